Context: an optimization exercise on an open-source flow, tuned for small area, a short achievable clock period and few clock cycles per item. The choices shown serve that exercise and are no tape-out recipe. RTL that was checked went through simulation tests only; none was proved equivalent to the original. Runs are listed by start time; runs that overlapped did not see each other's results, and the first one shown may already differ from the original design. Some runs may be left out. An edit can pass the tests and still lose a function that they never use. Function not checked in run 1: the RTL went through the layout flow alone. No activity file was given, so power comes from the tool's default toggle rates.

<file path="flow/design.v">
  function automatic [7:0] gf_mul(input [7:0] a, input [7:0] b);
    reg [7:0] p;
    reg [7:0] aa;
    integer i;
    begin
      p  = 8'h00;
      aa = a;
      for (i = 0; i < 8; i = i + 1) begin
        if (b[i]) p = p ^ aa;
        aa = {aa[6:0], 1'b0} ^ (aa[7] ? 8'h1d : 8'h00);
      end
      gf_mul = p;
    end
  endfunction
  function automatic [7:0] gf_sq(input [7:0] a);
    begin
      gf_sq = (a[0] ? 8'h01 : 8'h00) ^ (a[1] ? 8'h04 : 8'h00) ^
              (a[2] ? 8'h10 : 8'h00) ^ (a[3] ? 8'h40 : 8'h00) ^
              (a[4] ? 8'h1d : 8'h00) ^ (a[5] ? 8'h74 : 8'h00) ^
              (a[6] ? 8'hcd : 8'h00) ^ (a[7] ? 8'h13 : 8'h00);
    end
  endfunction
  function automatic [7:0] gf_inv(input [7:0] a);
    reg [7:0] a2, a4, a8, a16, a32, a64, a128;
    begin
      a2   = gf_sq(a);
      a4   = gf_sq(a2);
      a8   = gf_sq(a4);
      a16  = gf_sq(a8);
      a32  = gf_sq(a16);
      a64  = gf_sq(a32);
      a128 = gf_sq(a64);
      gf_inv = gf_mul(gf_mul(gf_mul(a2, a4), gf_mul(a8, a16)),
                      gf_mul(gf_mul(a32, a64), a128));
    end
  endfunction
module rs68_decoder (
  input  wire        clk,
  input  wire        clear,
  input  wire        sym_valid,
  input  wire [31:0] syms,         
  input  wire        do_solve,
  input  wire        do_search,
  input  wire        do_fix,
  output reg  [1:0]  fix_count,    
  output reg         bad,          
  output reg  [6:0]  pos1,         
  output reg  [6:0]  pos2,         
  output reg  [7:0]  val1,         
  output reg  [7:0]  val2          
);
  function automatic [7:0] gf_mul(input [7:0] a, input [7:0] b);
    reg [7:0] p;
    reg [7:0] aa;
    integer i;
    begin
      p  = 8'h00;
      aa = a;
      for (i = 0; i < 8; i = i + 1) begin
        if (b[i]) p = p ^ aa;
        aa = {aa[6:0], 1'b0} ^ (aa[7] ? 8'h1d : 8'h00);
      end
      gf_mul = p;
    end
  endfunction
  function automatic [7:0] gf_sq(input [7:0] a);
    begin
      gf_sq = (a[0] ? 8'h01 : 8'h00) ^ (a[1] ? 8'h04 : 8'h00) ^
              (a[2] ? 8'h10 : 8'h00) ^ (a[3] ? 8'h40 : 8'h00) ^
              (a[4] ? 8'h1d : 8'h00) ^ (a[5] ? 8'h74 : 8'h00) ^
              (a[6] ? 8'hcd : 8'h00) ^ (a[7] ? 8'h13 : 8'h00);
    end
  endfunction
  function automatic [7:0] gf_inv(input [7:0] a);
    reg [7:0] a2, a4, a8, a16, a32, a64, a128;
    begin
      a2   = gf_sq(a);
      a4   = gf_sq(a2);
      a8   = gf_sq(a4);
      a16  = gf_sq(a8);
      a32  = gf_sq(a16);
      a64  = gf_sq(a32);
      a128 = gf_sq(a64);
      gf_inv = gf_mul(gf_mul(gf_mul(a2, a4), gf_mul(a8, a16)),
                      gf_mul(gf_mul(a32, a64), a128));
    end
  endfunction
  reg [7:0] s0, s1, s2, s3;
  reg [7:0] n0, n1, n2, n3;
  integer   i;
  always @(*) begin
    n0 = s0;
    n1 = s1;
    n2 = s2;
    n3 = s3;
    for (i = 0; i < 4; i = i + 1) begin
      n0 = n0 ^ syms[8*i +: 8];
      n1 = gf_mul(n1, 8'h02) ^ syms[8*i +: 8];
      n2 = gf_mul(n2, 8'h04) ^ syms[8*i +: 8];
      n3 = gf_mul(n3, 8'h08) ^ syms[8*i +: 8];
    end
  end
  always @(posedge clk) begin
    if (clear) begin
      s0 <= 8'h00;
      s1 <= 8'h00;
      s2 <= 8'h00;
      s3 <= 8'h00;
    end else if (sym_valid) begin
      s0 <= n0;
      s1 <= n1;
      s2 <= n2;
      s3 <= n3;
    end
  end
  reg  [1:0] expect_cnt;      
  reg        solve_fail;
  wire [7:0] det     = gf_mul(s0, s2) ^ gf_mul(s1, s1);
  wire [7:0] det_inv = gf_inv(det);
  wire [7:0] s0_inv  = gf_inv(s0);
  wire [7:0] x_one   = gf_mul(s1, s0_inv);
  wire       synd_zero = (s0 == 8'h00) && (s1 == 8'h00) &&
                         (s2 == 8'h00) && (s3 == 8'h00);
  wire       one_ok  = (s0 != 8'h00) &&
                       (s2 == gf_mul(s1, x_one)) &&
                       (s3 == gf_mul(s2, x_one));
  reg  [7:0] sig1, sig2;
  always @(*) begin
    if (synd_zero) begin
      sig1 = 8'h00;
      sig2 = 8'h00;
    end else if (det != 8'h00) begin
      sig1 = gf_mul(gf_mul(s1, s2) ^ gf_mul(s0, s3), det_inv);
      sig2 = gf_mul(gf_mul(s1, s3) ^ gf_mul(s2, s2), det_inv);
    end else begin
      sig1 = x_one;
      sig2 = 8'h00;
    end
  end
  always @(posedge clk) begin
    if (do_solve) begin
      if (synd_zero) begin
        expect_cnt <= 2'd0;
        solve_fail <= 1'b0;
      end else if (det != 8'h00) begin
        expect_cnt <= 2'd2;
        solve_fail <= 1'b0;
      end else begin
        expect_cnt <= 2'd1;
        solve_fail <= !one_ok;
      end
    end
  end
  reg  [7:0] t1, t2, xr;
  reg  [6:0] m0;
  reg  [1:0] nroots;          
  reg  [7:0] x1, x2;          
  reg  [6:0] p1, p2;          
  reg  [1:0] nroots_n;
  reg  [7:0] x1_n, x2_n;
  reg  [6:0] p1_n, p2_n;
  reg  [7:0] ev, tt1, tt2, xx;
  integer    j;
  always @(*) begin
    nroots_n = nroots;
    x1_n     = x1;
    x2_n     = x2;
    p1_n     = p1;
    p2_n     = p2;
    tt1      = t1;
    tt2      = t2;
    xx       = xr;
    for (j = 0; j < 4; j = j + 1) begin
      ev = 8'h01 ^ tt1 ^ tt2;
      if (ev == 8'h00) begin
        case (nroots_n)
          2'd0: begin
            x1_n     = xx;
            p1_n     = m0 + j[6:0];
            nroots_n = 2'd1;
          end
          2'd1: begin
            x2_n     = xx;
            p2_n     = m0 + j[6:0];
            nroots_n = 2'd2;
          end
          default: nroots_n = 2'd3;
        endcase
      end
      tt1 = gf_mul(tt1, 8'h02);    
      tt2 = gf_mul(tt2, 8'h04);    
      xx  = gf_mul(xx, 8'h8e);     
    end
  end
  always @(posedge clk) begin
    if (do_solve) begin
      t1     <= gf_mul(sig1, 8'ha5);    
      t2     <= gf_mul(sig2, 8'h76);    
      xr     <= 8'hc2;                  
      m0     <= 7'd0;
      nroots <= 2'd0;
      x1     <= 8'h00;
      x2     <= 8'h00;
      p1     <= 7'd0;
      p2     <= 7'd0;
    end else if (do_search) begin
      t1     <= tt1;
      t2     <= tt2;
      xr     <= xx;
      m0     <= m0 + 7'd4;
      nroots <= nroots_n;
      x1     <= x1_n;
      x2     <= x2_n;
      p1     <= p1_n;
      p2     <= p2_n;
    end
  end
  wire [7:0] y1_two = gf_mul(s1 ^ gf_mul(s0, x2), gf_inv(x1 ^ x2));
  always @(posedge clk) begin
    if (clear) begin
      fix_count <= 2'd0;
      bad       <= 1'b0;
      pos1      <= 7'd0;
      pos2      <= 7'd0;
      val1      <= 8'h00;
      val2      <= 8'h00;
    end else if (do_fix) begin
      pos1 <= p1;
      pos2 <= p2;
      if (solve_fail || nroots != expect_cnt) begin
        fix_count <= 2'd0;
        bad       <= 1'b1;
        val1      <= 8'h00;
        val2      <= 8'h00;
      end else begin
        fix_count <= expect_cnt;
        bad       <= 1'b0;
        case (expect_cnt)
          2'd1: begin
            val1 <= s0;
            val2 <= 8'h00;
          end
          2'd2: begin
            val1 <= y1_two;
            val2 <= y1_two ^ s0;
          end
          default: begin
            val1 <= 8'h00;
            val2 <= 8'h00;
          end
        endcase
      end
    end
  end
endmodule
module idior_fec_rx (
  input  wire        clk,
  input  wire        rst,           
  input  wire        in_valid,
  output wire        in_ready,
  input  wire [63:0] in_data,       
  output wire        out_valid,
  input  wire        out_ready,
  output reg  [63:0] out_data,      
  output wire        out_last,
  output wire [1:0]  out_fix_even,  
  output wire        out_bad_even,  
  output wire [1:0]  out_fix_odd,
  output wire        out_bad_odd,
  output reg         out_crc_ok
);
  localparam [2:0] ST_RECV   = 3'd0,
                   ST_SOLVE  = 3'd1,
                   ST_SEARCH = 3'd2,
                   ST_FIX    = 3'd3,
                   ST_OUT    = 3'd4;
  reg [2:0] state;
  reg [4:0] beat;
  reg [63:0] unit_buf [0:15];
  wire in_fire  = in_valid && in_ready;
  wire out_fire = out_valid && out_ready;
  assign in_ready  = (state == ST_RECV);
  assign out_valid = (state == ST_OUT);
  assign out_last  = (state == ST_OUT) && (beat == 5'd15);
  always @(posedge clk) begin
    if (rst) begin
      state <= ST_RECV;
      beat  <= 5'd0;
    end else begin
      case (state)
        ST_RECV:
          if (in_fire) begin
            if (beat == 5'd16) begin
              beat  <= 5'd0;
              state <= ST_SOLVE;
            end else begin
              beat <= beat + 5'd1;
            end
          end
        ST_SOLVE:
          state <= ST_SEARCH;
        ST_SEARCH:
          if (beat == 5'd16) begin
            beat  <= 5'd0;
            state <= ST_FIX;
          end else begin
            beat <= beat + 5'd1;
          end
        ST_FIX:
          state <= ST_OUT;
        ST_OUT:
          if (out_fire) begin
            if (beat == 5'd15) begin
              beat  <= 5'd0;
              state <= ST_RECV;
            end else begin
              beat <= beat + 5'd1;
            end
          end
        default: begin
          state <= ST_RECV;
          beat  <= 5'd0;
        end
      endcase
    end
  end
  always @(posedge clk) begin
    if (in_fire && beat != 5'd16)
      unit_buf[beat[3:0]] <= in_data;
  end
  wire clear_cw  = rst || (out_fire && beat == 5'd15);
  wire solve_cw  = (state == ST_SOLVE);
  wire search_cw = (state == ST_SEARCH);
  wire fix_cw    = (state == ST_FIX);
  wire [31:0] even_syms = {in_data[55:48], in_data[39:32], in_data[23:16], in_data[7:0]};
  wire [31:0] odd_syms  = {in_data[63:56], in_data[47:40], in_data[31:24], in_data[15:8]};
  wire [6:0] even_pos1, even_pos2, odd_pos1, odd_pos2;
  wire [7:0] even_val1, even_val2, odd_val1, odd_val2;
  rs68_decoder u_even (
    .clk       (clk),
    .clear     (clear_cw),
    .sym_valid (in_fire),
    .syms      (even_syms),
    .do_solve  (solve_cw),
    .do_search (search_cw),
    .do_fix    (fix_cw),
    .fix_count (out_fix_even),
    .bad       (out_bad_even),
    .pos1      (even_pos1),
    .pos2      (even_pos2),
    .val1      (even_val1),
    .val2      (even_val2)
  );
  rs68_decoder u_odd (
    .clk       (clk),
    .clear     (clear_cw),
    .sym_valid (in_fire),
    .syms      (odd_syms),
    .do_solve  (solve_cw),
    .do_search (search_cw),
    .do_fix    (fix_cw),
    .fix_count (out_fix_odd),
    .bad       (out_bad_odd),
    .pos1      (odd_pos1),
    .pos2      (odd_pos2),
    .val1      (odd_val1),
    .val2      (odd_val2)
  );
  reg [31:0] crc;           
  reg [31:0] crc_n;
  reg [7:0]  byte_v;
  reg [6:0]  sym;
  integer    b;
  always @(*) begin
    for (b = 0; b < 8; b = b + 1) begin
      byte_v = unit_buf[beat[3:0]][8*b +: 8];
      sym    = {1'b0, beat[3:0], b[2:1]};
      if (b[0] == 1'b0) begin
        if (sym == even_pos1) byte_v = byte_v ^ even_val1;
        if (sym == even_pos2) byte_v = byte_v ^ even_val2;
      end else begin
        if (sym == odd_pos1) byte_v = byte_v ^ odd_val1;
        if (sym == odd_pos2) byte_v = byte_v ^ odd_val2;
      end
      out_data[8*b +: 8] = byte_v;
    end
  end
  function automatic [31:0] crc32_byte(input [31:0] c, input [7:0] d);
    reg [31:0] r;
    integer    k;
    begin
      r = c ^ {24'h000000, d};
      for (k = 0; k < 8; k = k + 1)
        r = (r >> 1) ^ (r[0] ? 32'hedb88320 : 32'h00000000);
      crc32_byte = r;
    end
  endfunction
  integer q;
  reg [31:0] crc_tail;
  always @(*) begin
    crc_n = crc;
    for (q = 0; q < 8; q = q + 1)
      crc_n = crc32_byte(crc_n, out_data[8*q +: 8]);
    crc_tail = crc;
    for (q = 0; q < 4; q = q + 1)
      crc_tail = crc32_byte(crc_tail, out_data[8*q +: 8]);
    out_crc_ok = ((crc_tail ^ 32'hffffffff) == out_data[63:32]);
  end
  always @(posedge clk) begin
    if (state != ST_OUT)
      crc <= 32'hffffffff;
    else if (out_fire)
      crc <= crc_n;
  end
endmodule
</file>
<file path="flow/run.sh">
#!/bin/bash
# synth_recipe.tcl (not shown) runs the flow's synth.tcl, then flattens the netlist and writes it again
# the make line also repeats each setting of config.mk as NAME=value (left out here)
make -C /OpenROAD-flow-scripts/flow DESIGN_CONFIG=/design/flow/config.mk WORK_HOME=/design/flow/orfs CLKGATE_MAP_FILE= SYNTH_SCRIPT=/design/flow/synth_recipe.tcl finish
</file>
<file path="flow/config.mk">
export PLATFORM = sky130hd
export DESIGN_NAME = idior_fec_rx
export DESIGN_NICKNAME = idior_fec_rx
export VERILOG_FILES = /design/flow/design.v
export SDC_FILE = /design/flow/constraint.sdc
export NUM_CORES = 4
export LEC_CHECK = 0
export CAP_MARGIN = 20
export CORE_MARGIN = 2
export CORE_UTILIZATION = 30
export SLEW_MARGIN = 20
</file>
<file path="flow/constraint.sdc">
create_clock -name core_clock -period 12.0 [get_ports {clk}]
set_input_delay 2.4000 -clock core_clock [delete_from_list [all_inputs] [get_ports {clk}]]
set_output_delay 2.4000 -clock core_clock [all_outputs]
set_load 0.01 [all_outputs]
</file>
==> results of run 1 <==
[worst max path at each step]
stage,from,end,slack [ps],cells past startpoint
3_5_place_dp,u_even.s1[0]$_SDFFE_PP0P_,u_even.t2[2]$_DFFE_PN_,180,41
3_3_place_gp,u_odd.s0[2]$_SDFFE_PP0P_,u_odd.solve_fail$_SDFFCE_PP0P_,210,43
5_1_grt,u_even.s1[0]$_SDFFE_PP0P_,u_even.t2[2]$_DFFE_PN_,-10,42
2_1_floorplan,u_even.s0[6]$_SDFFE_PP0P_,u_even.t2[2]$_DFFE_PN_,30,48
4_1_cts,u_even.s1[0]$_SDFFE_PP0P_,u_even.t2[2]$_DFFE_PN_,80,41
6_report,u_even.s0[3]$_SDFFE_PP0P_,u_even.solve_fail$_SDFFCE_PP0P_,480,43
[routing by layer]
layer / wire length (microns) / global-route usage / vias to the layer above
met5: 85 / 0 / -
met4: 20000 / 0.0698 / 12
met3: 46400 / 0.0279 / 1046
met2: 240000 / 0.322 / 6324
met1: 223000 / 0.279 / 62580
li1: - / - / 59053
[area by class of cell]
type / instances / area (sq um)
Fill cell: 50744 / 327000
Multi-Input combinational cell: 14280 / 107000
Sequential cell: 1326 / 37300
Timing Repair Buffer: 1128 / 9050
Tap cell: 6500 / 8130
Clock buffer: 181 / 3840
Clock inverter: 86 / 1040
Inverter: 205 / 769
Antenna cell: 9 / 22.5
[worst register-to-register path, delay by kind of cell (launching register included)]
kind | cells | cell delay (ps)
adder cells (fa/ha/maj) | 3 | 1040
flip-flops | 1 | 410
AND/OR/NAND/NOR | 5 | 920
buffers and inverters | 7 | 1740
XOR/XNOR | 22 | 5770
AO/OA/AOI/OAI | 6 | 1330
[kinds of logic (layout without fill, tap and decap cells)]
| kind of cell | after synthesis | count (layout) |
|---|---|---|
| fa+ha+maj | 60 | 60 |
| xor+xnor | 5224 | 5225 |
| compound gates | 2968 | 2968 |
| flops | 1326 | 1326 |
| simple gates | 5314 | 5314 |
| buf+inv | 1523 | 1600 |
| mux | 713 | 713 |
| other cells | 0 | 9 |
[Yosys cell counts, types with 42 or more instances]
cell type  count
xor3_1        57
xnor2_2       55
nand2_1     2278
nand3_1      305
xnor2_1     3739
mux2_2        69
nor2b_1      166
ha_1          45
buf_1        189
inv_1        169
nor3_1       365
o21ai_0      721
mux2i_1      313
nor4_1        58
edfxtp_1    1062
o22ai_1      215
a31oi_1      100
clkbuf_1     850
dfxtp_1      264
nand4_1       52
a211oi_1     178
a22oi_1      128
a21o_1        42
nor2_1      1598
and2_1        78
buf_4         65
xor2_1      1038
and3_1        73
a21oi_1      824
nand2b_1     132
or3_1         58
xnor3_1      290
mux4_2       331
o211ai_1     132
o221ai_1      71
buf_2        199
a221oi_1      66
[what timing repair did]
| item | in CTS | in global routing |
|---|---|---|
| setup buffers | 0 | 14 |
| setup endpoints to repair | 0 | 51 |
| resized for setup | 0 | 94 |
| hold buffers | 0 | 0 |
[through the flow]
stage	hold slack [ps]	TNS, ps	instances
floorplan	428	0	17128
global placement	438	0	23422
detailed placement	448	0	23422
CTS	432	0	23689
global route	461	-16.5	23713
finish	432	0	23715
==> notes.md, run 1 <==
status timing/DRC/antenna clean; Hold EP u_even.pos2[0]$_SDFFE_PP0P_; CP Max Fanout 13; synth warn 2; grt ovf 0; fin util 0.338; Required @ worst endpoint 12,480 ps; input/output buffers 141; first-pass GRT wire length 791,000 microns; #FFs+latches synth 1,326; maximum root-to-sink buffer count 3; largest area contributor in the netlist xnor2_1; largest family of logic cells by synthesized area XOR/XNOR gates; XOR/XNOR Fraction of Synth Area 0.347; hold depth 2; routed vias 129,015; hold path startpoint u_even.p2[0]$_SDFFE_PP0P_; Synth top area share 0.220; post-synthesis mux area share 0.0764; Netlist cell types 104; nets 17,199; initial core utilization 0.301; HPWL after DPL 373,000 microns; Worst Skew 50.3 ps; worst setup margin 480 ps; slew margin rel. 0.193; CTS tree done; total wire length 530,000 microns; design area 167,000 sq um; Reg2Reg Setup Slack 480 ps; post-route DRC violation count 0; Synth Area per Inst 8.69 sq um; top cells by area, synth xnor2_1 (22%), edfxtp_1 (21%), xor2_1 (6.1%); reg2reg path depth 43; Final Setup Violations 0; die height 708 microns; Critical Path End Type flop; Reg-to-Reg Start u_even.s0[3]$_SDFFE_PP0P_; Top Ports 142; RSZ-0062 raised after global routing yes; post-synthesis simple-gate area fraction 0.154; post-synthesis sequential area ratio 0.250; share of cells above drive strength 1 0.118; clk latency of the worst-skew pair 790 ps; CP bufs+invs 7; arrival time worst endpoint 12,000 ps; Pins Over Slew Limit 0; syn_nets 17,241; Max-cap violations 0; cells after synthesis 17,128; Crit Path Class flop to flop; largest net degree at the start of global routing 90; Die W 708 microns; Final ANT Viol Nets 0; Post-Syn Area 149,000 sq um; Starting DRT DRC Count 15,835; Total Routing Usage GR 0.202; min-delay worst type flop to flop; max reg flops 1,024; pre-CTS setup slack 183 ps; Slowest cell on crit path xnor2_2; ys flop type edfxtp_1; Final Cycle Share 0.960; Root Driver clkbuf_16; clock-pin slew on the worst setup and hold paths 70 ps; Max Clk Rate 86.8 MHz; cell seen most often among critical-path stages xnor2_1; vias in the first global route 121,161; compound-cell area share of the yosys netlist 0.126; DR WL/cell 22.3 microns; Area growth, synth to finish 12.3%; most frequent cells in the layout xnor2_1 (3,635), nand2_1 (2,276), nor2_1 (1,595), edfxtp_1 (1,062), xor2_1 (1,001); FF-to-FF End u_even.solve_fail$_SDFFCE_PP0P_; slowest stage delay, CP 680 ps; CTS Buf Count 145; iteration count of the initial detailed-routing pass 8; Via-to-Cell Ratio 5.44; most common cell after layout, fill and taps aside xnor2_1; Post-synth ARST share 0; Post-synth EDFFs 1,062; CTS Sinks 1,326; Final Critical Period 11,520 ps; Placed Area 161,000 sq um; antenna violations before repair 19; final hold vios 0; H-tree levels 4; die area 502,000 sq um; post-synthesis adder-cell area fraction 0.00479; Routability Congestion 0.979; Core Rows 258; Worst Setup Start Kind flop; delay-heaviest family, CP XOR/XNOR gates; CORE AREA 494,000 sq um; measured slew at the worst slew-check pin 1200 ps
Power of run 1 is left out: the tool's default activity adds up to more than one toggle a clock period on the data nets, which glitch-free logic cannot reach.
==> run 2, diff against run 1 <==
==> flow/design.v (replaced) <==
  function automatic [7:0] gf_mul(input [7:0] a, input [7:0] b);
    reg [7:0] p;
    reg [7:0] aa;
    integer i;
    begin
      p  = 8'h00;
      aa = a;
      for (i = 0; i < 8; i = i + 1) begin
        if (b[i]) p = p ^ aa;
        aa = {aa[6:0], 1'b0} ^ (aa[7] ? 8'h1d : 8'h00);
      end
      gf_mul = p;
    end
  endfunction
  function automatic [7:0] gf_sq(input [7:0] a);
    begin
      gf_sq = (a[0] ? 8'h01 : 8'h00) ^
            (a[1] ? 8'h04 : 8'h00) ^
            (a[2] ? 8'h10 : 8'h00) ^
            (a[3] ? 8'h40 : 8'h00) ^
            (a[4] ? 8'h1d : 8'h00) ^
            (a[5] ? 8'h74 : 8'h00) ^
            (a[6] ? 8'hcd : 8'h00) ^
            (a[7] ? 8'h13 : 8'h00);
    end
  endfunction
  function automatic [7:0] gf_inv(input [7:0] a);
    begin
      case (a)
        8'h00: gf_inv = 8'h00;
        8'h01: gf_inv = 8'h01;
        8'h02: gf_inv = 8'h8e;
        8'h03: gf_inv = 8'hf4;
        8'h04: gf_inv = 8'h47;
        8'h05: gf_inv = 8'ha7;
        8'h06: gf_inv = 8'h7a;
        8'h07: gf_inv = 8'hba;
        8'h08: gf_inv = 8'had;
        8'h09: gf_inv = 8'h9d;
        8'h0a: gf_inv = 8'hdd;
        8'h0b: gf_inv = 8'h98;
        8'h0c: gf_inv = 8'h3d;
        8'h0d: gf_inv = 8'haa;
        8'h0e: gf_inv = 8'h5d;
        8'h0f: gf_inv = 8'h96;
        8'h10: gf_inv = 8'hd8;
        8'h11: gf_inv = 8'h72;
        8'h12: gf_inv = 8'hc0;
        8'h13: gf_inv = 8'h58;
        8'h14: gf_inv = 8'he0;
        8'h15: gf_inv = 8'h3e;
        8'h16: gf_inv = 8'h4c;
        8'h17: gf_inv = 8'h66;
        8'h18: gf_inv = 8'h90;
        8'h19: gf_inv = 8'hde;
        8'h1a: gf_inv = 8'h55;
        8'h1b: gf_inv = 8'h80;
        8'h1c: gf_inv = 8'ha0;
        8'h1d: gf_inv = 8'h83;
        8'h1e: gf_inv = 8'h4b;
        8'h1f: gf_inv = 8'h2a;
        8'h20: gf_inv = 8'h6c;
        8'h21: gf_inv = 8'hed;
        8'h22: gf_inv = 8'h39;
        8'h23: gf_inv = 8'h51;
        8'h24: gf_inv = 8'h60;
        8'h25: gf_inv = 8'h56;
        8'h26: gf_inv = 8'h2c;
        8'h27: gf_inv = 8'h8a;
        8'h28: gf_inv = 8'h70;
        8'h29: gf_inv = 8'hd0;
        8'h2a: gf_inv = 8'h1f;
        8'h2b: gf_inv = 8'h4a;
        8'h2c: gf_inv = 8'h26;
        8'h2d: gf_inv = 8'h8b;
        8'h2e: gf_inv = 8'h33;
        8'h2f: gf_inv = 8'h6e;
        8'h30: gf_inv = 8'h48;
        8'h31: gf_inv = 8'h89;
        8'h32: gf_inv = 8'h6f;
        8'h33: gf_inv = 8'h2e;
        8'h34: gf_inv = 8'ha4;
        8'h35: gf_inv = 8'hc3;
        8'h36: gf_inv = 8'h40;
        8'h37: gf_inv = 8'h5e;
        8'h38: gf_inv = 8'h50;
        8'h39: gf_inv = 8'h22;
        8'h3a: gf_inv = 8'hcf;
        8'h3b: gf_inv = 8'ha9;
        8'h3c: gf_inv = 8'hab;
        8'h3d: gf_inv = 8'h0c;
        8'h3e: gf_inv = 8'h15;
        8'h3f: gf_inv = 8'he1;
        8'h40: gf_inv = 8'h36;
        8'h41: gf_inv = 8'h5f;
        8'h42: gf_inv = 8'hf8;
        8'h43: gf_inv = 8'hd5;
        8'h44: gf_inv = 8'h92;
        8'h45: gf_inv = 8'h4e;
        8'h46: gf_inv = 8'ha6;
        8'h47: gf_inv = 8'h04;
        8'h48: gf_inv = 8'h30;
        8'h49: gf_inv = 8'h88;
        8'h4a: gf_inv = 8'h2b;
        8'h4b: gf_inv = 8'h1e;
        8'h4c: gf_inv = 8'h16;
        8'h4d: gf_inv = 8'h67;
        8'h4e: gf_inv = 8'h45;
        8'h4f: gf_inv = 8'h93;
        8'h50: gf_inv = 8'h38;
        8'h51: gf_inv = 8'h23;
        8'h52: gf_inv = 8'h68;
        8'h53: gf_inv = 8'h8c;
        8'h54: gf_inv = 8'h81;
        8'h55: gf_inv = 8'h1a;
        8'h56: gf_inv = 8'h25;
        8'h57: gf_inv = 8'h61;
        8'h58: gf_inv = 8'h13;
        8'h59: gf_inv = 8'hc1;
        8'h5a: gf_inv = 8'hcb;
        8'h5b: gf_inv = 8'h63;
        8'h5c: gf_inv = 8'h97;
        8'h5d: gf_inv = 8'h0e;
        8'h5e: gf_inv = 8'h37;
        8'h5f: gf_inv = 8'h41;
        8'h60: gf_inv = 8'h24;
        8'h61: gf_inv = 8'h57;
        8'h62: gf_inv = 8'hca;
        8'h63: gf_inv = 8'h5b;
        8'h64: gf_inv = 8'hb9;
        8'h65: gf_inv = 8'hc4;
        8'h66: gf_inv = 8'h17;
        8'h67: gf_inv = 8'h4d;
        8'h68: gf_inv = 8'h52;
        8'h69: gf_inv = 8'h8d;
        8'h6a: gf_inv = 8'hef;
        8'h6b: gf_inv = 8'hb3;
        8'h6c: gf_inv = 8'h20;
        8'h6d: gf_inv = 8'hec;
        8'h6e: gf_inv = 8'h2f;
        8'h6f: gf_inv = 8'h32;
        8'h70: gf_inv = 8'h28;
        8'h71: gf_inv = 8'hd1;
        8'h72: gf_inv = 8'h11;
        8'h73: gf_inv = 8'hd9;
        8'h74: gf_inv = 8'he9;
        8'h75: gf_inv = 8'hfb;
        8'h76: gf_inv = 8'hda;
        8'h77: gf_inv = 8'h79;
        8'h78: gf_inv = 8'hdb;
        8'h79: gf_inv = 8'h77;
        8'h7a: gf_inv = 8'h06;
        8'h7b: gf_inv = 8'hbb;
        8'h7c: gf_inv = 8'h84;
        8'h7d: gf_inv = 8'hcd;
        8'h7e: gf_inv = 8'hfe;
        8'h7f: gf_inv = 8'hfc;
        8'h80: gf_inv = 8'h1b;
        8'h81: gf_inv = 8'h54;
        8'h82: gf_inv = 8'ha1;
        8'h83: gf_inv = 8'h1d;
        8'h84: gf_inv = 8'h7c;
        8'h85: gf_inv = 8'hcc;
        8'h86: gf_inv = 8'he4;
        8'h87: gf_inv = 8'hb0;
        8'h88: gf_inv = 8'h49;
        8'h89: gf_inv = 8'h31;
        8'h8a: gf_inv = 8'h27;
        8'h8b: gf_inv = 8'h2d;
        8'h8c: gf_inv = 8'h53;
        8'h8d: gf_inv = 8'h69;
        8'h8e: gf_inv = 8'h02;
        8'h8f: gf_inv = 8'hf5;
        8'h90: gf_inv = 8'h18;
        8'h91: gf_inv = 8'hdf;
        8'h92: gf_inv = 8'h44;
        8'h93: gf_inv = 8'h4f;
        8'h94: gf_inv = 8'h9b;
        8'h95: gf_inv = 8'hbc;
        8'h96: gf_inv = 8'h0f;
        8'h97: gf_inv = 8'h5c;
        8'h98: gf_inv = 8'h0b;
        8'h99: gf_inv = 8'hdc;
        8'h9a: gf_inv = 8'hbd;
        8'h9b: gf_inv = 8'h94;
        8'h9c: gf_inv = 8'hac;
        8'h9d: gf_inv = 8'h09;
        8'h9e: gf_inv = 8'hc7;
        8'h9f: gf_inv = 8'ha2;
        8'ha0: gf_inv = 8'h1c;
        8'ha1: gf_inv = 8'h82;
        8'ha2: gf_inv = 8'h9f;
        8'ha3: gf_inv = 8'hc6;
        8'ha4: gf_inv = 8'h34;
        8'ha5: gf_inv = 8'hc2;
        8'ha6: gf_inv = 8'h46;
        8'ha7: gf_inv = 8'h05;
        8'ha8: gf_inv = 8'hce;
        8'ha9: gf_inv = 8'h3b;
        8'haa: gf_inv = 8'h0d;
        8'hab: gf_inv = 8'h3c;
        8'hac: gf_inv = 8'h9c;
        8'had: gf_inv = 8'h08;
        8'hae: gf_inv = 8'hbe;
        8'haf: gf_inv = 8'hb7;
        8'hb0: gf_inv = 8'h87;
        8'hb1: gf_inv = 8'he5;
        8'hb2: gf_inv = 8'hee;
        8'hb3: gf_inv = 8'h6b;
        8'hb4: gf_inv = 8'heb;
        8'hb5: gf_inv = 8'hf2;
        8'hb6: gf_inv = 8'hbf;
        8'hb7: gf_inv = 8'haf;
        8'hb8: gf_inv = 8'hc5;
        8'hb9: gf_inv = 8'h64;
        8'hba: gf_inv = 8'h07;
        8'hbb: gf_inv = 8'h7b;
        8'hbc: gf_inv = 8'h95;
        8'hbd: gf_inv = 8'h9a;
        8'hbe: gf_inv = 8'hae;
        8'hbf: gf_inv = 8'hb6;
        8'hc0: gf_inv = 8'h12;
        8'hc1: gf_inv = 8'h59;
        8'hc2: gf_inv = 8'ha5;
        8'hc3: gf_inv = 8'h35;
        8'hc4: gf_inv = 8'h65;
        8'hc5: gf_inv = 8'hb8;
        8'hc6: gf_inv = 8'ha3;
        8'hc7: gf_inv = 8'h9e;
        8'hc8: gf_inv = 8'hd2;
        8'hc9: gf_inv = 8'hf7;
        8'hca: gf_inv = 8'h62;
        8'hcb: gf_inv = 8'h5a;
        8'hcc: gf_inv = 8'h85;
        8'hcd: gf_inv = 8'h7d;
        8'hce: gf_inv = 8'ha8;
        8'hcf: gf_inv = 8'h3a;
        8'hd0: gf_inv = 8'h29;
        8'hd1: gf_inv = 8'h71;
        8'hd2: gf_inv = 8'hc8;
        8'hd3: gf_inv = 8'hf6;
        8'hd4: gf_inv = 8'hf9;
        8'hd5: gf_inv = 8'h43;
        8'hd6: gf_inv = 8'hd7;
        8'hd7: gf_inv = 8'hd6;
        8'hd8: gf_inv = 8'h10;
        8'hd9: gf_inv = 8'h73;
        8'hda: gf_inv = 8'h76;
        8'hdb: gf_inv = 8'h78;
        8'hdc: gf_inv = 8'h99;
        8'hdd: gf_inv = 8'h0a;
        8'hde: gf_inv = 8'h19;
        8'hdf: gf_inv = 8'h91;
        8'he0: gf_inv = 8'h14;
        8'he1: gf_inv = 8'h3f;
        8'he2: gf_inv = 8'he6;
        8'he3: gf_inv = 8'hf0;
        8'he4: gf_inv = 8'h86;
        8'he5: gf_inv = 8'hb1;
        8'he6: gf_inv = 8'he2;
        8'he7: gf_inv = 8'hf1;
        8'he8: gf_inv = 8'hfa;
        8'he9: gf_inv = 8'h74;
        8'hea: gf_inv = 8'hf3;
        8'heb: gf_inv = 8'hb4;
        8'hec: gf_inv = 8'h6d;
        8'hed: gf_inv = 8'h21;
        8'hee: gf_inv = 8'hb2;
        8'hef: gf_inv = 8'h6a;
        8'hf0: gf_inv = 8'he3;
        8'hf1: gf_inv = 8'he7;
        8'hf2: gf_inv = 8'hb5;
        8'hf3: gf_inv = 8'hea;
        8'hf4: gf_inv = 8'h03;
        8'hf5: gf_inv = 8'h8f;
        8'hf6: gf_inv = 8'hd3;
        8'hf7: gf_inv = 8'hc9;
        8'hf8: gf_inv = 8'h42;
        8'hf9: gf_inv = 8'hd4;
        8'hfa: gf_inv = 8'he8;
        8'hfb: gf_inv = 8'h75;
        8'hfc: gf_inv = 8'h7f;
        8'hfd: gf_inv = 8'hff;
        8'hfe: gf_inv = 8'h7e;
        8'hff: gf_inv = 8'hfd;
        default: gf_inv = 8'h00;
      endcase
    end
  endfunction
  function automatic [7:0] gf_pos(input [7:0] x);
    begin
      case (x)
        8'h01: gf_pos = 8'hc3;
        8'h02: gf_pos = 8'hc2;
        8'h04: gf_pos = 8'hc1;
        8'h08: gf_pos = 8'hc0;
        8'h10: gf_pos = 8'hbf;
        8'h20: gf_pos = 8'hbe;
        8'h40: gf_pos = 8'hbd;
        8'h80: gf_pos = 8'hbc;
        8'h1d: gf_pos = 8'hbb;
        8'h3a: gf_pos = 8'hba;
        8'h74: gf_pos = 8'hb9;
        8'he8: gf_pos = 8'hb8;
        8'hcd: gf_pos = 8'hb7;
        8'h87: gf_pos = 8'hb6;
        8'h13: gf_pos = 8'hb5;
        8'h26: gf_pos = 8'hb4;
        8'h4c: gf_pos = 8'hb3;
        8'h98: gf_pos = 8'hb2;
        8'h2d: gf_pos = 8'hb1;
        8'h5a: gf_pos = 8'hb0;
        8'hb4: gf_pos = 8'haf;
        8'h75: gf_pos = 8'hae;
        8'hea: gf_pos = 8'had;
        8'hc9: gf_pos = 8'hac;
        8'h8f: gf_pos = 8'hab;
        8'h03: gf_pos = 8'haa;
        8'h06: gf_pos = 8'ha9;
        8'h0c: gf_pos = 8'ha8;
        8'h18: gf_pos = 8'ha7;
        8'h30: gf_pos = 8'ha6;
        8'h60: gf_pos = 8'ha5;
        8'hc0: gf_pos = 8'ha4;
        8'h9d: gf_pos = 8'ha3;
        8'h27: gf_pos = 8'ha2;
        8'h4e: gf_pos = 8'ha1;
        8'h9c: gf_pos = 8'ha0;
        8'h25: gf_pos = 8'h9f;
        8'h4a: gf_pos = 8'h9e;
        8'h94: gf_pos = 8'h9d;
        8'h35: gf_pos = 8'h9c;
        8'h6a: gf_pos = 8'h9b;
        8'hd4: gf_pos = 8'h9a;
        8'hb5: gf_pos = 8'h99;
        8'h77: gf_pos = 8'h98;
        8'hee: gf_pos = 8'h97;
        8'hc1: gf_pos = 8'h96;
        8'h9f: gf_pos = 8'h95;
        8'h23: gf_pos = 8'h94;
        8'h46: gf_pos = 8'h93;
        8'h8c: gf_pos = 8'h92;
        8'h05: gf_pos = 8'h91;
        8'h0a: gf_pos = 8'h90;
        8'h14: gf_pos = 8'h8f;
        8'h28: gf_pos = 8'h8e;
        8'h50: gf_pos = 8'h8d;
        8'ha0: gf_pos = 8'h8c;
        8'h5d: gf_pos = 8'h8b;
        8'hba: gf_pos = 8'h8a;
        8'h69: gf_pos = 8'h89;
        8'hd2: gf_pos = 8'h88;
        8'hb9: gf_pos = 8'h87;
        8'h6f: gf_pos = 8'h86;
        8'hde: gf_pos = 8'h85;
        8'ha1: gf_pos = 8'h84;
        8'h5f: gf_pos = 8'h83;
        8'hbe: gf_pos = 8'h82;
        8'h61: gf_pos = 8'h81;
        8'hc2: gf_pos = 8'h80;
        default: gf_pos = 8'h00;
      endcase
    end
  endfunction
  function automatic [7:0] gf_qsolve(input [7:0] c);
    begin
      gf_qsolve = (c[0] ? 8'hd6 : 8'h00) ^
                (c[1] ? 8'he8 : 8'h00) ^
                (c[2] ? 8'hea : 8'h00) ^
                (c[3] ? 8'h2c : 8'h00) ^
                (c[4] ? 8'hee : 8'h00) ^
                (c[5] ? 8'h00 : 8'h00) ^
                (c[6] ? 8'h24 : 8'h00) ^
                (c[7] ? 8'h50 : 8'h00);
    end
  endfunction
  function automatic gf_tr(input [7:0] c);
    begin
      gf_tr = ^(c & 8'h20);
    end
  endfunction
module rs68_decoder (
  input  wire        clk,
  input  wire        load,
  input  wire [31:0] synd,         
  input  wire        r_load,
  output reg  [1:0]  fix_count,    
  output reg         bad,          
  output reg  [6:0]  pos1,         
  output reg  [6:0]  pos2,         
  output reg  [7:0]  val1,         
  output reg  [7:0]  val2          
);
  function automatic [7:0] gf_mul(input [7:0] a, input [7:0] b);
    reg [7:0] p;
    reg [7:0] aa;
    integer i;
    begin
      p  = 8'h00;
      aa = a;
      for (i = 0; i < 8; i = i + 1) begin
        if (b[i]) p = p ^ aa;
        aa = {aa[6:0], 1'b0} ^ (aa[7] ? 8'h1d : 8'h00);
      end
      gf_mul = p;
    end
  endfunction
  function automatic [7:0] gf_sq(input [7:0] a);
    begin
      gf_sq = (a[0] ? 8'h01 : 8'h00) ^
            (a[1] ? 8'h04 : 8'h00) ^
            (a[2] ? 8'h10 : 8'h00) ^
            (a[3] ? 8'h40 : 8'h00) ^
            (a[4] ? 8'h1d : 8'h00) ^
            (a[5] ? 8'h74 : 8'h00) ^
            (a[6] ? 8'hcd : 8'h00) ^
            (a[7] ? 8'h13 : 8'h00);
    end
  endfunction
  function automatic [7:0] gf_inv(input [7:0] a);
    begin
      case (a)
        8'h00: gf_inv = 8'h00;
        8'h01: gf_inv = 8'h01;
        8'h02: gf_inv = 8'h8e;
        8'h03: gf_inv = 8'hf4;
        8'h04: gf_inv = 8'h47;
        8'h05: gf_inv = 8'ha7;
        8'h06: gf_inv = 8'h7a;
        8'h07: gf_inv = 8'hba;
        8'h08: gf_inv = 8'had;
        8'h09: gf_inv = 8'h9d;
        8'h0a: gf_inv = 8'hdd;
        8'h0b: gf_inv = 8'h98;
        8'h0c: gf_inv = 8'h3d;
        8'h0d: gf_inv = 8'haa;
        8'h0e: gf_inv = 8'h5d;
        8'h0f: gf_inv = 8'h96;
        8'h10: gf_inv = 8'hd8;
        8'h11: gf_inv = 8'h72;
        8'h12: gf_inv = 8'hc0;
        8'h13: gf_inv = 8'h58;
        8'h14: gf_inv = 8'he0;
        8'h15: gf_inv = 8'h3e;
        8'h16: gf_inv = 8'h4c;
        8'h17: gf_inv = 8'h66;
        8'h18: gf_inv = 8'h90;
        8'h19: gf_inv = 8'hde;
        8'h1a: gf_inv = 8'h55;
        8'h1b: gf_inv = 8'h80;
        8'h1c: gf_inv = 8'ha0;
        8'h1d: gf_inv = 8'h83;
        8'h1e: gf_inv = 8'h4b;
        8'h1f: gf_inv = 8'h2a;
        8'h20: gf_inv = 8'h6c;
        8'h21: gf_inv = 8'hed;
        8'h22: gf_inv = 8'h39;
        8'h23: gf_inv = 8'h51;
        8'h24: gf_inv = 8'h60;
        8'h25: gf_inv = 8'h56;
        8'h26: gf_inv = 8'h2c;
        8'h27: gf_inv = 8'h8a;
        8'h28: gf_inv = 8'h70;
        8'h29: gf_inv = 8'hd0;
        8'h2a: gf_inv = 8'h1f;
        8'h2b: gf_inv = 8'h4a;
        8'h2c: gf_inv = 8'h26;
        8'h2d: gf_inv = 8'h8b;
        8'h2e: gf_inv = 8'h33;
        8'h2f: gf_inv = 8'h6e;
        8'h30: gf_inv = 8'h48;
        8'h31: gf_inv = 8'h89;
        8'h32: gf_inv = 8'h6f;
        8'h33: gf_inv = 8'h2e;
        8'h34: gf_inv = 8'ha4;
        8'h35: gf_inv = 8'hc3;
        8'h36: gf_inv = 8'h40;
        8'h37: gf_inv = 8'h5e;
        8'h38: gf_inv = 8'h50;
        8'h39: gf_inv = 8'h22;
        8'h3a: gf_inv = 8'hcf;
        8'h3b: gf_inv = 8'ha9;
        8'h3c: gf_inv = 8'hab;
        8'h3d: gf_inv = 8'h0c;
        8'h3e: gf_inv = 8'h15;
        8'h3f: gf_inv = 8'he1;
        8'h40: gf_inv = 8'h36;
        8'h41: gf_inv = 8'h5f;
        8'h42: gf_inv = 8'hf8;
        8'h43: gf_inv = 8'hd5;
        8'h44: gf_inv = 8'h92;
        8'h45: gf_inv = 8'h4e;
        8'h46: gf_inv = 8'ha6;
        8'h47: gf_inv = 8'h04;
        8'h48: gf_inv = 8'h30;
        8'h49: gf_inv = 8'h88;
        8'h4a: gf_inv = 8'h2b;
        8'h4b: gf_inv = 8'h1e;
        8'h4c: gf_inv = 8'h16;
        8'h4d: gf_inv = 8'h67;
        8'h4e: gf_inv = 8'h45;
        8'h4f: gf_inv = 8'h93;
        8'h50: gf_inv = 8'h38;
        8'h51: gf_inv = 8'h23;
        8'h52: gf_inv = 8'h68;
        8'h53: gf_inv = 8'h8c;
        8'h54: gf_inv = 8'h81;
        8'h55: gf_inv = 8'h1a;
        8'h56: gf_inv = 8'h25;
        8'h57: gf_inv = 8'h61;
        8'h58: gf_inv = 8'h13;
        8'h59: gf_inv = 8'hc1;
        8'h5a: gf_inv = 8'hcb;
        8'h5b: gf_inv = 8'h63;
        8'h5c: gf_inv = 8'h97;
        8'h5d: gf_inv = 8'h0e;
        8'h5e: gf_inv = 8'h37;
        8'h5f: gf_inv = 8'h41;
        8'h60: gf_inv = 8'h24;
        8'h61: gf_inv = 8'h57;
        8'h62: gf_inv = 8'hca;
        8'h63: gf_inv = 8'h5b;
        8'h64: gf_inv = 8'hb9;
        8'h65: gf_inv = 8'hc4;
        8'h66: gf_inv = 8'h17;
        8'h67: gf_inv = 8'h4d;
        8'h68: gf_inv = 8'h52;
        8'h69: gf_inv = 8'h8d;
        8'h6a: gf_inv = 8'hef;
        8'h6b: gf_inv = 8'hb3;
        8'h6c: gf_inv = 8'h20;
        8'h6d: gf_inv = 8'hec;
        8'h6e: gf_inv = 8'h2f;
        8'h6f: gf_inv = 8'h32;
        8'h70: gf_inv = 8'h28;
        8'h71: gf_inv = 8'hd1;
        8'h72: gf_inv = 8'h11;
        8'h73: gf_inv = 8'hd9;
        8'h74: gf_inv = 8'he9;
        8'h75: gf_inv = 8'hfb;
        8'h76: gf_inv = 8'hda;
        8'h77: gf_inv = 8'h79;
        8'h78: gf_inv = 8'hdb;
        8'h79: gf_inv = 8'h77;
        8'h7a: gf_inv = 8'h06;
        8'h7b: gf_inv = 8'hbb;
        8'h7c: gf_inv = 8'h84;
        8'h7d: gf_inv = 8'hcd;
        8'h7e: gf_inv = 8'hfe;
        8'h7f: gf_inv = 8'hfc;
        8'h80: gf_inv = 8'h1b;
        8'h81: gf_inv = 8'h54;
        8'h82: gf_inv = 8'ha1;
        8'h83: gf_inv = 8'h1d;
        8'h84: gf_inv = 8'h7c;
        8'h85: gf_inv = 8'hcc;
        8'h86: gf_inv = 8'he4;
        8'h87: gf_inv = 8'hb0;
        8'h88: gf_inv = 8'h49;
        8'h89: gf_inv = 8'h31;
        8'h8a: gf_inv = 8'h27;
        8'h8b: gf_inv = 8'h2d;
        8'h8c: gf_inv = 8'h53;
        8'h8d: gf_inv = 8'h69;
        8'h8e: gf_inv = 8'h02;
        8'h8f: gf_inv = 8'hf5;
        8'h90: gf_inv = 8'h18;
        8'h91: gf_inv = 8'hdf;
        8'h92: gf_inv = 8'h44;
        8'h93: gf_inv = 8'h4f;
        8'h94: gf_inv = 8'h9b;
        8'h95: gf_inv = 8'hbc;
        8'h96: gf_inv = 8'h0f;
        8'h97: gf_inv = 8'h5c;
        8'h98: gf_inv = 8'h0b;
        8'h99: gf_inv = 8'hdc;
        8'h9a: gf_inv = 8'hbd;
        8'h9b: gf_inv = 8'h94;
        8'h9c: gf_inv = 8'hac;
        8'h9d: gf_inv = 8'h09;
        8'h9e: gf_inv = 8'hc7;
        8'h9f: gf_inv = 8'ha2;
        8'ha0: gf_inv = 8'h1c;
        8'ha1: gf_inv = 8'h82;
        8'ha2: gf_inv = 8'h9f;
        8'ha3: gf_inv = 8'hc6;
        8'ha4: gf_inv = 8'h34;
        8'ha5: gf_inv = 8'hc2;
        8'ha6: gf_inv = 8'h46;
        8'ha7: gf_inv = 8'h05;
        8'ha8: gf_inv = 8'hce;
        8'ha9: gf_inv = 8'h3b;
        8'haa: gf_inv = 8'h0d;
        8'hab: gf_inv = 8'h3c;
        8'hac: gf_inv = 8'h9c;
        8'had: gf_inv = 8'h08;
        8'hae: gf_inv = 8'hbe;
        8'haf: gf_inv = 8'hb7;
        8'hb0: gf_inv = 8'h87;
        8'hb1: gf_inv = 8'he5;
        8'hb2: gf_inv = 8'hee;
        8'hb3: gf_inv = 8'h6b;
        8'hb4: gf_inv = 8'heb;
        8'hb5: gf_inv = 8'hf2;
        8'hb6: gf_inv = 8'hbf;
        8'hb7: gf_inv = 8'haf;
        8'hb8: gf_inv = 8'hc5;
        8'hb9: gf_inv = 8'h64;
        8'hba: gf_inv = 8'h07;
        8'hbb: gf_inv = 8'h7b;
        8'hbc: gf_inv = 8'h95;
        8'hbd: gf_inv = 8'h9a;
        8'hbe: gf_inv = 8'hae;
        8'hbf: gf_inv = 8'hb6;
        8'hc0: gf_inv = 8'h12;
        8'hc1: gf_inv = 8'h59;
        8'hc2: gf_inv = 8'ha5;
        8'hc3: gf_inv = 8'h35;
        8'hc4: gf_inv = 8'h65;
        8'hc5: gf_inv = 8'hb8;
        8'hc6: gf_inv = 8'ha3;
        8'hc7: gf_inv = 8'h9e;
        8'hc8: gf_inv = 8'hd2;
        8'hc9: gf_inv = 8'hf7;
        8'hca: gf_inv = 8'h62;
        8'hcb: gf_inv = 8'h5a;
        8'hcc: gf_inv = 8'h85;
        8'hcd: gf_inv = 8'h7d;
        8'hce: gf_inv = 8'ha8;
        8'hcf: gf_inv = 8'h3a;
        8'hd0: gf_inv = 8'h29;
        8'hd1: gf_inv = 8'h71;
        8'hd2: gf_inv = 8'hc8;
        8'hd3: gf_inv = 8'hf6;
        8'hd4: gf_inv = 8'hf9;
        8'hd5: gf_inv = 8'h43;
        8'hd6: gf_inv = 8'hd7;
        8'hd7: gf_inv = 8'hd6;
        8'hd8: gf_inv = 8'h10;
        8'hd9: gf_inv = 8'h73;
        8'hda: gf_inv = 8'h76;
        8'hdb: gf_inv = 8'h78;
        8'hdc: gf_inv = 8'h99;
        8'hdd: gf_inv = 8'h0a;
        8'hde: gf_inv = 8'h19;
        8'hdf: gf_inv = 8'h91;
        8'he0: gf_inv = 8'h14;
        8'he1: gf_inv = 8'h3f;
        8'he2: gf_inv = 8'he6;
        8'he3: gf_inv = 8'hf0;
        8'he4: gf_inv = 8'h86;
        8'he5: gf_inv = 8'hb1;
        8'he6: gf_inv = 8'he2;
        8'he7: gf_inv = 8'hf1;
        8'he8: gf_inv = 8'hfa;
        8'he9: gf_inv = 8'h74;
        8'hea: gf_inv = 8'hf3;
        8'heb: gf_inv = 8'hb4;
        8'hec: gf_inv = 8'h6d;
        8'hed: gf_inv = 8'h21;
        8'hee: gf_inv = 8'hb2;
        8'hef: gf_inv = 8'h6a;
        8'hf0: gf_inv = 8'he3;
        8'hf1: gf_inv = 8'he7;
        8'hf2: gf_inv = 8'hb5;
        8'hf3: gf_inv = 8'hea;
        8'hf4: gf_inv = 8'h03;
        8'hf5: gf_inv = 8'h8f;
        8'hf6: gf_inv = 8'hd3;
        8'hf7: gf_inv = 8'hc9;
        8'hf8: gf_inv = 8'h42;
        8'hf9: gf_inv = 8'hd4;
        8'hfa: gf_inv = 8'he8;
        8'hfb: gf_inv = 8'h75;
        8'hfc: gf_inv = 8'h7f;
        8'hfd: gf_inv = 8'hff;
        8'hfe: gf_inv = 8'h7e;
        8'hff: gf_inv = 8'hfd;
        default: gf_inv = 8'h00;
      endcase
    end
  endfunction
  function automatic [7:0] gf_pos(input [7:0] x);
    begin
      case (x)
        8'h01: gf_pos = 8'hc3;
        8'h02: gf_pos = 8'hc2;
        8'h04: gf_pos = 8'hc1;
        8'h08: gf_pos = 8'hc0;
        8'h10: gf_pos = 8'hbf;
        8'h20: gf_pos = 8'hbe;
        8'h40: gf_pos = 8'hbd;
        8'h80: gf_pos = 8'hbc;
        8'h1d: gf_pos = 8'hbb;
        8'h3a: gf_pos = 8'hba;
        8'h74: gf_pos = 8'hb9;
        8'he8: gf_pos = 8'hb8;
        8'hcd: gf_pos = 8'hb7;
        8'h87: gf_pos = 8'hb6;
        8'h13: gf_pos = 8'hb5;
        8'h26: gf_pos = 8'hb4;
        8'h4c: gf_pos = 8'hb3;
        8'h98: gf_pos = 8'hb2;
        8'h2d: gf_pos = 8'hb1;
        8'h5a: gf_pos = 8'hb0;
        8'hb4: gf_pos = 8'haf;
        8'h75: gf_pos = 8'hae;
        8'hea: gf_pos = 8'had;
        8'hc9: gf_pos = 8'hac;
        8'h8f: gf_pos = 8'hab;
        8'h03: gf_pos = 8'haa;
        8'h06: gf_pos = 8'ha9;
        8'h0c: gf_pos = 8'ha8;
        8'h18: gf_pos = 8'ha7;
        8'h30: gf_pos = 8'ha6;
        8'h60: gf_pos = 8'ha5;
        8'hc0: gf_pos = 8'ha4;
        8'h9d: gf_pos = 8'ha3;
        8'h27: gf_pos = 8'ha2;
        8'h4e: gf_pos = 8'ha1;
        8'h9c: gf_pos = 8'ha0;
        8'h25: gf_pos = 8'h9f;
        8'h4a: gf_pos = 8'h9e;
        8'h94: gf_pos = 8'h9d;
        8'h35: gf_pos = 8'h9c;
        8'h6a: gf_pos = 8'h9b;
        8'hd4: gf_pos = 8'h9a;
        8'hb5: gf_pos = 8'h99;
        8'h77: gf_pos = 8'h98;
        8'hee: gf_pos = 8'h97;
        8'hc1: gf_pos = 8'h96;
        8'h9f: gf_pos = 8'h95;
        8'h23: gf_pos = 8'h94;
        8'h46: gf_pos = 8'h93;
        8'h8c: gf_pos = 8'h92;
        8'h05: gf_pos = 8'h91;
        8'h0a: gf_pos = 8'h90;
        8'h14: gf_pos = 8'h8f;
        8'h28: gf_pos = 8'h8e;
        8'h50: gf_pos = 8'h8d;
        8'ha0: gf_pos = 8'h8c;
        8'h5d: gf_pos = 8'h8b;
        8'hba: gf_pos = 8'h8a;
        8'h69: gf_pos = 8'h89;
        8'hd2: gf_pos = 8'h88;
        8'hb9: gf_pos = 8'h87;
        8'h6f: gf_pos = 8'h86;
        8'hde: gf_pos = 8'h85;
        8'ha1: gf_pos = 8'h84;
        8'h5f: gf_pos = 8'h83;
        8'hbe: gf_pos = 8'h82;
        8'h61: gf_pos = 8'h81;
        8'hc2: gf_pos = 8'h80;
        default: gf_pos = 8'h00;
      endcase
    end
  endfunction
  function automatic [7:0] gf_qsolve(input [7:0] c);
    begin
      gf_qsolve = (c[0] ? 8'hd6 : 8'h00) ^
                (c[1] ? 8'he8 : 8'h00) ^
                (c[2] ? 8'hea : 8'h00) ^
                (c[3] ? 8'h2c : 8'h00) ^
                (c[4] ? 8'hee : 8'h00) ^
                (c[5] ? 8'h00 : 8'h00) ^
                (c[6] ? 8'h24 : 8'h00) ^
                (c[7] ? 8'h50 : 8'h00);
    end
  endfunction
  function automatic gf_tr(input [7:0] c);
    begin
      gf_tr = ^(c & 8'h20);
    end
  endfunction
  wire [7:0] s0 = synd[7:0];
  wire [7:0] s1 = synd[15:8];
  wire [7:0] s2 = synd[23:16];
  wire [7:0] s3 = synd[31:24];
  reg [7:0] a_s0, a_s1, a_det, a_num1, a_num2;
  reg       a_szero;
  always @(posedge clk) begin
    if (load) begin
      a_s0    <= s0;
      a_s1    <= s1;
      a_det   <= gf_mul(s0, s2) ^ gf_sq(s1);
      a_num1  <= gf_mul(s1, s2) ^ gf_mul(s0, s3);
      a_num2  <= gf_mul(s1, s3) ^ gf_sq(s2);
      a_szero <= (synd == 32'd0);
    end
  end
  wire       a_det0 = (a_det == 8'h00);
  reg [7:0] b_ia, b_b, b_inn, b_t, b_u, b_s0;
  reg       b_det0, b_szero, b_n1z, b_s0z;
  always @(posedge clk) begin
    b_ia    <= gf_inv(a_det0 ? a_s0 : a_det);
    b_b     <= a_det0 ? a_s1 : a_num1;
    b_inn   <= gf_inv(a_num1);
    b_t     <= gf_mul(a_num2, a_det);
    b_u     <= gf_mul(a_s1, a_det);
    b_s0    <= a_s0;
    b_det0  <= a_det0;
    b_szero <= a_szero;
    b_n1z   <= (a_num1 == 8'h00);
    b_s0z   <= (a_s0 == 8'h00);
  end
  wire [7:0] b_c = gf_mul(b_t, gf_sq(b_inn));
  reg [7:0] c_sig, c_z1, c_q, c_s0;
  reg       c_tr, c_det0, c_szero, c_n1z, c_s0z;
  always @(posedge clk) begin
    c_sig   <= gf_mul(b_b, b_ia);
    c_z1    <= gf_qsolve(b_c);
    c_tr    <= gf_tr(b_c);
    c_q     <= gf_mul(b_u, b_inn);
    c_s0    <= b_s0;
    c_det0  <= b_det0;
    c_szero <= b_szero;
    c_n1z   <= b_n1z;
    c_s0z   <= b_s0z;
  end
  wire [7:0] x1  = c_det0 ? c_sig : gf_mul(c_sig, c_z1);
  wire [7:0] x2  = x1 ^ c_sig;
  wire [7:0] y1  = c_det0 ? c_s0 : (c_q ^ gf_mul(c_s0, c_z1 ^ 8'h01));
  wire [7:0] y2  = y1 ^ c_s0;
  wire [7:0] p1  = gf_pos(x1);
  wire [7:0] p2  = gf_pos(x2);
  wire one_ok = c_det0 && !c_szero && !c_s0z && c_n1z && p1[7];
  wire two_ok = !c_det0 && !c_tr && p1[7] && p2[7];
  always @(posedge clk) begin
    if (r_load) begin
      pos1 <= p1[6:0];
      pos2 <= p2[6:0];
      if (c_szero) begin
        fix_count <= 2'd0;
        bad       <= 1'b0;
        val1      <= 8'h00;
        val2      <= 8'h00;
      end else if (one_ok) begin
        fix_count <= 2'd1;
        bad       <= 1'b0;
        val1      <= y1;
        val2      <= 8'h00;
      end else if (two_ok) begin
        fix_count <= 2'd2;
        bad       <= 1'b0;
        val1      <= y1;
        val2      <= y2;
      end else begin
        fix_count <= 2'd0;
        bad       <= 1'b1;
        val1      <= 8'h00;
        val2      <= 8'h00;
      end
    end
  end
endmodule
module idior_fec_rx (
  input  wire        clk,
  input  wire        rst,           
  input  wire        in_valid,
  output wire        in_ready,
  input  wire [63:0] in_data,       
  output wire        out_valid,
  input  wire        out_ready,
  output reg  [63:0] out_data,      
  output wire        out_last,
  output reg  [1:0]  out_fix_even,  
  output reg         out_bad_even,  
  output reg  [1:0]  out_fix_odd,
  output reg         out_bad_odd,
  output reg         out_crc_ok
);
  function automatic [7:0] gf_mul(input [7:0] a, input [7:0] b);
    reg [7:0] p;
    reg [7:0] aa;
    integer i;
    begin
      p  = 8'h00;
      aa = a;
      for (i = 0; i < 8; i = i + 1) begin
        if (b[i]) p = p ^ aa;
        aa = {aa[6:0], 1'b0} ^ (aa[7] ? 8'h1d : 8'h00);
      end
      gf_mul = p;
    end
  endfunction
  function automatic [7:0] gf_sq(input [7:0] a);
    begin
      gf_sq = (a[0] ? 8'h01 : 8'h00) ^
            (a[1] ? 8'h04 : 8'h00) ^
            (a[2] ? 8'h10 : 8'h00) ^
            (a[3] ? 8'h40 : 8'h00) ^
            (a[4] ? 8'h1d : 8'h00) ^
            (a[5] ? 8'h74 : 8'h00) ^
            (a[6] ? 8'hcd : 8'h00) ^
            (a[7] ? 8'h13 : 8'h00);
    end
  endfunction
  function automatic [7:0] gf_inv(input [7:0] a);
    begin
      case (a)
        8'h00: gf_inv = 8'h00;
        8'h01: gf_inv = 8'h01;
        8'h02: gf_inv = 8'h8e;
        8'h03: gf_inv = 8'hf4;
        8'h04: gf_inv = 8'h47;
        8'h05: gf_inv = 8'ha7;
        8'h06: gf_inv = 8'h7a;
        8'h07: gf_inv = 8'hba;
        8'h08: gf_inv = 8'had;
        8'h09: gf_inv = 8'h9d;
        8'h0a: gf_inv = 8'hdd;
        8'h0b: gf_inv = 8'h98;
        8'h0c: gf_inv = 8'h3d;
        8'h0d: gf_inv = 8'haa;
        8'h0e: gf_inv = 8'h5d;
        8'h0f: gf_inv = 8'h96;
        8'h10: gf_inv = 8'hd8;
        8'h11: gf_inv = 8'h72;
        8'h12: gf_inv = 8'hc0;
        8'h13: gf_inv = 8'h58;
        8'h14: gf_inv = 8'he0;
        8'h15: gf_inv = 8'h3e;
        8'h16: gf_inv = 8'h4c;
        8'h17: gf_inv = 8'h66;
        8'h18: gf_inv = 8'h90;
        8'h19: gf_inv = 8'hde;
        8'h1a: gf_inv = 8'h55;
        8'h1b: gf_inv = 8'h80;
        8'h1c: gf_inv = 8'ha0;
        8'h1d: gf_inv = 8'h83;
        8'h1e: gf_inv = 8'h4b;
        8'h1f: gf_inv = 8'h2a;
        8'h20: gf_inv = 8'h6c;
        8'h21: gf_inv = 8'hed;
        8'h22: gf_inv = 8'h39;
        8'h23: gf_inv = 8'h51;
        8'h24: gf_inv = 8'h60;
        8'h25: gf_inv = 8'h56;
        8'h26: gf_inv = 8'h2c;
        8'h27: gf_inv = 8'h8a;
        8'h28: gf_inv = 8'h70;
        8'h29: gf_inv = 8'hd0;
        8'h2a: gf_inv = 8'h1f;
        8'h2b: gf_inv = 8'h4a;
        8'h2c: gf_inv = 8'h26;
        8'h2d: gf_inv = 8'h8b;
        8'h2e: gf_inv = 8'h33;
        8'h2f: gf_inv = 8'h6e;
        8'h30: gf_inv = 8'h48;
        8'h31: gf_inv = 8'h89;
        8'h32: gf_inv = 8'h6f;
        8'h33: gf_inv = 8'h2e;
        8'h34: gf_inv = 8'ha4;
        8'h35: gf_inv = 8'hc3;
        8'h36: gf_inv = 8'h40;
        8'h37: gf_inv = 8'h5e;
        8'h38: gf_inv = 8'h50;
        8'h39: gf_inv = 8'h22;
        8'h3a: gf_inv = 8'hcf;
        8'h3b: gf_inv = 8'ha9;
        8'h3c: gf_inv = 8'hab;
        8'h3d: gf_inv = 8'h0c;
        8'h3e: gf_inv = 8'h15;
        8'h3f: gf_inv = 8'he1;
        8'h40: gf_inv = 8'h36;
        8'h41: gf_inv = 8'h5f;
        8'h42: gf_inv = 8'hf8;
        8'h43: gf_inv = 8'hd5;
        8'h44: gf_inv = 8'h92;
        8'h45: gf_inv = 8'h4e;
        8'h46: gf_inv = 8'ha6;
        8'h47: gf_inv = 8'h04;
        8'h48: gf_inv = 8'h30;
        8'h49: gf_inv = 8'h88;
        8'h4a: gf_inv = 8'h2b;
        8'h4b: gf_inv = 8'h1e;
        8'h4c: gf_inv = 8'h16;
        8'h4d: gf_inv = 8'h67;
        8'h4e: gf_inv = 8'h45;
        8'h4f: gf_inv = 8'h93;
        8'h50: gf_inv = 8'h38;
        8'h51: gf_inv = 8'h23;
        8'h52: gf_inv = 8'h68;
        8'h53: gf_inv = 8'h8c;
        8'h54: gf_inv = 8'h81;
        8'h55: gf_inv = 8'h1a;
        8'h56: gf_inv = 8'h25;
        8'h57: gf_inv = 8'h61;
        8'h58: gf_inv = 8'h13;
        8'h59: gf_inv = 8'hc1;
        8'h5a: gf_inv = 8'hcb;
        8'h5b: gf_inv = 8'h63;
        8'h5c: gf_inv = 8'h97;
        8'h5d: gf_inv = 8'h0e;
        8'h5e: gf_inv = 8'h37;
        8'h5f: gf_inv = 8'h41;
        8'h60: gf_inv = 8'h24;
        8'h61: gf_inv = 8'h57;
        8'h62: gf_inv = 8'hca;
        8'h63: gf_inv = 8'h5b;
        8'h64: gf_inv = 8'hb9;
        8'h65: gf_inv = 8'hc4;
        8'h66: gf_inv = 8'h17;
        8'h67: gf_inv = 8'h4d;
        8'h68: gf_inv = 8'h52;
        8'h69: gf_inv = 8'h8d;
        8'h6a: gf_inv = 8'hef;
        8'h6b: gf_inv = 8'hb3;
        8'h6c: gf_inv = 8'h20;
        8'h6d: gf_inv = 8'hec;
        8'h6e: gf_inv = 8'h2f;
        8'h6f: gf_inv = 8'h32;
        8'h70: gf_inv = 8'h28;
        8'h71: gf_inv = 8'hd1;
        8'h72: gf_inv = 8'h11;
        8'h73: gf_inv = 8'hd9;
        8'h74: gf_inv = 8'he9;
        8'h75: gf_inv = 8'hfb;
        8'h76: gf_inv = 8'hda;
        8'h77: gf_inv = 8'h79;
        8'h78: gf_inv = 8'hdb;
        8'h79: gf_inv = 8'h77;
        8'h7a: gf_inv = 8'h06;
        8'h7b: gf_inv = 8'hbb;
        8'h7c: gf_inv = 8'h84;
        8'h7d: gf_inv = 8'hcd;
        8'h7e: gf_inv = 8'hfe;
        8'h7f: gf_inv = 8'hfc;
        8'h80: gf_inv = 8'h1b;
        8'h81: gf_inv = 8'h54;
        8'h82: gf_inv = 8'ha1;
        8'h83: gf_inv = 8'h1d;
        8'h84: gf_inv = 8'h7c;
        8'h85: gf_inv = 8'hcc;
        8'h86: gf_inv = 8'he4;
        8'h87: gf_inv = 8'hb0;
        8'h88: gf_inv = 8'h49;
        8'h89: gf_inv = 8'h31;
        8'h8a: gf_inv = 8'h27;
        8'h8b: gf_inv = 8'h2d;
        8'h8c: gf_inv = 8'h53;
        8'h8d: gf_inv = 8'h69;
        8'h8e: gf_inv = 8'h02;
        8'h8f: gf_inv = 8'hf5;
        8'h90: gf_inv = 8'h18;
        8'h91: gf_inv = 8'hdf;
        8'h92: gf_inv = 8'h44;
        8'h93: gf_inv = 8'h4f;
        8'h94: gf_inv = 8'h9b;
        8'h95: gf_inv = 8'hbc;
        8'h96: gf_inv = 8'h0f;
        8'h97: gf_inv = 8'h5c;
        8'h98: gf_inv = 8'h0b;
        8'h99: gf_inv = 8'hdc;
        8'h9a: gf_inv = 8'hbd;
        8'h9b: gf_inv = 8'h94;
        8'h9c: gf_inv = 8'hac;
        8'h9d: gf_inv = 8'h09;
        8'h9e: gf_inv = 8'hc7;
        8'h9f: gf_inv = 8'ha2;
        8'ha0: gf_inv = 8'h1c;
        8'ha1: gf_inv = 8'h82;
        8'ha2: gf_inv = 8'h9f;
        8'ha3: gf_inv = 8'hc6;
        8'ha4: gf_inv = 8'h34;
        8'ha5: gf_inv = 8'hc2;
        8'ha6: gf_inv = 8'h46;
        8'ha7: gf_inv = 8'h05;
        8'ha8: gf_inv = 8'hce;
        8'ha9: gf_inv = 8'h3b;
        8'haa: gf_inv = 8'h0d;
        8'hab: gf_inv = 8'h3c;
        8'hac: gf_inv = 8'h9c;
        8'had: gf_inv = 8'h08;
        8'hae: gf_inv = 8'hbe;
        8'haf: gf_inv = 8'hb7;
        8'hb0: gf_inv = 8'h87;
        8'hb1: gf_inv = 8'he5;
        8'hb2: gf_inv = 8'hee;
        8'hb3: gf_inv = 8'h6b;
        8'hb4: gf_inv = 8'heb;
        8'hb5: gf_inv = 8'hf2;
        8'hb6: gf_inv = 8'hbf;
        8'hb7: gf_inv = 8'haf;
        8'hb8: gf_inv = 8'hc5;
        8'hb9: gf_inv = 8'h64;
        8'hba: gf_inv = 8'h07;
        8'hbb: gf_inv = 8'h7b;
        8'hbc: gf_inv = 8'h95;
        8'hbd: gf_inv = 8'h9a;
        8'hbe: gf_inv = 8'hae;
        8'hbf: gf_inv = 8'hb6;
        8'hc0: gf_inv = 8'h12;
        8'hc1: gf_inv = 8'h59;
        8'hc2: gf_inv = 8'ha5;
        8'hc3: gf_inv = 8'h35;
        8'hc4: gf_inv = 8'h65;
        8'hc5: gf_inv = 8'hb8;
        8'hc6: gf_inv = 8'ha3;
        8'hc7: gf_inv = 8'h9e;
        8'hc8: gf_inv = 8'hd2;
        8'hc9: gf_inv = 8'hf7;
        8'hca: gf_inv = 8'h62;
        8'hcb: gf_inv = 8'h5a;
        8'hcc: gf_inv = 8'h85;
        8'hcd: gf_inv = 8'h7d;
        8'hce: gf_inv = 8'ha8;
        8'hcf: gf_inv = 8'h3a;
        8'hd0: gf_inv = 8'h29;
        8'hd1: gf_inv = 8'h71;
        8'hd2: gf_inv = 8'hc8;
        8'hd3: gf_inv = 8'hf6;
        8'hd4: gf_inv = 8'hf9;
        8'hd5: gf_inv = 8'h43;
        8'hd6: gf_inv = 8'hd7;
        8'hd7: gf_inv = 8'hd6;
        8'hd8: gf_inv = 8'h10;
        8'hd9: gf_inv = 8'h73;
        8'hda: gf_inv = 8'h76;
        8'hdb: gf_inv = 8'h78;
        8'hdc: gf_inv = 8'h99;
        8'hdd: gf_inv = 8'h0a;
        8'hde: gf_inv = 8'h19;
        8'hdf: gf_inv = 8'h91;
        8'he0: gf_inv = 8'h14;
        8'he1: gf_inv = 8'h3f;
        8'he2: gf_inv = 8'he6;
        8'he3: gf_inv = 8'hf0;
        8'he4: gf_inv = 8'h86;
        8'he5: gf_inv = 8'hb1;
        8'he6: gf_inv = 8'he2;
        8'he7: gf_inv = 8'hf1;
        8'he8: gf_inv = 8'hfa;
        8'he9: gf_inv = 8'h74;
        8'hea: gf_inv = 8'hf3;
        8'heb: gf_inv = 8'hb4;
        8'hec: gf_inv = 8'h6d;
        8'hed: gf_inv = 8'h21;
        8'hee: gf_inv = 8'hb2;
        8'hef: gf_inv = 8'h6a;
        8'hf0: gf_inv = 8'he3;
        8'hf1: gf_inv = 8'he7;
        8'hf2: gf_inv = 8'hb5;
        8'hf3: gf_inv = 8'hea;
        8'hf4: gf_inv = 8'h03;
        8'hf5: gf_inv = 8'h8f;
        8'hf6: gf_inv = 8'hd3;
        8'hf7: gf_inv = 8'hc9;
        8'hf8: gf_inv = 8'h42;
        8'hf9: gf_inv = 8'hd4;
        8'hfa: gf_inv = 8'he8;
        8'hfb: gf_inv = 8'h75;
        8'hfc: gf_inv = 8'h7f;
        8'hfd: gf_inv = 8'hff;
        8'hfe: gf_inv = 8'h7e;
        8'hff: gf_inv = 8'hfd;
        default: gf_inv = 8'h00;
      endcase
    end
  endfunction
  function automatic [7:0] gf_pos(input [7:0] x);
    begin
      case (x)
        8'h01: gf_pos = 8'hc3;
        8'h02: gf_pos = 8'hc2;
        8'h04: gf_pos = 8'hc1;
        8'h08: gf_pos = 8'hc0;
        8'h10: gf_pos = 8'hbf;
        8'h20: gf_pos = 8'hbe;
        8'h40: gf_pos = 8'hbd;
        8'h80: gf_pos = 8'hbc;
        8'h1d: gf_pos = 8'hbb;
        8'h3a: gf_pos = 8'hba;
        8'h74: gf_pos = 8'hb9;
        8'he8: gf_pos = 8'hb8;
        8'hcd: gf_pos = 8'hb7;
        8'h87: gf_pos = 8'hb6;
        8'h13: gf_pos = 8'hb5;
        8'h26: gf_pos = 8'hb4;
        8'h4c: gf_pos = 8'hb3;
        8'h98: gf_pos = 8'hb2;
        8'h2d: gf_pos = 8'hb1;
        8'h5a: gf_pos = 8'hb0;
        8'hb4: gf_pos = 8'haf;
        8'h75: gf_pos = 8'hae;
        8'hea: gf_pos = 8'had;
        8'hc9: gf_pos = 8'hac;
        8'h8f: gf_pos = 8'hab;
        8'h03: gf_pos = 8'haa;
        8'h06: gf_pos = 8'ha9;
        8'h0c: gf_pos = 8'ha8;
        8'h18: gf_pos = 8'ha7;
        8'h30: gf_pos = 8'ha6;
        8'h60: gf_pos = 8'ha5;
        8'hc0: gf_pos = 8'ha4;
        8'h9d: gf_pos = 8'ha3;
        8'h27: gf_pos = 8'ha2;
        8'h4e: gf_pos = 8'ha1;
        8'h9c: gf_pos = 8'ha0;
        8'h25: gf_pos = 8'h9f;
        8'h4a: gf_pos = 8'h9e;
        8'h94: gf_pos = 8'h9d;
        8'h35: gf_pos = 8'h9c;
        8'h6a: gf_pos = 8'h9b;
        8'hd4: gf_pos = 8'h9a;
        8'hb5: gf_pos = 8'h99;
        8'h77: gf_pos = 8'h98;
        8'hee: gf_pos = 8'h97;
        8'hc1: gf_pos = 8'h96;
        8'h9f: gf_pos = 8'h95;
        8'h23: gf_pos = 8'h94;
        8'h46: gf_pos = 8'h93;
        8'h8c: gf_pos = 8'h92;
        8'h05: gf_pos = 8'h91;
        8'h0a: gf_pos = 8'h90;
        8'h14: gf_pos = 8'h8f;
        8'h28: gf_pos = 8'h8e;
        8'h50: gf_pos = 8'h8d;
        8'ha0: gf_pos = 8'h8c;
        8'h5d: gf_pos = 8'h8b;
        8'hba: gf_pos = 8'h8a;
        8'h69: gf_pos = 8'h89;
        8'hd2: gf_pos = 8'h88;
        8'hb9: gf_pos = 8'h87;
        8'h6f: gf_pos = 8'h86;
        8'hde: gf_pos = 8'h85;
        8'ha1: gf_pos = 8'h84;
        8'h5f: gf_pos = 8'h83;
        8'hbe: gf_pos = 8'h82;
        8'h61: gf_pos = 8'h81;
        8'hc2: gf_pos = 8'h80;
        default: gf_pos = 8'h00;
      endcase
    end
  endfunction
  function automatic [7:0] gf_qsolve(input [7:0] c);
    begin
      gf_qsolve = (c[0] ? 8'hd6 : 8'h00) ^
                (c[1] ? 8'he8 : 8'h00) ^
                (c[2] ? 8'hea : 8'h00) ^
                (c[3] ? 8'h2c : 8'h00) ^
                (c[4] ? 8'hee : 8'h00) ^
                (c[5] ? 8'h00 : 8'h00) ^
                (c[6] ? 8'h24 : 8'h00) ^
                (c[7] ? 8'h50 : 8'h00);
    end
  endfunction
  function automatic gf_tr(input [7:0] c);
    begin
      gf_tr = ^(c & 8'h20);
    end
  endfunction
  localparam integer NSLOT = 20;
  reg  [4:0]  in_cnt;       
  reg         in_rdy;
  reg  [63:0] ir_data;
  reg         ir_full;      
  reg         ir_first;     
  reg         ir_chk;       
  reg  [4:0]  cnt;          
  reg  [NSLOT-1:0] wsel;    
  reg  [NSLOT-1:0] rsel;    
  wire in_fire  = in_valid && in_rdy;
  wire space    = (cnt != NSLOT);
  wire ir_go    = ir_full && (ir_chk || space);    
  wire wr_en    = ir_full && !ir_chk && space;
  wire launch   = ir_full && ir_chk;
  wire ir_open  = !ir_full || ir_go;               
  assign in_ready = in_rdy;
  reg         ov;           
  reg         olast;
  reg  [3:0]  ok;           
  reg         rv;           
  reg         d1, d2, rdy;  
  wire out_adv = !ov || out_ready;
  wire rd_en   = out_adv && rv;
  wire r_load  = rdy && !rv;
  wire [4:0] cnt_n = cnt + {4'd0, wr_en} - {4'd0, rd_en};
  wire       irf_n = (in_fire && ir_open) || (ir_full && !ir_go);
  assign out_valid = ov;
  assign out_last  = olast;
  always @(posedge clk) begin
    if (ir_open)
      ir_data <= in_data;
  end
  always @(posedge clk) begin
    if (rst) begin
      in_cnt   <= 5'd0;
      in_rdy   <= 1'b0;
      ir_full  <= 1'b0;
      ir_first <= 1'b0;
      ir_chk   <= 1'b0;
      cnt      <= 5'd0;
      wsel     <= {{(NSLOT-1){1'b0}}, 1'b1};
      rsel     <= {{(NSLOT-1){1'b0}}, 1'b1};
      ov       <= 1'b0;
      olast    <= 1'b0;
      ok       <= 4'd0;
      rv       <= 1'b0;
      d1       <= 1'b0;
      d2       <= 1'b0;
      rdy      <= 1'b0;
    end else begin
      if (in_fire)
        in_cnt <= (in_cnt == 5'd16) ? 5'd0 : in_cnt + 5'd1;
      if (ir_open) begin
        ir_full  <= in_fire;
        ir_first <= (in_cnt == 5'd0);
        ir_chk   <= (in_cnt == 5'd16);
      end
      in_rdy <= !irf_n || (cnt_n != NSLOT);
      cnt    <= cnt_n;
      if (wr_en)
        wsel <= {wsel[NSLOT-2:0], wsel[NSLOT-1]};
      if (rd_en) begin
        rsel  <= {rsel[NSLOT-2:0], rsel[NSLOT-1]};
        ov    <= 1'b1;
        olast <= (ok == 4'd15);
        ok    <= ok + 4'd1;
      end else if (out_adv) begin
        ov    <= 1'b0;
      end
      d1  <= launch;
      d2  <= d1;
      rdy <= d2 || (rdy && !r_load);
      if (r_load)
        rv <= 1'b1;
      else if (rd_en && ok == 4'd15)
        rv <= 1'b0;
    end
  end
  reg  [63:0] slot [0:NSLOT-1];
  reg  [63:0] rdata;
  integer si;
  genvar gi;
  generate
    for (gi = 0; gi < NSLOT; gi = gi + 1) begin : g_slot
      always @(posedge clk) begin
        if (wr_en && wsel[gi])
          slot[gi] <= ir_data;
      end
    end
  endgenerate
  always @(*) begin
    rdata = 64'd0;
    for (si = 0; si < NSLOT; si = si + 1)
      rdata = rdata | (rsel[si] ? slot[si] : 64'd0);
  end
  reg  [31:0] se_acc, so_acc;
  reg  [31:0] se_n, so_n;
  integer j, i;
  always @(*) begin
    for (j = 0; j < 4; j = j + 1) begin
      se_n[8*j +: 8] = ir_first ? 8'h00 : se_acc[8*j +: 8];
      so_n[8*j +: 8] = ir_first ? 8'h00 : so_acc[8*j +: 8];
      for (i = 0; i < 4; i = i + 1) begin
        se_n[8*j +: 8] = gf_mul(se_n[8*j +: 8], 8'h01 << j) ^ ir_data[16*i +: 8];
        so_n[8*j +: 8] = gf_mul(so_n[8*j +: 8], 8'h01 << j) ^ ir_data[16*i+8 +: 8];
      end
    end
  end
  always @(posedge clk) begin
    if (ir_go) begin
      se_acc <= se_n;
      so_acc <= so_n;
    end
  end
  wire [6:0] e_p1, e_p2, o_p1, o_p2;
  wire [7:0] e_v1, e_v2, o_v1, o_v2;
  wire [1:0] e_fix, o_fix;
  wire       e_bad, o_bad;
  rs68_decoder u_even (
    .clk(clk), .load(launch), .synd(se_n), .r_load(r_load),
    .fix_count(e_fix), .bad(e_bad),
    .pos1(e_p1), .pos2(e_p2), .val1(e_v1), .val2(e_v2)
  );
  rs68_decoder u_odd (
    .clk(clk), .load(launch), .synd(so_n), .r_load(r_load),
    .fix_count(o_fix), .bad(o_bad),
    .pos1(o_p1), .pos2(o_p2), .val1(o_v1), .val2(o_v2)
  );
  reg  [63:0] cdata;
  reg  [5:0]  sym;
  integer b;
  always @(*) begin
    for (b = 0; b < 8; b = b + 1) begin
      sym = {ok, b[2:1]};
      cdata[8*b +: 8] = rdata[8*b +: 8];
      if (b[0] == 1'b0) begin
        if (e_p1 == {1'b0, sym}) cdata[8*b +: 8] = cdata[8*b +: 8] ^ e_v1;
        if (e_p2 == {1'b0, sym}) cdata[8*b +: 8] = cdata[8*b +: 8] ^ e_v2;
      end else begin
        if (o_p1 == {1'b0, sym}) cdata[8*b +: 8] = cdata[8*b +: 8] ^ o_v1;
        if (o_p2 == {1'b0, sym}) cdata[8*b +: 8] = cdata[8*b +: 8] ^ o_v2;
      end
    end
  end
  function automatic [31:0] crc32_byte(input [31:0] c, input [7:0] d);
    reg [31:0] r;
    integer    k;
    begin
      r = c ^ {24'h000000, d};
      for (k = 0; k < 8; k = k + 1)
        r = (r >> 1) ^ (r[0] ? 32'hedb88320 : 32'h00000000);
      crc32_byte = r;
    end
  endfunction
  reg [31:0] crc;           
  reg [31:0] crc_n, crc_t;
  integer q;
  always @(*) begin
    crc_n = crc;
    for (q = 0; q < 8; q = q + 1)
      crc_n = crc32_byte(crc_n, cdata[8*q +: 8]);
    crc_t = crc;
    for (q = 0; q < 4; q = q + 1)
      crc_t = crc32_byte(crc_t, cdata[8*q +: 8]);
  end
  always @(posedge clk) begin
    if (rst)
      crc <= 32'hffffffff;
    else if (rd_en)
      crc <= (ok == 4'd15) ? 32'hffffffff : crc_n;
  end
  always @(posedge clk) begin
    if (rd_en) begin
      out_data <= cdata;
      if (ok == 4'd15) begin
        out_crc_ok   <= ((crc_t ^ 32'hffffffff) == cdata[63:32]);
        out_fix_even <= e_fix;
        out_bad_even <= e_bad;
        out_fix_odd  <= o_fix;
        out_bad_odd  <= o_bad;
      end
    end
  end
endmodule
==> notes.md, run 2 <==
status timing/DRC/antenna clean (unchanged); Netlist cell types 89 (was 104); largest family of logic cells by synthesized area XOR/XNOR gates (unchanged); multi-input logic area 62,200 sq um (was 107,000 sq um); post-synthesis sequential area ratio 0.452 (was 0.250); Final Setup Violations 0 (unchanged); compound-cell area share of the yosys netlist 0.151 (was 0.126); clock-pin slew on the worst setup and hold paths 70 ps (about the same); HPWL after DPL 279,000 microns (was 373,000 microns); reg2reg path depth 19 (was 43); worst setup margin 3030 ps (was 480 ps); most frequent cells in the layout xnor2_1 (1,998), edfxtp_1 (1,627), nand2_1 (1,512), nor2_1 (952), a21oi_1 (634) (was xnor2_1 (3,635), nand2_1 (2,276), nor2_1 (1,595), edfxtp_1 (1,062), xor2_1 (1,001)); Post-synth EDFFs 1,627 (was 1,062); Post-synth ARST share 0 (unchanged); Area growth, synth to finish 12.0% (was 12.3%); syn_nets 12,144 (was 17,241); share of cells above drive strength 1 0.0730 (was 0.118); grt ovf 0 (unchanged); clk latency of the worst-skew pair 930 ps (was 790 ps); CTS Buf Count 206 (was 145); largest area contributor in the netlist edfxtp_1 (was xnor2_1); antenna violations before repair 27 (was 19); Top Ports 142 (unchanged); largest net degree at the start of global routing 88 (was 90); FF-to-FF End crc[19]$_SDFFE_PP1P_ (was u_even.solve_fail$_SDFFCE_PP0P_); post-synthesis adder-cell area fraction 0.00880 (was 0.00479); cts hold-fix bufs 0 (unchanged); Root Driver clkbuf_16 (unchanged); Final Critical Period 8970 ps (was 11,520 ps); Crit Path Class flop to flop (unchanged); die height 637 microns (was 708 microns); Post-synth top cells xnor2_1 (2,021), edfxtp_1 (1,627), nand2_1 (1,513) (was xnor2_1 (3,739), nand2_1 (2,278), nor2_1 (1,598)); Pins Over Slew Limit 0 (unchanged); setup tns final 0 ps (unchanged); arrival time worst endpoint 9680 ps (was 12,000 ps); CORE AREA 399,000 sq um (was 494,000 sq um); Max Clk Rate 112 MHz (was 86.8 MHz); hold path startpoint u_even.b_det0$_DFF_P_ (was u_even.p2[0]$_SDFFE_PP0P_); post-route DRC violation count 0 (unchanged); top cells by area, synth edfxtp_1 (41%), xnor2_1 (15%), nand2_1 (4.7%) (was xnor2_1 (22%), edfxtp_1 (21%), xor2_1 (6.1%)); critical-path cell list buf_4 > a221oi_1 > and3_1 > nand4_1 > xor3_1 > xnor2_2 > xor3_2 > xnor3_2 > xnor2_1 > xnor3_1 > xnor3_1 > xor3_2 > xnor3_1 > xor2_2 > xnor3_2 > xnor3_2 > xnor2_2 > xnor3_1 > o211ai_2; most frequent cell after synthesis xnor2_1 (unchanged); #FFs+latches synth 1,899 (was 1,326); Final Cycle Share 0.747 (was 0.960); Routability Congestion 0.956 (was 0.979); H-tree levels 4 (unchanged); postcts setup bufs 0 (unchanged); input/output buffers 141 (unchanged); maximum root-to-sink buffer count 4 (was 3); ys flop type edfxtp_1 (unchanged); min-delay worst type flop to flop (unchanged); die area 406,000 sq um (was 502,000 sq um); vias in the first global route 88,657 (was 121,161); measured slew at the worst slew-check pin 1190 ps (was 1200 ps); Synth Area per Inst 10.0 sq um (was 8.69 sq um); pre-CTS setup slack 3240 ps (was 183 ps); hold depth 0 (was 2); Critical Path End Type flop (unchanged); Reg2Reg Setup Slack 3030 ps (was 480 ps); Reg area 54,400 sq um (was 37,300 sq um); cells after synthesis 11,992 (was 17,128); iteration count of the initial detailed-routing pass 7 (was 8); slowest stage delay, CP 710 ps (was 680 ps); total wire length 429,000 microns (was 530,000 microns); most common cell after layout, fill and taps aside xnor2_1 (unchanged); Max-cap violations 0 (unchanged); # fillers 39,791 (was 50,744); Post-Syn Area 120,000 sq um (was 149,000 sq um); Post-CTS Resized 0 (unchanged); Slowest cell on crit path buf_4 (was xnor2_2); Die W 637 microns (was 708 microns); Worst Skew 145 ps (was 50.3 ps); initial core utilization 0.301 (about the same); XOR/XNOR Fraction of Synth Area 0.223 (was 0.347); max reg flops 1,280 (was 1,024); Worst Setup Start Kind flop (unchanged); cell seen most often among critical-path stages xnor3_1 (was xnor2_1); CP Max Fanout 39 (was 13); Hold EP u_even.c_det0$_DFF_P_ (was u_even.pos2[0]$_SDFFE_PP0P_); Total Routing Usage GR 0.202 (about the same); Final ANT Viol Nets 0 (unchanged); post-synthesis simple-gate area fraction 0.117 (was 0.154); Core Rows 232 (was 258); CTS Sinks 1,899 (was 1,326); routed vias 95,284 (was 129,015); synth warn 3 (was 2); Synth top area share 0.406 (was 0.220); nets 11,905 (was 17,199); Required @ worst endpoint 12,720 ps (was 12,480 ps); first-pass GRT wire length 622,000 microns (was 791,000 microns); Reg-to-Reg Start rsel[2]$_SDFFE_PP0P_ (was u_even.s0[3]$_SDFFE_PP0P_); RSZ-0062 raised after global routing no (was yes); post-synthesis mux area share 0.0142 (was 0.0764); final hold vios 0 (unchanged); DR WL/cell 25.0 microns (was 22.3 microns); slew margin rel. 0.202 (was 0.193); Starting DRT DRC Count 13,291 (was 15,835); Via-to-Cell Ratio 5.54 (was 5.44); CTS tree done (unchanged)
-- run 2: cell types whose count changed after synthesis, moves of 174 or more --
cell,before,now
xor2_1,1038,517
a22oi_1,128,332
mux4_2,331,27
mux2i_1,313,79
nor3_1,365,189
nor2_1,1598,957
edfxtp_1,1062,1627
buf_2,199,9
xnor2_1,3739,2021
a21oi_1,824,650
nand2_1,2278,1513
-- run 2: layout make-up --
class | count | share of cell area
antenna | 6 | 0.000112
clock buffer | 243 | 0.0402
clock inverter | 129 | 0.0107
inverter | 191 | 0.00571
multi-input combinational | 8995 | 0.462
sequential | 1899 | 0.404
tap | 5265 | 0.0489
timing repair buffer | 460 | 0.0288
-- run 2: stage by stage --
stage                     utilization  hold slack (ps)  cell area, sq um  instances
after floorplan                     -              310            120000      11992
after global placement          0.320              310            128000      16804
after detailed placement        0.320              312            128000      16805
after CTS                       0.337              312            135000      17177
after global routing            0.337              328            135000      17186
final                           0.337              310            135000      17188
-- run 2: logic make-up after synthesis --
logic type / Yosys count
buf+inv: 1098
mux: 133
flops: 1899
compound gates: 2741
fa+ha+maj: 84
xor+xnor: 2742
simple gates: 3295
-- run 2: per-layer routing --
layer,track usage,vias up,wire length (microns)
met3,0.0315,852,43200
met1,0.278,46328,176000
met2,0.317,5691,190000
met4,0.0800,8,19300
met5,0,-,58
li1,-,42405,-
-- run 2: how the worst max path moves through the flow --
stage                           endpoint                  from
floorplan           crc[19]$_SDFFE_PP1P_    ok[3]$_SDFFE_PP0P_
global placement    crc[19]$_SDFFE_PP1P_  rsel[2]$_SDFFE_PP0P_
detailed placement  crc[19]$_SDFFE_PP1P_  rsel[2]$_SDFFE_PP0P_
CTS                 crc[19]$_SDFFE_PP1P_  rsel[2]$_SDFFE_PP0P_
global route        crc[19]$_SDFFE_PP1P_  rsel[5]$_SDFFE_PP0P_
finish              crc[19]$_SDFFE_PP1P_  rsel[2]$_SDFFE_PP0P_
-- run 2: worst max-delay path: cells and delay by family (launching register included) --
family,cells,cell delay (ps)
xor+xnor,14,6540
simple gates,2,430
flops,1,700
buf+inv,1,710
compound gates,2,340
Testbench counts for the RTL of run 2, summed over its fixed seeds: cycles 6,696, items 384.
Power of run 2 is left out for the same reason.
==> run 3: too many edits to list; what changed since run 2 <==
flow/design.v: 1437 -> 3478 lines; modules unchanged: 0
  rs68_decoder: edited, 474 -> 1177 lines, not shown
  idior_fec_rx: edited, 582 -> 1256 lines, shown in part
  code outside the modules changed too, not shown
==> module idior_fec_rx as of run 3, first 64 of 1256 lines <==
module idior_fec_rx (
  input  wire        clk,
  input  wire        rst,           
  input  wire        in_valid,
  output wire        in_ready,
  input  wire [63:0] in_data,       
  output wire        out_valid,
  input  wire        out_ready,
  output reg  [63:0] out_data,      
  output wire        out_last,
  output reg  [1:0]  out_fix_even,  
  output reg         out_bad_even,  
  output reg  [1:0]  out_fix_odd,
  output reg         out_bad_odd,
  output reg         out_crc_ok
);
  function automatic [7:0] gf_mul(input [7:0] a, input [7:0] b);
    reg [7:0] p;
    reg [7:0] aa;
    integer i;
    begin
      p  = 8'h00;
      aa = a;
      for (i = 0; i < 8; i = i + 1) begin
        if (b[i]) p = p ^ aa;
        aa = {aa[6:0], 1'b0} ^ (aa[7] ? 8'h1d : 8'h00);
      end
      gf_mul = p;
    end
  endfunction
  function automatic [7:0] gf_sq(input [7:0] a);
    begin
      gf_sq = (a[0] ? 8'h01 : 8'h00) ^
            (a[1] ? 8'h04 : 8'h00) ^
            (a[2] ? 8'h10 : 8'h00) ^
            (a[3] ? 8'h40 : 8'h00) ^
            (a[4] ? 8'h1d : 8'h00) ^
            (a[5] ? 8'h74 : 8'h00) ^
            (a[6] ? 8'hcd : 8'h00) ^
            (a[7] ? 8'h13 : 8'h00);
    end
  endfunction
  function automatic [7:0] gf_inv(input [7:0] a);
    reg [654:0] t;
    reg [7:0] y;
    begin
      t[0] = ~a[3];
      t[1] = ~a[1];
      t[2] = ~a[4];
      t[3] = a[0] | a[1];
      t[4] = t[2] & t[3];
      t[5] = a[3] | ~(a[2]);
      t[6] = t[2] & t[5];
      t[7] = t[0] & ~(t[3]);
      t[8] = t[4] | t[6];
      t[9] = a[2] | ~(a[3]);
      t[10] = a[0] & ~(a[1]);
      t[11] = ~(t[5] & t[10]);
      t[12] = ~(a[2] & a[1]);
      t[13] = a[0] | ~(a[2]);
      t[14] = t[10] | ~(a[2]);
      t[15] = t[0] & ~(t[10]);
      t[16] = t[9] & t[11];
      t[17] = ~(t[8] & t[16]);
--- a/flow/config.mk
+++ b/flow/config.mk
@@ -7,5 +7,5 @@
 export LEC_CHECK = 0
 export CAP_MARGIN = 20
 export CORE_MARGIN = 2
-export CORE_UTILIZATION = 30
+export CORE_UTILIZATION = 50
 export SLEW_MARGIN = 20
==> notes.md, run 3 <==
Post-synth top cells edfxtp_1 (1,550), xnor2_1 (1,213), nand2_1 (814) (was xnor2_1 (2,021), edfxtp_1 (1,627), nand2_1 (1,513)); most common cell after layout, fill and taps aside edfxtp_1 (was xnor2_1); compound-cell area share of the yosys netlist 0.116 (was 0.151); Routability Congestion 0.998 (was 0.956); Synth Area per Inst 11.8 sq um (was 10.0 sq um); Total Routing Usage GR 0.329 (was 0.202); Pins Over Slew Limit 0 (unchanged); status timing/DRC/antenna clean (unchanged); clk latency of the worst-skew pair 850 ps (was 930 ps); post-synthesis sequential area ratio 0.526 (was 0.452); vias in the first global route 62,919 (was 88,657); largest family of logic cells by synthesized area XOR/XNOR gates (unchanged); Reg2Reg Setup Slack 5270 ps (was 3030 ps); Critical Path End Type flop (unchanged); Post-Syn Area 93,600 sq um (was 120,000 sq um); Max Clk Rate 149 MHz (was 112 MHz); initial core utilization 0.504 (was 0.301); Root Driver clkbuf_16 (unchanged); largest net degree at the start of global routing 84 (was 88); arrival time worst endpoint 7240 ps (was 9680 ps); Die W 437 microns (was 637 microns); most frequent cells in the layout edfxtp_1 (1,550), xnor2_1 (1,210), nand2_1 (814), nor2_1 (484), xor2_1 (410) (was xnor2_1 (1,998), edfxtp_1 (1,627), nand2_1 (1,512), nor2_1 (952), a21oi_1 (634)); most frequent cell after synthesis edfxtp_1 (was xnor2_1); clock-pin slew on the worst setup and hold paths 60 ps (was 70 ps); die height 437 microns (was 637 microns); DR WL/cell 30.5 microns (was 25.0 microns); cts hold-fix bufs 0 (unchanged); Synth top area share 0.497 (was 0.406); CTS Buf Count 174 (was 206); reg2reg path depth 15 (was 19); first-pass GRT wire length 458,000 microns (was 622,000 microns); CP Max Fanout 24 (was 39); Core Rows 158 (was 232); Crit Path Class flop to flop (unchanged); Hold EP u_dec.pos2_e[0]$_DFFE_PP_ (was u_even.c_det0$_DFF_P_); Required @ worst endpoint 12,510 ps (was 12,720 ps); post-synthesis mux area share 0.0114 (was 0.0142); fin util 0.560 (was 0.337); CTS tree done (unchanged); Final Cycle Share 0.561 (was 0.747); CORE AREA 186,000 sq um (was 399,000 sq um); final hold vios 0 (unchanged); H-tree levels 4 (unchanged); synth warn 3 (unchanged); grt ovf 0 (unchanged); FF-to-FF End u_dec.c_z1[2]$_DFFE_PN_ (was crc[19]$_SDFFE_PP1P_); Post-synth EDFFs 1,550 (was 1,627); Post-synth ARST share 0 (unchanged); Worst Setup Start Kind flop (unchanged); Netlist cell types 121 (was 89); antenna violations before repair 22 (was 27); die area 191,000 sq um (was 406,000 sq um); min-delay worst type flop to flop (unchanged); Post-CTS Resized 0 (unchanged); HPWL after DPL 207,000 microns (was 279,000 microns); post-route DRC violation count 0 (unchanged); Reg-to-Reg Start u_dec.a_num1[0]$_DFF_P_ (was rsel[2]$_SDFFE_PP0P_); hold depth 0 (unchanged); hold path startpoint u_dec.d_p2[0]$_DFFE_PP_ (was u_even.b_det0$_DFF_P_); measured slew at the worst slew-check pin 1170 ps (was 1190 ps); maximum root-to-sink buffer count 3 (was 4); slew margin rel. 0.218 (was 0.202); Top Ports 142 (unchanged); setup tns final 0 ps (unchanged); XOR/XNOR Fraction of Synth Area 0.209 (was 0.223); postcts setup bufs 0 (unchanged); Worst Skew 75.4 ps (was 145 ps); top cells by area, synth edfxtp_1 (50%), xnor2_1 (11%), xor2_1 (3.8%) (was edfxtp_1 (41%), xnor2_1 (15%), nand2_1 (4.7%)); Max-cap violations 0 (unchanged); iteration count of the initial detailed-routing pass 6 (was 7); cells after synthesis 7,903 (was 11,992); input/output buffers 141 (unchanged); syn_nets 8,031 (was 12,144); Final ANT Viol Nets 0 (unchanged); total wire length 322,000 microns (was 429,000 microns); Via-to-Cell Ratio 6.33 (was 5.54); post-synthesis simple-gate area fraction 0.0996 (was 0.117); largest area contributor in the netlist edfxtp_1 (unchanged); #FFs+latches synth 1,687 (was 1,899); Starting DRT DRC Count 9,285 (was 13,291); Area growth, synth to finish 11.1% (was 12.0%); max reg flops 1,216 (was 1,280); ys flop type edfxtp_1 (unchanged); post-synthesis adder-cell area fraction 0.00810 (was 0.00880); nets 8,054 (was 11,905); Final Setup Violations 0 (unchanged); RSZ-0062 raised after global routing no (unchanged); Final Critical Period 6730 ps (was 8970 ps); routed vias 66,823 (was 95,284); share of cells above drive strength 1 0.0921 (was 0.0730); CTS Sinks 1,687 (was 1,899)
-- run 3: stage by stage --
step	instances	instance area (sq um)	worst slack [ps]	hold WS, ps
finish	10564	104000	5270	389
global route	10560	104000	4810	395
CTS	10559	104000	5370	393
detailed placement	10229	98000	4750	405
global placement	10228	97900	4840	401
floorplan	7903	93600	5850	386
-- run 3: layout make-up --
cell class | count | area [sq um]
diodes | 4 | 10.0
clock buffers | 208 | 4530
clock inverters | 122 | 1490
fillers | 15605 | 81800
inverters | 142 | 536
multi-input cells | 5558 | 41900
flip-flops and latches | 1687 | 49400
well taps | 2480 | 3100
repair buffers | 363 | 3110
-- run 3: cells by family after synthesis --
logic type / after synthesis
simple gates: 2012
fa+ha+maj: 60
buf+inv: 658
compound gates: 1516
xor+xnor: 1873
mux: 97
flops: 1687
-- run 3: worst max path at each step --
stage	start	end
2_1_floorplan	in_valid	cnt[4]$_SDFFE_PP0P_
3_3_place_gp	in_data[2]	u_dec.a_num1[3]$_DFF_P_
3_5_place_dp	in_data[39]	u_dec.a_num1[3]$_DFF_P_
4_1_cts	u_dec.a_num1[0]$_DFF_P_	u_dec.c_z1[5]$_DFFE_PN_
5_1_grt	u_dec.c_sig[7]$_DFFE_PN_	u_dec.bad_o$_DFFE_PP_
6_report	u_dec.a_num1[0]$_DFF_P_	u_dec.c_z1[2]$_DFFE_PN_
-- run 3: critical path: stages (launching register included) --
cell and delay [ps]:
dfxtp_1 880, inv_1 410, ha_1 1000, nand3b_1 350, a221o_1 390, a31oi_1 200, a32o_1 240, buf_4 330
clkinv_1 410, nor2_1 320, nor2_1 70, a211oi_1 200, nor2_1 80, a311oi_1 530, xnor3_2 590, xor3_1 400
-- run 3: routing by layer --
| metal | wire [microns] | global-route usage | part of all wire |
|---|---|---|---|
| met3 | 33900 | 0.0616 | 0.11 |
| met1 | 129000 | 0.460 | 0.40 |
| met5 | 115 | 0 | 0.00036 |
| met4 | 10700 | 0.100 | 0.033 |
| met2 | 148000 | 0.520 | 0.46 |
Testbench counts for the RTL of run 3, summed over its fixed seeds: cycles 6,688, items 384.
Power of run 3 is left out for the same reason.
==> run 4, diff against run 3 <==
--- a/flow/design.v
+++ b/flow/design.v
@@ -2109,30 +2109,40 @@
       gf_tr = ^(c & 8'h20);
     end
   endfunction
-  reg v1, o1, v2, o2, v3, load_d;
-  assign r_load = v2 && o2 && v3 && !busy;
-  wire   hold2  = v2 && o2 && !r_load;
+  reg l1, l2, v1, o1, v2, o2, v3, o3, v4, o4, v5;
+  assign r_load = v4 && o4 && v5 && !busy;
+  wire   hold4  = v4 && o4 && !r_load;
   always @(posedge clk) begin
     if (rst) begin
-      load_d <= 1'b0;
+      l1 <= 1'b0; l2 <= 1'b0;
       v1 <= 1'b0; o1 <= 1'b0;
       v2 <= 1'b0; o2 <= 1'b0;
-      v3 <= 1'b0;
+      v3 <= 1'b0; o3 <= 1'b0;
+      v4 <= 1'b0; o4 <= 1'b0;
+      v5 <= 1'b0;
     end else begin
-      load_d <= load;
-      v1 <= load || load_d;
-      o1 <= load_d;
-      if (!hold2) begin
-        v2 <= v1;
-        o2 <= o1;
+      l1 <= load;
+      l2 <= l1;
+      v1 <= l1 || l2;
+      o1 <= l2;
+      v2 <= v1;
+      o2 <= o1;
+      v3 <= v2;
+      o3 <= o2;
+      if (!hold4) begin
+        v4 <= v3;
+        o4 <= o3;
       end
-      if (v2 && !o2)
-        v3 <= 1'b1;
+      if (v4 && !o4)
+        v5 <= 1'b1;
       else if (r_load)
-        v3 <= 1'b0;
+        v5 <= 1'b0;
     end
   end
-  wire [31:0] synd = load_d ? synd_o : synd_e;
+  reg [31:0] so_h;
+  always @(posedge clk)
+    so_h <= synd_o;
+  wire [31:0] synd = l1 ? synd_e : so_h;
   wire [7:0] s0 = synd[7:0];
   wire [7:0] s1 = synd[15:8];
   wire [7:0] s2 = synd[23:16];
@@ -2148,69 +2158,91 @@
     a_szero <= (synd == 32'd0);
   end
   wire       a_det0 = (a_det == 8'h00);
-  wire [7:0] a_ia   = gf_inv(a_det0 ? a_s0 : a_det);
-  wire [7:0] a_b    = a_det0 ? a_s1 : a_num1;
-  wire [7:0] a_inn  = gf_inv(a_num1);
-  wire [7:0] a_c    = gf_mul(gf_mul(a_num2, a_det), gf_sq(a_inn));
+  reg [7:0] b_ia, b_b, b_inn, b_t, b_u, b_s0;
+  reg       b_det0, b_szero, b_n1z, b_s0z;
+  always @(posedge clk) begin
+    b_ia    <= gf_inv(a_det0 ? a_s0 : a_det);
+    b_b     <= a_det0 ? a_s1 : a_num1;
+    b_inn   <= gf_inv(a_num1);
+    b_t     <= gf_mul(a_num2, a_det);
+    b_u     <= gf_mul(a_s1, a_det);
+    b_s0    <= a_s0;
+    b_det0  <= a_det0;
+    b_szero <= a_szero;
+    b_n1z   <= (a_num1 == 8'h00);
+    b_s0z   <= (a_s0 == 8'h00);
+  end
+  wire [7:0] b_c = gf_mul(b_t, gf_sq(b_inn));
   reg [7:0] c_sig, c_z1, c_q, c_s0;
   reg       c_tr, c_det0, c_szero, c_n1z, c_s0z;
   always @(posedge clk) begin
-    if (!hold2) begin
-      c_sig   <= gf_mul(a_b, a_ia);
-      c_z1    <= gf_qsolve(a_c);
-      c_tr    <= gf_tr(a_c);
-      c_q     <= gf_mul(gf_mul(a_s1, a_det), a_inn);
-      c_s0    <= a_s0;
-      c_det0  <= a_det0;
-      c_szero <= a_szero;
-      c_n1z   <= (a_num1 == 8'h00);
-      c_s0z   <= (a_s0 == 8'h00);
+    c_sig   <= gf_mul(b_b, b_ia);
+    c_z1    <= gf_qsolve(b_c);
+    c_tr    <= gf_tr(b_c);
+    c_q     <= gf_mul(b_u, b_inn);
+    c_s0    <= b_s0;
+    c_det0  <= b_det0;
+    c_szero <= b_szero;
+    c_n1z   <= b_n1z;
+    c_s0z   <= b_s0z;
+  end
+  reg [7:0] d_x1, d_sig, d_y1, d_s0;
+  reg       d_tr, d_det0, d_szero, d_n1z, d_s0z;
+  always @(posedge clk) begin
+    if (!hold4) begin
+      d_x1    <= c_det0 ? c_sig : gf_mul(c_sig, c_z1);
+      d_sig   <= c_sig;
+      d_y1    <= c_det0 ? c_s0 : (c_q ^ gf_mul(c_s0, c_z1 ^ 8'h01));
+      d_s0    <= c_s0;
+      d_tr    <= c_tr;
+      d_det0  <= c_det0;
+      d_szero <= c_szero;
+      d_n1z   <= c_n1z;
+      d_s0z   <= c_s0z;
     end
   end
-  wire [7:0] x1  = c_det0 ? c_sig : gf_mul(c_sig, c_z1);
-  wire [7:0] x2  = x1 ^ c_sig;
-  wire [7:0] y1  = c_det0 ? c_s0 : (c_q ^ gf_mul(c_s0, c_z1 ^ 8'h01));
-  wire [7:0] y2  = y1 ^ c_s0;
-  wire [7:0] p1  = gf_pos(x1);
+  wire [7:0] x2  = d_x1 ^ d_sig;
+  wire [7:0] y2  = d_y1 ^ d_s0;
+  wire [7:0] p1  = gf_pos(d_x1);
   wire [7:0] p2  = gf_pos(x2);
-  wire one_ok = c_det0 && !c_szero && !c_s0z && c_n1z && p1[7];
-  wire two_ok = !c_det0 && !c_tr && p1[7] && p2[7];
+  wire one_ok = d_det0 && !d_szero && !d_s0z && d_n1z && p1[7];
+  wire two_ok = !d_det0 && !d_tr && p1[7] && p2[7];
   reg [1:0] r_fix;
   reg       r_bad;
   reg [7:0] r_v1, r_v2;
   always @(*) begin
-    if (c_szero) begin
+    if (d_szero) begin
       r_fix = 2'd0; r_bad = 1'b0; r_v1 = 8'h00; r_v2 = 8'h00;
     end else if (one_ok) begin
-      r_fix = 2'd1; r_bad = 1'b0; r_v1 = y1;    r_v2 = 8'h00;
+      r_fix = 2'd1; r_bad = 1'b0; r_v1 = d_y1;  r_v2 = 8'h00;
     end else if (two_ok) begin
-      r_fix = 2'd2; r_bad = 1'b0; r_v1 = y1;    r_v2 = y2;
+      r_fix = 2'd2; r_bad = 1'b0; r_v1 = d_y1;  r_v2 = y2;
     end else begin
       r_fix = 2'd0; r_bad = 1'b1; r_v1 = 8'h00; r_v2 = 8'h00;
     end
   end
-  reg [1:0] d_fix;
-  reg       d_bad;
-  reg [6:0] d_p1, d_p2;
-  reg [7:0] d_v1, d_v2;
+  reg [1:0] e_fix;
+  reg       e_bad;
+  reg [6:0] e_p1, e_p2;
+  reg [7:0] e_v1, e_v2;
   always @(posedge clk) begin
-    if (v2 && !o2) begin
-      d_fix <= r_fix;
-      d_bad <= r_bad;
-      d_p1  <= p1[6:0];
-      d_p2  <= p2[6:0];
-      d_v1  <= r_v1;
-      d_v2  <= r_v2;
+    if (v4 && !o4) begin
+      e_fix <= r_fix;
+      e_bad <= r_bad;
+      e_p1  <= p1[6:0];
+      e_p2  <= p2[6:0];
+      e_v1  <= r_v1;
+      e_v2  <= r_v2;
     end
   end
   always @(posedge clk) begin
     if (r_load) begin
-      fix_e  <= d_fix;
-      bad_e  <= d_bad;
-      pos1_e <= d_p1;
-      pos2_e <= d_p2;
-      val1_e <= d_v1;
-      val2_e <= d_v2;
+      fix_e  <= e_fix;
+      bad_e  <= e_bad;
+      pos1_e <= e_p1;
+      pos2_e <= e_p2;
+      val1_e <= e_v1;
+      val2_e <= e_v2;
       fix_o  <= r_fix;
       bad_o  <= r_bad;
       pos1_o <= p1[6:0];
@@ -3281,11 +3313,13 @@
       gf_tr = ^(c & 8'h20);
     end
   endfunction
-  localparam integer NSLOT = 19;
+  localparam integer NSLOT = 22;
+  localparam [31:0] CRC_RESIDUE = 32'hdebb20e3;
   reg  [4:0]  in_cnt;       
   reg         in_rdy;
   reg  [4:0]  cnt;          
   reg         full;         
+  reg         nempty;       
   reg  [NSLOT-1:0] wsel;    
   reg  [NSLOT-1:0] rsel;    
   wire in_fire  = in_valid && in_rdy;
@@ -3297,18 +3331,21 @@
   reg         olast;
   reg  [3:0]  ok;           
   reg         rv;           
+  reg         lastp;        
+  reg         cv;           
   wire        r_load;       
   reg         pf_v;         
   reg  [63:0] pf;
   wire out_adv = !ov || out_ready;
-  wire mv      = out_adv && rv && pf_v;              
-  wire rd_en   = (cnt != 5'd0) && (!pf_v || mv);     
+  wire mv      = out_adv && rv && pf_v && !lastp;    
+  wire rd_en   = nempty && (!pf_v || mv);            
+  wire up   = wr_en && !rd_en;
+  wire down = rd_en && !wr_en;
   wire [4:0] cnt_p1 = cnt + 5'd1;
   wire [4:0] cnt_m1 = cnt - 5'd1;
-  wire [4:0] cnt_n  = (wr_en && !rd_en) ? cnt_p1 :
-                      (rd_en && !wr_en) ? cnt_m1 : cnt;
-  wire       full_n = (wr_en && !rd_en) ? (cnt == NSLOT - 1) :
-                      (rd_en && !wr_en) ? 1'b0 : full;
+  wire [4:0] cnt_n  = up ? cnt_p1 : down ? cnt_m1 : cnt;
+  wire       full_n = up ? (cnt == NSLOT - 1) : down ? 1'b0 : full;
+  wire       nemp_n = up ? 1'b1 : down ? (cnt != 5'd1) : nempty;
   assign out_valid = ov;
   assign out_last  = olast;
   always @(posedge clk) begin
@@ -3317,6 +3354,7 @@
       in_rdy   <= 1'b0;
       cnt      <= 5'd0;
       full     <= 1'b0;
+      nempty   <= 1'b0;
       wsel     <= {{(NSLOT-1){1'b0}}, 1'b1};
       rsel     <= {{(NSLOT-1){1'b0}}, 1'b1};
       ov       <= 1'b0;
@@ -3324,12 +3362,15 @@
       pf_v     <= 1'b0;
       ok       <= 4'd0;
       rv       <= 1'b0;
+      lastp    <= 1'b0;
+      cv       <= 1'b0;
     end else begin
       if (in_fire)
         in_cnt <= in_last ? 5'd0 : in_cnt + 5'd1;
       in_rdy <= !full_n;
       cnt    <= cnt_n;
       full   <= full_n;
+      nempty <= nemp_n;
       if (wr_en)
         wsel <= {wsel[NSLOT-2:0], wsel[NSLOT-1]};
       if (rd_en)
@@ -3338,10 +3379,16 @@
         pf_v  <= 1'b1;
       else if (mv)
         pf_v  <= 1'b0;
+      cv <= mv;
       if (mv) begin
-        ov    <= 1'b1;
-        olast <= (ok == 4'd15);
+        ov    <= (ok != 4'd15);
+        olast <= 1'b0;
+        lastp <= (ok == 4'd15);
         ok    <= ok + 4'd1;
+      end else if (lastp) begin
+        ov    <= 1'b1;
+        olast <= 1'b1;
+        lastp <= 1'b0;
       end else if (out_adv) begin
         ov    <= 1'b0;
       end
@@ -3396,7 +3443,7 @@
   wire [1:0] e_fix, o_fix;
   wire       e_bad, o_bad;
   rs68_decoder u_dec (
-    .clk(clk), .rst(rst), .load(launch), .synd_e(se_n), .synd_o(so_acc),
+    .clk(clk), .rst(rst), .load(launch), .synd_e(se_acc), .synd_o(so_acc),
     .busy(rv), .r_load(r_load),
     .fix_e(e_fix), .bad_e(e_bad), .pos1_e(e_p1), .pos2_e(e_p2),
     .val1_e(e_v1), .val2_e(e_v2),
@@ -3455,19 +3502,22 @@
       crc32_beat[31] = ^(c & 32'ha40da72d) ^ ^(d & 64'h826880efa40da72d);
     end
   endfunction
-  reg [31:0] crc;           
-  wire [31:0] crc_n = crc32_beat(crc, cdata);
+  reg  [31:0] crc;
+  wire [31:0] crc_n = crc32_beat(crc, out_data);
   always @(posedge clk) begin
     if (rst)
       crc <= 32'hffffffff;
-    else if (mv)
-      crc <= (ok == 4'd15) ? 32'hffffffff : crc_n;
+    else if (cv)
+      crc <= lastp ? 32'hffffffff : crc_n;
+  end
+  always @(posedge clk) begin
+    if (lastp)
+      out_crc_ok <= (crc_n == CRC_RESIDUE);
   end
   always @(posedge clk) begin
     if (mv) begin
       out_data <= cdata;
       if (ok == 4'd15) begin
-        out_crc_ok   <= (crc_n == 32'hdebb20e3);
         out_fix_even <= e_fix;
         out_bad_even <= e_bad;
         out_fix_odd  <= o_fix;
==> notes.md, run 4 <==
status timing/DRC/antenna clean (unchanged); Final Critical Period 5880 ps (was 6730 ps); most frequent cells in the layout edfxtp_1 (1,743), xnor2_1 (1,360), nand2_1 (753), nor2_1 (551), a22oi_1 (488) (was edfxtp_1 (1,550), xnor2_1 (1,210), nand2_1 (814), nor2_1 (484), xor2_1 (410)); initial core utilization 0.502 (was 0.504); iteration count of the initial detailed-routing pass 6 (unchanged); syn_nets 8,393 (was 8,031); Core Rows 164 (was 158); H-tree levels 4 (unchanged); Required @ worst endpoint 12,690 ps (was 12,510 ps); Final ANT Viol Nets 0 (unchanged); Via-to-Cell Ratio 6.29 (was 6.33); Netlist cell types 87 (was 121); maximum root-to-sink buffer count 3 (unchanged); Placed Area 105,000 sq um (was 98,000 sq um); top cells by area, synth edfxtp_1 (52%), xnor2_1 (12%), dfxtp_1 (5.4%) (was edfxtp_1 (50%), xnor2_1 (11%), xor2_1 (3.8%)); CP Max Fanout 70 (was 24); critical-path cell list clkdlybuf4s50_1 > nand2_1 > inv_2 > buf_4 > nand2_1 > inv_1 > ha_1 > nand2b_1 > nor3_1 > a41oi_1 > or3_1 > a21oi_1 (was inv_1 > ha_1 > nand3b_1 > a221o_1 > a31oi_1 > a32o_1 > buf_4 > clkinv_1 > nor2_1 > nor2_1 > a211oi_1 > nor2_1 > a311oi_1 > xnor3_2 > xor3_1); Reg2Reg Setup Slack 7130 ps (was 5270 ps); Post-synth EDFFs 1,743 (was 1,550); Hold EP u_dec.c_s0[2]$_DFF_P_ (was u_dec.pos2_e[0]$_DFFE_PP_); Max-cap violations 0 (unchanged); Die W 452 microns (was 437 microns); reg2reg path depth 12 (was 15); Pwr Density 282 nW/um^2; worst setup margin 6120 ps (was 5270 ps); Max VDD drop 0.612 mV; input/output buffers 141 (unchanged); Area growth, synth to finish 11.5% (was 11.1%); Total Routing Usage GR 0.325 (was 0.329); Synth top area share 0.522 (was 0.497); synth warn 3 (unchanged); Routability Congestion 0.955 (was 0.998); post-synthesis sequential area ratio 0.576 (was 0.526); cts hold-fix bufs 0 (unchanged); Post-Syn Area 100,000 sq um (was 93,600 sq um); non-filler instance count after layout 11,105 (was 10,564); die area 204,000 sq um (was 191,000 sq um); slowest stage delay, CP 780 ps (was 1000 ps); DR WL/cell 30.6 microns (was 30.5 microns); HPWL after DPL 211,000 microns (was 207,000 microns); Final Setup Violations 0 (unchanged); share of cells above drive strength 1 0.0902 (was 0.0921); CTS Buf Count 205 (was 174); hold path startpoint u_dec.b_s0[2]$_DFF_P_ (was u_dec.d_p2[0]$_DFFE_PP_); most common cell after layout, fill and taps aside edfxtp_1 (unchanged); Max Clk Rate 170 MHz (was 149 MHz); CORE AREA 199,000 sq um (was 186,000 sq um); min-delay worst type flop to flop (unchanged); die height 452 microns (was 437 microns); postcts setup bufs 0 (unchanged); Critical Path End Type flop (unchanged); largest net degree at the start of global routing 102 (was 84); Pins Over Slew Limit 0 (unchanged); CTS tree done (unchanged); Worst Skew 95.9 ps (was 75.4 ps); vias in the first global route 66,499 (was 62,919); grt ovf 0 (unchanged); Slowest cell on crit path inv_1 (was ha_1); FF-to-FF End u_dec.b_ia[5]$_DFF_P_ (was u_dec.c_z1[2]$_DFFE_PN_); Final Cycle Share 0.490 (was 0.561); antenna violations before repair 28 (was 22); cell count after placement 10,712 (was 10,229); total wire length 339,000 microns (was 322,000 microns); Starting DRT DRC Count 9,613 (was 9,285); CTS Sinks 2,014 (was 1,687); clock-pin slew on the worst setup and hold paths 60 ps (about the same); arrival time worst endpoint 6570 ps (was 7240 ps); Root Driver clkbuf_16 (unchanged); Worst Setup Start Kind primary input (was flop); pre-CTS setup slack 5150 ps (was 4750 ps); RSZ-0062 raised after global routing no (unchanged); Lkg Pwr 36.9 nW; largest area contributor in the netlist edfxtp_1 (unchanged); Post-synth ARST share 0 (unchanged); cell seen most often among critical-path stages nand2_1 (was nor2_1); measured slew at the worst slew-check pin 1200 ps (was 1170 ps); setup tns final 0 ps (unchanged); hold depth 0 (unchanged); clk latency of the worst-skew pair 890 ps (was 850 ps); Synth Area per Inst 12.1 sq um (was 11.8 sq um); nets 8,391 (was 8,054); first-pass GRT wire length 483,000 microns (was 458,000 microns); design area 112,000 sq um (was 104,000 sq um); Reg-to-Reg Start u_dec.a_det[5]$_DFF_P_ (was u_dec.a_num1[0]$_DFF_P_); final hold vios 0 (unchanged); Post-CTS Resized 0 (unchanged); Top Ports 142 (unchanged); #FFs+latches synth 2,014 (was 1,687); post-route DRC violation count 0 (unchanged); Crit Path Class primary input to flop (was flop to flop); ys flop type edfxtp_1 (unchanged); cells after synthesis 8,267 (was 7,903); max reg flops 1,408 (was 1,216); most frequent cell after synthesis edfxtp_1 (unchanged); slew margin rel. 0.202 (was 0.218); routed vias 69,839 (was 66,823); Post-synth top cells edfxtp_1 (1,743), xnor2_1 (1,362), nand2_1 (753) (was edfxtp_1 (1,550), xnor2_1 (1,213), nand2_1 (814))
-- run 4: layout make-up --
| type | instances | area [sq um] |
|---|---|---|
| Clock inverter | 131 | 1460 |
| Fill cell | 16578 | 87700 |
| Multi-Input combinational cell | 5569 | 40100 |
| Clock buffer | 250 | 5330 |
| Antenna cell | 10 | 25.0 |
| Tap cell | 2656 | 3320 |
| Sequential cell | 2014 | 57900 |
| Inverter | 96 | 363 |
| Timing Repair Buffer | 379 | 3210 |
-- run 4: worst max-delay path by stage --
| stage | from | endpoint | slack [ps] |
|---|---|---|---|
| 6_report | in_valid | cnt[4]$_SDFFE_PP0P_ | 6120 |
| 5_1_grt | in_valid | cnt[4]$_SDFFE_PP0P_ | 5680 |
| 4_1_cts | in_valid | cnt[4]$_SDFFE_PP0P_ | 6050 |
| 3_5_place_dp | in_valid | cnt[4]$_SDFFE_PP0P_ | 5150 |
| 3_3_place_gp | in_valid | cnt[4]$_SDFFE_PP0P_ | 5140 |
| 2_1_floorplan | out_ready | cnt[4]$_SDFFE_PP0P_ | 5640 |
-- run 4: cell families (layout without fill, tap and decap cells) --
family	count (synthesis)	count (layout)	share of synthesized area
XOR/XNOR	1857	1857	0.179
AO/OA/AOI/OAI	1605	1605	0.113
AND/OR/NAND/NOR	1958	1958	0.0864
adder cells (fa/ha/maj)	58	58	0.00724
other	0	10	0
flip-flops	2014	2014	0.576
multiplexers	91	91	0.0116
buffers and inverters	684	856	0.0264
-- run 4: power by group --
part	internal (mW)	switching, mW	total (mW)
clock network	3.62	2.81	6.43
registers	8.46	0.670	9.13
logic	6.97	9.01	16.0
-- run 4: per-layer routing --
metal | track usage | vias up | wire [microns] | share of wire
met5 | 0 | - | 101 | 0.00030
met1 | 0.455 | 35137 | 136000 | 0.40
met2 | 0.516 | 3937 | 157000 | 0.46
li1 | - | 30133 | - | -
met4 | 0.0954 | 16 | 10400 | 0.031
met3 | 0.0630 | 616 | 35800 | 0.11
-- run 4: worst max-delay path, delay by kind of cell --
family | cells | cell delay [ps]
AO/OA/AOI/OAI | 2 | 240
adder cells (fa/ha/maj) | 1 | 440
buffers and inverters | 4 | 2160
AND/OR/NAND/NOR | 5 | 1290
-- run 4: per-stage QoR --
step / hold slack (ps) / total power [mW] / utilization
floorplan: 310 / 21.2 / -
global placement: 312 / 25.1 / 0.526
detailed placement: 313 / 25.1 / 0.526
CTS: 324 / 31.5 / 0.560
global route: 330 / 33.3 / 0.560
finish: 323 / 31.5 / 0.560
Testbench counts for the RTL of run 4, summed over its fixed seeds: cycles 6,720, items 384.
==> run 5, diff against run 4 <==
==> flow/flow/run.sh (new file) <==
#!/bin/bash
# The standard layout (standard.sh, unchanged synthesis), with the
# timing repair steps asked to leave a setup margin: the design is still laid
# out and signed off at the design's clock period, but the repair keeps
# improving the critical paths beyond what that period alone requires.
set -euo pipefail
export SETUP_SLACK_MARGIN=7.8
bash standard.sh finish > standard_flow.log 2>&1
==> flow/standard.sh (new file) <==
#!/bin/bash
# synth_recipe.tcl (not shown) runs the flow's synth.tcl, then flattens the netlist and writes it again
# the make line also repeats each setting of config.mk as NAME=value (left out here)
make -C /OpenROAD-flow-scripts/flow DESIGN_CONFIG=/design/flow/config.mk WORK_HOME=/design/flow/orfs CLKGATE_MAP_FILE= SYNTH_SCRIPT=/design/flow/synth_recipe.tcl "${@:-finish}"
removed: flow/run.sh
==> notes.md, run 5 <==
status timing/DRC/antenna clean (unchanged); Final Critical Period 4250 ps (was 5880 ps); first-pass GRT wire length 488,000 microns (was 483,000 microns); largest net degree at the start of global routing 93 (was 102); Post-Syn Area 100,000 sq um (unchanged); Hold EP u_dec.c_s0[5]$_DFF_P_ (was u_dec.c_s0[2]$_DFF_P_); Pins Over Slew Limit 0 (unchanged); #FFs+latches synth 2,014 (unchanged); compound-cell area share of the yosys netlist 0.113 (unchanged); H-tree levels 4 (unchanged); ys flop type edfxtp_1 (unchanged); Die W 452 microns (unchanged); critical-path cell list clkdlybuf4s50_1 > buf_4 > xor2_1 > xor2_1 > xnor2_1 > xnor2_1 > xor2_1 > xnor2_1 > xnor2_1 (was clkdlybuf4s50_1 > nand2_1 > inv_2 > buf_4 > nand2_1 > inv_1 > ha_1 > nand2b_1 > nor3_1 > a41oi_1 > or3_1 > a21oi_1); Area growth, synth to finish 12.3% (was 11.5%); initial core utilization 0.502 (unchanged); max reg flops 1,408 (unchanged); Lkg Pwr 37.4 nW (was 36.9 nW); Reg2Reg Setup Slack 7910 ps (was 7130 ps); CORE AREA 199,000 sq um (unchanged); Via-to-Cell Ratio 6.27 (was 6.29); most common cell after layout, fill and taps aside edfxtp_1 (unchanged); post-route DRC violation count 0 (unchanged); Netlist cell types 87 (unchanged); CTS Sinks 2,014 (unchanged); Final Cycle Share 0.354 (was 0.490); Reg-to-Reg Start u_dec.a_det[4]$_DFF_P_ (was u_dec.a_det[5]$_DFF_P_); post-synthesis adder-cell area fraction 0.00724 (unchanged); slowest stage delay, CP 460 ps (was 780 ps); antenna violations before repair 36 (was 28); Pwr Density 281 nW/um^2 (was 282 nW/um^2); cell seen most often among critical-path stages xnor2_1 (was nand2_1); routed vias 70,100 (was 69,839); post-synthesis simple-gate area fraction 0.0864 (unchanged); total wire length 344,000 microns (was 339,000 microns); top cells by area, synth edfxtp_1 (52%), xnor2_1 (12%), dfxtp_1 (5.4%) (unchanged); Final ANT Viol Nets 0 (unchanged); Synth Area per Inst 12.1 sq um (unchanged); largest area contributor in the netlist edfxtp_1 (unchanged); hold path startpoint u_dec.b_s0[5]$_DFF_P_ (was u_dec.b_s0[2]$_DFF_P_); Final Setup Violations 0 (unchanged); input/output buffers 141 (unchanged); FF-to-FF End u_dec.b_ia[7]$_DFF_P_ (was u_dec.b_ia[5]$_DFF_P_); Required @ worst endpoint 12,580 ps (was 12,690 ps); reg2reg path depth 12 (unchanged); DR WL/cell 30.7 microns (was 30.6 microns); most frequent cells in the layout edfxtp_1 (1,743), xnor2_1 (1,354), nand2_1 (749), nor2_1 (551), a22oi_1 (488) (was edfxtp_1 (1,743), xnor2_1 (1,360), nand2_1 (753), nor2_1 (551), a22oi_1 (488)); clock-pin slew on the worst setup and hold paths 60 ps (about the same); Synth top area share 0.522 (unchanged); die area 204,000 sq um (unchanged); Routability Congestion 0.954 (was 0.955); cts hold-fix bufs 0 (unchanged); post-synthesis sequential area ratio 0.576 (unchanged); clk latency of the worst-skew pair 860 ps (was 890 ps); measured slew at the worst slew-check pin 1150 ps (was 1200 ps); Post-synth EDFFs 1,743 (unchanged); CTS Buf Count 206 (was 205); Worst Skew 65.2 ps (was 95.9 ps); Top Ports 142 (unchanged); Post-synth top cells edfxtp_1 (1,743), xnor2_1 (1,362), nand2_1 (753) (unchanged); min-delay worst type flop to flop (unchanged); hold depth 0 (unchanged); Final Power 31.6 mW (was 31.5 mW); grt ovf 0 (unchanged); Max VDD drop 0.445 mV (was 0.612 mV); Slowest cell on crit path clkdlybuf4s50_1 (was inv_1); RSZ-0062 raised after global routing yes (was no); most frequent cell after synthesis edfxtp_1 (unchanged); nets 8,461 (was 8,391); post-synthesis mux area share 0.0116 (unchanged); slew margin rel. 0.228 (was 0.202); delay-heaviest family, CP XOR/XNOR gates (was buffers and inverters); Post-synth ARST share 0 (unchanged); final hold vios 0 (unchanged); share of cells above drive strength 1 0.101 (was 0.0902); CP Max Fanout 28 (was 70); cells after synthesis 8,267 (unchanged); die height 452 microns (unchanged); CTS tree done (unchanged); Core Rows 164 (unchanged); XOR/XNOR Fraction of Synth Area 0.179 (unchanged); Worst Setup Start Kind primary input (unchanged); arrival time worst endpoint 4830 ps (was 6570 ps); Crit Path Class primary input to flop (unchanged); setup tns final 0 ps (unchanged); largest family of logic cells by synthesized area XOR/XNOR gates (unchanged); Critical Path End Type flop (unchanged); Starting DRT DRC Count 9,234 (was 9,613); synth warn 3 (unchanged); maximum root-to-sink buffer count 3 (unchanged); HPWL after DPL 212,000 microns (was 211,000 microns); Max-cap violations 0 (unchanged); CP bufs+invs 2 (was 4); vias in the first global route 66,799 (was 66,499); syn_nets 8,393 (unchanged); Max Clk Rate 235 MHz (was 170 MHz); iteration count of the initial detailed-routing pass 6 (unchanged); Total Routing Usage GR 0.329 (was 0.325); Root Driver clkbuf_16 (unchanged)
run 5: cell types whose count changed in the layout (fill, tap and decap cells not counted), sizes merged, moves of 7 or more:
| cell | delta |
|---|---|
| buf | +61 |
| clkbuf | +23 |
| clkdlybuf4s50 | -70 |
| clkinv | +7 |
| dlygate4sd2 | +64 |
| inv | -8 |
run 5: worst max-delay path by stage:
stage	to	depth (start not counted)	start
after floorplan	cnt[4]$_SDFFE_PP0P_	12	in_valid
after global placement	cnt[4]$_SDFFE_PP0P_	10	out_ready
after detailed placement	cnt[4]$_SDFFE_PP0P_	10	out_ready
after CTS	cnt[4]$_SDFFE_PP0P_	12	out_ready
after global routing	se_acc[30]$_DFFE_PP_	9	in_data[7]
final	se_acc[30]$_DFFE_PP_	9	in_data[7]
run 5: repair_timing:
action	in CTS	in global routing
cloned	1	2
setup endpoints to repair	241	63
pin swaps	0	2
hold endpoints to repair	0	0
gates resized for setup	101	35
setup buffers	61	4
run 5: kinds of logic (layout without fill, tap and decap cells):
logic type,count (synthesis),in the layout
other,0,10
and+or+nand+nor,1958,1958
adders and majority gates,58,58
AOI/OAI and AO/OA,1605,1605
muxes,91,91
xor gates and xnor gates,1857,1857
buffers and inverters,684,938
DFF,2014,2014
run 5: cell type report:
type	instances	area (sq um)
fillers	16560	86900
flip-flops and latches	2014	57900
well taps	2656	3320
clock inverters	126	1340
clock buffers	268	5510
repair buffers	445	3690
repair inverters	3	18.8
diodes	10	25.0
inverters	96	400
multi-input cells	5569	40400
run 5: stage by stage:
step	cell area (sq um)	setup slack, ps	instances	utilization	hold slack [ps]
5_1_grt	113000	7680	11179	0.564	331
6_report	113000	7750	11187	0.564	326
4_1_cts	112000	7800	11169	0.563	328
3_3_place_gp	105000	5700	10711	0.526	312
3_5_place_dp	105000	5720	10713	0.526	313
2_1_floorplan	100000	6930	8267	-	310
run 5: routing by layer:
layer / global-route usage / part of all wire / wire [microns]
met1: 0.451 / 0.40 / 137000
met2: 0.534 / 0.47 / 161000
met3: 0.0640 / 0.10 / 34300
met4: 0.0931 / 0.030 / 10400
met5: 0 / 0.00060 / 207
run 5: power breakdown:
group          leakage (nW)  switching [mW]  internal (mW)
Combinational          16.0            9.03           7.00
Sequential             18.1           0.711           8.46
Clock                  3.30            2.81           3.62
Total                  37.4            12.6           19.1
==> run 6, diff against run 5 <==
--- a/flow/flow/run.sh
+++ b/flow/flow/run.sh
@@ -4,5 +4,5 @@
 # out and signed off at the design's clock period, but the repair keeps
 # improving the critical paths beyond what that period alone requires.
 set -euo pipefail
-export SETUP_SLACK_MARGIN=7.8
+export SETUP_SLACK_MARGIN=8.3
 bash standard.sh finish > standard_flow.log 2>&1
==> notes.md, run 6 <==
nets 8,544 (was 8,461); delay-heaviest family, CP flip-flops (was XOR/XNOR gates); #FFs+latches synth 2,014 (unchanged); hold depth 0 (unchanged); top cells by area, synth edfxtp_1 (52%), xnor2_1 (12%), dfxtp_1 (5.4%) (unchanged); Area growth, synth to finish 14.2% (was 12.3%); cts hold-fix bufs 0 (unchanged); ys flop type edfxtp_1 (unchanged); share of cells above drive strength 1 0.132 (was 0.101); Synth top area share 0.522 (unchanged); Final Setup Violations 0 (unchanged); first-pass GRT wire length 492,000 microns (was 488,000 microns); H-tree levels 4 (unchanged); CTS Sinks 2,014 (unchanged); Critical Path End Type primary output (was flop); largest area contributor in the netlist edfxtp_1 (unchanged); initial core utilization 0.502 (unchanged); Via-to-Cell Ratio 6.33 (was 6.27); WP depth 1 (was 9); Pins Over Slew Limit 0 (unchanged); Final Critical Period 3940 ps (was 4250 ps); antenna violations before repair 27 (was 36); min-delay worst type flop to flop (unchanged); Reg-to-Reg Start u_dec.a_det[7]$_DFF_P_ (was u_dec.a_det[4]$_DFF_P_); most common cell after layout, fill and taps aside edfxtp_1 (unchanged); clock-pin slew on the worst setup and hold paths 60 ps (about the same); non-filler instance count after layout 11,262 (was 11,187); cells after synthesis 8,267 (unchanged); most frequent cells in the layout edfxtp_1 (1,743), xnor2_1 (1,302), nand2_1 (747), nor2_1 (551), a22oi_1 (488) (was edfxtp_1 (1,743), xnor2_1 (1,354), nand2_1 (749), nor2_1 (551), a22oi_1 (488)); setup tns final 0 ps (unchanged); input/output buffers 141 (unchanged); iteration count of the initial detailed-routing pass 8 (was 6); measured slew at the worst slew-check pin 1100 ps (was 1150 ps); Slowest cell on crit path edfxtp_1 (was clkdlybuf4s50_1); Starting DRT DRC Count 10,188 (was 9,234); largest net degree at the start of global routing 100 (was 93); syn_nets 8,393 (unchanged); Final Power 32.0 mW (was 31.6 mW); RSZ-0062 raised after global routing yes (unchanged); Max-cap violations 0 (unchanged); CORE AREA 199,000 sq um (unchanged); status timing/DRC/antenna clean (unchanged); arrival time worst endpoint 1540 ps (was 4830 ps); HPWL after DPL 211,000 microns (was 212,000 microns); CP Max Fanout 2 (was 28); Max Clk Rate 254 MHz (was 235 MHz); cell count after placement 10,713 (unchanged); Core Rows 164 (unchanged); Final Cycle Share 0.328 (was 0.354); Root Driver clkbuf_16 (unchanged); maximum root-to-sink buffer count 3 (unchanged); die height 452 microns (unchanged); Routability Congestion 0.962 (was 0.954); CP bufs+invs 1 (was 2); Total Routing Usage GR 0.333 (was 0.329); slowest stage delay, CP 530 ps (was 460 ps); post-route DRC violation count 0 (unchanged); final hold vios 0 (unchanged); most frequent cell after synthesis edfxtp_1 (unchanged); Required @ worst endpoint 9600 ps (was 12,580 ps); Netlist cell types 87 (unchanged); Post-synth EDFFs 1,743 (unchanged); Post-synth ARST share 0 (unchanged); post-synthesis sequential area ratio 0.576 (unchanged); Worst Skew 58.3 ps (was 65.2 ps); Post-synth top cells edfxtp_1 (1,743), xnor2_1 (1,362), nand2_1 (753) (unchanged); critical-path cell list buf_2 (was clkdlybuf4s50_1 > buf_4 > xor2_1 > xor2_1 > xnor2_1 > xnor2_1 > xor2_1 > xnor2_1 > xnor2_1); slew margin rel. 0.248 (was 0.228); Post-Syn Area 100,000 sq um (unchanged); Crit. Startpoint out_data[63]$_DFFE_PP_ (was in_data[7]); Top Ports 142 (unchanged); CTS tree done (unchanged); reg2reg path depth 13 (was 12); Die W 452 microns (unchanged); clk latency of the worst-skew pair 860 ps (about the same); die area 204,000 sq um (unchanged); max reg flops 1,408 (unchanged); Reg2Reg Setup Slack 8340 ps (was 7910 ps); CTS Buf Count 203 (was 206); Pwr Density 280 nW/um^2 (was 281 nW/um^2); DR WL/cell 31.1 microns (was 30.7 microns); Final ANT Viol Nets 0 (unchanged); Synth Area per Inst 12.1 sq um (unchanged); Max VDD drop 0.609 mV (was 0.445 mV); Lkg Pwr 38.3 nW (was 37.4 nW); routed vias 71,290 (was 70,100); grt ovf 0 (unchanged); Worst Setup Start Kind flop (was primary input); total wire length 350,000 microns (was 344,000 microns); Crit Path Class flop to primary output (was primary input to flop); FF-to-FF End u_dec.b_ia[2]$_DFF_P_ (was u_dec.b_ia[7]$_DFF_P_); Setup crit end out_data[63] (was se_acc[30]$_DFFE_PP_); synth warn 3 (unchanged); vias in the first global route 66,994 (was 66,799)
## run 6: cell families after synthesis
family          share of synthesized area
simple gates                       0.0864
flops                               0.576
fa+ha+maj                         0.00724
xor+xnor                            0.179
buf+inv                            0.0264
mux                                0.0116
compound gates                      0.113
## run 6: how the worst min path moves through the flow
stage / start / end / slack [ps]
floorplan: u_dec.a_szero$_DFF_P_ / u_dec.b_szero$_DFF_P_ / 310
global route: u_dec.b_s0[3]$_DFF_P_ / u_dec.c_s0[3]$_DFF_P_ / 330
global placement: u_dec.b_s0[3]$_DFF_P_ / u_dec.c_s0[3]$_DFF_P_ / 310
CTS: u_dec.b_s0[1]$_DFF_P_ / u_dec.c_s0[1]$_DFF_P_ / 330
detailed placement: u_dec.b_s0[1]$_DFF_P_ / u_dec.c_s0[1]$_DFF_P_ / 310
finish: u_dec.b_s0[4]$_DFF_P_ / u_dec.c_s0[4]$_DFF_P_ / 320
## run 6: what timing repair did
| item | CTS | global route |
|---|---|---|
| setup buffers | 94 | 38 |
| endpoints found under the setup margin | 398 | 159 |
| resized for setup | 467 | 135 |
| pin swaps | 14 | 22 |
| cloned | 10 | 10 |
## run 6: through the flow
step / util / worst slack [ps] / hold slack [ps] / instance area (sq um)
3_3_place_gp: 0.528 / 5820 / 311 / 105000
4_1_cts: 0.568 / 8020 / 326 / 113000
5_1_grt: 0.574 / 8020 / 327 / 114000
3_5_place_dp: 0.528 / 5810 / 312 / 105000
2_1_floorplan: - / 6930 / 310 / 101000
6_report: 0.574 / 8060 / 321 / 114000
## run 6: power breakdown
| group | internal, mW | switching, mW |
|---|---|---|
| clock | 3.58 | 2.77 |
| combinational | 7.26 | 9.20 |
| sequential | 8.46 | 0.738 |
## run 6: metal layers
metal,GRT usage,up-vias,share of wire
met5,0,-,0.00034
met4,0.113,18,0.037
met3,0.0654,738,0.11
met2,0.514,4447,0.45
met1,0.471,35614,0.40
li1,-,30473,-
## run 6: final cells by class
type / count / area (sq um)
clock buffer: 267 / 5520
fill: 16459 / 85000
tap: 2656 / 3320
inverter: 96 / 427
sequential: 2014 / 57900
antenna: 12 / 30.0
multi-input combinational: 5570 / 41400
timing repair inverter: 5 / 32.5
timing repair buffer: 528 / 4720
clock inverter: 114 / 1160
==> run 7, diff against run 6 <==
--- a/flow/config.mk
+++ b/flow/config.mk
@@ -8,4 +8,6 @@
 export CAP_MARGIN = 20
 export CORE_MARGIN = 2
 export CORE_UTILIZATION = 50
+export CTS_CLUSTER_DIAMETER = 60
+export CTS_CLUSTER_SIZE = 30
 export SLEW_MARGIN = 20
==> notes.md, run 7 <==
post-synthesis sequential area ratio 0.576 (unchanged); Hold EP u_dec.c_s0[3]$_DFF_P_ (was u_dec.c_s0[4]$_DFF_P_); most frequent cell after synthesis edfxtp_1 (unchanged); DR WL/cell 31.2 microns (was 31.1 microns); Pwr Density 274 nW/um^2 (was 280 nW/um^2); Final Critical Period 3950 ps (was 3940 ps); iteration count of the initial detailed-routing pass 8 (unchanged); Crit Path Class flop to primary output (unchanged); initial core utilization 0.502 (unchanged); Max VDD drop 0.609 mV (about the same); syn_nets 8,393 (unchanged); nets 8,489 (was 8,544); WP depth 1 (unchanged); Placed Area 105,000 sq um (unchanged); Via-to-Cell Ratio 6.33 (about the same); setup tns final 0 ps (unchanged); non-filler instance count after layout 11,146 (was 11,262); total wire length 348,000 microns (was 350,000 microns); Reg2Reg Setup Slack 8340 ps (about the same); post-synthesis adder-cell area fraction 0.00724 (unchanged); measured slew at the worst slew-check pin 1190 ps (was 1100 ps); min-delay worst type flop to flop (unchanged); die area 204,000 sq um (unchanged); routed vias 70,573 (was 71,290); Pins Over Slew Limit 0 (unchanged); Starting DRT DRC Count 10,488 (was 10,188); max reg flops 1,408 (unchanged); Top Ports 142 (unchanged); CP bufs+invs 1 (unchanged); Reg-to-Reg Start out_data[21]$_DFFE_PP_ (was u_dec.a_det[7]$_DFF_P_); Worst Skew 48.3 ps (was 58.3 ps); XOR/XNOR Fraction of Synth Area 0.179 (unchanged); first-pass GRT wire length 488,000 microns (was 492,000 microns); largest net degree at the start of global routing 100 (unchanged); hold depth 0 (unchanged); Routability Congestion 0.962 (unchanged); delay-heaviest family, CP flip-flops (unchanged); die height 452 microns (unchanged); reg2reg path depth 10 (was 13); cell count after placement 10,713 (unchanged); CP Max Fanout 2 (unchanged); post-route DRC violation count 0 (unchanged); RSZ-0062 raised after global routing yes (unchanged); Post-synth top cells edfxtp_1 (1,743), xnor2_1 (1,362), nand2_1 (753) (unchanged); Required @ worst endpoint 9600 ps (about the same); arrival time worst endpoint 1550 ps (was 1540 ps); Synth top area share 0.522 (unchanged); CTS Buf Count 140 (was 203); antenna violations before repair 25 (was 27); critical-path cell list buf_2 (unchanged); synth warn 3 (unchanged); share of cells above drive strength 1 0.129 (was 0.132); most frequent cells in the layout edfxtp_1 (1,743), xnor2_1 (1,298), nand2_1 (747), nor2_1 (551), a22oi_1 (488) (was edfxtp_1 (1,743), xnor2_1 (1,302), nand2_1 (747), nor2_1 (551), a22oi_1 (488)); largest family of logic cells by synthesized area XOR/XNOR gates (unchanged); Lkg Pwr 37.7 nW (was 38.3 nW); largest area contributor in the netlist edfxtp_1 (unchanged); CTS tree done (unchanged); #FFs+latches synth 2,014 (unchanged); Post-Syn Area 100,000 sq um (unchanged); slowest stage delay, CP 530 ps (about the same); maximum root-to-sink buffer count 3 (unchanged); HPWL after DPL 211,000 microns (unchanged); cts hold-fix bufs 0 (unchanged); Total Routing Usage GR 0.331 (was 0.333); Post-synth ARST share 0 (unchanged); Core Rows 164 (unchanged); top cells by area, synth edfxtp_1 (52%), xnor2_1 (12%), dfxtp_1 (5.4%) (unchanged); Area growth, synth to finish 12.8% (was 14.2%); Max-cap violations 0 (unchanged); pre-CTS setup slack 5810 ps (unchanged); H-tree levels 4 (unchanged); clk latency of the worst-skew pair 850 ps (was 860 ps); Final Setup Violations 0 (unchanged); Max Clk Rate 253 MHz (was 254 MHz); hold path startpoint u_dec.b_s0[3]$_DFF_P_ (was u_dec.b_s0[4]$_DFF_P_); worst setup margin 8050 ps (was 8060 ps); vias in the first global route 66,160 (was 66,994); Slowest cell on crit path edfxtp_1 (unchanged); Root Driver clkbuf_16 (unchanged); design area 113,000 sq um (was 114,000 sq um); clock-pin slew on the worst setup and hold paths 70 ps (was 60 ps); most common cell after layout, fill and taps aside edfxtp_1 (unchanged); Synth Area per Inst 12.1 sq um (unchanged); Final Cycle Share 0.329 (was 0.328); fin util 0.567 (was 0.574); cells after synthesis 8,267 (unchanged); input/output buffers 141 (unchanged); CTS Sinks 2,014 (unchanged); Die W 452 microns (unchanged); Critical Path End Type primary output (unchanged); Post-synth EDFFs 1,743 (unchanged); Final ANT Viol Nets 0 (unchanged); compound-cell area share of the yosys netlist 0.113 (unchanged); CORE AREA 199,000 sq um (unchanged); ys flop type edfxtp_1 (unchanged); final hold vios 0 (unchanged); Worst Setup Start Kind flop (unchanged); Netlist cell types 87 (unchanged); post-synthesis mux area share 0.0116 (unchanged); post-synthesis simple-gate area fraction 0.0864 (unchanged); FF-to-FF End out_crc_ok$_DFFE_PP_ (was u_dec.b_ia[2]$_DFF_P_); grt ovf 0 (unchanged); status timing/DRC/antenna clean (unchanged); slew margin rel. 0.206 (was 0.248)
run 7: what timing repair did:
action / 4_1_cts / 5_1_grt
pin swaps: 15 / 26
setup buffers: 92 / 46
gates resized for setup: 476 / 154
cloned: 11 / 12
setup endpoints to repair: 392 / 162
run 7: through the flow:
step | hold slack [ps] | power [mW]
after floorplan | 310 | 21.3
after global placement | 311 | 25.1
after detailed placement | 312 | 25.2
after CTS | 328 | 30.7
after global routing | 324 | 32.6
final | 328 | 31.0
run 7: routing by layer:
layer | part of all wire | track usage | wire length (microns)
met1 | 0.41 | 0.469 | 141000
met4 | 0.038 | 0.108 | 13100
met5 | 0.00031 | 0 | 107
met3 | 0.10 | 0.0601 | 35600
met2 | 0.45 | 0.515 | 158000
run 7: worst max-delay path by stage:
stage	to	slack, ps	startpoint
2_1_floorplan	cnt[4]$_SDFFE_PP0P_	6930	in_valid
6_report	out_data[63]	8050	out_data[63]$_DFFE_PP_
3_5_place_dp	cnt[4]$_SDFFE_PP0P_	5810	out_ready
3_3_place_gp	cnt[4]$_SDFFE_PP0P_	5820	out_ready
4_1_cts	out_data[63]	8010	out_data[63]$_DFFE_PP_
5_1_grt	out_data[63]	8000	out_data[63]$_DFFE_PP_
run 7: layout make-up:
cell class	instances	area, sq um
Inverter	96	427
Tap cell	2656	3320
Timing Repair Buffer	535	4820
Sequential cell	2014	57900
Antenna cell	8	20.0
Timing Repair inverter	5	32.5
Clock inverter	106	1500
Clock buffer	155	3640
Multi-Input combinational cell	5571	41500
Fill cell	16560	86400
run 7: report_power, final:
| part | internal (mW) | switching [mW] | leakage [nW] | total (mW) |
|---|---|---|---|---|
| logic | 7.27 | 9.20 | 17.1 | 16.5 |
| registers | 8.45 | 0.739 | 18.1 | 9.19 |
| clock network | 2.54 | 2.79 | 2.47 | 5.33 |
| total | 18.3 | 12.7 | 37.7 | 31.0 |
run 7: kinds of logic (layout without fill, tap and decap cells):
kind of cell / after synthesis / after routing
buffers and inverters: 684 / 897
DFF: 2014 / 2014
muxes: 91 / 91
adders and majority gates: 58 / 58
other: 0 / 8
AOI/OAI and AO/OA: 1605 / 1605
and+or+nand+nor: 1958 / 1960
xor gates and xnor gates: 1857 / 1857
==> run 8, diff against run 7 <==
--- a/flow/design.v
+++ b/flow/design.v
@@ -3322,7 +3322,7 @@
   reg         nempty;       
   reg  [NSLOT-1:0] wsel;    
   reg  [NSLOT-1:0] rsel;    
-  wire in_fire  = in_valid && in_rdy;
+  wire in_fire  = in_valid && !full;    
   wire in_last  = (in_cnt == 5'd16);
   wire wr_en    = in_fire && !in_last;
   wire launch   = in_fire && in_last;
@@ -3344,7 +3344,7 @@
   wire [4:0] cnt_p1 = cnt + 5'd1;
   wire [4:0] cnt_m1 = cnt - 5'd1;
   wire [4:0] cnt_n  = up ? cnt_p1 : down ? cnt_m1 : cnt;
-  wire       full_n = up ? (cnt == NSLOT - 1) : down ? 1'b0 : full;
+  wire       full_n = up ? (cnt == NSLOT - 1) : down ? 1'b0 : (cnt == NSLOT);
   wire       nemp_n = up ? 1'b1 : down ? (cnt != 5'd1) : nempty;
   assign out_valid = ov;
   assign out_last  = olast;
@@ -3353,7 +3353,7 @@
       in_cnt   <= 5'd0;
       in_rdy   <= 1'b0;
       cnt      <= 5'd0;
-      full     <= 1'b0;
+      full     <= 1'b1;
       nempty   <= 1'b0;
       wsel     <= {{(NSLOT-1){1'b0}}, 1'b1};
       rsel     <= {{(NSLOT-1){1'b0}}, 1'b1};
@@ -3511,17 +3511,24 @@
       crc <= lastp ? 32'hffffffff : crc_n;
   end
   always @(posedge clk) begin
-    if (lastp)
-      out_crc_ok <= (crc_n == CRC_RESIDUE);
-  end
-  always @(posedge clk) begin
-    if (mv) begin
-      out_data <= cdata;
-      if (ok == 4'd15) begin
-        out_fix_even <= e_fix;
-        out_bad_even <= e_bad;
-        out_fix_odd  <= o_fix;
-        out_bad_odd  <= o_bad;
+    if (rst) begin
+      out_data     <= 64'd0;
+      out_crc_ok   <= 1'b0;
+      out_fix_even <= 2'd0;
+      out_bad_even <= 1'b0;
+      out_fix_odd  <= 2'd0;
+      out_bad_odd  <= 1'b0;
+    end else begin
+      if (lastp)
+        out_crc_ok <= (crc_n == CRC_RESIDUE);
+      if (mv) begin
+        out_data <= cdata;
+        if (ok == 4'd15) begin
+          out_fix_even <= e_fix;
+          out_bad_even <= e_bad;
+          out_fix_odd  <= o_fix;
+          out_bad_odd  <= o_bad;
+        end
       end
     end
   end
--- a/flow/flow/run.sh
+++ b/flow/flow/run.sh
@@ -4,5 +4,5 @@
 # out and signed off at the design's clock period, but the repair keeps
 # improving the critical paths beyond what that period alone requires.
 set -euo pipefail
-export SETUP_SLACK_MARGIN=8.3
+export SETUP_SLACK_MARGIN=8.4
 bash standard.sh finish > standard_flow.log 2>&1
--- a/flow/config.mk
+++ b/flow/config.mk
@@ -8,6 +8,4 @@
 export CAP_MARGIN = 20
 export CORE_MARGIN = 2
 export CORE_UTILIZATION = 50
-export CTS_CLUSTER_DIAMETER = 60
-export CTS_CLUSTER_SIZE = 30
 export SLEW_MARGIN = 20
==> notes.md, run 8 <==
status timing/DRC/antenna clean (unchanged); min-delay worst type flop to flop (unchanged); antenna violations before repair 24 (was 25); Max-cap violations 0 (unchanged); Required @ worst endpoint 9600 ps (about the same); initial core utilization 0.502 (about the same); H-tree levels 4 (unchanged); RSZ-0062 raised after global routing yes (unchanged); Root Driver clkbuf_16 (unchanged); setup tns final 0 ps (unchanged); Max VDD drop 0.509 mV (was 0.609 mV); Die W 454 microns (was 452 microns); total wire length 361,000 microns (was 348,000 microns); Critical Path End Type primary output (unchanged); post-route DRC violation count 0 (unchanged); first-pass GRT wire length 510,000 microns (was 488,000 microns); Slowest cell on crit path dfxtp_2 (was edfxtp_1); non-filler instance count after layout 11,522 (was 11,146); share of cells above drive strength 1 0.137 (was 0.129); maximum root-to-sink buffer count 3 (unchanged); Synth top area share 0.497 (was 0.522); Core Rows 165 (was 164); measured slew at the worst slew-check pin 1150 ps (was 1190 ps); HPWL after DPL 221,000 microns (was 211,000 microns); Top Ports 142 (unchanged); Crit. Startpoint out_data[36]$_SDFFE_PP0P_ (was out_data[63]$_DFFE_PP_); Flop pwr share 0.284 (was 0.297); Post-synth top cells edfxtp_1 (1,672), xnor2_1 (1,313), nand2_1 (915) (was edfxtp_1 (1,743), xnor2_1 (1,362), nand2_1 (753)); Max Clk Rate 262 MHz (was 253 MHz); largest net degree at the start of global routing 83 (was 100); Post-synth ARST share 0 (unchanged); vias in the first global route 68,704 (was 66,160); Post-Syn Area 101,000 sq um (was 100,000 sq um); clock-pin slew on the worst setup and hold paths 60 ps (was 70 ps); #FFs+latches synth 2,014 (unchanged); Lkg Pwr 39.0 nW (was 37.7 nW); Pins Over Slew Limit 0 (unchanged); die height 454 microns (was 452 microns); slew margin rel. 0.235 (was 0.206); input/output buffers 141 (unchanged); Pwr Density 280 nW/um^2 (was 274 nW/um^2); Area growth, synth to finish 14.5% (was 12.8%); CTS Sinks 2,014 (unchanged); net switching power 13.1 mW (was 12.7 mW); CTS tree done (unchanged); Starting DRT DRC Count 10,435 (was 10,488); Routability Congestion 0.960 (was 0.962); slowest stage delay, CP 320 ps (was 530 ps); ys flop type edfxtp_1 (unchanged); post-synthesis sequential area ratio 0.565 (was 0.576); iteration count of the initial detailed-routing pass 7 (was 8); Via-to-Cell Ratio 6.36 (was 6.33); Worst Skew 78.3 ps (was 48.3 ps); Comb power frac 0.516 (was 0.531); Final Critical Period 3820 ps (was 3950 ps); Reg-to-Reg Start u_dec.a_num1[1]$_DFF_P_ (was out_data[21]$_DFFE_PP_); arrival time worst endpoint 1420 ps (was 1550 ps); die area 206,000 sq um (was 204,000 sq um); critical-path cell list buf_8 > buf_6 (was buf_2); Worst Setup Start Kind flop (unchanged); grt ovf 0 (unchanged); P_int 19.3 mW (was 18.3 mW); DR WL/cell 31.4 microns (was 31.2 microns); cts hold-fix bufs 0 (unchanged); Post-synth EDFFs 1,672 (was 1,743); Final Cycle Share 0.319 (was 0.329); hold path startpoint u_dec.b_s0[4]$_DFF_P_ (was u_dec.b_s0[3]$_DFF_P_); Synth Area per Inst 11.9 sq um (was 12.1 sq um); Netlist cell types 97 (was 87); synth warn 3 (unchanged); syn_nets 8,640 (was 8,393); fin util 0.574 (was 0.567); cell count after placement 10,968 (was 10,713); Total Routing Usage GR 0.343 (was 0.331); most frequent cells in the layout edfxtp_1 (1,672), xnor2_1 (1,268), nand2_1 (912), nor2_1 (526), a22oi_1 (484) (was edfxtp_1 (1,743), xnor2_1 (1,298), nand2_1 (747), nor2_1 (551), a22oi_1 (488)); Final ANT Viol Nets 0 (unchanged); worst hold slack 326 ps (was 328 ps); CTS Buf Count 204 (was 140); largest area contributor in the netlist edfxtp_1 (unchanged); cells after synthesis 8,513 (was 8,267); most common cell after layout, fill and taps aside edfxtp_1 (unchanged); clk latency of the worst-skew pair 900 ps (was 850 ps); most frequent cell after synthesis edfxtp_1 (unchanged); Clock Power Share 0.200 (was 0.172); Crit Path Class flop to primary output (unchanged); nets 8,793 (was 8,489); top cells by area, synth edfxtp_1 (50%), xnor2_1 (11%), dfxtp_1 (6.8%) (was edfxtp_1 (52%), xnor2_1 (12%), dfxtp_1 (5.4%)); routed vias 73,277 (was 70,573); CORE AREA 201,000 sq um (was 199,000 sq um); final hold vios 0 (unchanged); Switching Share 0.405 (was 0.411); Final Setup Violations 0 (unchanged); max reg flops 1,408 (unchanged); Final Power 32.4 mW (was 31.0 mW); CP Max Fanout 2 (unchanged)
-- run 8: final timing paths --
kind / endpoint / slack [ps] / cells after the start
min reg2reg: u_dec.c_s0[4]$_DFF_P_ / 330 / 0
max reg2reg: u_dec.b_inn[5]$_DFF_P_ / 8470 / 10
max: out_data[36] / 8180 / 2
min: u_dec.c_s0[4]$_DFF_P_ / 330 / 0
-- run 8: cell families (layout without fill, tap and decap cells) --
logic type | count (synthesis) | count (layout) | share of synthesized area
muxes | 88 | 88 | 0.0117
adders and majority gates | 59 | 59 | 0.00731
DFF | 2014 | 2014 | 0.565
and+or+nand+nor | 2104 | 2106 | 0.0914
AOI/OAI and AO/OA | 1737 | 1737 | 0.119
other | 0 | 10 | 0
xor gates and xnor gates | 1813 | 1813 | 0.179
buffers and inverters | 698 | 1023 | 0.0271
-- run 8: cell type report --
class                           instances  area, sq um
Multi-Input combinational cell       5803        42500
Clock inverter                        127         1470
Tap cell                             2672         3340
Sequential cell                      2014        57400
Timing Repair inverter                  5         53.8
Fill cell                           16642        85800
Inverter                               95          458
Antenna cell                           10         25.0
Clock buffer                          253         5390
Timing Repair Buffer                  543         5090
-- run 8: worst max-delay path: cells and delay by family, from the launching register on --
family / cells / cell delay, ps
buf+inv: 2 / 230
flops: 1 / 320
-- run 8: timing repair --
item | in CTS | in global routing
setup endpoints to repair | 323 | 164
gates resized for setup | 711 | 102
gates cloned | 14 | 6
pin swaps | 20 | 26
setup buffers | 99 | 43
-- run 8: per-stage QoR --
stage          area [sq um]  setup WS [ps]
6_report             116000           8180
5_1_grt              116000           8140
4_1_cts              115000           8130
3_5_place_dp         106000           6340
3_3_place_gp         106000           6280
2_1_floorplan        102000           7790
-- run 8: layer usage --
metal,part of all wire,global-route usage,vias up
met2,0.45,0.532,4506
met1,0.40,0.488,36731
li1,-,-,31303
met3,0.11,0.0654,719
met4,0.036,0.110,18
met5,0.00032,0,-
-- run 8: power by group through the flow --
| stage | Sequential [mW] | Clock (mW) | Combinational (mW) |
|---|---|---|---|
| after floorplan | 8.74 | 0 | 12.5 |
| after global placement | 9.34 | 0 | 16.0 |
| after detailed placement | 9.35 | 0 | 16.0 |
| after CTS | 9.18 | 6.54 | 16.4 |
| after global routing | 9.23 | 6.81 | 18.0 |
| final | 9.19 | 6.48 | 16.7 |
Testbench counts for the RTL of run 8, summed over its fixed seeds: cycles 6,720, items 384.
==> run 9, diff against run 8 <==
--- a/flow/flow/run.sh
+++ b/flow/flow/run.sh
@@ -4,5 +4,5 @@
 # out and signed off at the design's clock period, but the repair keeps
 # improving the critical paths beyond what that period alone requires.
 set -euo pipefail
-export SETUP_SLACK_MARGIN=8.4
+export SETUP_SLACK_MARGIN=8.5
 bash standard.sh finish > standard_flow.log 2>&1
--- a/flow/config.mk
+++ b/flow/config.mk
@@ -7,5 +7,7 @@
 export LEC_CHECK = 0
 export CAP_MARGIN = 20
 export CORE_MARGIN = 2
-export CORE_UTILIZATION = 50
+export CORE_UTILIZATION = 65
+export CTS_CLUSTER_DIAMETER = 60
+export CTS_CLUSTER_SIZE = 30
 export SLEW_MARGIN = 20
==> notes.md, run 9 <==
setup tns final 0 ps (unchanged); Reg-to-Reg Start u_dec.a_det[0]$_DFF_P_ (was u_dec.a_num1[1]$_DFF_P_); Final ANT Viol Nets 0 (unchanged); min-delay worst type flop to flop (unchanged); slew margin rel. 0.169 (was 0.235); Starting DRT DRC Count 11,917 (was 10,435); share of cells above drive strength 1 0.141 (was 0.137); Setup crit end out_data[11] (was out_data[36]); Final Cycle Share 0.316 (was 0.319); Worst Setup Start Kind flop (unchanged); H-tree levels 3 (was 4); Post-Syn Area 101,000 sq um (unchanged); most frequent cell after synthesis edfxtp_1 (unchanged); largest area contributor in the netlist edfxtp_1 (unchanged); CORE AREA 154,000 sq um (was 201,000 sq um); Final Critical Period 3790 ps (was 3820 ps); Post-synth top cells edfxtp_1 (1,672), xnor2_1 (1,313), nand2_1 (915) (unchanged); nets 8,727 (was 8,793); first-pass GRT wire length 484,000 microns (was 510,000 microns); measured slew at the worst slew-check pin 1250 ps (was 1150 ps); status timing/DRC/antenna clean (unchanged); antenna violations before repair 29 (was 24); syn_nets 8,640 (unchanged); cells after synthesis 8,513 (unchanged); final hold vios 0 (unchanged); Synth Area per Inst 11.9 sq um (unchanged); iteration count of the initial detailed-routing pass 8 (was 7); Via-to-Cell Ratio 6.94 (was 6.36); clock-pin slew on the worst setup and hold paths 90 ps (was 60 ps); Top Ports 142 (unchanged); CTS tree done (unchanged); most common cell after layout, fill and taps aside edfxtp_1 (unchanged); Post-synth EDFFs 1,672 (unchanged); input/output buffers 141 (unchanged); ys flop type edfxtp_1 (unchanged); Worst Skew 88.8 ps (was 78.3 ps); top cells by area, synth edfxtp_1 (50%), xnor2_1 (11%), dfxtp_1 (6.8%) (unchanged); hold path startpoint u_dec.b_s0[7]$_DFF_P_ (was u_dec.b_s0[4]$_DFF_P_); grt ovf 0 (unchanged); Crit. Startpoint out_data[11]$_SDFFE_PP0P_ (was out_data[36]$_SDFFE_PP0P_); pre-CTS setup slack 5980 ps (was 6340 ps); Required @ worst endpoint 9600 ps (about the same); CTS Buf Count 120 (was 204); Synth top area share 0.497 (unchanged); Post-synth ARST share 0 (unchanged); Max VDD drop 0.659 mV (was 0.509 mV); Reg2Reg Setup Slack 8440 ps (was 8470 ps); HPWL after DPL 205,000 microns (was 221,000 microns); FF-to-FF End u_dec.b_ia[4]$_DFF_P_ (was u_dec.b_inn[5]$_DFF_P_); Pins Over Slew Limit 0 (unchanged); Root Driver clkbuf_16 (unchanged); Max Clk Rate 264 MHz (was 262 MHz); total wire length 342,000 microns (was 361,000 microns); Final Setup Violations 0 (unchanged); largest net degree at the start of global routing 122 (was 83); Max-cap violations 0 (unchanged); die area 159,000 sq um (was 206,000 sq um); routed vias 74,650 (was 73,277); synth warn 3 (unchanged); RSZ-0062 raised after global routing yes (unchanged); most frequent cells in the layout edfxtp_1 (1,672), xnor2_1 (1,257), nand2_1 (911), nor2_1 (520), a22oi_1 (484) (was edfxtp_1 (1,672), xnor2_1 (1,268), nand2_1 (912), nor2_1 (526), a22oi_1 (484)); arrival time worst endpoint 1390 ps (was 1420 ps); CP Max Fanout 2 (unchanged); Netlist cell types 97 (unchanged); max reg flops 1,408 (unchanged); vias in the first global route 69,391 (was 68,704); Pwr Density 273 nW/um^2 (was 280 nW/um^2); maximum root-to-sink buffer count 3 (unchanged); #FFs+latches synth 2,014 (unchanged); Total Routing Usage GR 0.422 (was 0.343); Die W 398 microns (was 454 microns); design area 114,000 sq um (was 116,000 sq um); clk latency of the worst-skew pair 830 ps (was 900 ps); Placed Area 105,000 sq um (was 106,000 sq um); CTS Sinks 2,014 (unchanged); DR WL/cell 31.8 microns (was 31.4 microns); Core Rows 144 (was 165); die height 398 microns (was 454 microns); post-route DRC violation count 0 (unchanged); Lkg Pwr 38.4 nW (was 39.0 nW); cts hold-fix bufs 0 (unchanged); Critical Path End Type primary output (unchanged); worst setup margin 8210 ps (was 8180 ps); Area growth, synth to finish 12.6% (was 14.5%); Routability Congestion 0.993 (was 0.960); post-synthesis sequential area ratio 0.565 (unchanged); reg2reg path depth 12 (was 10); Crit Path Class flop to primary output (unchanged); initial core utilization 0.655 (was 0.502); worst hold slack 331 ps (was 326 ps)
## run 9: cell counts after synthesis
No cell type changed its count.
## run 9: cells by family after synthesis
| kind of cell | after synthesis | synth area share |
|---|---|---|
| AOI/OAI and AO/OA | 1737 | 0.119 |
| xor gates and xnor gates | 1813 | 0.179 |
| adders and majority gates | 59 | 0.00731 |
| buffers and inverters | 698 | 0.0271 |
| DFF | 2014 | 0.565 |
| muxes | 88 | 0.0117 |
| and+or+nand+nor | 2104 | 0.0914 |
## run 9: repair_timing
| item | 4_1_cts | 5_1_grt |
|---|---|---|
| cloned | 28 | 11 |
| gates resized for setup | 850 | 176 |
| pin swaps | 39 | 41 |
| setup buffers | 114 | 61 |
| setup endpoints to repair | 329 | 174 |
## run 9: critical path: stages, from the launching register on
cell     delay, ps
dfxtp_2        330
buf_6          120
buf_6          110
## run 9: cell type report
cell class              count  area [sq um]
well taps                2044          2560
inverters                  95           462
diodes                      9          22.5
clock inverters           104          1580
multi-input cells        5804         43000
flip-flops and latches   2014         57400
clock buffers             124          3020
fillers                 10106         40500
repair buffers            560          5730
repair inverters            5          53.8
## run 9: metal layers
layer  up-vias  track usage  wire length (microns)
li1      31124            -                      -
met1     36097        0.576                 120000
met2      6308        0.635                 151000
met3      1081        0.118                  53300
met4        40        0.182                  18300
met5         -            0                    257
## run 9: stage by stage
step	cells	util	power, mW
global route	10751	0.738	32.6
CTS	10677	0.729	30.2
detailed placement	10307	0.681	25.1
floorplan	8513	-	21.3
finish	10759	0.738	31.1
global placement	10307	0.681	24.9
## run 9: report_power, final
part / switching, mW / leakage, nW / internal [mW]
combinational: 9.60 / 18.1 / 7.44
clock: 2.71 / 2.17 / 2.14
sequential: 0.821 / 18.1 / 8.37
total: 13.1 / 38.4 / 17.9
## run 9: how the worst min path moves through the flow
stage	to	slack (ps)	cells past startpoint
after global placement	u_dec.c_n1z$_DFF_P_	310	0
after global routing	u_dec.c_det0$_DFF_P_	330	0
after detailed placement	u_dec.c_n1z$_DFF_P_	310	0
after floorplan	u_dec.b_szero$_DFF_P_	310	0
final	u_dec.c_s0[7]$_DFF_P_	330	0
after CTS	u_dec.c_s0[7]$_DFF_P_	330	0
==> run 10, diff against run 9 <==
--- a/flow/config.mk
+++ b/flow/config.mk
@@ -8,6 +8,6 @@
 export CAP_MARGIN = 20
 export CORE_MARGIN = 2
 export CORE_UTILIZATION = 65
-export CTS_CLUSTER_DIAMETER = 60
-export CTS_CLUSTER_SIZE = 30
+export CTS_CLUSTER_DIAMETER = 70
+export CTS_CLUSTER_SIZE = 34
 export SLEW_MARGIN = 20
==> notes.md, run 10 <==
post-synthesis adder-cell area fraction 0.00731 (unchanged); Clock Power Share 0.150 (was 0.156); CTS Sinks 2,014 (unchanged); Netlist cell types 97 (unchanged); Flop pwr share 0.299 (was 0.296); Post-synth top cells edfxtp_1 (1,672), xnor2_1 (1,313), nand2_1 (915) (unchanged); DR WL/cell 31.8 microns (about the same); input/output buffers 141 (unchanged); clk latency of the worst-skew pair 800 ps (was 830 ps); status timing/DRC/antenna clean (unchanged); Synth Area per Inst 11.9 sq um (unchanged); Post-synth ARST share 0 (unchanged); post-synthesis simple-gate area fraction 0.0914 (unchanged); max reg flops 1,408 (unchanged); antenna violations before repair 33 (was 29); initial core utilization 0.655 (unchanged); post-route DRC violation count 0 (unchanged); RSZ-0062 raised after global routing yes (unchanged); post-synthesis mux area share 0.0117 (unchanged); share of cells above drive strength 1 0.136 (was 0.141); Crit Path Class flop to primary output (unchanged); CTS tree done (unchanged); Final Power 30.8 mW (was 31.1 mW); total wire length 340,000 microns (was 342,000 microns); arrival time worst endpoint 1340 ps (was 1390 ps); Max VDD drop 0.657 mV (was 0.659 mV); measured slew at the worst slew-check pin 1230 ps (was 1250 ps); Synth top area share 0.497 (unchanged); Required @ worst endpoint 9600 ps (about the same); die area 159,000 sq um (unchanged); Comb power frac 0.551 (was 0.548); Final Setup Violations 0 (unchanged); CORE AREA 154,000 sq um (unchanged); min-delay worst type flop to flop (unchanged); Final Cycle Share 0.312 (was 0.316); P_int 17.8 mW (was 17.9 mW); most frequent cells in the layout edfxtp_1 (1,672), xnor2_1 (1,258), nand2_1 (911), nor2_1 (521), a22oi_1 (484) (was edfxtp_1 (1,672), xnor2_1 (1,257), nand2_1 (911), nor2_1 (520), a22oi_1 (484)); Routability Congestion 0.993 (unchanged); most common cell after layout, fill and taps aside edfxtp_1 (unchanged); design area 113,000 sq um (was 114,000 sq um); Post-synth EDFFs 1,672 (unchanged); synth warn 3 (unchanged); HPWL after DPL 205,000 microns (unchanged); Post-Syn Area 101,000 sq um (unchanged); iteration count of the initial detailed-routing pass 9 (was 8); compound-cell area share of the yosys netlist 0.119 (unchanged); # fillers 10,179 (was 10,106); most frequent cell after synthesis edfxtp_1 (unchanged); largest area contributor in the netlist edfxtp_1 (unchanged); Starting DRT DRC Count 12,338 (was 11,917); vias in the first global route 69,211 (was 69,391); Via-to-Cell Ratio 6.94 (about the same); top cells by area, synth edfxtp_1 (50%), xnor2_1 (11%), dfxtp_1 (6.8%) (unchanged); net switching power 13.0 mW (was 13.1 mW); slew margin rel. 0.179 (was 0.169); first-pass GRT wire length 484,000 microns (about the same); #FFs+latches synth 2,014 (unchanged); CTS Buf Count 109 (was 120); largest net degree at the start of global routing 122 (unchanged); Area growth, synth to finish 12.0% (was 12.6%); clock-pin slew on the worst setup and hold paths 100 ps (was 90 ps); largest family of logic cells by synthesized area XOR/XNOR gates (unchanged); Final ANT Viol Nets 0 (unchanged); Crit. Startpoint out_data[11]$_SDFFE_PP0P_ (unchanged); hold path startpoint u_dec.b_det0$_DFF_P_ (was u_dec.b_s0[7]$_DFF_P_); Top Ports 142 (unchanged); Worst Skew 82.0 ps (was 88.8 ps); setup tns final 0 ps (unchanged); Max Clk Rate 267 MHz (was 264 MHz); non-filler instance count after layout 10,722 (was 10,759); H-tree levels 3 (unchanged); Worst Setup Start Kind flop (unchanged); final hold vios 0 (unchanged); Root Driver clkbuf_16 (unchanged); post-synthesis sequential area ratio 0.565 (unchanged); Die W 398 microns (unchanged); Pwr Density 272 nW/um^2 (was 273 nW/um^2); XOR/XNOR Fraction of Synth Area 0.179 (unchanged); Pins Over Slew Limit 0 (unchanged); Total Routing Usage GR 0.421 (was 0.422); CP Max Fanout 2 (unchanged); Placed Area 105,000 sq um (unchanged); ys flop type edfxtp_1 (unchanged); die height 398 microns (unchanged); nets 8,704 (was 8,727); Core Rows 144 (unchanged); routed vias 74,394 (was 74,650); syn_nets 8,640 (unchanged); Reg-to-Reg Start out_data[24]$_SDFFE_PP0P_ (was u_dec.a_det[0]$_DFF_P_); Switching Share 0.422 (was 0.423); Final Critical Period 3740 ps (was 3790 ps); Critical Path End Type primary output (unchanged); cell count after placement 10,307 (unchanged); grt ovf 0 (unchanged); fin util 0.734 (was 0.738); cells after synthesis 8,513 (unchanged); Max-cap violations 0 (unchanged); Lkg Pwr 38.1 nW (was 38.4 nW); maximum root-to-sink buffer count 3 (unchanged)
==> run 10: logic make-up after synthesis <==
kind of cell	after synthesis
AND/OR/NAND/NOR	2104
flip-flops	2014
XOR/XNOR	1813
AO/OA/AOI/OAI	1737
buffers and inverters	698
multiplexers	88
adder cells (fa/ha/maj)	59
==> run 10: layout make-up <==
class	instances	area (sq um)	area share
Inverter	95	483	0.00427
Clock buffer	115	2790	0.0247
Timing Repair inverter	5	51.3	0.000453
Timing Repair Buffer	549	5660	0.0500
Multi-Input combinational cell	5803	42800	0.378
Clock inverter	91	1420	0.0126
Antenna cell	6	15.0	0.000133
Tap cell	2044	2560	0.0226
Sequential cell	2014	57400	0.507
==> run 10: power groups by stage <==
| stage | Sequential (mW) | Combinational [mW] | Clock, mW |
|---|---|---|---|
| 5_1_grt | 9.24 | 18.2 | 4.89 |
| 2_1_floorplan | 8.74 | 12.5 | 0 |
| 6_report | 9.20 | 17.0 | 4.63 |
| 4_1_cts | 9.16 | 16.2 | 4.62 |
| 3_5_place_dp | 9.33 | 15.8 | 0 |
| 3_3_place_gp | 9.33 | 15.6 | 0 |
==> run 10: stage by stage <==
step	hold WS [ps]	setup slack, ps
3_3_place_gp	312	6040
6_report	331	8260
4_1_cts	334	8230
3_5_place_dp	314	5980
2_1_floorplan	310	7790
5_1_grt	334	8240
==> run 10: critical path, cell delays in order (launching register included) <==
cell,delay [ps]
dfxtp_2,330
buf_6,130
buf_6,110
==> run 10: per-layer routing <==
layer,vias up,part of all wire,track usage
li1,31047,-,-
met1,36084,0.35,0.580
met2,6201,0.44,0.642
met3,1030,0.15,0.108
met4,32,0.050,0.170
met5,-,0.00060,0
==> run 10: final timing paths <==
check / to / slack [ps] / cells past startpoint
min: u_dec.c_det0$_DFF_P_ / 330 / 0
max reg2reg: out_crc_ok$_SDFFE_PP0P_ / 8450 / 8
max: out_data[11] / 8260 / 2
min reg2reg: u_dec.c_det0$_DFF_P_ / 330 / 0
==> run 10: timing repair <==
item	in CTS	in global routing
resized for setup	853	155
hold buffers	0	0
pin swaps	38	42
setup buffers	117	49
setup endpoints to repair	359	174
hold endpoints to repair	0	0
cloned	28	8
==> run 11, diff against run 10 <==
==> flow/config.mk (replaced) <==
export PLATFORM = sky130hd
export DESIGN_NAME = idior_fec_rx
export DESIGN_NICKNAME = idior_fec_rx
export VERILOG_FILES = /design/flow/design.v
export SDC_FILE = /design/flow/constraint.sdc
export NUM_CORES = 4
export LEC_CHECK = 0
export CAP_MARGIN = 5
export CORE_MARGIN = 2
export CORE_UTILIZATION = 65
export CTS_CLUSTER_DIAMETER = 60
export CTS_CLUSTER_SIZE = 30
export SLEW_MARGIN = 5
==> notes.md, run 11 <==
Via-to-Cell Ratio 6.94 (about the same); maximum root-to-sink buffer count 3 (unchanged); status timing/DRC/antenna clean (unchanged); Max-cap violations 0 (unchanged); Post-synth EDFFs 1,672 (unchanged); Post-Syn Area 101,000 sq um (unchanged); design area 114,000 sq um (was 113,000 sq um); Synth top area share 0.497 (unchanged); WL met2 151,000 microns (about the same); arrival time worst endpoint 1420 ps (was 1340 ps); die height 398 microns (unchanged); Final Power 31.1 mW (was 30.8 mW); Reg-to-Reg Start u_dec.a_det[6]$_DFF_P_ (was out_data[24]$_SDFFE_PP0P_); initial core utilization 0.655 (unchanged); setup tns final 0 ps (unchanged); Max Clk Rate 262 MHz (was 267 MHz); HPWL after DPL 206,000 microns (was 205,000 microns); Final ANT Viol Nets 0 (unchanged); largest area contributor in the netlist edfxtp_1 (unchanged); Post-synth top cells edfxtp_1 (1,672), xnor2_1 (1,313), nand2_1 (915) (unchanged); routed vias 74,661 (was 74,394); most frequent cells in the layout edfxtp_1 (1,672), xnor2_1 (1,252), nand2_1 (912), nor2_1 (522), a22oi_1 (484) (was edfxtp_1 (1,672), xnor2_1 (1,258), nand2_1 (911), nor2_1 (521), a22oi_1 (484)); CTS tree done (unchanged); Final Setup Violations 0 (unchanged); Post-synth ARST share 0 (unchanged); iteration count of the initial detailed-routing pass 9 (unchanged); #FFs+latches synth 2,014 (unchanged); pre-CTS setup slack 6000 ps (was 5980 ps); min-delay worst type flop to flop (unchanged); CP bufs+invs 2 (unchanged); Routability Congestion 0.993 (unchanged); Netlist cell types 97 (unchanged); post-synthesis sequential area ratio 0.565 (unchanged); slew margin rel. 0.151 (was 0.179); Max VDD drop 0.663 mV (was 0.657 mV); clk latency of the worst-skew pair 850 ps (was 800 ps); # fillers 10,061 (was 10,179); ys flop type edfxtp_1 (unchanged); Slowest cell on crit path dfxtp_2 (unchanged); share of cells above drive strength 1 0.139 (was 0.136); Critical Path End Type primary output (unchanged); CORE AREA 154,000 sq um (unchanged); vias in the first global route 69,539 (was 69,211); most frequent cell after synthesis edfxtp_1 (unchanged); CTS Sinks 2,014 (unchanged); grt ovf 0 (unchanged); reg2reg path depth 14 (was 8); Final Cycle Share 0.318 (was 0.312); CTS Buf Count 119 (was 109); Root Driver clkbuf_16 (unchanged); syn_nets 8,640 (unchanged); uppermost layer routed met5 (unchanged); Worst Setup Start Kind flop (unchanged); Lkg Pwr 38.3 nW (was 38.1 nW); largest net degree at the start of global routing 122 (unchanged); fin util 0.737 (was 0.734); non-filler instance count after layout 10,756 (was 10,722); cell count after placement 10,307 (unchanged); Synth Area per Inst 11.9 sq um (unchanged); slowest stage delay, CP 330 ps (about the same); total wire length 342,000 microns (was 340,000 microns); H-tree levels 3 (unchanged); top cells by area, synth edfxtp_1 (50%), xnor2_1 (11%), dfxtp_1 (6.8%) (unchanged); Reg2Reg Setup Slack 8470 ps (was 8450 ps); delay-heaviest family, CP flip-flops (unchanged); Placed Area 105,000 sq um (about the same); worst hold slack 291 ps (was 331 ps); Required @ worst endpoint 9600 ps (about the same); nets 8,723 (was 8,704); first-pass GRT wire length 485,000 microns (was 484,000 microns); WP depth 2 (unchanged); input/output buffers 141 (unchanged); synth warn 3 (unchanged); CP Max Fanout 2 (unchanged); Starting DRT DRC Count 12,126 (was 12,338); most common cell after layout, fill and taps aside edfxtp_1 (unchanged); critical-path cell list buf_6 > buf_6 (unchanged); antenna violations before repair 35 (was 33); Core Rows 144 (unchanged); cells after synthesis 8,513 (unchanged); Worst Skew 98.1 ps (was 82.0 ps); Top Ports 142 (unchanged); die area 159,000 sq um (unchanged); Pins Over Slew Limit 0 (unchanged); cell seen most often among critical-path stages buf_6 (unchanged); Pwr Density 274 nW/um^2 (was 272 nW/um^2); worst setup margin 8180 ps (was 8260 ps); Final Critical Period 3820 ps (was 3740 ps); routed length on met3 51,400 microns (was 52,000 microns); Crit. Startpoint out_data[11]$_SDFFE_PP0P_ (unchanged); max reg flops 1,408 (unchanged); RSZ-0062 raised after global routing yes (unchanged); final hold vios 0 (unchanged); Area growth, synth to finish 12.6% (was 12.0%); measured slew at the worst slew-check pin 1270 ps (was 1230 ps); Setup crit end out_data[11] (unchanged); Crit Path Class flop to primary output (unchanged); post-route DRC violation count 0 (unchanged); FF-to-FF End u_dec.b_ia[0]$_DFF_P_ (was out_crc_ok$_SDFFE_PP0P_); Die W 398 microns (unchanged); Total Routing Usage GR 0.422 (was 0.421); met1 wire length 121,000 microns (was 120,000 microns); DR WL/cell 31.8 microns (about the same); clock-pin slew on the worst setup and hold paths 100 ps (about the same)
==> run 11: cell count changes in the layout (fill, tap and decap cells not counted), moves of 4 or more <==
cell / change
clkinvlp_4: +7
clkinv_8: +6
buf_4: +10
xnor2_1: -6
clkbuf_16: +6
clkinv_1: +4
inv_6: -13
buf_8: +4
diode_2: +5
==> run 11: cells by family after synthesis <==
logic type / count (synthesis) / synth area share
adder cells (fa/ha/maj): 59 / 0.00731
AND/OR/NAND/NOR: 2104 / 0.0914
flip-flops: 2014 / 0.565
AO/OA/AOI/OAI: 1737 / 0.119
multiplexers: 88 / 0.0117
buffers and inverters: 698 / 0.0271
XOR/XNOR: 1813 / 0.179
==> run 11: area by class of cell <==
class	count	area, sq um	area share
diodes	11	27.5	0.000242
well taps	2044	2560	0.0225
inverters	95	474	0.00417
repair inverters	5	51.3	0.000451
clock inverters	102	1570	0.0138
repair buffers	558	5730	0.0503
multi-input cells	5803	42900	0.377
clock buffers	124	3010	0.0264
flip-flops and latches	2014	57400	0.505
==> run 11: repair_timing <==
item / 4_1_cts / 5_1_grt
setup buffers: 115 / 61
hold buffers: 0 / 0
pin swaps: 36 / 35
cloned: 29 / 7
endpoints found under the setup margin: 329 / 178
resized for setup: 861 / 176
==> run 11: worst reg2reg max path: stages, from the launching register on <==
cell and delay, ps:
dfxtp_1 310, buf_4 300, nor4_4 90, buf_4 160, buf_4 130, a21oi_4 140
buf_12 340, clkinvlp_4 300, buf_12 230, ha_1 280, a21oi_1 340, a221oi_1 160
a31oi_1 250, a32oi_1 120, o31a_1 200
==> run 11: metal layers <==
layer	vias up	track usage
met2	6259	0.638
met1	36158	0.574
met4	46	0.182
met3	1118	0.120
li1	31080	-
met5	-	0
==> run 11: worst min path at each step <==
stage	start	end	slack, ps	depth (start not counted)
2_1_floorplan	u_dec.a_szero$_DFF_P_	u_dec.b_szero$_DFF_P_	310	0
3_3_place_gp	u_dec.b_n1z$_DFF_P_	u_dec.c_n1z$_DFF_P_	310	0
3_5_place_dp	u_dec.b_szero$_DFF_P_	u_dec.c_szero$_DFF_P_	310	0
4_1_cts	u_dec.b_szero$_DFF_P_	u_dec.c_szero$_DFF_P_	280	0
5_1_grt	u_dec.b_szero$_DFF_P_	u_dec.c_szero$_DFF_P_	290	0
6_report	u_dec.b_szero$_DFF_P_	u_dec.c_szero$_DFF_P_	290	0
==> run 11: report_power, final <==
| group | switching (mW) | leakage [nW] | internal, mW |
|---|---|---|---|
| clock network | 2.69 | 2.16 | 2.18 |
| registers | 0.826 | 18.1 | 8.37 |
| logic | 9.58 | 18.1 | 7.45 |
==> run 12, diff against run 11 <==
--- a/flow/design.v
+++ b/flow/design.v
@@ -3467,39 +3467,184 @@
     end
   end
   function automatic [31:0] crc32_beat(input [31:0] c, input [63:0] d);
+    reg [31:0] x;
+    reg [141:0] t;
     begin
-      crc32_beat[0] = ^(c & 32'h481b4e5a) ^ ^(d & 64'h04d101df481b4e5a);
-      crc32_beat[1] = ^(c & 32'h90369cb5) ^ ^(d & 64'h09a203be90369cb5);
-      crc32_beat[2] = ^(c & 32'h206d396b) ^ ^(d & 64'h1344077d206d396b);
-      crc32_beat[3] = ^(c & 32'h40da72d7) ^ ^(d & 64'h26880efa40da72d7);
-      crc32_beat[4] = ^(c & 32'h81b4e5af) ^ ^(d & 64'h4d101df481b4e5af);
-      crc32_beat[5] = ^(c & 32'h0369cb5e) ^ ^(d & 64'h9a203be90369cb5e);
-      crc32_beat[6] = ^(c & 32'h4ec8d8e6) ^ ^(d & 64'h3091760d4ec8d8e6);
-      crc32_beat[7] = ^(c & 32'h9d91b1cd) ^ ^(d & 64'h6122ec1a9d91b1cd);
-      crc32_beat[8] = ^(c & 32'h3b23639a) ^ ^(d & 64'hc245d8353b23639a);
-      crc32_beat[9] = ^(c & 32'h3e5d896e) ^ ^(d & 64'h805ab1b53e5d896e);
-      crc32_beat[10] = ^(c & 32'h34a05c86) ^ ^(d & 64'h046462b534a05c86);
-      crc32_beat[11] = ^(c & 32'h6940b90c) ^ ^(d & 64'h08c8c56a6940b90c);
-      crc32_beat[12] = ^(c & 32'hd2817218) ^ ^(d & 64'h11918ad4d2817218);
-      crc32_beat[13] = ^(c & 32'ha502e430) ^ ^(d & 64'h232315a9a502e430);
-      crc32_beat[14] = ^(c & 32'h4a05c860) ^ ^(d & 64'h46462b534a05c860);
-      crc32_beat[15] = ^(c & 32'h940b90c0) ^ ^(d & 64'h8c8c56a6940b90c0);
-      crc32_beat[16] = ^(c & 32'h600c6fda) ^ ^(d & 64'h1dc9ac92600c6fda);
-      crc32_beat[17] = ^(c & 32'hc018dfb5) ^ ^(d & 64'h3b935924c018dfb5);
-      crc32_beat[18] = ^(c & 32'h8031bf6a) ^ ^(d & 64'h7726b2498031bf6a);
-      crc32_beat[19] = ^(c & 32'h00637ed5) ^ ^(d & 64'hee4d649300637ed5);
-      crc32_beat[20] = ^(c & 32'h48ddb3f0) ^ ^(d & 64'hd84bc8f948ddb3f0);
-      crc32_beat[21] = ^(c & 32'hd9a029bb) ^ ^(d & 64'hb446902dd9a029bb);
-      crc32_beat[22] = ^(c & 32'hfb5b1d2c) ^ ^(d & 64'h6c5c2184fb5b1d2c);
-      crc32_beat[23] = ^(c & 32'hf6b63a59) ^ ^(d & 64'hd8b84309f6b63a59);
-      crc32_beat[24] = ^(c & 32'ha5773ae8) ^ ^(d & 64'hb5a187cca5773ae8);
-      crc32_beat[25] = ^(c & 32'h02f53b8a) ^ ^(d & 64'h6f920e4602f53b8a);
-      crc32_beat[26] = ^(c & 32'h05ea7715) ^ ^(d & 64'hdf241c8c05ea7715);
-      crc32_beat[27] = ^(c & 32'h43cfa071) ^ ^(d & 64'hba9938c743cfa071);
-      crc32_beat[28] = ^(c & 32'hcf840eb8) ^ ^(d & 64'h71e37051cf840eb8);
-      crc32_beat[29] = ^(c & 32'h9f081d70) ^ ^(d & 64'he3c6e0a39f081d70);
-      crc32_beat[30] = ^(c & 32'h760b74bb) ^ ^(d & 64'hc35cc098760b74bb);
-      crc32_beat[31] = ^(c & 32'ha40da72d) ^ ^(d & 64'h826880efa40da72d);
+      x = c ^ d[31:0];
+      t[0] = x[3] ^ x[13];
+      t[1] = x[4] ^ d[39];
+      t[2] = x[11] ^ d[32];
+      t[3] = x[6] ^ x[16];
+      t[4] = x[7] ^ x[12];
+      t[5] = d[36] ^ d[54];
+      t[6] = x[5] ^ x[15];
+      t[7] = x[8] ^ d[37];
+      t[8] = x[9] ^ d[38];
+      t[9] = x[19] ^ d[34];
+      t[10] = x[30] ^ d[55];
+      t[11] = x[10] ^ d[56];
+      t[12] = d[47] ^ t[0];
+      t[13] = x[1] ^ x[14];
+      t[14] = x[0] ^ d[35];
+      t[15] = d[45] ^ t[2];
+      t[16] = x[31] ^ d[61];
+      t[17] = x[17] ^ t[1];
+      t[18] = x[20] ^ d[40];
+      t[19] = x[2] ^ d[59];
+      t[20] = x[21] ^ d[41];
+      t[21] = x[22] ^ d[42];
+      t[22] = d[50] ^ d[57];
+      t[23] = x[23] ^ d[43];
+      t[24] = x[24] ^ d[44];
+      t[25] = x[25] ^ d[52];
+      t[26] = x[26] ^ d[46];
+      t[27] = d[48] ^ d[60];
+      t[28] = d[51] ^ d[63];
+      t[29] = d[33] ^ d[58];
+      t[30] = x[18] ^ t[6];
+      t[31] = x[27] ^ d[49];
+      t[32] = d[62] ^ t[22];
+      t[33] = t[3] ^ t[5];
+      t[34] = d[53] ^ t[20];
+      t[35] = t[10] ^ t[27];
+      t[36] = x[28] ^ t[26];
+      t[37] = x[29] ^ t[12];
+      t[38] = d[35] ^ t[8];
+      t[39] = x[13] ^ t[17];
+      t[40] = t[4] ^ t[21];
+      t[41] = t[11] ^ t[16];
+      t[42] = t[9] ^ t[18];
+      t[43] = x[11] ^ t[19];
+      t[44] = x[28] ^ d[34];
+      t[45] = x[12] ^ d[60];
+      t[46] = x[19] ^ t[13];
+      t[47] = x[20] ^ t[23];
+      t[48] = d[61] ^ t[40];
+      t[49] = x[7] ^ t[24];
+      t[50] = d[39] ^ d[58];
+      t[51] = t[7] ^ t[30];
+      t[52] = x[25] ^ t[15];
+      t[53] = d[63] ^ t[7];
+      t[54] = t[4] ^ t[36];
+      t[55] = t[25] ^ t[28];
+      t[56] = x[3] ^ t[42];
+      t[57] = x[27] ^ t[13];
+      t[58] = t[29] ^ t[33];
+      t[59] = x[31] ^ d[36];
+      t[60] = d[33] ^ t[14];
+      t[61] = t[18] ^ t[34];
+      t[62] = x[5] ^ x[18];
+      t[63] = d[38] ^ d[40];
+      t[64] = t[2] ^ t[14];
+      t[65] = d[57] ^ t[8];
+      t[66] = x[21] ^ t[19];
+      t[67] = d[34] ^ t[50];
+      t[68] = d[62] ^ t[0];
+      t[69] = x[15] ^ t[3];
+      t[70] = d[57] ^ t[24];
+      t[71] = x[2] ^ t[15];
+      t[72] = d[44] ^ t[6];
+      t[73] = x[8] ^ d[45];
+      t[74] = x[24] ^ t[16];
+      t[75] = d[62] ^ t[31];
+      t[76] = x[4] ^ x[9];
+      t[77] = x[12] ^ d[54];
+      t[78] = x[16] ^ t[25];
+      t[79] = x[26] ^ d[53];
+      t[80] = d[49] ^ t[41];
+      t[81] = x[14] ^ t[32];
+      t[82] = d[59] ^ t[29];
+      t[83] = x[5] ^ x[30];
+      t[84] = x[10] ^ d[48];
+      t[85] = d[37] ^ d[55];
+      t[86] = t[4] ^ t[43];
+      t[87] = t[11] ^ t[17];
+      t[88] = t[44] ^ t[59];
+      t[89] = x[1] ^ x[29];
+      t[90] = d[56] ^ t[20];
+      t[91] = t[7] ^ t[21];
+      t[92] = t[9] ^ t[45];
+      t[93] = t[33] ^ t[89];
+      t[94] = t[63] ^ t[91];
+      t[95] = x[2] ^ d[36];
+      t[96] = x[6] ^ d[41];
+      t[97] = d[51] ^ t[10];
+      t[98] = t[14] ^ t[46];
+      t[99] = t[47] ^ t[65];
+      t[100] = x[0] ^ d[38];
+      t[101] = d[42] ^ t[11];
+      t[102] = t[13] ^ t[67];
+      t[103] = t[23] ^ t[66];
+      t[104] = x[22] ^ t[1];
+      t[105] = d[40] ^ t[70];
+      t[106] = d[43] ^ t[46];
+      t[107] = d[60] ^ t[53];
+      t[108] = t[34] ^ t[38];
+      t[109] = x[23] ^ t[26];
+      t[110] = t[9] ^ t[35];
+      t[111] = d[42] ^ t[69];
+      t[112] = d[53] ^ t[75];
+      t[113] = d[56] ^ t[12];
+      t[114] = t[73] ^ t[74];
+      t[115] = x[16] ^ d[32];
+      t[116] = x[17] ^ t[76];
+      t[117] = x[21] ^ t[44];
+      t[118] = d[43] ^ d[46];
+      t[119] = t[5] ^ t[32];
+      t[120] = t[49] ^ t[117];
+      t[121] = x[22] ^ x[28];
+      t[122] = d[39] ^ d[44];
+      t[123] = d[47] ^ t[31];
+      t[124] = x[10] ^ x[29];
+      t[125] = x[23] ^ d[50];
+      t[126] = x[24] ^ d[33];
+      t[127] = x[27] ^ t[43];
+      t[128] = t[77] ^ t[126];
+      t[129] = x[14] ^ t[35];
+      t[130] = x[17] ^ d[50];
+      t[131] = x[31] ^ t[9];
+      t[132] = t[28] ^ t[131];
+      t[133] = x[6] ^ x[18];
+      t[134] = x[11] ^ t[82];
+      t[135] = t[5] ^ t[35];
+      t[136] = x[1] ^ x[8];
+      t[137] = d[58] ^ t[12];
+      t[138] = x[9] ^ t[81];
+      t[139] = d[46] ^ t[28];
+      t[140] = d[32] ^ d[59];
+      t[141] = t[27] ^ t[38];
+      crc32_beat[0] = d[52] ^ t[84] ^ t[2] ^ t[10] ^ t[17] ^ t[38] ^ t[57] ^ t[56] ^ t[58];
+      crc32_beat[1] = d[49] ^ t[85] ^ t[88] ^ t[30] ^ t[60] ^ t[86] ^ t[87] ^ t[61];
+      crc32_beat[2] = t[22] ^ t[0] ^ t[62] ^ t[64] ^ t[90] ^ t[92] ^ t[93] ^ t[94];
+      crc32_beat[3] = d[37] ^ t[29] ^ t[95] ^ t[96] ^ t[97] ^ t[98] ^ t[99] ^ t[39] ^ t[48];
+      crc32_beat[4] = d[52] ^ t[100] ^ t[18] ^ t[59] ^ t[68] ^ t[102] ^ t[101] ^ t[49] ^ t[103] ^ t[51];
+      crc32_beat[5] = x[3] ^ t[19] ^ t[69] ^ t[104] ^ t[105] ^ t[107] ^ t[106] ^ t[108] ^ t[52];
+      crc32_beat[6] = d[35] ^ t[96] ^ t[25] ^ t[72] ^ t[109] ^ t[57] ^ t[71] ^ t[110] ^ t[48];
+      crc32_beat[7] = t[95] ^ t[47] ^ t[60] ^ t[111] ^ t[112] ^ t[113] ^ t[114] ^ t[54];
+      crc32_beat[8] = d[48] ^ x[25] ^ t[118] ^ t[115] ^ t[116] ^ t[119] ^ t[53] ^ t[57] ^ t[120] ^ t[37];
+      crc32_beat[9] = x[26] ^ t[122] ^ t[121] ^ t[123] ^ t[55] ^ t[71] ^ t[93] ^ t[51] ^ t[56];
+      crc32_beat[10] = d[37] ^ t[5] ^ t[124] ^ t[125] ^ t[102] ^ t[34] ^ t[71] ^ t[54];
+      crc32_beat[11] = d[35] ^ d[46] ^ x[15] ^ t[97] ^ t[128] ^ t[94] ^ t[127] ^ t[37];
+      crc32_beat[12] = d[41] ^ x[12] ^ t[1] ^ t[8] ^ t[23] ^ t[78] ^ t[88] ^ t[113] ^ t[129];
+      crc32_beat[13] = d[32] ^ d[35] ^ d[37] ^ d[42] ^ d[48] ^ x[14] ^ x[29] ^ t[79] ^ t[6] ^ t[80] ^ t[105] ^ t[39];
+      crc32_beat[14] = d[41] ^ d[43] ^ x[30] ^ t[63] ^ t[31] ^ t[81] ^ t[30] ^ t[52] ^ t[58];
+      crc32_beat[15] = d[41] ^ t[85] ^ t[122] ^ t[82] ^ t[130] ^ t[111] ^ t[132] ^ t[54];
+      crc32_beat[16] = d[51] ^ x[7] ^ x[9] ^ t[73] ^ t[1] ^ t[133] ^ t[101] ^ t[134] ^ t[106] ^ t[135] ^ t[37];
+      crc32_beat[17] = d[52] ^ d[57] ^ x[0] ^ t[118] ^ t[76] ^ t[7] ^ t[72] ^ t[42] ^ t[80] ^ t[86] ^ t[129];
+      crc32_beat[18] = x[20] ^ t[3] ^ t[136] ^ t[32] ^ t[45] ^ t[72] ^ t[15] ^ t[80] ^ t[108] ^ t[137];
+      crc32_beat[19] = x[0] ^ t[84] ^ t[139] ^ t[66] ^ t[15] ^ t[138] ^ t[39] ^ t[48] ^ t[58];
+      crc32_beat[20] = d[47] ^ x[13] ^ x[19] ^ x[30] ^ t[140] ^ t[4] ^ t[139] ^ t[75] ^ t[104] ^ t[33] ^ t[47] ^ t[141] ^ t[51];
+      crc32_beat[21] = d[54] ^ x[1] ^ x[4] ^ t[83] ^ t[125] ^ t[16] ^ t[31] ^ t[64] ^ t[107] ^ t[120] ^ t[137];
+      crc32_beat[22] = d[51] ^ d[62] ^ t[50] ^ t[77] ^ t[83] ^ t[121] ^ t[124] ^ t[130] ^ t[78] ^ t[114] ^ t[127] ^ t[56];
+      crc32_beat[23] = d[59] ^ x[23] ^ x[29] ^ x[31] ^ t[133] ^ t[10] ^ t[45] ^ t[64] ^ t[68] ^ t[116] ^ t[36] ^ t[55] ^ t[61];
+      crc32_beat[24] = d[55] ^ d[56] ^ d[63] ^ x[11] ^ x[17] ^ x[26] ^ t[67] ^ t[3] ^ t[62] ^ t[74] ^ t[40] ^ t[141] ^ t[37] ^ t[61];
+      crc32_beat[25] = d[34] ^ d[49] ^ d[55] ^ x[18] ^ t[136] ^ t[68] ^ t[78] ^ t[90] ^ t[134] ^ t[99] ^ t[48];
+      crc32_beat[26] = d[58] ^ d[63] ^ x[8] ^ t[79] ^ t[11] ^ t[14] ^ t[21] ^ t[24] ^ t[92] ^ t[103] ^ t[138] ^ t[39];
+      crc32_beat[27] = d[33] ^ d[45] ^ d[61] ^ x[22] ^ t[140] ^ t[100] ^ t[3] ^ t[23] ^ t[70] ^ t[30] ^ t[55] ^ t[110] ^ t[39];
+      crc32_beat[28] = x[3] ^ x[4] ^ t[8] ^ t[62] ^ t[109] ^ t[41] ^ t[49] ^ t[112] ^ t[135] ^ t[52];
+      crc32_beat[29] = d[55] ^ x[5] ^ x[6] ^ x[19] ^ t[1] ^ t[32] ^ t[123] ^ t[128] ^ t[36] ^ t[41] ^ t[53] ^ t[52];
+      crc32_beat[30] = x[16] ^ t[83] ^ t[119] ^ t[55] ^ t[87] ^ t[98] ^ t[37] ^ t[54];
+      crc32_beat[31] = d[39] ^ d[54] ^ x[2] ^ x[10] ^ t[79] ^ t[115] ^ t[65] ^ t[60] ^ t[132] ^ t[37] ^ t[51];
     end
   endfunction
   reg  [31:0] crc;
==> flow/config.mk (replaced) <==
export PLATFORM = sky130hd
export DESIGN_NAME = idior_fec_rx
export DESIGN_NICKNAME = idior_fec_rx
export VERILOG_FILES = /design/flow/design.v
export SDC_FILE = /design/flow/constraint.sdc
export NUM_CORES = 4
export LEC_CHECK = 0
export CAP_MARGIN = 20
export CORE_MARGIN = 2
export CORE_UTILIZATION = 75
export CTS_CLUSTER_DIAMETER = 60
export CTS_CLUSTER_SIZE = 30
export SLEW_MARGIN = 20
==> notes.md, run 12 <==
Last stage 5_1_grt; cells after synthesis 8,380 (was 8,513); ys flop type edfxtp_1 (unchanged); Log Error [ERROR GRT-0232] Routing congestion too high. Check the congestion heatmap in the GUI.; maximum root-to-sink buffer count 3 (unchanged); Die W 369 microns (was 398 microns); Root Driver clkbuf_16 (unchanged); compound-cell area share of the yosys netlist 0.119 (about the same); cell count after placement 9,913 (was 10,307); CTS Sinks 2,014 (unchanged); Top Ports 142 (unchanged); input/output buffers 141 (unchanged); HPWL after DPL 207,000 microns (was 206,000 microns); Post-Syn Area 99,800 sq um (was 101,000 sq um); post-synthesis mux area share 0.0118 (was 0.0117); H-tree levels 3 (unchanged); syn_nets 8,507 (was 8,640); most frequent cell after synthesis edfxtp_1 (unchanged); CTS Buf Count 114 (was 119); post-synthesis adder-cell area fraction 0.00740 (was 0.00731); post-synthesis simple-gate area fraction 0.0912 (was 0.0914); die height 369 microns (was 398 microns); GR repair worst EP out_data[47]; cts hold-fix bufs 0 (unchanged); Total Routing Usage GR 0.836; #FFs+latches synth 2,014 (unchanged); Post-synth top cells edfxtp_1 (1,672), xnor2_1 (1,307), nand2_1 (906) (was edfxtp_1 (1,672), xnor2_1 (1,313), nand2_1 (915)); top cells by area, synth edfxtp_1 (50%), xnor2_1 (11%), dfxtp_1 (6.9%) (was edfxtp_1 (50%), xnor2_1 (11%), dfxtp_1 (6.8%)); largest family of logic cells by synthesized area XOR/XNOR gates (unchanged); Core Rows 133 (was 144); Post-synth ARST share 0 (unchanged); largest net degree at the start of global routing 94; largest area contributor in the netlist edfxtp_1 (unchanged); Routability Congestion 1.06 (was 0.993); synth warn 3 (unchanged); post-synthesis sequential area ratio 0.572 (was 0.565); XOR/XNOR Fraction of Synth Area 0.173 (was 0.179); Post-synth EDFFs 1,672 (unchanged); Synth Area per Inst 11.9 sq um (about the same); Netlist cell types 91 (was 97); initial core utilization 0.757 (was 0.655); grt ovf 343; Synth top area share 0.503 (was 0.497); worst ep type output port; status aborted with a tool error (was timing/DRC/antenna clean)
-- run 12: cell count changes after synthesis, moves of 18 or more --
cell     change
a21oi_1     -18
buf_2       -35
nand3_1     -24
o21ai_0     -20
xnor3_1     -29
-- run 12: cell families after synthesis --
family	count (synthesis)
mux	97
buf+inv	667
compound gates	1703
flops	2014
xor+xnor	1767
fa+ha+maj	59
simple gates	2073
-- run 12: repair_timing --
item / 4_1_cts
gates cloned: 32
setup buffers: 144
gates resized for setup: 1005
endpoints found under the setup margin: 339
endpoints found under the hold margin: 0
pin swaps: 55
-- run 12: metrics by stage --
stage	util	worst slack [ps]	cell area, sq um
4_1_cts	0.849	8240	112000
3_5_place_dp	0.787	6110	104000
2_1_floorplan	-	7000	100000
3_3_place_gp	0.786	6200	104000
-- run 12: routing by layer --
layer / overflow / global-route usage
met1: 50 / 0.848
met2: 110 / 0.937
met3: 46 / 0.767
met4: 132 / 0.768
met5: 5 / 0.553
-- run 12: worst max-delay path by stage --
stage               depth (start not counted)  slack, ps             endpoint                 startpoint
floorplan                                  11       7000  cnt[3]$_SDFFE_PP0P_                   in_valid
global placement                           11       6200  cnt[2]$_SDFFE_PP0P_                  out_ready
detailed placement                         11       6110  nempty$_SDFFE_PP0P_                  out_ready
CTS                                         2       8240         out_data[44]  out_data[44]$_SDFFE_PP0P_
Testbench counts for the RTL of run 12, summed over its fixed seeds: cycles 6,720, items 384.
==> run 13, diff against run 12 <==
--- a/flow/flow/run.sh
+++ b/flow/flow/run.sh
@@ -4,5 +4,5 @@
 # out and signed off at the design's clock period, but the repair keeps
 # improving the critical paths beyond what that period alone requires.
 set -euo pipefail
-export SETUP_SLACK_MARGIN=8.5
+export SETUP_SLACK_MARGIN=8.3
 bash standard.sh finish > standard_flow.log 2>&1
--- a/flow/config.mk
+++ b/flow/config.mk
@@ -7,7 +7,7 @@
 export LEC_CHECK = 0
 export CAP_MARGIN = 20
 export CORE_MARGIN = 2
-export CORE_UTILIZATION = 75
+export CORE_UTILIZATION = 65
 export CTS_CLUSTER_DIAMETER = 60
 export CTS_CLUSTER_SIZE = 30
 export SLEW_MARGIN = 20
==> notes.md, run 13 <==
syn_nets 8,507 (unchanged); max reg flops 1,408; Comb power frac 0.539; clock-pin slew on the worst setup and hold paths 100 ps; Worst Setup Start Kind flop; vias in the first global route 68,317; P_int 17.7 mW; Max VDD drop 0.805 mV; Max Clk Rate 265 MHz; input/output buffers 141 (unchanged); Post-Syn Area 99,800 sq um (unchanged); Starting DRT DRC Count 12,107; largest area contributor in the netlist edfxtp_1 (unchanged); Pwr Density 271 nW/um^2; Flop pwr share 0.302; synth warn 3 (unchanged); Switching Share 0.417; post-route DRC violation count 0; post-synthesis mux area share 0.0118 (unchanged); Die W 396 microns (was 369 microns); CP Max Fanout 2; clk latency of the worst-skew pair 830 ps; slowest stage delay, CP 430 ps; Post-synth ARST share 0 (unchanged); most frequent cell after synthesis edfxtp_1 (unchanged); iteration count of the initial detailed-routing pass 6; initial core utilization 0.656 (was 0.757); nets 8,578; FF-to-FF End out_crc_ok$_SDFFE_PP0P_; Hold EP u_dec.c_s0[3]$_DFF_P_; CORE AREA 152,000 sq um; maximum root-to-sink buffer count 3 (unchanged); compound-cell area share of the yosys netlist 0.119 (unchanged); die height 396 microns (was 369 microns); Critical Path End Type primary output; Pins Over Slew Limit 0; cts hold-fix bufs 0 (unchanged); ys flop type edfxtp_1 (unchanged); arrival time worst endpoint 1370 ps; design area 112,000 sq um; Reg-to-Reg Start out_data[55]$_SDFFE_PP0P_; hold path startpoint u_dec.b_s0[3]$_DFF_P_; Placed Area 104,000 sq um (about the same); Total Routing Usage GR 0.418; Max-cap violations 0; Post-synth EDFFs 1,672 (unchanged); #FFs+latches synth 2,014 (unchanged); antenna violations before repair 23; Root Driver clkbuf_16 (unchanged); measured slew at the worst slew-check pin 1240 ps; Routability Congestion 1.02 (was 1.06); Core Rows 143 (was 133); post-synthesis simple-gate area fraction 0.0912 (unchanged); Netlist cell types 91 (unchanged); Via-to-Cell Ratio 6.90; XOR/XNOR Fraction of Synth Area 0.173 (unchanged); post-synthesis adder-cell area fraction 0.00740 (unchanged); Synth Area per Inst 11.9 sq um (unchanged); total wire length 335,000 microns; most frequent cells in the layout edfxtp_1 (1,672), xnor2_1 (1,234), nand2_1 (904), nor2_1 (537), a22oi_1 (489); most common cell after layout, fill and taps aside edfxtp_1; setup tns final 0 ps; net switching power 12.7 mW; delay-heaviest family, CP flip-flops; Area growth, synth to finish 12.1%; RSZ-0062 raised after global routing yes; status timing/DRC/antenna clean (was aborted with a tool error); CTS Buf Count 119 (was 114); Top Ports 142 (unchanged); Worst Skew 94.9 ps; CTS Sinks 2,014 (unchanged); critical-path cell list buf_6; Final Critical Period 3770 ps; first-pass GRT wire length 478,000 microns; Final ANT Viol Nets 0; Final Setup Violations 0; min-delay worst type flop to flop; largest net degree at the start of global routing 103; Slowest cell on crit path dfxtp_4; DR WL/cell 31.6 microns; Synth top area share 0.503 (unchanged); Lkg Pwr 37.6 nW; reg2reg path depth 10; HPWL after DPL 199,000 microns (was 207,000 microns); routed vias 73,108; die area 157,000 sq um; CTS tree done; Clock Power Share 0.159; post-synthesis sequential area ratio 0.572 (unchanged); Post-synth top cells edfxtp_1 (1,672), xnor2_1 (1,307), nand2_1 (906) (unchanged); CP bufs+invs 1; H-tree levels 3 (unchanged); top cells by area, synth edfxtp_1 (50%), xnor2_1 (11%), dfxtp_1 (6.9%) (unchanged); hold depth 0; Crit Path Class flop to primary output; largest family of logic cells by synthesized area XOR/XNOR gates (unchanged); Required @ worst endpoint 9600 ps; grt ovf 0; final hold vios 0; slew margin rel. 0.172; Final Cycle Share 0.314; cells after synthesis 8,380 (unchanged); share of cells above drive strength 1 0.130; Reg2Reg Setup Slack 8240 ps
==> run 13: cell counts after synthesis <==
Identical to the previous run, type by type.
==> run 13: routing by layer <==
| layer | vias up | GRT usage | share of wire |
|---|---|---|---|
| met1 | 35567 | 0.566 | 0.36 |
| li1 | 30668 | - | - |
| met3 | 1028 | 0.110 | 0.14 |
| met2 | 5821 | 0.633 | 0.44 |
| met4 | 24 | 0.197 | 0.059 |
| met5 | - | 0 | 0.00045 |
==> run 13: worst register-to-register path, stage by stage (launching register included) <==
cell and delay [ps]:
dfxtp_2 330, buf_8 130, buf_4 160, xnor3_1 520
xnor2_2 290, xnor2_1 560, xnor3_2 370, xnor2_2 270
nand4_1 130, or4_1 570, o41ai_2 370
==> run 13: worst max-delay path by stage <==
stage                              start                   to  slack (ps)  cells after the start
2_1_floorplan                   in_valid  cnt[3]$_SDFFE_PP0P_        7000                     11
3_3_place_gp                   out_ready  cnt[2]$_SDFFE_PP0P_        5800                     11
3_5_place_dp                   out_ready  nempty$_SDFFE_PP0P_        5770                     11
4_1_cts        out_data[55]$_SDFFE_PP0P_         out_data[55]        8210                      2
5_1_grt        out_data[33]$_SDFFE_PP0P_         out_data[33]        8210                      1
6_report       out_data[39]$_SDFFE_PP0P_         out_data[39]        8230                      1
==> run 13: area by class of cell <==
class / instances / area, sq um
repair buffers: 519 / 5180
clock buffers: 124 / 3060
inverters: 92 / 409
repair inverters: 4 / 31.3
clock inverters: 103 / 1470
flip-flops and latches: 2014 / 57400
fillers: 9993 / 40200
multi-input cells: 5701 / 41700
diodes: 5 / 12.5
well taps: 2030 / 2540
==> run 13: metrics by stage <==
stage	std cells	utilization	power, mW	hold WS (ps)	setup slack (ps)
floorplan	8380	-	21.1	310	7000
detailed placement	10200	0.684	25.0	312	5770
global placement	10200	0.684	24.8	310	5800
CTS	10541	0.729	29.9	324	8210
global route	10587	0.736	31.9	328	8210
finish	10592	0.736	30.4	326	8230
==> run 13: kinds of logic after synthesis <==
| kind of cell | count (synthesis) |
|---|---|
| xor+xnor | 1767 |
| buf+inv | 667 |
| flops | 2014 |
| compound gates | 1703 |
| fa+ha+maj | 59 |
| mux | 97 |
| simple gates | 2073 |
==> run 13: power by group through the flow <==
stage | clock network (mW) | registers [mW] | logic [mW]
after detailed placement | 0 | 9.31 | 15.6
final | 4.82 | 9.16 | 16.4
after CTS | 4.81 | 9.13 | 15.9
after global routing | 5.07 | 9.21 | 17.6
after floorplan | 0 | 8.71 | 12.4
after global placement | 0 | 9.30 | 15.5
==> run 13: timing repair <==
| item | CTS | global route |
|---|---|---|
| pin swaps | 35 | 23 |
| endpoints found under the setup margin | 300 | 141 |
| setup buffers | 93 | 36 |
| resized for setup | 744 | 136 |
| cloned | 21 | 8 |
==> run 14, diff against run 13 <==
--- a/flow/flow/run.sh
+++ b/flow/flow/run.sh
@@ -4,5 +4,5 @@
 # out and signed off at the design's clock period, but the repair keeps
 # improving the critical paths beyond what that period alone requires.
 set -euo pipefail
-export SETUP_SLACK_MARGIN=8.3
+export SETUP_SLACK_MARGIN=8.5
 bash standard.sh finish > standard_flow.log 2>&1
--- a/flow/config.mk
+++ b/flow/config.mk
@@ -8,6 +8,6 @@
 export CAP_MARGIN = 20
 export CORE_MARGIN = 2
 export CORE_UTILIZATION = 65
-export CTS_CLUSTER_DIAMETER = 60
-export CTS_CLUSTER_SIZE = 30
+export CTS_CLUSTER_DIAMETER = 70
+export CTS_CLUSTER_SIZE = 34
 export SLEW_MARGIN = 20
==> notes.md, run 14 <==
Max Clk Rate 264 MHz (was 265 MHz); Post-synth EDFFs 1,672 (unchanged); measured slew at the worst slew-check pin 1240 ps (about the same); most frequent cell after synthesis edfxtp_1 (unchanged); Reg-to-Reg Start out_data[33]$_SDFFE_PP0P_ (was out_data[55]$_SDFFE_PP0P_); Switching Share 0.415 (was 0.417); clk latency of the worst-skew pair 820 ps (was 830 ps); design area 114,000 sq um (was 112,000 sq um); Clock Power Share 0.150 (was 0.159); Synth top area share 0.503 (unchanged); Pwr Density 266 nW/um^2 (was 271 nW/um^2); Area growth, synth to finish 13.8% (was 12.1%); CP Max Fanout 2 (unchanged); P_int 17.6 mW (was 17.7 mW); first-pass GRT wire length 482,000 microns (was 478,000 microns); Max-cap violations 0 (unchanged); grt ovf 0 (unchanged); most common cell after layout, fill and taps aside edfxtp_1 (unchanged); post-synthesis sequential area ratio 0.572 (unchanged); antenna violations before repair 24 (was 23); total wire length 340,000 microns (was 335,000 microns); Final ANT Viol Nets 0 (unchanged); maximum root-to-sink buffer count 3 (unchanged); iteration count of the initial detailed-routing pass 7 (was 6); CTS Buf Count 105 (was 119); Post-synth ARST share 0 (unchanged); hold depth 0 (unchanged); DR WL/cell 31.9 microns (was 31.6 microns); slew margin rel. 0.174 (was 0.172); Flop pwr share 0.301 (was 0.302); ys flop type edfxtp_1 (unchanged); vias in the first global route 69,882 (was 68,317); Final Cycle Share 0.316 (was 0.314); hold path startpoint u_dec.b_det0$_DFF_P_ (was u_dec.b_s0[3]$_DFF_P_); Die W 396 microns (unchanged); min-delay worst type flop to flop (unchanged); initial core utilization 0.656 (unchanged); non-filler instance count after layout 10,658 (was 10,592); Final Critical Period 3790 ps (was 3770 ps); Starting DRT DRC Count 11,858 (was 12,107); Crit. Startpoint out_data[34]$_SDFFE_PP0P_ (was out_data[39]$_SDFFE_PP0P_); setup tns final 0 ps (unchanged); post-route DRC violation count 0 (unchanged); Final Setup Violations 0 (unchanged); Comb power frac 0.549 (was 0.539); nets 8,657 (was 8,578); Pins Over Slew Limit 0 (unchanged); Via-to-Cell Ratio 6.93 (was 6.90); synth warn 3 (unchanged); Post-Syn Area 99,800 sq um (unchanged); Crit Path Class flop to primary output (unchanged); most frequent cells in the layout edfxtp_1 (1,672), xnor2_1 (1,202), nand2_1 (903), nor2_1 (531), a22oi_1 (489) (was edfxtp_1 (1,672), xnor2_1 (1,234), nand2_1 (904), nor2_1 (537), a22oi_1 (489)); Max VDD drop 0.774 mV (was 0.805 mV); clock-pin slew on the worst setup and hold paths 100 ps (about the same); syn_nets 8,507 (unchanged); max reg flops 1,408 (unchanged); share of cells above drive strength 1 0.151 (was 0.130); input/output buffers 141 (unchanged); Lkg Pwr 38.2 nW (was 37.6 nW); top cells by area, synth edfxtp_1 (50%), xnor2_1 (11%), dfxtp_1 (6.9%) (unchanged); Worst Skew 89.4 ps (was 94.9 ps); Required @ worst endpoint 9600 ps (about the same); CTS tree done (unchanged); Placed Area 104,000 sq um (about the same); net switching power 12.5 mW (was 12.7 mW); Routability Congestion 0.977 (was 1.02); die height 396 microns (unchanged); RSZ-0062 raised after global routing yes (unchanged); Netlist cell types 91 (unchanged); CORE AREA 152,000 sq um (unchanged); H-tree levels 3 (unchanged); largest area contributor in the netlist edfxtp_1 (unchanged); HPWL after DPL 200,000 microns (was 199,000 microns); routed vias 73,884 (was 73,108); cells after synthesis 8,380 (unchanged); Root Driver clkbuf_16 (unchanged); cell count after placement 10,209 (was 10,200); reg2reg path depth 9 (was 10); Core Rows 143 (unchanged); status timing/DRC/antenna clean (unchanged); Final Power 30.2 mW (was 30.4 mW); Worst Setup Start Kind flop (unchanged); Top Ports 142 (unchanged); Synth Area per Inst 11.9 sq um (unchanged); Critical Path End Type primary output (unchanged); arrival time worst endpoint 1390 ps (was 1370 ps); CTS Sinks 2,014 (unchanged); largest net degree at the start of global routing 99 (was 103); Total Routing Usage GR 0.421 (was 0.418); final hold vios 0 (unchanged); #FFs+latches synth 2,014 (unchanged); die area 157,000 sq um (unchanged); Post-synth top cells edfxtp_1 (1,672), xnor2_1 (1,307), nand2_1 (906) (unchanged)
## run 14: cell counts after synthesis
No cell type changed its count.
## run 14: cell families (layout without fill, tap and decap cells)
family,Yosys count,after routing,share of synthesized area
muxes,97,97,0.0118
DFF,2014,2014,0.572
AOI/OAI and AO/OA,1703,1704,0.119
xor gates and xnor gates,1767,1767,0.173
adders and majority gates,59,59,0.00740
and+or+nand+nor,2073,2074,0.0912
other,0,8,0
buffers and inverters,667,905,0.0253
## run 14: cell type report
cell class | instances | area (sq um)
timing repair inverter | 5 | 42.5
inverter | 92 | 420
timing repair buffer | 611 | 6450
sequential | 2014 | 57400
clock buffer | 111 | 2700
tap | 2030 | 2540
clock inverter | 86 | 1340
antenna | 8 | 20.0
multi-input combinational | 5701 | 42600
fill | 9701 | 38600
## run 14: path summary, 6_finish.rpt
| path | endpoint | slack [ps] |
|---|---|---|
| hold reg to reg | u_dec.c_det0$_DFF_P_ | 330 |
| hold / removal | u_dec.c_det0$_DFF_P_ | 330 |
| setup / recovery | out_data[34] | 8210 |
| setup reg to reg | out_crc_ok$_SDFFE_PP0P_ | 8500 |
## run 14: stage by stage
| stage | utilization | worst slack, ps | hold slack (ps) |
|---|---|---|---|
| 2_1_floorplan | - | 7000 | 310 |
| 3_3_place_gp | 0.685 | 6210 | 310 |
| 3_5_place_dp | 0.686 | 6200 | 312 |
| 4_1_cts | 0.735 | 8200 | 330 |
| 5_1_grt | 0.746 | 8190 | 334 |
| 6_report | 0.746 | 8210 | 330 |
## run 14: power by group through the flow
stage / Combinational (mW) / Clock [mW] / Sequential (mW)
after global routing: 17.8 / 4.76 / 9.12
after CTS: 16.1 / 4.51 / 9.05
after floorplan: 12.4 / 0 / 8.71
after detailed placement: 15.7 / 0 / 9.23
final: 16.5 / 4.53 / 9.08
after global placement: 15.5 / 0 / 9.22
## run 14: layer usage
layer  GRT usage  part of all wire
met4       0.184             0.055
met5           0           0.00051
met1       0.560              0.35
met3       0.126              0.15
met2       0.645              0.45
## run 14: worst max-delay path: stages (launching register included)
cell,delay (ps)
dfxtp_2,330
buf_6,130
buf_6,110
## run 14: repair_timing
action                                  CTS  global route
endpoints found under the setup margin  405           184
pin swaps                                49            82
gates cloned                             31             9
hold buffers                              0             0
resized for setup                       896           200
setup buffers                           115            87
==> run 15, diff against run 14 <==
==> flow/design.v: back to that of run 8 <==
--- a/flow/flow/run.sh
+++ b/flow/flow/run.sh
@@ -4,5 +4,5 @@
 # out and signed off at the design's clock period, but the repair keeps
 # improving the critical paths beyond what that period alone requires.
 set -euo pipefail
-export SETUP_SLACK_MARGIN=8.5
+export SETUP_SLACK_MARGIN=8.3
 bash standard.sh finish > standard_flow.log 2>&1
==> notes.md, run 15 <==
largest net degree at the start of global routing 120 (was 99); Required @ worst endpoint 12,680 ps (was 9600 ps); Synth top area share 0.497 (was 0.503); Total Routing Usage GR 0.418 (was 0.421); initial core utilization 0.655 (was 0.656); post-route DRC violation count 0 (unchanged); final hold vios 0 (unchanged); Hold EP u_dec.c_s0[4]$_DFF_P_ (was u_dec.c_det0$_DFF_P_); routing usage on met1 0.560 (about the same); multi-input logic area 42,300 sq um (was 42,600 sq um); Root Driver clkbuf_16 (unchanged); CP Max Fanout 7 (was 2); iteration count of the initial detailed-routing pass 6 (was 7); Post-synth ARST share 0 (unchanged); most common cell after layout, fill and taps aside edfxtp_1 (unchanged); most frequent cells in the layout edfxtp_1 (1,672), xnor2_1 (1,279), nand2_1 (912), nor2_1 (526), a22oi_1 (484) (was edfxtp_1 (1,672), xnor2_1 (1,202), nand2_1 (903), nor2_1 (531), a22oi_1 (489)); Post-synth EDFFs 1,672 (unchanged); Routability Congestion 0.998 (was 0.977); Reg-to-Reg Start out_data[8]$_SDFFE_PP0P_ (was out_data[33]$_SDFFE_PP0P_); total wire length 339,000 microns (was 340,000 microns); Post-synth top cells edfxtp_1 (1,672), xnor2_1 (1,313), nand2_1 (915) (was edfxtp_1 (1,672), xnor2_1 (1,307), nand2_1 (906)); Die W 398 microns (was 396 microns); status timing/DRC/antenna clean (unchanged); antenna violations before repair 27 (was 24); HPWL after DPL 204,000 microns (was 200,000 microns); Via-to-Cell Ratio 6.89 (was 6.93); Crit Path Class flop to flop (was flop to primary output); Final Setup Violations 0 (unchanged); FF-to-FF End out_crc_ok$_SDFFE_PP0P_ (unchanged); Reg2Reg Setup Slack 8190 ps (was 8500 ps); cts hold-fix bufs 0 (unchanged); most frequent cell after synthesis edfxtp_1 (unchanged); Max VDD drop 0.694 mV (was 0.774 mV); Synth Area per Inst 11.9 sq um (about the same); measured slew at the worst slew-check pin 1200 ps (was 1240 ps); routed vias 73,668 (was 73,884); top cells by area, synth edfxtp_1 (50%), xnor2_1 (11%), dfxtp_1 (6.8%) (was edfxtp_1 (50%), xnor2_1 (11%), dfxtp_1 (6.9%)); Final ANT Viol Nets 0 (unchanged); Reg area 57,400 sq um (about the same); met3 GRT Util 0.107 (was 0.126); RSZ-0062 raised after global routing yes (unchanged); Final Cycle Share 0.317 (was 0.316); clock-pin slew on the worst setup and hold paths 110 ps (was 100 ps); max reg flops 1,408 (unchanged); Lkg Pwr 37.4 nW (was 38.2 nW); Max Clk Rate 263 MHz (was 264 MHz); first-pass GRT wire length 483,000 microns (was 482,000 microns); Critical Path End Type flop (was primary output); CTS tree done (unchanged); CTS Sinks 2,014 (unchanged); Placed Area 105,000 sq um (was 104,000 sq um); Netlist cell types 97 (was 91); #FFs+latches synth 2,014 (unchanged); hold depth 0 (unchanged); design area 112,000 sq um (was 114,000 sq um); Top Ports 142 (unchanged); clk latency of the worst-skew pair 780 ps (was 820 ps); cells after synthesis 8,513 (was 8,380); Worst Setup Start Kind flop (unchanged); grt ovf 0 (unchanged); Pins Over Slew Limit 0 (unchanged); slew margin rel. 0.197 (was 0.174); Starting DRT DRC Count 11,188 (was 11,858); maximum root-to-sink buffer count 3 (unchanged); Final Critical Period 3810 ps (was 3790 ps); DR WL/cell 31.7 microns (was 31.9 microns); # fillers 10,355 (was 9,701); Most Crowded Layer GR met2 (unchanged); die area 159,000 sq um (was 157,000 sq um); Core Rows 144 (was 143); ys flop type edfxtp_1 (unchanged); arrival time worst endpoint 4480 ps (was 1390 ps); Worst Skew 72.0 ps (was 89.4 ps); hold path startpoint u_dec.b_s0[4]$_DFF_P_ (was u_dec.b_det0$_DFF_P_); Pwr Density 271 nW/um^2 (was 266 nW/um^2); min-delay worst type flop to flop (unchanged); GR Util met2 0.646 (was 0.645); synth warn 3 (unchanged); setup tns final 0 ps (unchanged); largest area contributor in the netlist edfxtp_1 (unchanged); syn_nets 8,640 (was 8,507); fin util 0.724 (was 0.746); input/output buffers 141 (unchanged); vias in the first global route 69,353 (was 69,882); share of cells above drive strength 1 0.123 (was 0.151); die height 398 microns (was 396 microns); nets 8,666 (was 8,657); Area growth, synth to finish 10.5% (was 13.8%); CTS Buf Count 104 (was 105); H-tree levels 3 (unchanged); Max-cap violations 0 (unchanged); Post-Syn Area 101,000 sq um (was 99,800 sq um); post-synthesis sequential area ratio 0.565 (was 0.572); CORE AREA 154,000 sq um (was 152,000 sq um); reg2reg path depth 9 (unchanged)
run 15: cell count changes after synthesis, moves of 10 or more:
cell | previous run | this run
a21oi_1 | 325 | 343
buf_2 | 10 | 45
clkbuf_1 | 473 | 456
mux2i_1 | 57 | 40
nand3_1 | 209 | 233
nor3_1 | 81 | 91
o21ai_0 | 235 | 255
xnor2_2 | 10 | 27
xnor3_1 | 96 | 125
run 15: final cells by class:
class | instances | area share
antenna | 20 | 0.000448
clock buffer | 107 | 0.0240
clock inverter | 87 | 0.0116
inverter | 95 | 0.00402
multi-input combinational | 5803 | 0.379
sequential | 2014 | 0.514
tap | 2044 | 0.0229
timing repair buffer | 516 | 0.0441
timing repair inverter | 5 | 0.000414
run 15: per-stage QoR:
stage / hold WS, ps / std cells / setup WS, ps / power [mW]
after global routing: 339 / 10674 / 8200 / 31.8
final: 332 / 10691 / 8190 / 30.3
after detailed placement: 313 / 10320 / 6360 / 25.3
after global placement: 311 / 10320 / 6380 / 25.1
after CTS: 333 / 10626 / 8230 / 29.9
after floorplan: 310 / 8513 / 7790 / 21.3
run 15: cells by family (layout without fill, tap and decap cells):
| logic type | Yosys count | in the layout | synth area share |
|---|---|---|---|
| AO/OA/AOI/OAI | 1737 | 1737 | 0.119 |
| XOR/XNOR | 1813 | 1813 | 0.179 |
| adder cells (fa/ha/maj) | 59 | 59 | 0.00731 |
| buffers and inverters | 698 | 810 | 0.0271 |
| flip-flops | 2014 | 2014 | 0.565 |
| multiplexers | 88 | 88 | 0.0117 |
| other | 0 | 20 | 0 |
| AND/OR/NAND/NOR | 2104 | 2106 | 0.0914 |
run 15: metal layers:
metal,vias to the layer above,wire (microns)
met2,5824,152000
li1,30970,-
met5,-,136
met4,22,19200
met1,35734,119000
met3,1118,48300
run 15: power breakdown:
group          switching [mW]  total, mW  leakage (nW)  internal, mW
clock network            2.58       4.44          1.89          1.86
logic                    9.52       16.7          17.4          7.22
registers               0.769       9.14          18.1          8.37
total                    12.9       30.3          37.4          17.5
run 15: what timing repair did:
| action | CTS | global route |
|---|---|---|
| gates resized for setup | 690 | 107 |
| setup endpoints to repair | 275 | 81 |
| setup buffers | 94 | 34 |
| cloned | 18 | 9 |
| pin swaps | 29 | 21 |
run 15: worst max-delay path, cell delays in order, from the launching register on:
cell and delay [ps]:
dfxtp_4 360, buf_4 140, xnor2_2 740, xnor3_1 600
xor2_1 280, xnor3_1 280, xnor2_1 560, nand4_1 250
nor4_1 290, a32o_1 200
run 15: worst max-delay path by stage:
stage	startpoint	endpoint	slack, ps	cells after the start
CTS	out_data[41]$_SDFFE_PP0P_	out_data[41]	8230	2
detailed placement	out_ready	cnt[2]$_SDFFE_PP0P_	6360	10
global placement	out_ready	cnt[2]$_SDFFE_PP0P_	6380	10
floorplan	in_valid	cnt[4]$_SDFFE_PP0P_	7790	11
finish	out_data[8]$_SDFFE_PP0P_	out_crc_ok$_SDFFE_PP0P_	8190	9
global route	u_dec.a_det[6]$_DFF_P_	u_dec.b_ia[6]$_DFF_P_	8200	14
Testbench counts for the RTL of run 15, summed over its fixed seeds: cycles 6,720, items 384.
==> run 16, diff against run 15 <==
--- a/flow/flow/run.sh
+++ b/flow/flow/run.sh
@@ -4,5 +4,5 @@
 # out and signed off at the design's clock period, but the repair keeps
 # improving the critical paths beyond what that period alone requires.
 set -euo pipefail
-export SETUP_SLACK_MARGIN=8.3
+export SETUP_SLACK_MARGIN=8.7
 bash standard.sh finish > standard_flow.log 2>&1
--- a/flow/config.mk
+++ b/flow/config.mk
@@ -8,6 +8,6 @@
 export CAP_MARGIN = 20
 export CORE_MARGIN = 2
 export CORE_UTILIZATION = 65
-export CTS_CLUSTER_DIAMETER = 70
-export CTS_CLUSTER_SIZE = 34
+export CTS_CLUSTER_DIAMETER = 66
+export CTS_CLUSTER_SIZE = 32
 export SLEW_MARGIN = 20
==> notes.md, run 16 <==
max reg flops 1,408 (unchanged); #FFs+latches synth 2,014 (unchanged); Reg2Reg Setup Slack 8500 ps (was 8190 ps); most frequent cells in the layout edfxtp_1 (1,672), xnor2_1 (1,204), nand2_1 (900), nor2_1 (519), a22oi_1 (484) (was edfxtp_1 (1,672), xnor2_1 (1,279), nand2_1 (912), nor2_1 (526), a22oi_1 (484)); clock-pin slew on the worst setup and hold paths 110 ps (about the same); Die W 398 microns (unchanged); share of cells above drive strength 1 0.160 (was 0.123); uppermost layer routed met5 (unchanged); routed length on met3 54,200 microns (was 48,300 microns); CTS Sinks 2,014 (unchanged); largest net degree at the start of global routing 118 (was 120); Max VDD drop 0.857 mV (was 0.694 mV); RSZ-0062 raised after global routing yes (unchanged); maximum root-to-sink buffer count 3 (unchanged); net switching power 13.2 mW (was 12.9 mW); Switching Share 0.421 (was 0.424); nets 8,837 (was 8,666); Comb power frac 0.566 (was 0.552); post-synthesis sequential area ratio 0.565 (unchanged); final hold vios 0 (unchanged); clk latency of the worst-skew pair 800 ps (was 780 ps); Via-to-Cell Ratio 7.05 (was 6.89); Total Routing Usage GR 0.435 (was 0.418); Worst Setup Start Kind flop (unchanged); grt ovf 0 (unchanged); Pins Over Slew Limit 0 (unchanged); cells after synthesis 8,513 (unchanged); Crit. Startpoint out_data[57]$_SDFFE_PP0P_ (was out_data[8]$_SDFFE_PP0P_); Critical Path End Type primary output (was flop); CTS Buf Count 106 (was 104); Starting DRT DRC Count 12,757 (was 11,188); Final Setup Violations 0 (unchanged); arrival time worst endpoint 1360 ps (was 4480 ps); top cells by area, synth edfxtp_1 (50%), xnor2_1 (11%), dfxtp_1 (6.8%) (unchanged); Max Clk Rate 266 MHz (was 263 MHz); met1 wire length 122,000 microns (was 119,000 microns); antenna violations before repair 27 (unchanged); first-pass GRT wire length 500,000 microns (was 483,000 microns); Final Cycle Share 0.314 (was 0.317); initial core utilization 0.655 (unchanged); H-tree levels 3 (unchanged); most frequent cell after synthesis edfxtp_1 (unchanged); most common cell after layout, fill and taps aside edfxtp_1 (unchanged); DR WL/cell 32.9 microns (was 31.7 microns); largest area contributor in the netlist edfxtp_1 (unchanged); Reg-to-Reg Start rsel[8]$_SDFFE_PP0P_ (was out_data[8]$_SDFFE_PP0P_); Post-synth ARST share 0 (unchanged); WL met2 157,000 microns (was 152,000 microns); CTS tree done (unchanged); die area 159,000 sq um (unchanged); status timing/DRC/antenna clean (unchanged); syn_nets 8,640 (unchanged); Final Critical Period 3760 ps (was 3810 ps); routed vias 76,490 (was 73,668); HPWL after DPL 208,000 microns (was 204,000 microns); Synth top area share 0.497 (unchanged); Area growth, synth to finish 14.5% (was 10.5%); ys flop type edfxtp_1 (unchanged); min-delay worst type flop to flop (unchanged); die height 398 microns (unchanged); Core Rows 144 (unchanged); Routability Congestion 0.996 (was 0.998); vias in the first global route 71,462 (was 69,353); Clock Power Share 0.141 (was 0.146); Post-synth EDFFs 1,672 (unchanged); design area 116,000 sq um (was 112,000 sq um); synth warn 3 (unchanged); iteration count of the initial detailed-routing pass 8 (was 6); Synth Area per Inst 11.9 sq um (unchanged); # fillers 9,687 (was 10,355); Required @ worst endpoint 9600 ps (was 12,680 ps); total wire length 357,000 microns (was 339,000 microns); Post-Syn Area 101,000 sq um (unchanged); Final ANT Viol Nets 0 (unchanged); Placed Area 105,000 sq um (about the same); measured slew at the worst slew-check pin 1220 ps (was 1200 ps); P_int 18.1 mW (was 17.5 mW); Crit Path Class flop to primary output (was flop to flop); Worst Skew 88.0 ps (was 72.0 ps); Post-synth top cells edfxtp_1 (1,672), xnor2_1 (1,313), nand2_1 (915) (unchanged); Top Ports 142 (unchanged); Max-cap violations 0 (unchanged); hold path startpoint u_dec.b_s0[6]$_DFF_P_ (was u_dec.b_s0[4]$_DFF_P_); cts hold-fix bufs 0 (unchanged); Pwr Density 271 nW/um^2 (about the same); post-route DRC violation count 0 (unchanged); input/output buffers 141 (unchanged); slew margin rel. 0.184 (was 0.197); Lkg Pwr 39.3 nW (was 37.4 nW); setup tns final 0 ps (unchanged); Netlist cell types 97 (unchanged); Root Driver clkbuf_16 (unchanged); CORE AREA 154,000 sq um (unchanged); CP Max Fanout 2 (was 7); Flop pwr share 0.293 (was 0.301)
-- run 16: cell types whose count changed in the layout (fill, tap and decap cells not counted), sizes merged, moves of 5 or more --
cell / delta
inv: -5
dlymetal6s2s: -6
clkdlybuf4s50: -15
buf: +162
clkinv: -5
diode: -8
clkbuf: +5
bufbuf: +23
-- run 16: cell type report --
| type | instances | area, sq um | share of cell area |
|---|---|---|---|
| multi-input combinational | 5804 | 43900 | 0.379 |
| antenna | 12 | 30.0 | 0.000260 |
| sequential | 2014 | 57400 | 0.496 |
| timing repair inverter | 6 | 65.1 | 0.000562 |
| timing repair buffer | 683 | 7400 | 0.0640 |
| clock buffer | 116 | 2750 | 0.0238 |
| clock inverter | 80 | 1120 | 0.00969 |
| tap | 2044 | 2560 | 0.0221 |
| inverter | 95 | 488 | 0.00422 |
-- run 16: final timing paths --
kind | end | cells past startpoint
max reg2reg | pf[31]$_DFFE_PP_ | 6
min | u_dec.c_s0[6]$_DFF_P_ | 0
min reg2reg | u_dec.c_s0[6]$_DFF_P_ | 0
max | out_data[57] | 2
-- run 16: cells by family (layout without fill, tap and decap cells) --
kind of cell / count (synthesis) / after routing / share of synthesized area
adders and majority gates: 59 / 59 / 0.00731
muxes: 88 / 88 / 0.0117
DFF: 2014 / 2014 / 0.565
and+or+nand+nor: 2104 / 2106 / 0.0914
buffers and inverters: 698 / 980 / 0.0271
AOI/OAI and AO/OA: 1737 / 1738 / 0.119
xor gates and xnor gates: 1813 / 1813 / 0.179
other: 0 / 12 / 0
-- run 16: routing by layer --
layer / global-route usage / up-vias
met5: 0 / -
met3: 0.124 / 1386
met1: 0.577 / 37010
met4: 0.219 / 30
met2: 0.660 / 6721
li1: - / 31343
-- run 16: worst max-delay path, cell delays in order, from the launching register on --
cell and delay [ps]:
dfxtp_2 350, buf_12 120, buf_6 110
-- run 16: power groups by stage --
stage / sequential (mW) / clock (mW) / combinational [mW]
final: 9.16 / 4.43 / 17.7
after global routing: 9.20 / 4.63 / 18.9
after CTS: 9.12 / 4.39 / 16.5
after global placement: 9.27 / 0 / 15.7
after floorplan: 8.74 / 0 / 12.5
after detailed placement: 9.29 / 0 / 15.9
-- run 16: through the flow --
step | hold WS [ps] | std cells | utilization | setup WS (ps) | total power [mW]
after floorplan | 310 | 8513 | - | 7800 | 21.3
after global placement | 311 | 10323 | 0.683 | 5970 | 25.0
after detailed placement | 312 | 10323 | 0.683 | 5950 | 25.2
after CTS | 333 | 10732 | 0.736 | 8200 | 30.1
after global routing | 337 | 10844 | 0.750 | 8220 | 32.8
final | 330 | 10854 | 0.750 | 8240 | 31.3
-- run 16: repair_timing --
item                                    in CTS  in global routing
cloned                                      44                  7
endpoints found under the setup margin     436                220
pin swaps                                   66                 85
endpoints found under the hold margin        0                  0
setup buffers                              169                101
resized for setup                         1054                259

static timing again, ports no longer ideal:
In the flow no input, the clock included, has a driving cell. The finished layouts below were timed again as built, in two steps.
Step 1 sets driving cells, clkbuf_16 on the clock port and buf_2 on the other inputs (assumed; they add their load-dependent delay and slew).
Step 2 adds t to the input delays and takes it off the output delays; t is the mean of the earliest and latest rising clock arrival at the registers after step 1. Input paths then give back, and output paths get back, about the clock's delay inside the block.
Three values: no drivers, after step 1, after step 2; two values: the first two.
| run | t (ns) | slack for setup (ns) | worst setup path after step 2 | worst data-port slew with drivers (ns) |
|---|---|---|---|---|
| run 1 | 0.859 | 0.480 / 0.418 / 0.480 | register to register | 0.27 |
| run 2 | 0.964 | 3.033 / 3.033 / 3.033 | register to register | 0.23 |
| run 3 | 0.902 | 5.273 / 5.273 / 4.659 | input to register | 0.13 |
| run 4 | 0.942 | 6.119 / 6.186 / 5.244 | input to register | 0.20 |
| run 5 | 0.918 | 7.753 / 7.776 / 6.899 | input to register | 0.24 |
| run 6 | 0.917 | 8.059 / 7.970 / 7.323 | input to register | 0.21 |
| run 7 | 0.910 | 8.054 / 7.962 / 7.489 | input to register | 0.20 |
| run 8 | 0.947 | 8.178 / 8.087 / 7.453 | input to register | 0.17 |
| run 9 | 0.870 | 8.211 / 8.130 / 7.606 | input to register | 0.17 |
| run 10 | 0.864 | 8.260 / 8.168 / 7.635 | input to register | 0.18 |
| run 11 | 0.881 | 8.179 / 8.094 / 7.564 | input to register | 0.16 |
| run 13 | 0.863 | 8.230 / 8.142 / 7.468 | input to register | 0.14 |
| run 14 | 0.867 | 8.208 / 8.119 / 7.689 | input to register | 0.16 |
| run 15 | 0.849 | 8.194 / 8.164 / 7.464 | input to register | 0.15 |
| run 16 | 0.848 | 8.238 / 8.146 / 7.672 | input to register | 0.17 |
After both steps setup and hold are still met in every run listed. For run 4, which loses most, drivers alone change the setup slack by +0.067 ns; drivers and shift together by -0.875 ns.
